This is an optimization exercise on Yosys and OpenROAD, whose aim is small area, not a production implementation.
At most, simulation tests tie the RTL to the original design; equivalence was not proved.
Runs are listed by start time; runs that overlapped did not see each other's results, and the first one shown may already differ from the original design.
The series may have gaps, and a smaller design here may also do less where the tests do not look.
For runs 1, 2 and 5, only the layout was checked, not whether the RTL still works.
Power figures rest on the tool's default switching activity, not on a simulated workload.

$ cat flow/config.mk
export PLATFORM = sky130hd
export DESIGN_NAME = bp_exec
export DESIGN_NICKNAME = bp_exec
export VERILOG_FILES = /design/flow/design.v
export SDC_FILE = /design/flow/constraint.sdc
export NUM_CORES = 4
export LEC_CHECK = 0
export CAP_MARGIN = 20
export CORE_MARGIN = 2
export CORE_UTILIZATION = 40
export SLEW_MARGIN = 20
$ cat flow/constraint.sdc
create_clock -name core_clock -period 18.0 [get_ports {clk}]
set_input_delay 3.6000 -clock core_clock [delete_from_list [all_inputs] [get_ports {clk}]]
set_output_delay 3.6000 -clock core_clock [all_outputs]
set_load 0.01 [all_outputs]
$ cat flow/design.v
module bp_exec (
    input  wire         clk,
    input  wire         rst,           
    input  wire         in_valid,
    input  wire [127:0] in_insn,
    input  wire [15:0]  in_opa,        
    input  wire [15:0]  in_opb,        
    input  wire [15:0]  in_opc,        
    input  wire [15:0]  in_opd,        
    output reg          out_valid,
    output reg          out_we,        
    output reg  [15:0]  out_data,
    output reg          out_ext,       
    output reg          out_lat3,      
    output reg          out_heavy,     
    output reg          out_illegal,   
    output reg          out_format,    
    output reg          out_tap,       
    output reg          out_chk,       
    output reg  [3:0]   out_rd,        
    output reg  [3:0]   out_rdbit      
);
    reg         s1_valid;
    reg [127:0] s1_insn;
    reg [15:0]  s1_opa, s1_opb, s1_opc, s1_opd;
    always @(posedge clk) begin
        if (rst)
            s1_valid <= 1'b0;
        else
            s1_valid <= in_valid;
        s1_insn <= in_insn;
        s1_opa  <= in_opa;
        s1_opb  <= in_opb;
        s1_opc  <= in_opc;
        s1_opd  <= in_opd;
    end
    wire [5:0]  opc   = s1_insn[127:122];
    wire        f_tap = s1_insn[121];
    wire        f_chk = s1_insn[120];
    wire [1:0]  f_rsv = s1_insn[119:118];
    wire [7:0]  aux   = s1_insn[117:110];
    wire [15:0] imm   = s1_insn[109:94];
    wire [5:0]  sub   = s1_insn[93:88];
    wire [21:0] src_a = s1_insn[87:66];
    wire [21:0] src_b = s1_insn[65:44];
    wire [21:0] src_c = s1_insn[43:22];
    wire [21:0] src_d = s1_insn[21:0];
    localparam [5:0] OP_NOP    = 6'h00, OP_LUT4  = 6'h01, OP_LUT4E = 6'h02,
                     OP_GMUX   = 6'h03, OP_RED   = 6'h04, OP_CONST = 6'h05,
                     OP_ADD    = 6'h10, OP_ADDC  = 6'h11, OP_SUB   = 6'h12,
                     OP_SUBB   = 6'h13, OP_AND   = 6'h14, OP_OR    = 6'h15,
                     OP_XOR    = 6'h16, OP_WLUT2 = 6'h17, OP_SHL   = 6'h18,
                     OP_SHR    = 6'h19, OP_SAR   = 6'h1A, OP_ROT   = 6'h1B,
                     OP_CMPEQ  = 6'h1C, OP_CMPLTU= 6'h1D, OP_CMPLTS= 6'h1E,
                     OP_MUX2W  = 6'h1F, OP_INS   = 6'h20, OP_EXT   = 6'h21,
                     OP_SEXT   = 6'h22, OP_CAT8  = 6'h23, OP_MUL   = 6'h28,
                     OP_MULH   = 6'h29, OP_BRD   = 6'h2A, OP_BWR   = 6'h2B,
                     OP_DREQ   = 6'h2C, OP_DWR   = 6'h2D, OP_DGET  = 6'h2E,
                     OP_XOUT   = 6'h30, OP_XIN   = 6'h31, OP_QPUSH = 6'h32,
                     OP_QPOP   = 6'h33, OP_QSTAT = 6'h34, OP_SYNC  = 6'h38,
                     OP_CHECK  = 6'h39, OP_SREQ  = 6'h3A, OP_FINISH= 6'h3B;
    reg [3:0] dep16;
    reg [2:0] dep8;
    integer i, k;
    always @* begin
        dep16 = 4'b0000;
        dep8  = 3'b000;
        for (k = 0; k < 4; k = k + 1)
            for (i = 0; i < 16; i = i + 1)
                if (imm[i] != imm[i ^ (1 << k)])
                    dep16[k] = 1'b1;
        for (k = 0; k < 3; k = k + 1)
            for (i = 0; i < 8; i = i + 1)
                if (imm[i] != imm[i ^ (1 << k)])
                    dep8[k] = 1'b1;
    end
    reg        reserved;
    reg [5:0]  sub_mask;
    reg [7:0]  aux_mask;
    reg [15:0] imm_mask;
    reg [3:0]  rd;        
    reg [3:0]  rdbit;     
    reg        ext;       
    reg        handled;   
    reg [2:0]  xpath;
    reg [2:0]  lane;
    always @* begin
        reserved = 1'b0;
        sub_mask = 6'h00;
        aux_mask = 8'h00;
        imm_mask = 16'h0000;
        rd       = 4'b0000;
        rdbit    = 4'b0000;
        ext      = 1'b0;
        handled  = 1'b0;
        xpath    = aux[7:5];
        lane     = aux[4:2];
        case (opc)
            OP_NOP: ;
            OP_LUT4: begin
                handled  = 1'b1;
                imm_mask = 16'hFFFF;
                rd       = dep16;
                rdbit    = dep16;
            end
            OP_LUT4E: begin
                handled  = 1'b1;
                reserved = (sub > 6'd1);
                sub_mask = 6'h3F;
                imm_mask = 16'h00FF;
                rd       = {1'b1, dep8};
                rdbit    = {1'b1, dep8};
            end
            OP_GMUX: begin
                ext      = 1'b1;
                reserved = (sub > 6'd1) || (aux[7:4] == 4'h0);
                sub_mask = 6'h3F;
                aux_mask = 8'hFF;
                imm_mask = (aux[3:0] == 4'h0) ? 16'h07FF : 16'h0000;
                rd       = 4'b1111;
                rdbit    = (sub == 6'd1) ? 4'b0000 : 4'b1111;
            end
            OP_RED: begin
                handled  = 1'b1;
                reserved = (sub[1:0] == 2'd3);
                sub_mask = 6'h1F;
                imm_mask = 16'hFFFF;
                case (sub[4:3])
                    2'd0: rd = 4'b0001;
                    2'd1: rd = 4'b0011;
                    2'd2: rd = 4'b0111;
                    default: rd = 4'b1111;
                endcase
            end
            OP_CONST: begin
                handled  = 1'b1;
                imm_mask = 16'hFFFF;
            end
            OP_ADD, OP_SUB: begin
                handled  = 1'b1;
                reserved = (sub > 6'd2);
                sub_mask = 6'h3F;
                imm_mask = 16'h000F;
                rd       = 4'b0011;
            end
            OP_ADDC, OP_SUBB: begin
                handled  = 1'b1;
                reserved = (sub > 6'd2);
                sub_mask = 6'h3F;
                imm_mask = 16'h000F;
                rd       = 4'b0111;
                rdbit    = 4'b0100;
            end
            OP_AND, OP_OR, OP_XOR, OP_CAT8: begin
                handled  = 1'b1;
                reserved = (sub > 6'd3);
                sub_mask = 6'h3F;
                rd       = 4'b0011;
            end
            OP_WLUT2: begin
                handled  = 1'b1;
                imm_mask = 16'h000F;
                rd       = 4'b0011;
            end
            OP_SHL, OP_SHR: begin
                handled  = 1'b1;
                reserved = (sub > 6'd3);
                sub_mask = 6'h3F;
                imm_mask = sub[0] ? 16'h0000 : 16'h000F;
                rd       = {1'b0, sub[1], sub[0], 1'b1};
            end
            OP_SAR, OP_ROT: begin
                handled  = 1'b1;
                reserved = (sub > 6'd1);
                sub_mask = 6'h3F;
                imm_mask = sub[0] ? 16'h0000 : 16'h000F;
                rd       = {1'b0, 1'b0, sub[0], 1'b1};
            end
            OP_CMPEQ, OP_CMPLTU, OP_CMPLTS: begin
                handled  = 1'b1;
                reserved = (sub > 6'd3);
                sub_mask = 6'h3F;
                rd       = {1'b0, sub[1], 2'b11};
                rdbit    = {1'b0, sub[1], 2'b00};
            end
            OP_MUX2W: begin
                handled  = 1'b1;
                rd       = 4'b0111;
                rdbit    = 4'b0100;
            end
            OP_INS: begin
                handled  = 1'b1;
                imm_mask = 16'h00FF;
                rd       = 4'b0011;
            end
            OP_EXT: begin
                handled  = 1'b1;
                imm_mask = 16'h00FF;
                rd       = 4'b0001;
            end
            OP_SEXT: begin
                handled  = 1'b1;
                imm_mask = 16'h000F;
                rd       = 4'b0001;
            end
            OP_MUL: begin
                handled  = 1'b1;
                rd       = 4'b0011;
            end
            OP_MULH: begin
                handled  = 1'b1;
                reserved = (sub > 6'd3);
                sub_mask = 6'h3F;
                rd       = 4'b0011;
            end
            OP_BRD: begin
                ext      = 1'b1;
                reserved = (sub > 6'd2);
                sub_mask = 6'h3F;
                aux_mask = 8'h0F;
                imm_mask = (sub == 6'd0) ? 16'h0000 : 16'h7FFF;
                rd       = {3'b000, sub != 6'd1};
            end
            OP_BWR: begin
                ext      = 1'b1;
                reserved = (sub[1:0] == 2'd3);
                sub_mask = 6'h07;
                aux_mask = 8'h0F;
                imm_mask = (sub[1:0] == 2'd0) ? 16'h0000 : 16'h7FFF;
                rd       = {1'b0, sub[2], 1'b1, sub[1:0] != 2'd1};
                rdbit    = {1'b0, sub[2], 2'b00};
            end
            OP_DREQ: begin
                ext      = 1'b1;
                aux_mask = 8'h0F;
                rd       = 4'b0011;
            end
            OP_DWR: begin
                ext      = 1'b1;
                reserved = (sub > 6'd1);
                sub_mask = 6'h3F;
                aux_mask = 8'h0F;
                imm_mask = 16'h000F;
                rd       = {sub[0], 3'b111};
                rdbit    = {sub[0], 3'b000};
            end
            OP_DGET: begin
                ext      = 1'b1;
                reserved = (sub > 6'd1);
                sub_mask = 6'h3F;
                aux_mask = 8'h0F;
                imm_mask = 16'h000F;
            end
            OP_XOUT: begin
                ext      = 1'b1;
                reserved = (xpath == 3'd7) ||
                           (xpath == 3'd0 && sub[1:0] == 2'd3) ||
                           (xpath != 3'd0 && sub[1:0] != 2'd0);
                sub_mask = 6'h07;
                aux_mask = 8'hFF;
                imm_mask = 16'h7FFF;
                rd       = {2'b00, sub[2], 1'b1};
                rdbit    = {2'b00, sub[2], 1'b0};
            end
            OP_XIN: begin
                ext      = 1'b1;
                aux_mask = 8'h1F;
            end
            OP_QPUSH, OP_QPOP: begin
                ext      = 1'b1;
                reserved = (lane == 3'd3 && sub > 6'd1) || (lane > 3'd4);
                sub_mask = (lane == 3'd3) ? 6'h3F : 6'h00;
                aux_mask = 8'h1F;
                rd       = {2'b00, lane == 3'd3 && sub[0], opc == OP_QPUSH};
                rdbit    = {2'b00, lane == 3'd3 && sub[0], 1'b0};
            end
            OP_QSTAT: begin
                ext      = 1'b1;
                aux_mask = 8'h03;
            end
            OP_SYNC: begin
                ext      = 1'b1;
                reserved = (sub > 6'd1);
                sub_mask = 6'h3F;
                aux_mask = 8'h03;
                rd       = 4'b0001;
            end
            OP_CHECK: begin
                ext      = 1'b1;
                reserved = (sub > 6'd3);
                sub_mask = 6'h3F;
                imm_mask = 16'hFFFF;
                rd       = {2'b00, sub[0], 1'b1};
                rdbit    = {2'b00, sub[0], 1'b1};
            end
            OP_SREQ: begin
                ext      = 1'b1;
                reserved = (sub > 6'd1);
                sub_mask = 6'h3F;
                imm_mask = 16'h00FF;
                rd       = {2'b00, sub[0], 1'b1};
                rdbit    = 4'b0001;
            end
            OP_FINISH: begin
                ext      = 1'b1;
                reserved = (sub > 6'd1);
                sub_mask = 6'h3F;
                imm_mask = 16'hFFFF;
                rd       = {2'b00, sub[0], 1'b1};
                rdbit    = 4'b0001;
            end
            default: reserved = 1'b1;
        endcase
    end
    wire [21:0] src [0:3];
    assign src[0] = src_a;
    assign src[1] = src_b;
    assign src[2] = src_c;
    assign src[3] = src_d;
    reg src_bad;
    integer j;
    always @* begin
        src_bad = 1'b0;
        for (j = 0; j < 4; j = j + 1) begin
            if (!rd[j] && src[j] != 22'd0)
                src_bad = 1'b1;
            if (rd[j] && !rdbit[j] && src[j][3:0] != 4'd0)
                src_bad = 1'b1;
        end
    end
    wire format = !reserved &&
                  ((f_rsv != 2'b00) ||
                   ((sub & ~sub_mask) != 6'd0) ||
                   ((aux & ~aux_mask) != 8'd0) ||
                   ((imm & ~imm_mask) != 16'd0) ||
                   (opc == OP_NOP && f_chk) ||
                   src_bad);
    wire [15:0] wa = s1_opa;
    wire [15:0] wb = s1_opb;
    wire [15:0] wc = s1_opc;
    wire [15:0] wd = s1_opd;
    wire ba = s1_opa[src_a[3:0]];
    wire bb = s1_opb[src_b[3:0]];
    wire bc = s1_opc[src_c[3:0]];
    wire bd = s1_opd[src_d[3:0]];
    wire [3:0] lut4_idx  = {bd & dep16[3], bc & dep16[2], bb & dep16[1], ba & dep16[0]};
    wire [2:0] lut4e_idx = {bc & dep8[2], bb & dep8[1], ba & dep8[0]};
    wire       lut4_r    = imm[lut4_idx];
    wire       lut4e_r   = imm[lut4e_idx];
    wire       lut4e_en  = bd ^ sub[0];
    reg red_x;
    reg [15:0] red_v;
    integer r;
    always @* begin
        red_x = (sub[1:0] == 2'd0);
        for (r = 0; r < 4; r = r + 1) begin
            case (r)
                0: red_v = wa;
                1: red_v = wb;
                2: red_v = wc;
                default: red_v = wd;
            endcase
            if (r <= sub[4:3]) begin
                for (i = 0; i < 16; i = i + 1) begin
                    if (imm[i]) begin
                        if (sub[1:0] == 2'd0) red_x = red_x & red_v[i];
                        if (sub[1:0] == 2'd1) red_x = red_x | red_v[i];
                        if (sub[1:0] == 2'd2) red_x = red_x ^ red_v[i];
                    end
                end
            end
        end
    end
    wire red_r = red_x ^ sub[2];
    wire [4:0]  w     = {1'b0, imm[3:0]} + 5'd1;
    wire [16:0] wmask = (17'd1 << w) - 17'd1;
    wire [16:0] am    = {1'b0, wa} & wmask;
    wire [16:0] bm    = {1'b0, wb} & wmask;
    wire        ci    = (opc == OP_ADDC || opc == OP_SUBB) ? bc : 1'b0;
    wire        is_add = (opc == OP_ADD || opc == OP_ADDC);
    wire [16:0] add_t = am + bm + {16'd0, ci};
    wire [16:0] sub_t = am - bm - {16'd0, ci};
    wire [16:0] as_r  = (is_add ? add_t : sub_t) & wmask;
    wire        add_co = add_t[w];
    wire        sub_co = (am < (bm + {16'd0, ci}));
    wire [3:0]  tb    = imm[3:0];
    wire        a_top = wa[tb];
    wire        b_top = wb[tb];
    wire        r_top = as_r[tb];
    wire        add_ov = (a_top == b_top) && (r_top != a_top);
    wire        sub_ov = (a_top != b_top) && (r_top != a_top);
    reg  [15:0] addsub_r;
    always @* begin
        case (sub[1:0])
            2'd0:    addsub_r = as_r[15:0];
            2'd1:    addsub_r = {15'd0, is_add ? add_co : sub_co};
            default: addsub_r = {15'd0, is_add ? add_ov : sub_ov};
        endcase
    end
    wire [15:0] bw_b = sub[1] ? ~wb : wb;
    reg  [15:0] bw_t;
    always @* begin
        case (opc)
            OP_AND:  bw_t = wa & bw_b;
            OP_OR:   bw_t = wa | bw_b;
            default: bw_t = wa ^ bw_b;
        endcase
    end
    wire [15:0] bitwise_r = sub[0] ? ~bw_t : bw_t;
    reg [15:0] wlut2_r;
    always @* begin
        for (i = 0; i < 16; i = i + 1)
            wlut2_r[i] = imm[{wb[i], wa[i]}];
    end
    wire [4:0]  sh_n   = sub[0] ? wb[4:0] : {1'b0, imm[3:0]};
    wire [15:0] sh_f   = sub[1] ? wc : 16'h0000;
    wire [31:0] shl_t  = {wa, sh_f} << sh_n;
    wire [31:0] shr_t  = {sh_f, wa} >> sh_n;
    wire [31:0] sar_t  = $signed({{16{wa[15]}}, wa}) >>> sh_n;
    wire [31:0] rot_t  = {wa, wa} << sh_n[3:0];
    reg  [15:0] shift_r;
    always @* begin
        case (opc)
            OP_SHL:  shift_r = shl_t[31:16];
            OP_SHR:  shift_r = shr_t[15:0];
            OP_SAR:  shift_r = sar_t[15:0];
            default: shift_r = rot_t[31:16];
        endcase
    end
    wire eq  = (wa == wb);
    wire ltu = (wa < wb);
    wire lts = ($signed(wa) < $signed(wb));
    reg  cmp_t;
    always @* begin
        case (opc)
            OP_CMPEQ:  cmp_t = eq;
            OP_CMPLTU: cmp_t = ltu;
            default:   cmp_t = lts;
        endcase
        if (sub[1]) begin
            if (opc == OP_CMPEQ)
                cmp_t = cmp_t & bc;
            else
                cmp_t = cmp_t | (eq & bc);
        end
    end
    wire cmp_r = cmp_t ^ sub[0];
    wire [15:0] mux2w_r = bc ? wb : wa;
    wire [3:0]  fp     = imm[3:0];
    wire [4:0]  fw     = {1'b0, imm[7:4]} + 5'd1;
    wire [31:0] fones  = (32'd1 << fw) - 32'd1;
    wire [31:0] fmask  = fones << fp;
    wire [31:0] bshift = {16'd0, wb} << fp;
    wire [15:0] ins_r  = (wa & ~fmask[15:0]) | (bshift[15:0] & fmask[15:0]);
    wire [15:0] ext_r  = (wa >> fp) & fones[15:0];
    reg  [15:0] sext_r;
    always @* begin
        for (i = 0; i < 16; i = i + 1)
            sext_r[i] = (i <= fp) ? wa[i] : wa[fp];
    end
    wire [15:0] cat8_r = {sub[1] ? wb[15:8] : wb[7:0], sub[0] ? wa[15:8] : wa[7:0]};
    wire [31:0]        mul_p  = wa * wb;
    wire signed [16:0] mx     = {sub[0] & wa[15], wa};
    wire signed [16:0] my     = {sub[1] & wb[15], wb};
    wire signed [33:0] mulh_p = mx * my;
    reg [15:0] result;
    always @* begin
        case (opc)
            OP_LUT4:                             result = {15'd0, lut4_r};
            OP_LUT4E:                            result = {15'd0, lut4e_r};
            OP_RED:                              result = {15'd0, red_r};
            OP_CONST:                            result = imm;
            OP_ADD, OP_ADDC, OP_SUB, OP_SUBB:    result = addsub_r;
            OP_AND, OP_OR, OP_XOR:               result = bitwise_r;
            OP_WLUT2:                            result = wlut2_r;
            OP_SHL, OP_SHR, OP_SAR, OP_ROT:      result = shift_r;
            OP_CMPEQ, OP_CMPLTU, OP_CMPLTS:      result = {15'd0, cmp_r};
            OP_MUX2W:                            result = mux2w_r;
            OP_INS:                              result = ins_r;
            OP_EXT:                              result = ext_r;
            OP_SEXT:                             result = sext_r;
            OP_CAT8:                             result = cat8_r;
            OP_MUL:                              result = mul_p[15:0];
            OP_MULH:                             result = mulh_p[31:16];
            default:                             result = 16'h0000;
        endcase
    end
    wire we = s1_valid && handled && !reserved && !(opc == OP_LUT4E && !lut4e_en);
    always @(posedge clk) begin
        if (rst) begin
            out_valid <= 1'b0;
            out_we    <= 1'b0;
        end else begin
            out_valid <= s1_valid;
            out_we    <= we;
        end
        out_data    <= result;
        out_ext     <= ext && !reserved;
        out_lat3    <= !reserved && (opc == OP_MUL || opc == OP_MULH ||
                                     opc == OP_BRD || opc == OP_QPOP);
        out_heavy   <= (opc >= OP_MUL) && (opc <= OP_DGET);
        out_illegal <= reserved;
        out_format  <= format;
        out_tap     <= f_tap && !reserved;
        out_chk     <= f_chk && !reserved && (opc != OP_NOP);
        out_rd      <= reserved ? 4'b0000 : rd;
        out_rdbit   <= reserved ? 4'b0000 : rdbit;
    end
endmodule
$ cat flow/run.sh
#!/bin/bash
# synth_recipe.tcl (not shown) runs the flow's synth.tcl, then flattens the netlist and writes it again
# the make line also repeats each setting of config.mk as NAME=value (left out here)
make -C /OpenROAD-flow-scripts/flow DESIGN_CONFIG=/design/flow/config.mk WORK_HOME=/design/flow/orfs CLKGATE_MAP_FILE= SYNTH_SCRIPT=/design/flow/synth_recipe.tcl finish
==> impl_metrics.py, run 1 <==
metrics = {
    "global_routing": {
        "antenna_found_initial": 6,
        "grt_start_max_net_pins": 71,
        "grt_pass1_wl_um": 228400,
        "grt_pass1_vias": 34930,
        "grt_overflow": 0,
        "track_usage_pct": 32.31,
    },
    "sta": {
        "worst_pin_slew_ps": 1236,
        "min_period_ps": 16080,
        "slew_headroom_pct": 17.28,
        "finalSetupTns_ps": 0,
        "slew_violations": 0,
        "hold_slack_ps": 417.0,
        "final_hold_viol_count": 0,
        "max_freq_ghz": 0.06218,
        "fin_skew_ps": 69.72,
        "rsz0062_at_grt": "false",
        "setup_viol": 0,
        "period_share_pct": 89.34,
    },
    "detailed_routing": {
        "ant_nets": 0,
        "detail_route.first_pass.iterations": 6,
        "wire_per_inst_um": 26.05,
        "vias_per_cell": 6.079,
        "route.detailed.drc": 0,
        "route.vias.total": 36210,
        "wirelength_um": 155200,
        "drt_iter0_markers": 5114,
    },
    "hold_path": {
        "hold_path.class": "reg -> reg",
    },
    "floorplanning": {
        "die_h_um": 306.5,
        "core_area_um2": 90290,
        "start_util_pct": 40.53,
        "die_w_um": 306.5,
        "io_pins": 228,
        "die_area_um2": 93920,
        "rows": 110,
    },
    "clock_network": {
        "cts_setup_buffers": 0,
        "hold_buffers": 0,
        "clockBufferDepth": 3,
        "post_cts_resized": 0,
        "cts_max_level": 1,
        "cts_made_buffers": 28,
        "cts_num_sinks": 226,
        "cts.reportedPaths.clkPinSlew_ps": 70,
        "cts_tree": "done",
        "cts-root-buf": "clkbuf_16",
        "clkLatencyLatePin_ps": 670,
    },
    "final_layout": {
        "final_cell_mix": "543 x inv_1, 542 x nand2_1, 455 x nor2_1, 365 x fa_1, 311 x a21oi_1",
        "stdcell_area_um2": 41100,
        "utilization_pct": 45.52,
        "fill_cells": 9104,
        "synthToLayoutAreaGrowth_pct": 12.31,
        "layout_commonest_cell": "inv_1",
        "multi_input_area_um2": 28760,
        "n_antenna_cell": 0,
        "drive_above_1_share_pct": 6.318,
        "nets": 5591,
        "final_cells": 5956,
        "ff_latch_area_um2": 4541,
    },
    "setup_path": {
        "cpPeakStageDelay_ps": 700,
        "crit_type": "reg -> reg",
        "cp_data_required_time_ps": 18480,
        "reg2reg_setup_slack_ps": 1920,
        "crit_path_frequent_cell": "mux2i_1",
        "crit_family": "compound AO/OA/AOI/OAI gates",
        "startpoint_type": "flip-flop",
        "end_kind": "flip-flop",
        "critPathBufInv": 1,
        "slowest_stage": "dfxtp_2",
        "worst_ep_arrival_time_ps": 16560,
        "crit_fanout": 24,
    },
    "synth": {
        "synth.top_cell.area_share_pct": 19.97,
        "syn_inst": 4703,
        "synth_edf_count": 0,
        "ys_types": 104,
        "ys_seq_area_share_pct": 12.36,
        "yosys_register_bits": 226,
        "yosys_most_used_dff": "dfxtp_1",
        "synthTopCellsByArea": "fa_1 20%, dfxtp_1 12%, ha_1 9.3%",
        "avgSynthCellArea_um2": 7.781,
        "yosys_warnings": 1,
        "syn-num-nets": 5536,
        "async_flop_share_pct": 0,
        "synth_area_um2": 36590,
        "synth_top_cell_by_area": "fa_1",
    },
    "place": {
        "io_buffers": 227,
        "place_congestion": 1.056,
        "hpwl_um": 117300,
        "postPlaceCellArea_um2": 40060,
        "placed_cells": 5904,
    },
    "pwr": {
        "leakage_nw": 18.07,
        "vdd_drop_max_mv": 0.1551,
        "p_per_area_nw_per_um2": 114.3,
    },
    "job": {
        "maxCapViolCount": 0,
    },
    "outcome": {
        "status": "finished clean",
    },
}
[final cells by class]
| type | instances | share of cell area [%] |
|---|---|---|
| multi-input cells | 3593 | 69.97 |
| clock buffers | 31 | 1.805 |
| inverters | 560 | 5.114 |
| clock inverters | 21 | 0.7215 |
| flip-flops and latches | 226 | 11.05 |
| well taps | 1176 | 3.580 |
| repair buffers | 349 | 7.757 |
[synth_stat cells, types with 54 or more instances]
cell and number:
nand2_1 543, a21oi_1 313, mux2i_1 132, nand3_1 112
ha_1 273, o22ai_1 54, fa_1 365, a211oi_1 63
o21ai_0 259, xnor2_1 116, xor2_1 92, inv_1 544
nor3_1 74, buf_1 61, nor2_1 458, dfxtp_1 226
o211ai_1 54, clkbuf_1 227
[stage by stage]
stage          setup WS (ps)  power, mW
2_1_floorplan           4900      2.912
3_3_place_gp            2362      3.997
3_5_place_dp            2335      4.032
4_1_cts                 2276      4.706
5_1_grt                913.3      5.152
6_report                1918      4.698
[power by group]
group,switching (mW),internal (mW),total [mW]
clock,0.269,0.374,0.643
combinational,2.16,1.32,3.48
sequential,0.0349,0.536,0.571
total,2.46,2.23,4.70
[final timing paths]
path / startpoint / end / cells past startpoint
setup / recovery: s1_insn[88] / out_data[0] / 52
hold / removal: s1_insn[121] / out_tap / 2
setup reg to reg: s1_insn[88] / out_data[0] / 52
hold reg to reg: s1_insn[121] / out_tap / 2
[metal layers]
layer	vias up	track usage [%]	part of all wire, %
met4	10	15.29	5.6
met2	2134	47.63	42
met3	448	9.097	12
met5	-	0.7235	0.089
li1	16130	-	-
met1	17490	43.46	40
[kinds of logic after synthesis]
family | count (synthesis) | synth area share (%)
AOI/OAI and AO/OA | 1123 | 19.92
adders and majority gates | 638 | 29.30
muxes | 194 | 7.054
DFF | 226 | 12.36
and+or+nand+nor | 1430 | 17.11
xor gates and xnor gates | 208 | 4.978
buffers and inverters | 884 | 9.273
[flip-flops by register name (all words and copies together) (netlist names)]
name         count
out_chk          1
out_ext          1
out_format       1
out_illegal      1
out_data        16
out_heavy        1
out_valid        1
s1_insn        128
s1_opa          16
out_lat3         1
s1_opc          16
s1_opb          16
s1_opd          16
out_rdbit        4
out_rd           4
s1_valid         1
out_tap          1
out_we           1
[worst register-to-register path, delay by kind of cell, from the launching register on]
kind                   cells  cell delay [ps]
DFF                        1              700
AOI/OAI and AO/OA         31             9150
buffers and inverters      1              430
and+or+nand+nor           12             3020
muxes                      8             2610
==> run 2: changes to the inputs <==
--- a/flow/design.v
+++ b/flow/design.v
@@ -21,29 +21,15 @@
     output reg  [3:0]   out_rdbit      
 );
-    reg         s1_valid;
-    reg [127:0] s1_insn;
-    reg [15:0]  s1_opa, s1_opb, s1_opc, s1_opd;
-    always @(posedge clk) begin
-        if (rst)
-            s1_valid <= 1'b0;
-        else
-            s1_valid <= in_valid;
-        s1_insn <= in_insn;
-        s1_opa  <= in_opa;
-        s1_opb  <= in_opb;
-        s1_opc  <= in_opc;
-        s1_opd  <= in_opd;
-    end
-    wire [5:0]  opc   = s1_insn[127:122];
-    wire        f_tap = s1_insn[121];
-    wire        f_chk = s1_insn[120];
-    wire [1:0]  f_rsv = s1_insn[119:118];
-    wire [7:0]  aux   = s1_insn[117:110];
-    wire [15:0] imm   = s1_insn[109:94];
-    wire [5:0]  sub   = s1_insn[93:88];
-    wire [21:0] src_a = s1_insn[87:66];
-    wire [21:0] src_b = s1_insn[65:44];
-    wire [21:0] src_c = s1_insn[43:22];
-    wire [21:0] src_d = s1_insn[21:0];
+    wire [5:0]  opc   = in_insn[127:122];
+    wire        f_tap = in_insn[121];
+    wire        f_chk = in_insn[120];
+    wire [1:0]  f_rsv = in_insn[119:118];
+    wire [7:0]  aux   = in_insn[117:110];
+    wire [15:0] imm   = in_insn[109:94];
+    wire [5:0]  sub   = in_insn[93:88];
+    wire [21:0] src_a = in_insn[87:66];
+    wire [21:0] src_b = in_insn[65:44];
+    wire [21:0] src_c = in_insn[43:22];
+    wire [21:0] src_d = in_insn[21:0];
     localparam [5:0] OP_NOP    = 6'h00, OP_LUT4  = 6'h01, OP_LUT4E = 6'h02,
                      OP_GMUX   = 6'h03, OP_RED   = 6'h04, OP_CONST = 6'h05,
@@ -336,174 +322,952 @@
                    (opc == OP_NOP && f_chk) ||
                    src_bad);
-    wire [15:0] wa = s1_opa;
-    wire [15:0] wb = s1_opb;
-    wire [15:0] wc = s1_opc;
-    wire [15:0] wd = s1_opd;
-    wire ba = s1_opa[src_a[3:0]];
-    wire bb = s1_opb[src_b[3:0]];
-    wire bc = s1_opc[src_c[3:0]];
-    wire bd = s1_opd[src_d[3:0]];
-    wire [3:0] lut4_idx  = {bd & dep16[3], bc & dep16[2], bb & dep16[1], ba & dep16[0]};
-    wire [2:0] lut4e_idx = {bc & dep8[2], bb & dep8[1], ba & dep8[0]};
-    wire       lut4_r    = imm[lut4_idx];
-    wire       lut4e_r   = imm[lut4e_idx];
-    wire       lut4e_en  = bd ^ sub[0];
-    reg red_x;
-    reg [15:0] red_v;
-    integer r;
+    wire [15:0] wa = in_opa;
+    wire [15:0] wb = in_opb;
+    wire [15:0] wc = in_opc;
+    wire [15:0] wd = in_opd;
+    wire ba = wa[src_a[3:0]];
+    wire bb = wb[src_b[3:0]];
+    wire bc = wc[src_c[3:0]];
+    wire bd = wd[src_d[3:0]];
+    wire g_lo   = (opc[5:4] == 2'b00);           
+    wire g_mid  = (opc[5:4] == 2'b01);           
+    wire g_hi   = opc[5];                        
+    wire g_arith = g_mid && (opc[3:2] == 2'b00);  
+    wire g_logic = g_mid && (opc[3:2] == 2'b01);  
+    wire g_shift = g_mid && (opc[3:2] == 2'b10);  
+    wire g_cmp   = g_mid && (opc[3:2] == 2'b11);  
+    wire       lut_r    = imm[{bd & ~opc[1], bc, bb, ba}];
+    wire       lut4e_en = bd ^ sub[0];
+    wire [3:0]  red_en = {sub[4:3] == 2'd3, sub[4], sub[4:3] != 2'd0, 1'b1};
+    wire        red_and = (sub[1:0] == 2'd0);
+    wire [63:0] red_y = {{16{red_en[3]}} & imm & (wd ^ {16{red_and}}),
+                         {16{red_en[2]}} & imm & (wc ^ {16{red_and}}),
+                         {16{red_en[1]}} & imm & (wb ^ {16{red_and}}),
+                         {16{red_en[0]}} & imm & (wa ^ {16{red_and}})};
+    wire        red_or  = |red_y;
+    wire        red_xor = ^red_y;
+    wire        red_r   = (sub[1] ? red_xor : (red_or ^ red_and)) ^ sub[2];
+    wire        ad_inv = g_cmp | opc[1];
+    wire        ad_cin = ad_inv ^ (~g_cmp & opc[0] & bc);
+    wire [15:0] ad_y   = wb ^ {16{ad_inv}};
+    wire [16:0] ad_c;
+    wire [15:0] ad_s;
+    assign ad_c[0] = ad_cin;
+    genvar gi;
+    generate
+        for (gi = 0; gi < 16; gi = gi + 1) begin : g_add
+            assign ad_s[gi]   = wa[gi] ^ ad_y[gi] ^ ad_c[gi];
+            assign ad_c[gi+1] = (wa[gi] & ad_y[gi]) | (wa[gi] & ad_c[gi]) |
+                                (ad_y[gi] & ad_c[gi]);
+        end
+    endgenerate
+    wire [3:0]  ad_top = g_cmp ? 4'd15 : imm[3:0];
+    wire        c_w    = ad_c[{1'b0, ad_top} + 5'd1];
+    wire        c_wm   = ad_c[ad_top];
+    wire        ad_co  = c_w ^ ad_inv;
+    wire        ad_ov  = c_w ^ c_wm;
+    wire        ad_flag = sub[1] ? ad_ov : ad_co;
+    wire [15:0] th_lo;
+    generate
+        for (gi = 0; gi < 16; gi = gi + 1) begin : g_th
+            assign th_lo[gi] = (gi <= imm[3:0]);
+        end
+    endgenerate
+    wire eq  = (ad_s == 16'd0);
+    wire ltu = ad_co;
+    wire lts = ad_co ^ wa[15] ^ wb[15];
+    wire cmp_b = (opc[1:0] == 2'd0) ? eq : (opc[1] ? lts : ltu);
+    wire cmp_t = sub[1] ? ((opc[1:0] == 2'd0) ? (cmp_b & bc) : (cmp_b | (eq & bc))) : cmp_b;
+    wire cmp_r = cmp_t ^ sub[0];
+    reg  [3:0] lt;
     always @* begin
-        red_x = (sub[1:0] == 2'd0);
-        for (r = 0; r < 4; r = r + 1) begin
-            case (r)
-                0: red_v = wa;
-                1: red_v = wb;
-                2: red_v = wc;
-                default: red_v = wd;
+        if (opc[3]) begin
+            lt = bc ? 4'b1100 : 4'b1010;              
+        end else begin
+            case (opc[1:0])
+                2'd0: lt = 4'b1000;                   
+                2'd1: lt = 4'b1110;                   
+                2'd2: lt = 4'b0110;                   
+                default: lt = imm[3:0];               
             endcase
-            if (r <= sub[4:3]) begin
-                for (i = 0; i < 16; i = i + 1) begin
-                    if (imm[i]) begin
-                        if (sub[1:0] == 2'd0) red_x = red_x & red_v[i];
-                        if (sub[1:0] == 2'd1) red_x = red_x | red_v[i];
-                        if (sub[1:0] == 2'd2) red_x = red_x ^ red_v[i];
-                    end
-                end
+            if (opc[1:0] != 2'd3) begin
+                if (sub[1]) lt = {lt[1:0], lt[3:2]};
+                if (sub[0]) lt = ~lt;
             end
         end
     end
-    wire red_r = red_x ^ sub[2];
-    wire [4:0]  w     = {1'b0, imm[3:0]} + 5'd1;
-    wire [16:0] wmask = (17'd1 << w) - 17'd1;
-    wire [16:0] am    = {1'b0, wa} & wmask;
-    wire [16:0] bm    = {1'b0, wb} & wmask;
-    wire        ci    = (opc == OP_ADDC || opc == OP_SUBB) ? bc : 1'b0;
-    wire        is_add = (opc == OP_ADD || opc == OP_ADDC);
-    wire [16:0] add_t = am + bm + {16'd0, ci};
-    wire [16:0] sub_t = am - bm - {16'd0, ci};
-    wire [16:0] as_r  = (is_add ? add_t : sub_t) & wmask;
-    wire        add_co = add_t[w];
-    wire        sub_co = (am < (bm + {16'd0, ci}));
-    wire [3:0]  tb    = imm[3:0];
-    wire        a_top = wa[tb];
-    wire        b_top = wb[tb];
-    wire        r_top = as_r[tb];
-    wire        add_ov = (a_top == b_top) && (r_top != a_top);
-    wire        sub_ov = (a_top != b_top) && (r_top != a_top);
-    reg  [15:0] addsub_r;
-    always @* begin
-        case (sub[1:0])
-            2'd0:    addsub_r = as_r[15:0];
-            2'd1:    addsub_r = {15'd0, is_add ? add_co : sub_co};
-            default: addsub_r = {15'd0, is_add ? add_ov : sub_ov};
-        endcase
-    end
-    wire [15:0] bw_b = sub[1] ? ~wb : wb;
-    reg  [15:0] bw_t;
-    always @* begin
-        case (opc)
-            OP_AND:  bw_t = wa & bw_b;
-            OP_OR:   bw_t = wa | bw_b;
-            default: bw_t = wa ^ bw_b;
-        endcase
-    end
-    wire [15:0] bitwise_r = sub[0] ? ~bw_t : bw_t;
-    reg [15:0] wlut2_r;
+    reg [15:0] lut2_r;
     always @* begin
         for (i = 0; i < 16; i = i + 1)
-            wlut2_r[i] = imm[{wb[i], wa[i]}];
+            lut2_r[i] = lt[{wb[i], wa[i]}];
     end
-    wire [4:0]  sh_n   = sub[0] ? wb[4:0] : {1'b0, imm[3:0]};
-    wire [15:0] sh_f   = sub[1] ? wc : 16'h0000;
-    wire [31:0] shl_t  = {wa, sh_f} << sh_n;
-    wire [31:0] shr_t  = {sh_f, wa} >> sh_n;
-    wire [31:0] sar_t  = $signed({{16{wa[15]}}, wa}) >>> sh_n;
-    wire [31:0] rot_t  = {wa, wa} << sh_n[3:0];
-    reg  [15:0] shift_r;
+    wire        sh_left = g_shift ? ~(opc[1] ^ opc[0]) : (opc[1:0] == 2'd0);   
+    wire        sh_rot  = g_shift & opc[1] & opc[0];
+    wire        sh_sar  = g_shift & opc[1] & ~opc[0];
+    wire [4:0]  sh_n    = (g_shift & sub[0]) ? wb[4:0] : {1'b0, imm[3:0]};
+    wire        sh_big  = sh_n[4] & ~sh_rot;
+    wire [15:0] sh_f    = sh_rot ? wa : (sub[1] & g_shift) ? wc : 16'h0000;
+    wire        sh_sign = sh_sar & wa[15];
+    wire [15:0] sh_lw   = g_hi ? wb : wa;            
+    reg  [15:0] w_lo, w_hi;
     always @* begin
-        case (opc)
-            OP_SHL:  shift_r = shl_t[31:16];
-            OP_SHR:  shift_r = shr_t[15:0];
-            OP_SAR:  shift_r = sar_t[15:0];
-            default: shift_r = rot_t[31:16];
-        endcase
+        if (sh_left) begin
+            w_hi = sh_big ? sh_f : sh_lw;
+            w_lo = sh_big ? 16'h0000 : sh_f;
+        end else begin
+            w_hi = sh_sar ? {16{sh_sign}} : sh_big ? 16'h0000 : sh_f;
+            w_lo = sh_big ? (sh_sar ? {16{sh_sign}} : sh_f) : wa;
+        end
     end
-    wire eq  = (wa == wb);
-    wire ltu = (wa < wb);
-    wire lts = ($signed(wa) < $signed(wb));
-    reg  cmp_t;
+    wire [3:0]  sh_m = sh_n[3:0];
+    wire [4:0]  sh_k = sh_left ? (5'd16 - {1'b0, sh_m}) : {1'b0, sh_m};
+    wire [31:0] sh_w = {w_hi, w_lo};
+    wire [31:0] sh_t = sh_w >> sh_k;
+    wire [15:0] sh_o = sh_t[15:0];
+    wire [15:0] th_w;    
+    wire [4:0]  f_end = {1'b0, imm[3:0]} + {1'b0, imm[7:4]};
+    wire [15:0] th_e;    
+    generate
+        for (gi = 0; gi < 16; gi = gi + 1) begin : g_fm
+            assign th_w[gi] = (gi <= imm[7:4]);
+            assign th_e[gi] = (gi <= f_end);
+        end
+    endgenerate
+    wire [15:0] f_mask = th_e & ~{1'b0, th_lo[15:1]};
+    wire [15:0] ins_r  = (wa & ~f_mask) | (sh_o & f_mask);
+    wire [15:0] ext_r  = sh_o & th_w;
+    wire [15:0] sext_r = (wa & th_lo) | ({16{sh_o[0]}} & ~th_lo);
+    wire [15:0] cat8_r = {sub[1] ? wb[15:8] : wb[7:0], sub[0] ? wa[15:8] : wa[7:0]};
+    wire [31:0] mul_p;
+    bp_mul u_mul (.a(wa), .b(wb), .sa(sub[0]), .sb(sub[1]), .p(mul_p));
+    reg [15:0] word_r;
     always @* begin
-        case (opc)
-            OP_CMPEQ:  cmp_t = eq;
-            OP_CMPLTU: cmp_t = ltu;
-            default:   cmp_t = lts;
+        if (g_hi) begin
+            if (opc[3])
+                word_r = opc[0] ? mul_p[31:16] : mul_p[15:0];
+            else case (opc[1:0])
+                2'd0:    word_r = ins_r;
+                2'd1:    word_r = ext_r;
+                2'd2:    word_r = sext_r;
+                default: word_r = cat8_r;
+            endcase
+        end else if (g_lo) begin
+            word_r = imm;                                    
+        end else case (opc[3:2])
+            2'd0:    word_r = ad_s & th_lo;                  
+            2'd1:    word_r = lut2_r;                        
+            2'd2:    word_r = sh_o;                          
+            default: word_r = lut2_r;                        
         endcase
-        if (sub[1]) begin
-            if (opc == OP_CMPEQ)
-                cmp_t = cmp_t & bc;
-            else
-                cmp_t = cmp_t | (eq & bc);
-        end
     end
-    wire cmp_r = cmp_t ^ sub[0];
-    wire [15:0] mux2w_r = bc ? wb : wa;
-    wire [3:0]  fp     = imm[3:0];
-    wire [4:0]  fw     = {1'b0, imm[7:4]} + 5'd1;
-    wire [31:0] fones  = (32'd1 << fw) - 32'd1;
-    wire [31:0] fmask  = fones << fp;
-    wire [31:0] bshift = {16'd0, wb} << fp;
-    wire [15:0] ins_r  = (wa & ~fmask[15:0]) | (bshift[15:0] & fmask[15:0]);
-    wire [15:0] ext_r  = (wa >> fp) & fones[15:0];
-    reg  [15:0] sext_r;
+    reg bit_r;
+    reg is_bit;
     always @* begin
-        for (i = 0; i < 16; i = i + 1)
-            sext_r[i] = (i <= fp) ? wa[i] : wa[fp];
+        if (g_lo) begin
+            is_bit = !(opc[2] & opc[0]);
+            bit_r  = opc[2] ? red_r : lut_r;
+        end else if (g_arith) begin
+            is_bit = (sub[1:0] != 2'd0);
+            bit_r  = ad_flag;
+        end else begin
+            is_bit = g_cmp & ~(opc[1] & opc[0]);
+            bit_r  = cmp_r;
+        end
     end
-    wire [15:0] cat8_r = {sub[1] ? wb[15:8] : wb[7:0], sub[0] ? wa[15:8] : wa[7:0]};
-    wire [31:0]        mul_p  = wa * wb;
-    wire signed [16:0] mx     = {sub[0] & wa[15], wa};
-    wire signed [16:0] my     = {sub[1] & wb[15], wb};
-    wire signed [33:0] mulh_p = mx * my;
-    reg [15:0] result;
-    always @* begin
-        case (opc)
-            OP_LUT4:                             result = {15'd0, lut4_r};
-            OP_LUT4E:                            result = {15'd0, lut4e_r};
-            OP_RED:                              result = {15'd0, red_r};
-            OP_CONST:                            result = imm;
-            OP_ADD, OP_ADDC, OP_SUB, OP_SUBB:    result = addsub_r;
-            OP_AND, OP_OR, OP_XOR:               result = bitwise_r;
-            OP_WLUT2:                            result = wlut2_r;
-            OP_SHL, OP_SHR, OP_SAR, OP_ROT:      result = shift_r;
-            OP_CMPEQ, OP_CMPLTU, OP_CMPLTS:      result = {15'd0, cmp_r};
-            OP_MUX2W:                            result = mux2w_r;
-            OP_INS:                              result = ins_r;
-            OP_EXT:                              result = ext_r;
-            OP_SEXT:                             result = sext_r;
-            OP_CAT8:                             result = cat8_r;
-            OP_MUL:                              result = mul_p[15:0];
-            OP_MULH:                             result = mulh_p[31:16];
-            default:                             result = 16'h0000;
-        endcase
+    wire [15:0] result = is_bit ? {15'd0, bit_r} : word_r;
+    wire we = handled && !reserved && !(opc == OP_LUT4E && !lut4e_en);
+    reg         s1_valid, s1_we, s1_ext, s1_lat3, s1_heavy, s1_illegal;
+    reg         s1_format, s1_tap, s1_chk;
+    reg [15:0]  s1_data;
+    reg [3:0]   s1_rd, s1_rdbit;
+    always @(posedge clk) begin
+        if (rst)
+            s1_valid <= 1'b0;
+        else
+            s1_valid <= in_valid;
+        s1_we      <= we;
+        s1_data    <= result;
+        s1_ext     <= ext && !reserved;
+        s1_lat3    <= !reserved && (opc == OP_MUL || opc == OP_MULH ||
+                                    opc == OP_BRD || opc == OP_QPOP);
+        s1_heavy   <= (opc >= OP_MUL) && (opc <= OP_DGET);
+        s1_illegal <= reserved;
+        s1_format  <= format;
+        s1_tap     <= f_tap && !reserved;
+        s1_chk     <= f_chk && !reserved && (opc != OP_NOP);
+        s1_rd      <= reserved ? 4'b0000 : rd;
+        s1_rdbit   <= reserved ? 4'b0000 : rdbit;
     end
-    wire we = s1_valid && handled && !reserved && !(opc == OP_LUT4E && !lut4e_en);
     always @(posedge clk) begin
-        if (rst) begin
+        if (rst)
             out_valid <= 1'b0;
-            out_we    <= 1'b0;
-        end else begin
+        else
             out_valid <= s1_valid;
-            out_we    <= we;
-        end
-        out_data    <= result;
-        out_ext     <= ext && !reserved;
-        out_lat3    <= !reserved && (opc == OP_MUL || opc == OP_MULH ||
-                                     opc == OP_BRD || opc == OP_QPOP);
-        out_heavy   <= (opc >= OP_MUL) && (opc <= OP_DGET);
-        out_illegal <= reserved;
-        out_format  <= format;
-        out_tap     <= f_tap && !reserved;
-        out_chk     <= f_chk && !reserved && (opc != OP_NOP);
-        out_rd      <= reserved ? 4'b0000 : rd;
-        out_rdbit   <= reserved ? 4'b0000 : rdbit;
+        out_we      <= s1_we;
+        out_data    <= s1_data;
+        out_ext     <= s1_ext;
+        out_lat3    <= s1_lat3;
+        out_heavy   <= s1_heavy;
+        out_illegal <= s1_illegal;
+        out_format  <= s1_format;
+        out_tap     <= s1_tap;
+        out_chk     <= s1_chk;
+        out_rd      <= s1_rd;
+        out_rdbit   <= s1_rdbit;
     end
 endmodule
+module bp_mul (
+    input  wire [15:0] a,
+    input  wire [15:0] b,
+    input  wire        sa,
+    input  wire        sb,
+    output wire [31:0] p
+);
+    wire pp_0_0 = a[0] & b[0];
+    wire pp_0_1 = a[1] & b[0];
+    wire pp_0_2 = a[2] & b[0];
+    wire pp_0_3 = a[3] & b[0];
+    wire pp_0_4 = a[4] & b[0];
+    wire pp_0_5 = a[5] & b[0];
+    wire pp_0_6 = a[6] & b[0];
+    wire pp_0_7 = a[7] & b[0];
+    wire pp_0_8 = a[8] & b[0];
+    wire pp_0_9 = a[9] & b[0];
+    wire pp_0_10 = a[10] & b[0];
+    wire pp_0_11 = a[11] & b[0];
+    wire pp_0_12 = a[12] & b[0];
+    wire pp_0_13 = a[13] & b[0];
+    wire pp_0_14 = a[14] & b[0];
+    wire pp_0_15 = (a[15] & b[0]) ^ sa;
+    wire pp_1_0 = a[0] & b[1];
+    wire pp_1_1 = a[1] & b[1];
+    wire pp_1_2 = a[2] & b[1];
+    wire pp_1_3 = a[3] & b[1];
+    wire pp_1_4 = a[4] & b[1];
+    wire pp_1_5 = a[5] & b[1];
+    wire pp_1_6 = a[6] & b[1];
+    wire pp_1_7 = a[7] & b[1];
+    wire pp_1_8 = a[8] & b[1];
+    wire pp_1_9 = a[9] & b[1];
+    wire pp_1_10 = a[10] & b[1];
+    wire pp_1_11 = a[11] & b[1];
+    wire pp_1_12 = a[12] & b[1];
+    wire pp_1_13 = a[13] & b[1];
+    wire pp_1_14 = a[14] & b[1];
+    wire pp_1_15 = (a[15] & b[1]) ^ sa;
+    wire pp_2_0 = a[0] & b[2];
+    wire pp_2_1 = a[1] & b[2];
+    wire pp_2_2 = a[2] & b[2];
+    wire pp_2_3 = a[3] & b[2];
+    wire pp_2_4 = a[4] & b[2];
+    wire pp_2_5 = a[5] & b[2];
+    wire pp_2_6 = a[6] & b[2];
+    wire pp_2_7 = a[7] & b[2];
+    wire pp_2_8 = a[8] & b[2];
+    wire pp_2_9 = a[9] & b[2];
+    wire pp_2_10 = a[10] & b[2];
+    wire pp_2_11 = a[11] & b[2];
+    wire pp_2_12 = a[12] & b[2];
+    wire pp_2_13 = a[13] & b[2];
+    wire pp_2_14 = a[14] & b[2];
+    wire pp_2_15 = (a[15] & b[2]) ^ sa;
+    wire pp_3_0 = a[0] & b[3];
+    wire pp_3_1 = a[1] & b[3];
+    wire pp_3_2 = a[2] & b[3];
+    wire pp_3_3 = a[3] & b[3];
+    wire pp_3_4 = a[4] & b[3];
+    wire pp_3_5 = a[5] & b[3];
+    wire pp_3_6 = a[6] & b[3];
+    wire pp_3_7 = a[7] & b[3];
+    wire pp_3_8 = a[8] & b[3];
+    wire pp_3_9 = a[9] & b[3];
+    wire pp_3_10 = a[10] & b[3];
+    wire pp_3_11 = a[11] & b[3];
+    wire pp_3_12 = a[12] & b[3];
+    wire pp_3_13 = a[13] & b[3];
+    wire pp_3_14 = a[14] & b[3];
+    wire pp_3_15 = (a[15] & b[3]) ^ sa;
+    wire pp_4_0 = a[0] & b[4];
+    wire pp_4_1 = a[1] & b[4];
+    wire pp_4_2 = a[2] & b[4];
+    wire pp_4_3 = a[3] & b[4];
+    wire pp_4_4 = a[4] & b[4];
+    wire pp_4_5 = a[5] & b[4];
+    wire pp_4_6 = a[6] & b[4];
+    wire pp_4_7 = a[7] & b[4];
+    wire pp_4_8 = a[8] & b[4];
+    wire pp_4_9 = a[9] & b[4];
+    wire pp_4_10 = a[10] & b[4];
+    wire pp_4_11 = a[11] & b[4];
+    wire pp_4_12 = a[12] & b[4];
+    wire pp_4_13 = a[13] & b[4];
+    wire pp_4_14 = a[14] & b[4];
+    wire pp_4_15 = (a[15] & b[4]) ^ sa;
+    wire pp_5_0 = a[0] & b[5];
+    wire pp_5_1 = a[1] & b[5];
+    wire pp_5_2 = a[2] & b[5];
+    wire pp_5_3 = a[3] & b[5];
+    wire pp_5_4 = a[4] & b[5];
+    wire pp_5_5 = a[5] & b[5];
+    wire pp_5_6 = a[6] & b[5];
+    wire pp_5_7 = a[7] & b[5];
+    wire pp_5_8 = a[8] & b[5];
+    wire pp_5_9 = a[9] & b[5];
+    wire pp_5_10 = a[10] & b[5];
+    wire pp_5_11 = a[11] & b[5];
+    wire pp_5_12 = a[12] & b[5];
+    wire pp_5_13 = a[13] & b[5];
+    wire pp_5_14 = a[14] & b[5];
+    wire pp_5_15 = (a[15] & b[5]) ^ sa;
+    wire pp_6_0 = a[0] & b[6];
+    wire pp_6_1 = a[1] & b[6];
+    wire pp_6_2 = a[2] & b[6];
+    wire pp_6_3 = a[3] & b[6];
+    wire pp_6_4 = a[4] & b[6];
+    wire pp_6_5 = a[5] & b[6];
+    wire pp_6_6 = a[6] & b[6];
+    wire pp_6_7 = a[7] & b[6];
+    wire pp_6_8 = a[8] & b[6];
+    wire pp_6_9 = a[9] & b[6];
+    wire pp_6_10 = a[10] & b[6];
+    wire pp_6_11 = a[11] & b[6];
+    wire pp_6_12 = a[12] & b[6];
+    wire pp_6_13 = a[13] & b[6];
+    wire pp_6_14 = a[14] & b[6];
+    wire pp_6_15 = (a[15] & b[6]) ^ sa;
+    wire pp_7_0 = a[0] & b[7];
+    wire pp_7_1 = a[1] & b[7];
+    wire pp_7_2 = a[2] & b[7];
+    wire pp_7_3 = a[3] & b[7];
+    wire pp_7_4 = a[4] & b[7];
+    wire pp_7_5 = a[5] & b[7];
+    wire pp_7_6 = a[6] & b[7];
+    wire pp_7_7 = a[7] & b[7];
+    wire pp_7_8 = a[8] & b[7];
+    wire pp_7_9 = a[9] & b[7];
+    wire pp_7_10 = a[10] & b[7];
+    wire pp_7_11 = a[11] & b[7];
+    wire pp_7_12 = a[12] & b[7];
+    wire pp_7_13 = a[13] & b[7];
+    wire pp_7_14 = a[14] & b[7];
+    wire pp_7_15 = (a[15] & b[7]) ^ sa;
+    wire pp_8_0 = a[0] & b[8];
+    wire pp_8_1 = a[1] & b[8];
+    wire pp_8_2 = a[2] & b[8];
+    wire pp_8_3 = a[3] & b[8];
+    wire pp_8_4 = a[4] & b[8];
+    wire pp_8_5 = a[5] & b[8];
+    wire pp_8_6 = a[6] & b[8];
+    wire pp_8_7 = a[7] & b[8];
+    wire pp_8_8 = a[8] & b[8];
+    wire pp_8_9 = a[9] & b[8];
+    wire pp_8_10 = a[10] & b[8];
+    wire pp_8_11 = a[11] & b[8];
+    wire pp_8_12 = a[12] & b[8];
+    wire pp_8_13 = a[13] & b[8];
+    wire pp_8_14 = a[14] & b[8];
+    wire pp_8_15 = (a[15] & b[8]) ^ sa;
+    wire pp_9_0 = a[0] & b[9];
+    wire pp_9_1 = a[1] & b[9];
+    wire pp_9_2 = a[2] & b[9];
+    wire pp_9_3 = a[3] & b[9];
+    wire pp_9_4 = a[4] & b[9];
+    wire pp_9_5 = a[5] & b[9];
+    wire pp_9_6 = a[6] & b[9];
+    wire pp_9_7 = a[7] & b[9];
+    wire pp_9_8 = a[8] & b[9];
+    wire pp_9_9 = a[9] & b[9];
+    wire pp_9_10 = a[10] & b[9];
+    wire pp_9_11 = a[11] & b[9];
+    wire pp_9_12 = a[12] & b[9];
+    wire pp_9_13 = a[13] & b[9];
+    wire pp_9_14 = a[14] & b[9];
+    wire pp_9_15 = (a[15] & b[9]) ^ sa;
+    wire pp_10_0 = a[0] & b[10];
+    wire pp_10_1 = a[1] & b[10];
+    wire pp_10_2 = a[2] & b[10];
+    wire pp_10_3 = a[3] & b[10];
+    wire pp_10_4 = a[4] & b[10];
+    wire pp_10_5 = a[5] & b[10];
+    wire pp_10_6 = a[6] & b[10];
+    wire pp_10_7 = a[7] & b[10];
+    wire pp_10_8 = a[8] & b[10];
+    wire pp_10_9 = a[9] & b[10];
+    wire pp_10_10 = a[10] & b[10];
+    wire pp_10_11 = a[11] & b[10];
+    wire pp_10_12 = a[12] & b[10];
+    wire pp_10_13 = a[13] & b[10];
+    wire pp_10_14 = a[14] & b[10];
+    wire pp_10_15 = (a[15] & b[10]) ^ sa;
+    wire pp_11_0 = a[0] & b[11];
+    wire pp_11_1 = a[1] & b[11];
+    wire pp_11_2 = a[2] & b[11];
+    wire pp_11_3 = a[3] & b[11];
+    wire pp_11_4 = a[4] & b[11];
+    wire pp_11_5 = a[5] & b[11];
+    wire pp_11_6 = a[6] & b[11];
+    wire pp_11_7 = a[7] & b[11];
+    wire pp_11_8 = a[8] & b[11];
+    wire pp_11_9 = a[9] & b[11];
+    wire pp_11_10 = a[10] & b[11];
+    wire pp_11_11 = a[11] & b[11];
+    wire pp_11_12 = a[12] & b[11];
+    wire pp_11_13 = a[13] & b[11];
+    wire pp_11_14 = a[14] & b[11];
+    wire pp_11_15 = (a[15] & b[11]) ^ sa;
+    wire pp_12_0 = a[0] & b[12];
+    wire pp_12_1 = a[1] & b[12];
+    wire pp_12_2 = a[2] & b[12];
+    wire pp_12_3 = a[3] & b[12];
+    wire pp_12_4 = a[4] & b[12];
+    wire pp_12_5 = a[5] & b[12];
+    wire pp_12_6 = a[6] & b[12];
+    wire pp_12_7 = a[7] & b[12];
+    wire pp_12_8 = a[8] & b[12];
+    wire pp_12_9 = a[9] & b[12];
+    wire pp_12_10 = a[10] & b[12];
+    wire pp_12_11 = a[11] & b[12];
+    wire pp_12_12 = a[12] & b[12];
+    wire pp_12_13 = a[13] & b[12];
+    wire pp_12_14 = a[14] & b[12];
+    wire pp_12_15 = (a[15] & b[12]) ^ sa;
+    wire pp_13_0 = a[0] & b[13];
+    wire pp_13_1 = a[1] & b[13];
+    wire pp_13_2 = a[2] & b[13];
+    wire pp_13_3 = a[3] & b[13];
+    wire pp_13_4 = a[4] & b[13];
+    wire pp_13_5 = a[5] & b[13];
+    wire pp_13_6 = a[6] & b[13];
+    wire pp_13_7 = a[7] & b[13];
+    wire pp_13_8 = a[8] & b[13];
+    wire pp_13_9 = a[9] & b[13];
+    wire pp_13_10 = a[10] & b[13];
+    wire pp_13_11 = a[11] & b[13];
+    wire pp_13_12 = a[12] & b[13];
+    wire pp_13_13 = a[13] & b[13];
+    wire pp_13_14 = a[14] & b[13];
+    wire pp_13_15 = (a[15] & b[13]) ^ sa;
+    wire pp_14_0 = a[0] & b[14];
+    wire pp_14_1 = a[1] & b[14];
+    wire pp_14_2 = a[2] & b[14];
+    wire pp_14_3 = a[3] & b[14];
+    wire pp_14_4 = a[4] & b[14];
+    wire pp_14_5 = a[5] & b[14];
+    wire pp_14_6 = a[6] & b[14];
+    wire pp_14_7 = a[7] & b[14];
+    wire pp_14_8 = a[8] & b[14];
+    wire pp_14_9 = a[9] & b[14];
+    wire pp_14_10 = a[10] & b[14];
+    wire pp_14_11 = a[11] & b[14];
+    wire pp_14_12 = a[12] & b[14];
+    wire pp_14_13 = a[13] & b[14];
+    wire pp_14_14 = a[14] & b[14];
+    wire pp_14_15 = (a[15] & b[14]) ^ sa;
+    wire pp_15_0 = (a[0] & b[15]) ^ sb;
+    wire pp_15_1 = (a[1] & b[15]) ^ sb;
+    wire pp_15_2 = (a[2] & b[15]) ^ sb;
+    wire pp_15_3 = (a[3] & b[15]) ^ sb;
+    wire pp_15_4 = (a[4] & b[15]) ^ sb;
+    wire pp_15_5 = (a[5] & b[15]) ^ sb;
+    wire pp_15_6 = (a[6] & b[15]) ^ sb;
+    wire pp_15_7 = (a[7] & b[15]) ^ sb;
+    wire pp_15_8 = (a[8] & b[15]) ^ sb;
+    wire pp_15_9 = (a[9] & b[15]) ^ sb;
+    wire pp_15_10 = (a[10] & b[15]) ^ sb;
+    wire pp_15_11 = (a[11] & b[15]) ^ sb;
+    wire pp_15_12 = (a[12] & b[15]) ^ sb;
+    wire pp_15_13 = (a[13] & b[15]) ^ sb;
+    wire pp_15_14 = (a[14] & b[15]) ^ sb;
+    wire pp_15_15 = (a[15] & b[15]) ^ sa ^ sb;
+    wire k15 = sa ^ sb;
+    wire k16 = sa & sb;
+    wire k31 = sa | sb;
+    wire s1 = pp_0_13 ^ pp_1_12;
+    wire c2 = pp_0_13 & pp_1_12;
+    wire s3 = pp_0_14 ^ pp_1_13 ^ pp_2_12;
+    wire c4 = (pp_0_14 & pp_1_13) | (pp_0_14 & pp_2_12) | (pp_1_13 & pp_2_12);
+    wire s5 = pp_3_11 ^ pp_4_10;
+    wire c6 = pp_3_11 & pp_4_10;
+    wire s7 = pp_0_15 ^ pp_1_14 ^ pp_2_13;
+    wire c8 = (pp_0_15 & pp_1_14) | (pp_0_15 & pp_2_13) | (pp_1_14 & pp_2_13);
+    wire s9 = pp_3_12 ^ pp_4_11 ^ pp_5_10;
+    wire c10 = (pp_3_12 & pp_4_11) | (pp_3_12 & pp_5_10) | (pp_4_11 & pp_5_10);
+    wire s11 = pp_6_9 ^ pp_7_8 ^ pp_8_7;
+    wire c12 = (pp_6_9 & pp_7_8) | (pp_6_9 & pp_8_7) | (pp_7_8 & pp_8_7);
+    wire s13 = pp_1_15 ^ pp_2_14 ^ pp_3_13;
+    wire c14 = (pp_1_15 & pp_2_14) | (pp_1_15 & pp_3_13) | (pp_2_14 & pp_3_13);
+    wire s15 = pp_4_12 ^ pp_5_11 ^ pp_6_10;
+    wire c16 = (pp_4_12 & pp_5_11) | (pp_4_12 & pp_6_10) | (pp_5_11 & pp_6_10);
+    wire s17 = pp_7_9 ^ pp_8_8 ^ pp_9_7;
+    wire c18 = (pp_7_9 & pp_8_8) | (pp_7_9 & pp_9_7) | (pp_8_8 & pp_9_7);
+    wire s19 = pp_2_15 ^ pp_3_14 ^ pp_4_13;
+    wire c20 = (pp_2_15 & pp_3_14) | (pp_2_15 & pp_4_13) | (pp_3_14 & pp_4_13);
+    wire s21 = pp_5_12 ^ pp_6_11 ^ pp_7_10;
+    wire c22 = (pp_5_12 & pp_6_11) | (pp_5_12 & pp_7_10) | (pp_6_11 & pp_7_10);
+    wire s23 = pp_3_15 ^ pp_4_14 ^ pp_5_13;
+    wire c24 = (pp_3_15 & pp_4_14) | (pp_3_15 & pp_5_13) | (pp_4_14 & pp_5_13);
+    wire s25 = pp_0_9 ^ pp_1_8;
+    wire c26 = pp_0_9 & pp_1_8;
+    wire s27 = pp_0_10 ^ pp_1_9 ^ pp_2_8;
+    wire c28 = (pp_0_10 & pp_1_9) | (pp_0_10 & pp_2_8) | (pp_1_9 & pp_2_8);
+    wire s29 = pp_3_7 ^ pp_4_6;
+    wire c30 = pp_3_7 & pp_4_6;
+    wire s31 = pp_0_11 ^ pp_1_10 ^ pp_2_9;
+    wire c32 = (pp_0_11 & pp_1_10) | (pp_0_11 & pp_2_9) | (pp_1_10 & pp_2_9);
+    wire s33 = pp_3_8 ^ pp_4_7 ^ pp_5_6;
+    wire c34 = (pp_3_8 & pp_4_7) | (pp_3_8 & pp_5_6) | (pp_4_7 & pp_5_6);
+    wire s35 = pp_6_5 ^ pp_7_4;
+    wire c36 = pp_6_5 & pp_7_4;
+    wire s37 = pp_0_12 ^ pp_1_11 ^ pp_2_10;
+    wire c38 = (pp_0_12 & pp_1_11) | (pp_0_12 & pp_2_10) | (pp_1_11 & pp_2_10);
+    wire s39 = pp_3_9 ^ pp_4_8 ^ pp_5_7;
+    wire c40 = (pp_3_9 & pp_4_8) | (pp_3_9 & pp_5_7) | (pp_4_8 & pp_5_7);
+    wire s41 = pp_6_6 ^ pp_7_5 ^ pp_8_4;
+    wire c42 = (pp_6_6 & pp_7_5) | (pp_6_6 & pp_8_4) | (pp_7_5 & pp_8_4);
+    wire s43 = pp_9_3 ^ pp_10_2;
+    wire c44 = pp_9_3 & pp_10_2;
+    wire s45 = s1 ^ pp_2_11 ^ pp_3_10;
+    wire c46 = (s1 & pp_2_11) | (s1 & pp_3_10) | (pp_2_11 & pp_3_10);
+    wire s47 = pp_4_9 ^ pp_5_8 ^ pp_6_7;
+    wire c48 = (pp_4_9 & pp_5_8) | (pp_4_9 & pp_6_7) | (pp_5_8 & pp_6_7);
+    wire s49 = pp_7_6 ^ pp_8_5 ^ pp_9_4;
+    wire c50 = (pp_7_6 & pp_8_5) | (pp_7_6 & pp_9_4) | (pp_8_5 & pp_9_4);
+    wire s51 = pp_10_3 ^ pp_11_2 ^ pp_12_1;
+    wire c52 = (pp_10_3 & pp_11_2) | (pp_10_3 & pp_12_1) | (pp_11_2 & pp_12_1);
+    wire s53 = s3 ^ s5 ^ pp_5_9;
+    wire c54 = (s3 & s5) | (s3 & pp_5_9) | (s5 & pp_5_9);
+    wire s55 = pp_6_8 ^ pp_7_7 ^ pp_8_6;
+    wire c56 = (pp_6_8 & pp_7_7) | (pp_6_8 & pp_8_6) | (pp_7_7 & pp_8_6);
+    wire s57 = pp_9_5 ^ pp_10_4 ^ pp_11_3;
+    wire c58 = (pp_9_5 & pp_10_4) | (pp_9_5 & pp_11_3) | (pp_10_4 & pp_11_3);
+    wire s59 = pp_12_2 ^ pp_13_1 ^ pp_14_0;
+    wire c60 = (pp_12_2 & pp_13_1) | (pp_12_2 & pp_14_0) | (pp_13_1 & pp_14_0);
+    wire s61 = s7 ^ s9 ^ s11;
+    wire c62 = (s7 & s9) | (s7 & s11) | (s9 & s11);
+    wire s63 = pp_9_6 ^ pp_10_5 ^ pp_11_4;
+    wire c64 = (pp_9_6 & pp_10_5) | (pp_9_6 & pp_11_4) | (pp_10_5 & pp_11_4);
+    wire s65 = pp_12_3 ^ pp_13_2 ^ pp_14_1;
+    wire c66 = (pp_12_3 & pp_13_2) | (pp_12_3 & pp_14_1) | (pp_13_2 & pp_14_1);
+    wire s67 = pp_15_0 ^ k15 ^ c4;
+    wire c68 = (pp_15_0 & k15) | (pp_15_0 & c4) | (k15 & c4);
+    wire s69 = s13 ^ s15 ^ s17;
+    wire c70 = (s13 & s15) | (s13 & s17) | (s15 & s17);
+    wire s71 = pp_10_6 ^ pp_11_5 ^ pp_12_4;
+    wire c72 = (pp_10_6 & pp_11_5) | (pp_10_6 & pp_12_4) | (pp_11_5 & pp_12_4);
+    wire s73 = pp_13_3 ^ pp_14_2 ^ pp_15_1;
+    wire c74 = (pp_13_3 & pp_14_2) | (pp_13_3 & pp_15_1) | (pp_14_2 & pp_15_1);
+    wire s75 = k16 ^ c8 ^ c10;
+    wire c76 = (k16 & c8) | (k16 & c10) | (c8 & c10);
+    wire s77 = s19 ^ s21 ^ pp_8_9;
+    wire c78 = (s19 & s21) | (s19 & pp_8_9) | (s21 & pp_8_9);
+    wire s79 = pp_9_8 ^ pp_10_7 ^ pp_11_6;
+    wire c80 = (pp_9_8 & pp_10_7) | (pp_9_8 & pp_11_6) | (pp_10_7 & pp_11_6);
+    wire s81 = pp_12_5 ^ pp_13_4 ^ pp_14_3;
+    wire c82 = (pp_12_5 & pp_13_4) | (pp_12_5 & pp_14_3) | (pp_13_4 & pp_14_3);
+    wire s83 = pp_15_2 ^ c14 ^ c16;
+    wire c84 = (pp_15_2 & c14) | (pp_15_2 & c16) | (c14 & c16);
+    wire s85 = s23 ^ pp_6_12 ^ pp_7_11;
+    wire c86 = (s23 & pp_6_12) | (s23 & pp_7_11) | (pp_6_12 & pp_7_11);
+    wire s87 = pp_8_10 ^ pp_9_9 ^ pp_10_8;
+    wire c88 = (pp_8_10 & pp_9_9) | (pp_8_10 & pp_10_8) | (pp_9_9 & pp_10_8);
+    wire s89 = pp_11_7 ^ pp_12_6 ^ pp_13_5;
+    wire c90 = (pp_11_7 & pp_12_6) | (pp_11_7 & pp_13_5) | (pp_12_6 & pp_13_5);
+    wire s91 = pp_14_4 ^ pp_15_3 ^ c20;
+    wire c92 = (pp_14_4 & pp_15_3) | (pp_14_4 & c20) | (pp_15_3 & c20);
+    wire s93 = pp_4_15 ^ pp_5_14 ^ pp_6_13;
+    wire c94 = (pp_4_15 & pp_5_14) | (pp_4_15 & pp_6_13) | (pp_5_14 & pp_6_13);
+    wire s95 = pp_7_12 ^ pp_8_11 ^ pp_9_10;
+    wire c96 = (pp_7_12 & pp_8_11) | (pp_7_12 & pp_9_10) | (pp_8_11 & pp_9_10);
+    wire s97 = pp_10_9 ^ pp_11_8 ^ pp_12_7;
+    wire c98 = (pp_10_9 & pp_11_8) | (pp_10_9 & pp_12_7) | (pp_11_8 & pp_12_7);
+    wire s99 = pp_13_6 ^ pp_14_5 ^ pp_15_4;
+    wire c100 = (pp_13_6 & pp_14_5) | (pp_13_6 & pp_15_4) | (pp_14_5 & pp_15_4);
+    wire s101 = pp_5_15 ^ pp_6_14 ^ pp_7_13;
+    wire c102 = (pp_5_15 & pp_6_14) | (pp_5_15 & pp_7_13) | (pp_6_14 & pp_7_13);
+    wire s103 = pp_8_12 ^ pp_9_11 ^ pp_10_10;
+    wire c104 = (pp_8_12 & pp_9_11) | (pp_8_12 & pp_10_10) | (pp_9_11 & pp_10_10);
+    wire s105 = pp_11_9 ^ pp_12_8 ^ pp_13_7;
+    wire c106 = (pp_11_9 & pp_12_8) | (pp_11_9 & pp_13_7) | (pp_12_8 & pp_13_7);
+    wire s107 = pp_6_15 ^ pp_7_14 ^ pp_8_13;
+    wire c108 = (pp_6_15 & pp_7_14) | (pp_6_15 & pp_8_13) | (pp_7_14 & pp_8_13);
+    wire s109 = pp_9_12 ^ pp_10_11 ^ pp_11_10;
+    wire c110 = (pp_9_12 & pp_10_11) | (pp_9_12 & pp_11_10) | (pp_10_11 & pp_11_10);
+    wire s111 = pp_7_15 ^ pp_8_14 ^ pp_9_13;
+    wire c112 = (pp_7_15 & pp_8_14) | (pp_7_15 & pp_9_13) | (pp_8_14 & pp_9_13);
+    wire s113 = pp_0_6 ^ pp_1_5;
+    wire c114 = pp_0_6 & pp_1_5;
+    wire s115 = pp_0_7 ^ pp_1_6 ^ pp_2_5;
+    wire c116 = (pp_0_7 & pp_1_6) | (pp_0_7 & pp_2_5) | (pp_1_6 & pp_2_5);
+    wire s117 = pp_3_4 ^ pp_4_3;
+    wire c118 = pp_3_4 & pp_4_3;
+    wire s119 = pp_0_8 ^ pp_1_7 ^ pp_2_6;
+    wire c120 = (pp_0_8 & pp_1_7) | (pp_0_8 & pp_2_6) | (pp_1_7 & pp_2_6);
+    wire s121 = pp_3_5 ^ pp_4_4 ^ pp_5_3;
+    wire c122 = (pp_3_5 & pp_4_4) | (pp_3_5 & pp_5_3) | (pp_4_4 & pp_5_3);
+    wire s123 = pp_6_2 ^ pp_7_1;
+    wire c124 = pp_6_2 & pp_7_1;
+    wire s125 = s25 ^ pp_2_7 ^ pp_3_6;
+    wire c126 = (s25 & pp_2_7) | (s25 & pp_3_6) | (pp_2_7 & pp_3_6);
+    wire s127 = pp_4_5 ^ pp_5_4 ^ pp_6_3;
+    wire c128 = (pp_4_5 & pp_5_4) | (pp_4_5 & pp_6_3) | (pp_5_4 & pp_6_3);
+    wire s129 = pp_7_2 ^ pp_8_1 ^ pp_9_0;
+    wire c130 = (pp_7_2 & pp_8_1) | (pp_7_2 & pp_9_0) | (pp_8_1 & pp_9_0);
+    wire s131 = s27 ^ s29 ^ pp_5_5;
+    wire c132 = (s27 & s29) | (s27 & pp_5_5) | (s29 & pp_5_5);
+    wire s133 = pp_6_4 ^ pp_7_3 ^ pp_8_2;
+    wire c134 = (pp_6_4 & pp_7_3) | (pp_6_4 & pp_8_2) | (pp_7_3 & pp_8_2);
+    wire s135 = pp_9_1 ^ pp_10_0 ^ c26;
+    wire c136 = (pp_9_1 & pp_10_0) | (pp_9_1 & c26) | (pp_10_0 & c26);
+    wire s137 = s31 ^ s33 ^ s35;
+    wire c138 = (s31 & s33) | (s31 & s35) | (s33 & s35);
+    wire s139 = pp_8_3 ^ pp_9_2 ^ pp_10_1;
+    wire c140 = (pp_8_3 & pp_9_2) | (pp_8_3 & pp_10_1) | (pp_9_2 & pp_10_1);
+    wire s141 = pp_11_0 ^ c28 ^ c30;
+    wire c142 = (pp_11_0 & c28) | (pp_11_0 & c30) | (c28 & c30);
+    wire s143 = s37 ^ s39 ^ s41;
+    wire c144 = (s37 & s39) | (s37 & s41) | (s39 & s41);
+    wire s145 = s43 ^ pp_11_1 ^ pp_12_0;
+    wire c146 = (s43 & pp_11_1) | (s43 & pp_12_0) | (pp_11_1 & pp_12_0);
+    wire s147 = c32 ^ c34 ^ c36;
+    wire c148 = (c32 & c34) | (c32 & c36) | (c34 & c36);
+    wire s149 = s45 ^ s47 ^ s49;
+    wire c150 = (s45 & s47) | (s45 & s49) | (s47 & s49);
+    wire s151 = s51 ^ pp_13_0 ^ c38;
+    wire c152 = (s51 & pp_13_0) | (s51 & c38) | (pp_13_0 & c38);
+    wire s153 = c40 ^ c42 ^ c44;
+    wire c154 = (c40 & c42) | (c40 & c44) | (c42 & c44);
+    wire s155 = s53 ^ s55 ^ s57;
+    wire c156 = (s53 & s55) | (s53 & s57) | (s55 & s57);
+    wire s157 = s59 ^ c2 ^ c46;
+    wire c158 = (s59 & c2) | (s59 & c46) | (c2 & c46);
+    wire s159 = c48 ^ c50 ^ c52;
+    wire c160 = (c48 & c50) | (c48 & c52) | (c50 & c52);
+    wire s161 = s61 ^ s63 ^ s65;
+    wire c162 = (s61 & s63) | (s61 & s65) | (s63 & s65);
+    wire s163 = s67 ^ c6 ^ c54;
+    wire c164 = (s67 & c6) | (s67 & c54) | (c6 & c54);
+    wire s165 = c56 ^ c58 ^ c60;
+    wire c166 = (c56 & c58) | (c56 & c60) | (c58 & c60);
+    wire s167 = s69 ^ s71 ^ s73;
+    wire c168 = (s69 & s71) | (s69 & s73) | (s71 & s73);
+    wire s169 = s75 ^ c12 ^ c62;
+    wire c170 = (s75 & c12) | (s75 & c62) | (c12 & c62);
+    wire s171 = c64 ^ c66 ^ c68;
+    wire c172 = (c64 & c66) | (c64 & c68) | (c66 & c68);
+    wire s173 = s77 ^ s79 ^ s81;
+    wire c174 = (s77 & s79) | (s77 & s81) | (s79 & s81);
+    wire s175 = s83 ^ c18 ^ c70;
+    wire c176 = (s83 & c18) | (s83 & c70) | (c18 & c70);
+    wire s177 = c72 ^ c74 ^ c76;
+    wire c178 = (c72 & c74) | (c72 & c76) | (c74 & c76);
+    wire s179 = s85 ^ s87 ^ s89;
+    wire c180 = (s85 & s87) | (s85 & s89) | (s87 & s89);
+    wire s181 = s91 ^ c22 ^ c78;
+    wire c182 = (s91 & c22) | (s91 & c78) | (c22 & c78);
+    wire s183 = c80 ^ c82 ^ c84;
+    wire c184 = (c80 & c82) | (c80 & c84) | (c82 & c84);
+    wire s185 = s93 ^ s95 ^ s97;
+    wire c186 = (s93 & s95) | (s93 & s97) | (s95 & s97);
+    wire s187 = s99 ^ c24 ^ c86;
+    wire c188 = (s99 & c24) | (s99 & c86) | (c24 & c86);
+    wire s189 = c88 ^ c90 ^ c92;
+    wire c190 = (c88 & c90) | (c88 & c92) | (c90 & c92);
+    wire s191 = s101 ^ s103 ^ s105;
+    wire c192 = (s101 & s103) | (s101 & s105) | (s103 & s105);
+    wire s193 = pp_14_6 ^ pp_15_5 ^ c94;
+    wire c194 = (pp_14_6 & pp_15_5) | (pp_14_6 & c94) | (pp_15_5 & c94);
+    wire s195 = c96 ^ c98 ^ c100;
+    wire c196 = (c96 & c98) | (c96 & c100) | (c98 & c100);
+    wire s197 = s107 ^ s109 ^ pp_12_9;
+    wire c198 = (s107 & s109) | (s107 & pp_12_9) | (s109 & pp_12_9);
+    wire s199 = pp_13_8 ^ pp_14_7 ^ pp_15_6;
+    wire c200 = (pp_13_8 & pp_14_7) | (pp_13_8 & pp_15_6) | (pp_14_7 & pp_15_6);
+    wire s201 = c102 ^ c104 ^ c106;
+    wire c202 = (c102 & c104) | (c102 & c106) | (c104 & c106);
+    wire s203 = s111 ^ pp_10_12 ^ pp_11_11;
+    wire c204 = (s111 & pp_10_12) | (s111 & pp_11_11) | (pp_10_12 & pp_11_11);
+    wire s205 = pp_12_10 ^ pp_13_9 ^ pp_14_8;
+    wire c206 = (pp_12_10 & pp_13_9) | (pp_12_10 & pp_14_8) | (pp_13_9 & pp_14_8);
+    wire s207 = pp_15_7 ^ c108 ^ c110;
+    wire c208 = (pp_15_7 & c108) | (pp_15_7 & c110) | (c108 & c110);
+    wire s209 = pp_8_15 ^ pp_9_14 ^ pp_10_13;
+    wire c210 = (pp_8_15 & pp_9_14) | (pp_8_15 & pp_10_13) | (pp_9_14 & pp_10_13);
+    wire s211 = pp_11_12 ^ pp_12_11 ^ pp_13_10;
+    wire c212 = (pp_11_12 & pp_12_11) | (pp_11_12 & pp_13_10) | (pp_12_11 & pp_13_10);
+    wire s213 = pp_14_9 ^ pp_15_8 ^ c112;
+    wire c214 = (pp_14_9 & pp_15_8) | (pp_14_9 & c112) | (pp_15_8 & c112);
+    wire s215 = pp_9_15 ^ pp_10_14 ^ pp_11_13;
+    wire c216 = (pp_9_15 & pp_10_14) | (pp_9_15 & pp_11_13) | (pp_10_14 & pp_11_13);
+    wire s217 = pp_12_12 ^ pp_13_11 ^ pp_14_10;
+    wire c218 = (pp_12_12 & pp_13_11) | (pp_12_12 & pp_14_10) | (pp_13_11 & pp_14_10);
+    wire s219 = pp_10_15 ^ pp_11_14 ^ pp_12_13;
+    wire c220 = (pp_10_15 & pp_11_14) | (pp_10_15 & pp_12_13) | (pp_11_14 & pp_12_13);
+    wire s221 = pp_0_4 ^ pp_1_3;
+    wire c222 = pp_0_4 & pp_1_3;
+    wire s223 = pp_0_5 ^ pp_1_4 ^ pp_2_3;
+    wire c224 = (pp_0_5 & pp_1_4) | (pp_0_5 & pp_2_3) | (pp_1_4 & pp_2_3);
+    wire s225 = pp_3_2 ^ pp_4_1;
+    wire c226 = pp_3_2 & pp_4_1;
+    wire s227 = s113 ^ pp_2_4 ^ pp_3_3;
+    wire c228 = (s113 & pp_2_4) | (s113 & pp_3_3) | (pp_2_4 & pp_3_3);
+    wire s229 = pp_4_2 ^ pp_5_1 ^ pp_6_0;
+    wire c230 = (pp_4_2 & pp_5_1) | (pp_4_2 & pp_6_0) | (pp_5_1 & pp_6_0);
+    wire s231 = s115 ^ s117 ^ pp_5_2;
+    wire c232 = (s115 & s117) | (s115 & pp_5_2) | (s117 & pp_5_2);
+    wire s233 = pp_6_1 ^ pp_7_0 ^ c114;
+    wire c234 = (pp_6_1 & pp_7_0) | (pp_6_1 & c114) | (pp_7_0 & c114);
+    wire s235 = s119 ^ s121 ^ s123;
+    wire c236 = (s119 & s121) | (s119 & s123) | (s121 & s123);
+    wire s237 = pp_8_0 ^ c116 ^ c118;
+    wire c238 = (pp_8_0 & c116) | (pp_8_0 & c118) | (c116 & c118);
+    wire s239 = s125 ^ s127 ^ s129;
+    wire c240 = (s125 & s127) | (s125 & s129) | (s127 & s129);
+    wire s241 = c120 ^ c122 ^ c124;
+    wire c242 = (c120 & c122) | (c120 & c124) | (c122 & c124);
+    wire s243 = s131 ^ s133 ^ s135;
+    wire c244 = (s131 & s133) | (s131 & s135) | (s133 & s135);
+    wire s245 = c126 ^ c128 ^ c130;
+    wire c246 = (c126 & c128) | (c126 & c130) | (c128 & c130);
+    wire s247 = s137 ^ s139 ^ s141;
+    wire c248 = (s137 & s139) | (s137 & s141) | (s139 & s141);
+    wire s249 = c132 ^ c134 ^ c136;
+    wire c250 = (c132 & c134) | (c132 & c136) | (c134 & c136);
+    wire s251 = s143 ^ s145 ^ s147;
+    wire c252 = (s143 & s145) | (s143 & s147) | (s145 & s147);
+    wire s253 = c138 ^ c140 ^ c142;
+    wire c254 = (c138 & c140) | (c138 & c142) | (c140 & c142);
+    wire s255 = s149 ^ s151 ^ s153;
+    wire c256 = (s149 & s151) | (s149 & s153) | (s151 & s153);
+    wire s257 = c144 ^ c146 ^ c148;
+    wire c258 = (c144 & c146) | (c144 & c148) | (c146 & c148);
+    wire s259 = s155 ^ s157 ^ s159;
+    wire c260 = (s155 & s157) | (s155 & s159) | (s157 & s159);
+    wire s261 = c150 ^ c152 ^ c154;
+    wire c262 = (c150 & c152) | (c150 & c154) | (c152 & c154);
+    wire s263 = s161 ^ s163 ^ s165;
+    wire c264 = (s161 & s163) | (s161 & s165) | (s163 & s165);
+    wire s265 = c156 ^ c158 ^ c160;
+    wire c266 = (c156 & c158) | (c156 & c160) | (c158 & c160);
+    wire s267 = s167 ^ s169 ^ s171;
+    wire c268 = (s167 & s169) | (s167 & s171) | (s169 & s171);
+    wire s269 = c162 ^ c164 ^ c166;
+    wire c270 = (c162 & c164) | (c162 & c166) | (c164 & c166);
+    wire s271 = s173 ^ s175 ^ s177;
+    wire c272 = (s173 & s175) | (s173 & s177) | (s175 & s177);
+    wire s273 = c168 ^ c170 ^ c172;
+    wire c274 = (c168 & c170) | (c168 & c172) | (c170 & c172);
+    wire s275 = s179 ^ s181 ^ s183;
+    wire c276 = (s179 & s181) | (s179 & s183) | (s181 & s183);
+    wire s277 = c174 ^ c176 ^ c178;
+    wire c278 = (c174 & c176) | (c174 & c178) | (c176 & c178);
+    wire s279 = s185 ^ s187 ^ s189;
+    wire c280 = (s185 & s187) | (s185 & s189) | (s187 & s189);
+    wire s281 = c180 ^ c182 ^ c184;
+    wire c282 = (c180 & c182) | (c180 & c184) | (c182 & c184);
+    wire s283 = s191 ^ s193 ^ s195;
+    wire c284 = (s191 & s193) | (s191 & s195) | (s193 & s195);
+    wire s285 = c186 ^ c188 ^ c190;
+    wire c286 = (c186 & c188) | (c186 & c190) | (c188 & c190);
+    wire s287 = s197 ^ s199 ^ s201;
+    wire c288 = (s197 & s199) | (s197 & s201) | (s199 & s201);
+    wire s289 = c192 ^ c194 ^ c196;
+    wire c290 = (c192 & c194) | (c192 & c196) | (c194 & c196);
+    wire s291 = s203 ^ s205 ^ s207;
+    wire c292 = (s203 & s205) | (s203 & s207) | (s205 & s207);
+    wire s293 = c198 ^ c200 ^ c202;
+    wire c294 = (c198 & c200) | (c198 & c202) | (c200 & c202);
+    wire s295 = s209 ^ s211 ^ s213;
+    wire c296 = (s209 & s211) | (s209 & s213) | (s211 & s213);
+    wire s297 = c204 ^ c206 ^ c208;
+    wire c298 = (c204 & c206) | (c204 & c208) | (c206 & c208);
+    wire s299 = s215 ^ s217 ^ pp_15_9;
+    wire c300 = (s215 & s217) | (s215 & pp_15_9) | (s217 & pp_15_9);
+    wire s301 = c210 ^ c212 ^ c214;
+    wire c302 = (c210 & c212) | (c210 & c214) | (c212 & c214);
+    wire s303 = s219 ^ pp_13_12 ^ pp_14_11;
+    wire c304 = (s219 & pp_13_12) | (s219 & pp_14_11) | (pp_13_12 & pp_14_11);
+    wire s305 = pp_15_10 ^ c216 ^ c218;
+    wire c306 = (pp_15_10 & c216) | (pp_15_10 & c218) | (c216 & c218);
+    wire s307 = pp_11_15 ^ pp_12_14 ^ pp_13_13;
+    wire c308 = (pp_11_15 & pp_12_14) | (pp_11_15 & pp_13_13) | (pp_12_14 & pp_13_13);
+    wire s309 = pp_14_12 ^ pp_15_11 ^ c220;
+    wire c310 = (pp_14_12 & pp_15_11) | (pp_14_12 & c220) | (pp_15_11 & c220);
+    wire s311 = pp_12_15 ^ pp_13_14 ^ pp_14_13;
+    wire c312 = (pp_12_15 & pp_13_14) | (pp_12_15 & pp_14_13) | (pp_13_14 & pp_14_13);
+    wire s313 = pp_0_3 ^ pp_1_2;
+    wire c314 = pp_0_3 & pp_1_2;
+    wire s315 = s221 ^ pp_2_2 ^ pp_3_1;
+    wire c316 = (s221 & pp_2_2) | (s221 & pp_3_1) | (pp_2_2 & pp_3_1);
+    wire s317 = s223 ^ s225 ^ pp_5_0;
+    wire c318 = (s223 & s225) | (s223 & pp_5_0) | (s225 & pp_5_0);
+    wire s319 = s227 ^ s229 ^ c224;
+    wire c320 = (s227 & s229) | (s227 & c224) | (s229 & c224);
+    wire s321 = s231 ^ s233 ^ c228;
+    wire c322 = (s231 & s233) | (s231 & c228) | (s233 & c228);
+    wire s323 = s235 ^ s237 ^ c232;
+    wire c324 = (s235 & s237) | (s235 & c232) | (s237 & c232);
+    wire s325 = s239 ^ s241 ^ c236;
+    wire c326 = (s239 & s241) | (s239 & c236) | (s241 & c236);
+    wire s327 = s243 ^ s245 ^ c240;
+    wire c328 = (s243 & s245) | (s243 & c240) | (s245 & c240);
+    wire s329 = s247 ^ s249 ^ c244;
+    wire c330 = (s247 & s249) | (s247 & c244) | (s249 & c244);
+    wire s331 = s251 ^ s253 ^ c248;
+    wire c332 = (s251 & s253) | (s251 & c248) | (s253 & c248);
+    wire s333 = s255 ^ s257 ^ c252;
+    wire c334 = (s255 & s257) | (s255 & c252) | (s257 & c252);
+    wire s335 = s259 ^ s261 ^ c256;
+    wire c336 = (s259 & s261) | (s259 & c256) | (s261 & c256);
+    wire s337 = s263 ^ s265 ^ c260;
+    wire c338 = (s263 & s265) | (s263 & c260) | (s265 & c260);
+    wire s339 = s267 ^ s269 ^ c264;
+    wire c340 = (s267 & s269) | (s267 & c264) | (s269 & c264);
+    wire s341 = s271 ^ s273 ^ c268;
+    wire c342 = (s271 & s273) | (s271 & c268) | (s273 & c268);
+    wire s343 = s275 ^ s277 ^ c272;
+    wire c344 = (s275 & s277) | (s275 & c272) | (s277 & c272);
+    wire s345 = s279 ^ s281 ^ c276;
+    wire c346 = (s279 & s281) | (s279 & c276) | (s281 & c276);
+    wire s347 = s283 ^ s285 ^ c280;
+    wire c348 = (s283 & s285) | (s283 & c280) | (s285 & c280);
+    wire s349 = s287 ^ s289 ^ c284;
+    wire c350 = (s287 & s289) | (s287 & c284) | (s289 & c284);
+    wire s351 = s291 ^ s293 ^ c288;
+    wire c352 = (s291 & s293) | (s291 & c288) | (s293 & c288);
+    wire s353 = s295 ^ s297 ^ c292;
+    wire c354 = (s295 & s297) | (s295 & c292) | (s297 & c292);
+    wire s355 = s299 ^ s301 ^ c296;
+    wire c356 = (s299 & s301) | (s299 & c296) | (s301 & c296);
+    wire s357 = s303 ^ s305 ^ c300;
+    wire c358 = (s303 & s305) | (s303 & c300) | (s305 & c300);
+    wire s359 = s307 ^ s309 ^ c304;
+    wire c360 = (s307 & s309) | (s307 & c304) | (s309 & c304);
+    wire s361 = s311 ^ pp_15_12 ^ c308;
+    wire c362 = (s311 & pp_15_12) | (s311 & c308) | (pp_15_12 & c308);
+    wire s363 = pp_13_15 ^ pp_14_14 ^ pp_15_13;
+    wire c364 = (pp_13_15 & pp_14_14) | (pp_13_15 & pp_15_13) | (pp_14_14 & pp_15_13);
+    wire s365 = pp_0_2 ^ pp_1_1;
+    wire c366 = pp_0_2 & pp_1_1;
+    wire s367 = s313 ^ pp_2_1 ^ pp_3_0;
+    wire c368 = (s313 & pp_2_1) | (s313 & pp_3_0) | (pp_2_1 & pp_3_0);
+    wire s369 = s315 ^ pp_4_0 ^ c314;
+    wire c370 = (s315 & pp_4_0) | (s315 & c314) | (pp_4_0 & c314);
+    wire s371 = s317 ^ c222 ^ c316;
+    wire c372 = (s317 & c222) | (s317 & c316) | (c222 & c316);
+    wire s373 = s319 ^ c226 ^ c318;
+    wire c374 = (s319 & c226) | (s319 & c318) | (c226 & c318);
+    wire s375 = s321 ^ c230 ^ c320;
+    wire c376 = (s321 & c230) | (s321 & c320) | (c230 & c320);
+    wire s377 = s323 ^ c234 ^ c322;
+    wire c378 = (s323 & c234) | (s323 & c322) | (c234 & c322);
+    wire s379 = s325 ^ c238 ^ c324;
+    wire c380 = (s325 & c238) | (s325 & c324) | (c238 & c324);
+    wire s381 = s327 ^ c242 ^ c326;
+    wire c382 = (s327 & c242) | (s327 & c326) | (c242 & c326);
+    wire s383 = s329 ^ c246 ^ c328;
+    wire c384 = (s329 & c246) | (s329 & c328) | (c246 & c328);
+    wire s385 = s331 ^ c250 ^ c330;
+    wire c386 = (s331 & c250) | (s331 & c330) | (c250 & c330);
+    wire s387 = s333 ^ c254 ^ c332;
+    wire c388 = (s333 & c254) | (s333 & c332) | (c254 & c332);
+    wire s389 = s335 ^ c258 ^ c334;
+    wire c390 = (s335 & c258) | (s335 & c334) | (c258 & c334);
+    wire s391 = s337 ^ c262 ^ c336;
+    wire c392 = (s337 & c262) | (s337 & c336) | (c262 & c336);
+    wire s393 = s339 ^ c266 ^ c338;
+    wire c394 = (s339 & c266) | (s339 & c338) | (c266 & c338);
+    wire s395 = s341 ^ c270 ^ c340;
+    wire c396 = (s341 & c270) | (s341 & c340) | (c270 & c340);
+    wire s397 = s343 ^ c274 ^ c342;
+    wire c398 = (s343 & c274) | (s343 & c342) | (c274 & c342);
+    wire s399 = s345 ^ c278 ^ c344;
+    wire c400 = (s345 & c278) | (s345 & c344) | (c278 & c344);
+    wire s401 = s347 ^ c282 ^ c346;
+    wire c402 = (s347 & c282) | (s347 & c346) | (c282 & c346);
+    wire s403 = s349 ^ c286 ^ c348;
+    wire c404 = (s349 & c286) | (s349 & c348) | (c286 & c348);
+    wire s405 = s351 ^ c290 ^ c350;
+    wire c406 = (s351 & c290) | (s351 & c350) | (c290 & c350);
+    wire s407 = s353 ^ c294 ^ c352;
+    wire c408 = (s353 & c294) | (s353 & c352) | (c294 & c352);
+    wire s409 = s355 ^ c298 ^ c354;
+    wire c410 = (s355 & c298) | (s355 & c354) | (c298 & c354);
+    wire s411 = s357 ^ c302 ^ c356;
+    wire c412 = (s357 & c302) | (s357 & c356) | (c302 & c356);
+    wire s413 = s359 ^ c306 ^ c358;
+    wire c414 = (s359 & c306) | (s359 & c358) | (c306 & c358);
+    wire s415 = s361 ^ c310 ^ c360;
+    wire c416 = (s361 & c310) | (s361 & c360) | (c310 & c360);
+    wire s417 = s363 ^ c312 ^ c362;
+    wire c418 = (s363 & c312) | (s363 & c362) | (c312 & c362);
+    wire s419 = pp_14_15 ^ pp_15_14 ^ c364;
+    wire c420 = (pp_14_15 & pp_15_14) | (pp_14_15 & c364) | (pp_15_14 & c364);
+    wire [31:0] r0 = {k31, pp_15_15, s419, s417, s415, s413, s411, s409, s407, s405, s403, s401, s399, s397, s395, s393, s391, s389, s387, s385, s383, s381, s379, s377, s375, s373, s371, s369, s367, s365, pp_0_1, pp_0_0};
+    wire [31:0] r1 = {1'b0, c420, c418, c416, c414, c412, c410, c408, c406, c404, c402, c400, c398, c396, c394, c392, c390, c388, c386, c384, c382, c380, c378, c376, c374, c372, c370, c368, c366, pp_2_0, pp_1_0, 1'b0};
+    wire [32:0] cc;
+    assign cc[0] = 1'b0;
+    assign p[0] = r0[0] ^ r1[0] ^ cc[0];
+    assign cc[1] = (r0[0] & r1[0]) | (r0[0] & cc[0]) | (r1[0] & cc[0]);
+    assign p[1] = r0[1] ^ r1[1] ^ cc[1];
+    assign cc[2] = (r0[1] & r1[1]) | (r0[1] & cc[1]) | (r1[1] & cc[1]);
+    assign p[2] = r0[2] ^ r1[2] ^ cc[2];
+    assign cc[3] = (r0[2] & r1[2]) | (r0[2] & cc[2]) | (r1[2] & cc[2]);
+    assign p[3] = r0[3] ^ r1[3] ^ cc[3];
+    assign cc[4] = (r0[3] & r1[3]) | (r0[3] & cc[3]) | (r1[3] & cc[3]);
+    assign p[4] = r0[4] ^ r1[4] ^ cc[4];
+    assign cc[5] = (r0[4] & r1[4]) | (r0[4] & cc[4]) | (r1[4] & cc[4]);
+    assign p[5] = r0[5] ^ r1[5] ^ cc[5];
+    assign cc[6] = (r0[5] & r1[5]) | (r0[5] & cc[5]) | (r1[5] & cc[5]);
+    assign p[6] = r0[6] ^ r1[6] ^ cc[6];
+    assign cc[7] = (r0[6] & r1[6]) | (r0[6] & cc[6]) | (r1[6] & cc[6]);
+    assign p[7] = r0[7] ^ r1[7] ^ cc[7];
+    assign cc[8] = (r0[7] & r1[7]) | (r0[7] & cc[7]) | (r1[7] & cc[7]);
+    assign p[8] = r0[8] ^ r1[8] ^ cc[8];
+    assign cc[9] = (r0[8] & r1[8]) | (r0[8] & cc[8]) | (r1[8] & cc[8]);
+    assign p[9] = r0[9] ^ r1[9] ^ cc[9];
+    assign cc[10] = (r0[9] & r1[9]) | (r0[9] & cc[9]) | (r1[9] & cc[9]);
+    assign p[10] = r0[10] ^ r1[10] ^ cc[10];
+    assign cc[11] = (r0[10] & r1[10]) | (r0[10] & cc[10]) | (r1[10] & cc[10]);
+    assign p[11] = r0[11] ^ r1[11] ^ cc[11];
+    assign cc[12] = (r0[11] & r1[11]) | (r0[11] & cc[11]) | (r1[11] & cc[11]);
+    assign p[12] = r0[12] ^ r1[12] ^ cc[12];
+    assign cc[13] = (r0[12] & r1[12]) | (r0[12] & cc[12]) | (r1[12] & cc[12]);
+    assign p[13] = r0[13] ^ r1[13] ^ cc[13];
+    assign cc[14] = (r0[13] & r1[13]) | (r0[13] & cc[13]) | (r1[13] & cc[13]);
+    assign p[14] = r0[14] ^ r1[14] ^ cc[14];
+    assign cc[15] = (r0[14] & r1[14]) | (r0[14] & cc[14]) | (r1[14] & cc[14]);
+    assign p[15] = r0[15] ^ r1[15] ^ cc[15];
+    assign cc[16] = (r0[15] & r1[15]) | (r0[15] & cc[15]) | (r1[15] & cc[15]);
+    assign p[16] = r0[16] ^ r1[16] ^ cc[16];
+    assign cc[17] = (r0[16] & r1[16]) | (r0[16] & cc[16]) | (r1[16] & cc[16]);
+    assign p[17] = r0[17] ^ r1[17] ^ cc[17];
+    assign cc[18] = (r0[17] & r1[17]) | (r0[17] & cc[17]) | (r1[17] & cc[17]);
+    assign p[18] = r0[18] ^ r1[18] ^ cc[18];
+    assign cc[19] = (r0[18] & r1[18]) | (r0[18] & cc[18]) | (r1[18] & cc[18]);
+    assign p[19] = r0[19] ^ r1[19] ^ cc[19];
+    assign cc[20] = (r0[19] & r1[19]) | (r0[19] & cc[19]) | (r1[19] & cc[19]);
+    assign p[20] = r0[20] ^ r1[20] ^ cc[20];
+    assign cc[21] = (r0[20] & r1[20]) | (r0[20] & cc[20]) | (r1[20] & cc[20]);
+    assign p[21] = r0[21] ^ r1[21] ^ cc[21];
+    assign cc[22] = (r0[21] & r1[21]) | (r0[21] & cc[21]) | (r1[21] & cc[21]);
+    assign p[22] = r0[22] ^ r1[22] ^ cc[22];
+    assign cc[23] = (r0[22] & r1[22]) | (r0[22] & cc[22]) | (r1[22] & cc[22]);
+    assign p[23] = r0[23] ^ r1[23] ^ cc[23];
+    assign cc[24] = (r0[23] & r1[23]) | (r0[23] & cc[23]) | (r1[23] & cc[23]);
+    assign p[24] = r0[24] ^ r1[24] ^ cc[24];
+    assign cc[25] = (r0[24] & r1[24]) | (r0[24] & cc[24]) | (r1[24] & cc[24]);
+    assign p[25] = r0[25] ^ r1[25] ^ cc[25];
+    assign cc[26] = (r0[25] & r1[25]) | (r0[25] & cc[25]) | (r1[25] & cc[25]);
+    assign p[26] = r0[26] ^ r1[26] ^ cc[26];
+    assign cc[27] = (r0[26] & r1[26]) | (r0[26] & cc[26]) | (r1[26] & cc[26]);
+    assign p[27] = r0[27] ^ r1[27] ^ cc[27];
+    assign cc[28] = (r0[27] & r1[27]) | (r0[27] & cc[27]) | (r1[27] & cc[27]);
+    assign p[28] = r0[28] ^ r1[28] ^ cc[28];
+    assign cc[29] = (r0[28] & r1[28]) | (r0[28] & cc[28]) | (r1[28] & cc[28]);
+    assign p[29] = r0[29] ^ r1[29] ^ cc[29];
+    assign cc[30] = (r0[29] & r1[29]) | (r0[29] & cc[29]) | (r1[29] & cc[29]);
+    assign p[30] = r0[30] ^ r1[30] ^ cc[30];
+    assign cc[31] = (r0[30] & r1[30]) | (r0[30] & cc[30]) | (r1[30] & cc[30]);
+    assign p[31] = r0[31] ^ r1[31] ^ cc[31];
+    assign cc[32] = (r0[31] & r1[31]) | (r0[31] & cc[31]) | (r1[31] & cc[31]);
+endmodule
==> impl_metrics.py, run 2 <==
metrics = {
    "clock_network": {
        "cts_num_sinks": 66,
        "post_cts_resized": 0,
        "cts-root-buf": "clkbuf_16",
        "cts_max_level": 3,
        "hold_buffers": 0,
        "cts.reportedPaths.clkPinSlew_ps": 70,
        "cts_made_buffers": 9,
        "clkLatencyLatePin_ps": 330,
        "cts_setup_buffers": 0,
        "cts_tree": "done",
        "clockBufferDepth": 2,
    },
    "setup_path": {
        "crit_fanout": 17,
        "cpPeakStageDelay_ps": 1010,
        "slowest_stage": "clkdlybuf4s50_1",
        "worst_ep_arrival_time_ps": 16360,
        "reg2reg_setup_slack_ps": 17490,
        "startpoint_type": "input port",
        "crit_path_frequent_cell": "fa_1",
        "end_kind": "flip-flop",
        "crit_type": "in -> reg",
        "cp_data_required_time_ps": 18190,
    },
    "sta": {
        "final_hold_viol_count": 0,
        "rsz0062_at_grt": "false",
        "slew_headroom_pct": 20.13,
        "period_share_pct": 89.83,
        "max_freq_ghz": 0.06184,
        "setup_viol": 0,
        "final.setup.worst_slack_ps": 1830,
        "min_period_ps": 16170,
        "worst_pin_slew_ps": 1196,
        "finalSetupTns_ps": 0,
        "fin_skew_ps": 5.354,
        "slew_violations": 0,
        "hold_slack_ps": 320.3,
    },
    "synth": {
        "yosys.cell_count.top_type": "inv_1",
        "avgSynthCellArea_um2": 7.981,
        "synth_top_cell_by_area": "fa_1",
        "synth_area_um2": 21300,
        "ys_types": 99,
        "yosys_most_used_dff": "dfxtp_1",
        "syn-num-nets": 3185,
        "netlist_top_cells_count": "255 x inv_1, 250 x nand2_1, 243 x fa_1",
        "yosys_register_bits": 66,
        "ys_seq_area_share_pct": 6.203,
        "synthTopCellsByArea": "fa_1 23%, dfxtp_1 6.2%, and2_1 4.7%",
        "synth_edf_count": 0,
        "async_flop_share_pct": 0,
        "yosys_warnings": 1,
        "synth.top_cell.area_share_pct": 22.84,
        "syn_inst": 2669,
    },
    "pwr": {
        "p_per_area_nw_per_um2": 104.6,
        "vdd_drop_max_mv": 0.2524,
        "p_total_mw": 2.572,
        "leakage_nw": 9.939,
    },
    "place": {
        "placed_cells": 3453,
        "hpwl_um": 87150,
        "place_congestion": 1.042,
        "io_buffers": 227,
        "postPlaceCellArea_um2": 24240,
        "preCtsSetupSlack_ps": 1511,
    },
    "final_layout": {
        "final_cells": 3481,
        "final_cell_mix": "255 x inv_1, 250 x nand2_1, 243 x fa_1, 221 x clkdlybuf4s50_1, 161 x and2_1",
        "multi_input_area_um2": 18080,
        "layout_commonest_cell": "inv_1",
        "utilization_pct": 46.70,
        "stdcell_area_um2": 24590,
        "synthToLayoutAreaGrowth_pct": 15.45,
        "reg.largest.list": "out_data: 16 flops, s1_data: 16 flops",
        "nets": 3293,
        "drive_above_1_share_pct": 8.519,
        "fill_cells": 5211,
        "ff_latch_area_um2": 1321,
    },
    "detailed_routing": {
        "route.vias.total": 23460,
        "wirelength_um": 116400,
        "vias_per_cell": 6.739,
        "drt_iter0_markers": 2795,
        "detail_route.first_pass.iterations": 6,
        "route.detailed.drc": 0,
        "wire_per_inst_um": 33.44,
        "ant_nets": 0,
    },
    "floorplanning": {
        "io_pins": 228,
        "die_h_um": 234.8,
        "die_w_um": 234.8,
        "rows": 84,
        "start_util_pct": 40.45,
        "die_area_um2": 55110,
        "core_area_um2": 52660,
    },
    "global_routing": {
        "grt_pass1_wl_um": 167200,
        "grt_overflow": 0,
        "grt_start_max_net_pins": 68,
        "antenna_found_initial": 12,
        "track_usage_pct": 41.12,
        "grt_pass1_vias": 23250,
    },
    "job": {
        "maxCapViolCount": 0,
    },
    "outcome": {
        "status": "finished clean",
    },
    "hold_path": {
        "hold_path.class": "reg -> reg",
    },
}
[run 2: cell types whose count changed after synthesis, moves of 144 or more]
cell	change
o21ai_0	-144
dfxtp_1	-160
nor2_1	-335
a21oi_1	-209
nand2_1	-293
inv_1	-289
ha_1	-195
[run 2: routing by layer]
layer	routed length (µm)	global-route usage [%]	vias up
met1	43320	50.64	11620
li1	-	-	9645
met2	50640	62.96	1727
met4	9265	26.56	2
met5	13	0	-
met3	13170	11.81	467
[run 2: where the power goes]
group | total (mW) | switching [mW] | internal (mW)
clock network | 0.181 | 0.0716 | 0.110
logic | 2.19 | 1.34 | 0.857
registers | 0.199 | 0.0105 | 0.188
total | 2.57 | 1.42 | 1.15
[run 2: critical path: cells and delay by family]
kind            cells  cell delay (ps)
buf+inv             8             1690
mux                 1              150
fa+ha+maj          27             9990
compound gates      4              750
simple gates        1              150
[run 2: kinds of logic (layout without fill, tap and decap cells)]
logic type,Yosys count,count (layout),synth area share [%]
AND/OR/NAND/NOR,887,887,21.25
AO/OA/AOI/OAI,622,622,21.13
buffers and inverters,492,605,9.152
adder cells (fa/ha/maj),321,321,27.42
XOR/XNOR,181,181,7.442
multiplexers,100,100,7.401
flip-flops,66,66,6.203
other,0,11,0
[run 2: cell type report]
cell class | instances | share of cell area (%)
inverter | 257 | 3.923
clock inverter | 7 | 0.3358
tap | 688 | 3.501
multi-input combinational | 2111 | 73.53
clock buffer | 9 | 0.9158
sequential | 66 | 5.373
antenna | 11 | 0.1119
timing repair buffer | 332 | 12.31
[run 2: worst paths after layout]
kind,start,to,cells after the start
setup reg to reg,s1_valid,out_valid,1
setup / recovery,in_opb[1],s1_data[14],41
hold / removal,s1_rdbit[0],out_rdbit[0],0
hold reg to reg,s1_rdbit[0],out_rdbit[0],0
==> run 3: changes to the inputs <==
--- a/flow/design.v
+++ b/flow/design.v
@@ -339,13 +339,18 @@
     wire       lut_r    = imm[{bd & ~opc[1], bc, bb, ba}];
     wire       lut4e_en = bd ^ sub[0];
-    wire [3:0]  red_en = {sub[4:3] == 2'd3, sub[4], sub[4:3] != 2'd0, 1'b1};
-    wire        red_and = (sub[1:0] == 2'd0);
-    wire [63:0] red_y = {{16{red_en[3]}} & imm & (wd ^ {16{red_and}}),
-                         {16{red_en[2]}} & imm & (wc ^ {16{red_and}}),
-                         {16{red_en[1]}} & imm & (wb ^ {16{red_and}}),
-                         {16{red_en[0]}} & imm & (wa ^ {16{red_and}})};
-    wire        red_or  = |red_y;
-    wire        red_xor = ^red_y;
-    wire        red_r   = (sub[1] ? red_xor : (red_or ^ red_and)) ^ sub[2];
+    wire        red_e1 = (sub[4:3] != 2'd0);
+    wire        red_e2 = sub[4];
+    wire        red_e3 = (sub[4:3] == 2'd3);
+    wire [15:0] red_b  = wb & {16{red_e1}};
+    wire [15:0] red_c  = wc & {16{red_e2}};
+    wire [15:0] red_d  = wd & {16{red_e3}};
+    wire [15:0] red_o  = wa | red_b | red_c | red_d;
+    wire [15:0] red_a  = wa & (wb | {16{~red_e1}}) & (wc | {16{~red_e2}}) &
+                         (wd | {16{~red_e3}});
+    wire [15:0] red_x  = wa ^ red_b ^ red_c ^ red_d;
+    wire        red_or  = |(red_o & imm);
+    wire        red_and = &(red_a | ~imm);
+    wire        red_xor = ^(red_x & imm);
+    wire        red_r   = (sub[1] ? red_xor : sub[0] ? red_or : red_and) ^ sub[2];
     wire        ad_inv = g_cmp | opc[1];
     wire        ad_cin = ad_inv ^ (~g_cmp & opc[0] & bc);
@@ -420,9 +425,10 @@
         end
     end
-    wire [3:0]  sh_m = sh_n[3:0];
-    wire [4:0]  sh_k = sh_left ? (5'd16 - {1'b0, sh_m}) : {1'b0, sh_m};
-    wire [31:0] sh_w = {w_hi, w_lo};
-    wire [31:0] sh_t = sh_w >> sh_k;
-    wire [15:0] sh_o = sh_t[15:0];
+    wire [3:0]  sh_k  = sh_n[3:0] ^ {4{sh_left}};
+    wire [30:0] sh_w  = sh_left ? {w_hi, w_lo[15:1]} : {w_hi[14:0], w_lo};
+    wire [22:0] sh_w8 = sh_k[3] ? sh_w[30:8]  : sh_w[22:0];
+    wire [18:0] sh_w4 = sh_k[2] ? sh_w8[22:4] : sh_w8[18:0];
+    wire [16:0] sh_w2 = sh_k[1] ? sh_w4[18:2] : sh_w4[16:0];
+    wire [15:0] sh_o  = sh_k[0] ? sh_w2[16:1] : sh_w2[15:0];
     wire [15:0] th_w;    
     wire [4:0]  f_end = {1'b0, imm[3:0]} + {1'b0, imm[7:4]};
==> impl_metrics.py, run 3 <==
metrics = {
    "outcome": {
        "status": "finished clean",
    },
    "sta": {
        "rsz0062_at_grt": "false",
        "max_freq_ghz": 0.06092,
        "slew_headroom_pct": 30.16,
        "setup_viol": 0,
        "final.setup.worst_slack_ps": 1584,
        "slew_violations": 0,
        "fin_skew_ps": 20.99,
        "period_share_pct": 91.20,
        "final_hold_viol_count": 0,
        "finalSetupTns_ps": 0,
        "hold_slack_ps": 325.2,
        "min_period_ps": 16420,
        "worst_pin_slew_ps": 1048,
    },
    "detailed_routing": {
        "met2_wirelength_um": 43580,
        "ant_nets": 0,
        "vias_per_cell": 6.555,
        "drt_iter0_markers": 2813,
        "wire_per_inst_um": 30.12,
        "wirelength_um": 102100,
        "route.detailed.drc": 0,
        "highest_layer": "met5",
        "detail_route.first_pass.iterations": 6,
        "route.vias.total": 22210,
        "drt-met1-wl_um": 37960,
        "wl_met3_um": 13110,
    },
    "clock_network": {
        "cts_max_level": 3,
        "cts_setup_buffers": 0,
        "cts_tree": "done",
        "post_cts_resized": 0,
        "cts_made_buffers": 9,
        "clockBufferDepth": 2,
        "cts_num_sinks": 66,
        "hold_buffers": 0,
        "cts.reportedPaths.clkPinSlew_ps": 60,
        "cts-root-buf": "clkbuf_16",
        "clkLatencyLatePin_ps": 380,
    },
    "synth": {
        "avgSynthCellArea_um2": 7.728,
        "syn-num-nets": 3102,
        "synth_top_cell_by_area": "fa_1",
        "netlist_top_cells_count": "316 x nand2_1, 269 x inv_1, 243 x fa_1",
        "syn_inst": 2603,
        "yosys_most_used_dff": "dfxtp_1",
        "synth_edf_count": 0,
        "yosys.cell_count.top_type": "nand2_1",
        "synth_area_um2": 20120,
        "async_flop_share_pct": 0,
        "yosys_register_bits": 66,
        "ys_types": 98,
        "synthTopCellsByArea": "fa_1 24%, dfxtp_1 6.6%, nand2_1 5.9%",
        "yosys_warnings": 1,
        "synth.top_cell.area_share_pct": 24.18,
        "ys_seq_area_share_pct": 6.568,
    },
    "final_layout": {
        "drive_above_1_share_pct": 6.795,
        "stdcell_area_um2": 23270,
        "fill_cells": 5027,
        "nets": 3202,
        "layout_commonest_cell": "nand2_1",
        "synthToLayoutAreaGrowth_pct": 15.70,
        "final_cells": 3388,
        "multi_input_area_um2": 16880,
        "reg.largest.list": "out_data: 16 flops, s1_data: 16 flops",
        "ff_latch_area_um2": 1321,
        "final_cell_mix": "316 x nand2_1, 269 x inv_1, 243 x fa_1, 222 x clkdlybuf4s50_1, 180 x and2_1",
    },
    "place": {
        "preCtsSetupSlack_ps": 1269,
        "placed_cells": 3364,
        "place_congestion": 1.040,
        "postPlaceCellArea_um2": 22950,
        "hpwl_um": 76080,
        "io_buffers": 227,
    },
    "floorplanning": {
        "rows": 82,
        "die_h_um": 228.3,
        "io_pins": 228,
        "core_area_um2": 49860,
        "die_w_um": 228.3,
        "start_util_pct": 40.34,
        "die_area_um2": 52100,
    },
    "setup_path": {
        "crit_type": "in -> reg",
        "startpoint_type": "input port",
        "end_kind": "flip-flop",
        "slowest_stage": "clkdlybuf4s50_1",
        "worst_ep_arrival_time_ps": 16670,
        "cp_data_required_time_ps": 18250,
        "crit_fanout": 20,
        "crit_path_frequent_cell": "fa_1",
        "cpPeakStageDelay_ps": 930,
    },
    "global_routing": {
        "track_usage_pct": 38.47,
        "grt_start_max_net_pins": 65,
        "grt_pass1_vias": 21940,
        "antenna_found_initial": 8,
        "grt_pass1_wl_um": 148900,
        "grt_overflow": 0,
    },
    "pwr": {
        "p_per_area_nw_per_um2": 107.4,
        "vdd_drop_max_mv": 0.1992,
        "leakage_nw": 9.711,
    },
    "hold_path": {
        "hold_path.class": "reg -> reg",
    },
    "job": {
        "maxCapViolCount": 0,
    },
}
==> run 3: critical path: cells and delay by family <==
| family | cells | cell delay (ps) |
|---|---|---|
| compound gates | 4 | 860 |
| fa+ha+maj | 30 | 9940 |
| buf+inv | 9 | 1440 |
| mux | 1 | 320 |
| simple gates | 2 | 490 |
==> run 3: kinds of logic after synthesis <==
kind of cell | share of synthesized area (%)
simple gates | 21.03
compound gates | 21.65
buf+inv | 9.604
xor+xnor | 5.523
mux | 7.644
fa+ha+maj | 27.98
flops | 6.568
==> run 3: final timing paths <==
kind              cells after the start          end  slack (ps)      start
setup reg to reg                      1    out_valid       17490   s1_valid
hold / removal                        0      out_ext         330     s1_ext
hold reg to reg                       0      out_ext         330     s1_ext
setup / recovery                     46  s1_data[14]        1580  in_opb[1]
==> run 3: per-stage QoR <==
step	total power [mW]	util [%]
6_report	2.501	46.68
5_1_grt	2.673	46.64
4_1_cts	2.459	46.62
3_5_place_dp	2.258	46.02
3_3_place_gp	2.238	45.99
2_1_floorplan	1.405	-
==> run 3: cell type report <==
cell class	instances	area share (%)
tap	672	3.613
clock inverter	7	0.3226
antenna	8	0.08602
inverter	272	4.387
timing repair buffer	312	12.43
sequential	66	5.677
multi-input combinational	2042	72.52
clock buffer	9	0.9677
==> run 3: power by group <==
group	internal, mW	total [mW]	switching [mW]	leakage [nW]
sequential	0.188	0.201	0.0132	0.547
clock	0.108	0.192	0.0836	0.150
combinational	0.862	2.11	1.25	9.01
total	1.16	2.50	1.34	9.71
==> run 3: layer usage <==
layer	global-route usage, %	up-vias
met4	24.00	6
met2	57.83	1739
met1	48.66	10870
met5	0	-
li1	-	9148
met3	11.03	448
==> run 4: changes to the inputs <==
==> flow/flow/run.sh (new file) <==
#!/bin/bash
# Own layout flow: the standard ORFS flow (standard.sh) with
#  - synthesis by flow/synth.tcl (standard synthesis, area-oriented mapping),
#  - port buffers of the smallest buffer cell (every port still buffered).
# The whole make output goes to flow_make.log; ORFS's per-step logs stay in
# orfs/logs.
set -euo pipefail
W=$(pwd)
bash standard.sh "SYNTH_SCRIPT=$W/flow/synth.tcl" \
    "BUFFER_PORTS_ARGS=-buffer_cell sky130_fd_sc_hd__buf_1" \
    finish > "$W/flow_make.log" 2>&1
==> flow/flow/area.abc (new file) <==
strash
&get -n
&deepsyn -T 60
&put
dc2
dch -f
amap -F 2 -A 8
topo
==> flow/flow/synth.tcl (new file) <==
set my_dir [file dirname [file normalize [info script]]]
proc synth {args} { yosys synth -nofsm -noshare -noabc {*}$args }
proc abc {args} {
  global my_dir
  set i [lsearch -exact $args -script]
  if {$i >= 0} { set args [lreplace $args [expr {$i+1}] [expr {$i+1}] $my_dir/area.abc] }
  yosys abc {*}$args
}
source $::env(SCRIPTS_DIR)/synth.tcl
# left out here: clear keep_hierarchy, flatten, clean up, hide names made inside functions, write 1_2_yosys.v
==> flow/standard.sh (new file) <==
#!/bin/bash
# synth_recipe.tcl (not shown) runs the flow's synth.tcl, then flattens the netlist and writes it again
# the make line also repeats each setting of config.mk as NAME=value (left out here)
make -C /OpenROAD-flow-scripts/flow DESIGN_CONFIG=/design/flow/config.mk WORK_HOME=/design/flow/orfs CLKGATE_MAP_FILE= SYNTH_SCRIPT=/design/flow/synth_recipe.tcl "${@:-finish}"
removed: flow/run.sh
==> impl_metrics.py, run 4 <==
metrics = {
    "sta": {
        "final.setup.worst_slack_ps": 377.8,
        "max_freq_ghz": 0.05675,
        "finalSetupTns_ps": 0,
        "min_period_ps": 17620,
        "period_share_pct": 97.90,
        "rsz0062_at_grt": "false",
        "slew_violations": 0,
        "slew_headroom_pct": 18.53,
        "fin_skew_ps": 9.957,
        "final_hold_viol_count": 0,
        "worst_pin_slew_ps": 1218,
        "hold_slack_ps": 324.3,
        "setup_viol": 0,
    },
    "clock_network": {
        "cts_num_sinks": 66,
        "cts-root-buf": "clkbuf_16",
        "cts.reportedPaths.clkPinSlew_ps": 60,
        "clkLatencyLatePin_ps": 360,
        "hold_buffers": 0,
        "cts_made_buffers": 9,
        "clockBufferDepth": 2,
        "cts_tree": "done",
        "cts_max_level": 3,
    },
    "setup_path": {
        "crit_type": "in -> reg",
        "crit_path_frequent_cell": "fa_1",
        "cp_data_required_time_ps": 18250,
        "crit_family": "adder cells",
        "slowest_stage": "fa_1",
        "crit_fanout": 6,
        "critPathBufInv": 2,
        "cpPeakStageDelay_ps": 520,
        "startpoint_type": "input port",
        "end_kind": "flip-flop",
        "worst_ep_arrival_time_ps": 17870,
    },
    "pwr": {
        "leakage_nw": 6.976,
        "vdd_drop_max_mv": 0.2818,
        "p_per_area_nw_per_um2": 124.3,
    },
    "floorplanning": {
        "die_h_um": 201.8,
        "io_pins": 228,
        "die_area_um2": 40720,
        "die_w_um": 201.8,
        "start_util_pct": 40.49,
        "rows": 72,
        "core_area_um2": 38650,
    },
    "final_layout": {
        "synthToLayoutAreaGrowth_pct": 19.02,
        "nets": 2938,
        "reg.largest.list": "out_data: 16 flops, s1_data: 16 flops",
        "stdcell_area_um2": 18620,
        "drive_above_1_share_pct": 7.670,
        "layout_commonest_cell": "nor2_1",
        "final_cells": 2957,
        "final_cell_mix": "510 x nor2_1, 230 x fa_1, 221 x buf_1, 196 x o22ai_1, 169 x clkinv_1",
    },
    "global_routing": {
        "grt_pass1_wl_um": 142100,
        "grt_start_max_net_pins": 31,
        "grt_pass1_vias": 20310,
        "grt_overflow": 0,
        "antenna_found_initial": 3,
        "track_usage_pct": 48.24,
    },
    "synth": {
        "synth_compound_area_share_pct": 29.56,
        "yosys_register_bits": 66,
        "yosys_warnings": 1,
        "synth.top_cell.area_share_pct": 31.09,
        "synthTopCellsByArea": "fa_1 31%, nor2_1 12%, dfxtp_1 8.4%",
        "synth_mux_area_share_pct": 0,
        "synth_comb_area_leader": "adder cells",
        "async_flop_share_pct": 0,
        "ys_seq_area_share_pct": 8.444,
        "synthXorXnorAreaFrac_pct": 0.1119,
        "yosys.cell_count.top_type": "nor2_1",
        "netlist_top_cells_count": "512 x nor2_1, 243 x fa_1, 196 x o22ai_1",
        "syn_inst": 2056,
        "synth_edf_count": 0,
        "yosys.area_share.adder_pct": 36.45,
        "synth_area_um2": 15650,
        "yosys.area_share.simple_pct": 21.17,
        "synth_top_cell_by_area": "fa_1",
        "yosys_most_used_dff": "dfxtp_1",
        "syn-num-nets": 2561,
        "avgSynthCellArea_um2": 7.611,
        "ys_types": 49,
    },
    "outcome": {
        "status": "finished clean",
    },
    "place": {
        "place_congestion": 1.090,
        "hpwl_um": 77670,
        "postPlaceCellArea_um2": 18200,
        "placed_cells": 2938,
        "io_buffers": 227,
        "preCtsSetupSlack_ps": -933.9,
    },
    "hold_path": {
        "hold_path.class": "reg -> reg",
    },
    "detailed_routing": {
        "wire_per_inst_um": 33.84,
        "drt_iter0_markers": 3195,
        "detail_route.first_pass.iterations": 9,
        "vias_per_cell": 7.008,
        "wirelength_um": 100100,
        "route.vias.total": 20720,
        "ant_nets": 0,
        "route.detailed.drc": 0,
    },
    "job": {
        "maxCapViolCount": 0,
    },
}
run 4: logic make-up (layout without fill, tap and decap cells):
kind of cell             after synthesis  count (layout)
adder cells (fa/ha/maj)              310             310
flip-flops                            66              66
buffers and inverters                178             560
AO/OA/AOI/OAI                        697             697
other                                  0               1
XOR/XNOR                               2               2
AND/OR/NAND/NOR                      803             803
run 4: what timing repair did:
action | 4_1_cts | 5_1_grt
setup endpoints to repair | 3 | 3
pin swaps | 1 | 1
gates cloned | 0 | 0
setup buffers | 1 | 1
gates resized for setup | 10 | 18
run 4: area by class of cell:
cell class | count | area, µm²
inverter | 178 | 696.9
antenna | 1 | 2.502
sequential | 66 | 1321
tap | 518 | 648.1
multi-input combinational | 1812 | 13710
timing repair buffer | 366 | 1903
fill | 3943 | 20020
clock buffer | 9 | 225.2
clock inverter | 7 | 117.6
run 4: worst paths after layout:
path	from	to	slack, ps	depth (start not counted)
worst max-delay path	in_opb[2]	s1_data[15]	380	37
worst min register to register	s1_data[6]	out_data[6]	320	0
worst min-delay path	s1_data[6]	out_data[6]	320	0
worst max register to register	s1_valid	out_valid	17490	1
run 4: where the power goes:
group	internal, mW	switching [mW]
logic	0.752	1.15
registers	0.190	0.0130
clock network	0.135	0.0694
total	1.08	1.24
run 4: through the flow:
step,total power [mW],utilization [%]
floorplan,1.219,-
global placement,1.927,47.08
detailed placement,1.957,47.10
CTS,2.182,48.06
global route,2.397,48.18
finish,2.314,48.19
run 4: metal layers:
layer	part of all wire [%]	global-route usage, %
met1	35	58.98
met2	41	70.40
met3	15	17.32
met4	9.1	34.38
met5	0.027	0
==> run 5: changes to the inputs <==
--- a/flow/design.v
+++ b/flow/design.v
@@ -446,5 +446,8 @@
     wire [15:0] cat8_r = {sub[1] ? wb[15:8] : wb[7:0], sub[0] ? wa[15:8] : wa[7:0]};
     wire [31:0] mul_p;
-    bp_mul u_mul (.a(wa), .b(wb), .sa(sub[0]), .sb(sub[1]), .p(mul_p));
+    wire        mul_c16;
+    bp_mul u_mul (.a(wa), .b(wb), .sa(sub[0]), .sb(sub[1]), .p(mul_p),
+                  .carry16(mul_c16));
+    wire        mulh_inc = g_hi & opc[3] & opc[0] & mul_c16;
     reg [15:0] word_r;
     always @* begin
@@ -484,5 +487,5 @@
     wire we = handled && !reserved && !(opc == OP_LUT4E && !lut4e_en);
     reg         s1_valid, s1_we, s1_ext, s1_lat3, s1_heavy, s1_illegal;
-    reg         s1_format, s1_tap, s1_chk;
+    reg         s1_format, s1_tap, s1_chk, s1_inc;
     reg [15:0]  s1_data;
     reg [3:0]   s1_rd, s1_rdbit;
@@ -494,4 +497,5 @@
         s1_we      <= we;
         s1_data    <= result;
+        s1_inc     <= mulh_inc;
         s1_ext     <= ext && !reserved;
         s1_lat3    <= !reserved && (opc == OP_MUL || opc == OP_MULH ||
@@ -505,4 +509,13 @@
         s1_rdbit   <= reserved ? 4'b0000 : rdbit;
     end
+    wire [16:0] s1_ic;
+    wire [15:0] s1_data_inc;
+    assign s1_ic[0] = s1_inc;
+    generate
+        for (gi = 0; gi < 16; gi = gi + 1) begin : g_inc
+            assign s1_data_inc[gi] = s1_data[gi] ^ s1_ic[gi];
+            assign s1_ic[gi+1]     = s1_data[gi] & s1_ic[gi];
+        end
+    endgenerate
     always @(posedge clk) begin
         if (rst)
@@ -511,5 +524,5 @@
             out_valid <= s1_valid;
         out_we      <= s1_we;
-        out_data    <= s1_data;
+        out_data    <= s1_data_inc;
         out_ext     <= s1_ext;
         out_lat3    <= s1_lat3;
@@ -528,5 +541,6 @@
     input  wire        sa,
     input  wire        sb,
-    output wire [31:0] p
+    output wire [31:0] p,
+    output wire        carry16
 );
     wire pp_0_0 = a[0] & b[0];
@@ -786,7 +800,7 @@
     wire pp_15_14 = (a[14] & b[15]) ^ sb;
     wire pp_15_15 = (a[15] & b[15]) ^ sa ^ sb;
-    wire k15 = sa ^ sb;
-    wire k16 = sa & sb;
-    wire k31 = sa | sb;
+    wire k15 = (sa ^ sb);
+    wire k16 = (sa & sb);
+    wire k31 = (sa | sb);
     wire s1 = pp_0_13 ^ pp_1_12;
     wire c2 = pp_0_13 & pp_1_12;
@@ -1245,6 +1259,8 @@
     assign p[15] = r0[15] ^ r1[15] ^ cc[15];
     assign cc[16] = (r0[15] & r1[15]) | (r0[15] & cc[15]) | (r1[15] & cc[15]);
-    assign p[16] = r0[16] ^ r1[16] ^ cc[16];
-    assign cc[17] = (r0[16] & r1[16]) | (r0[16] & cc[16]) | (r1[16] & cc[16]);
+    assign carry16 = cc[16];
+    wire cz16 = 1'b0;
+    assign p[16] = r0[16] ^ r1[16] ^ cz16;
+    assign cc[17] = (r0[16] & r1[16]) | (r0[16] & cz16) | (r1[16] & cz16);
     assign p[17] = r0[17] ^ r1[17] ^ cc[17];
     assign cc[18] = (r0[17] & r1[17]) | (r0[17] & cc[17]) | (r1[17] & cc[17]);
==> impl_metrics.py, run 5 <==
metrics = {
    "final_layout": {
        "synthToLayoutAreaGrowth_pct": 14.95,
        "drive_above_1_share_pct": 3.867,
        "nets": 2946,
        "reg.largest.list": "out_data: 16 flops, s1_data: 16 flops",
        "layout_commonest_cell": "nor2_1",
        "final_cell_mix": "556 x nor2_1, 242 x fa_1, 227 x buf_1, 188 x o22ai_1, 172 x clkinv_1",
    },
    "global_routing": {
        "grt_overflow": 0,
        "grt_pass1_wl_um": 134900,
        "met2_usage_pct": 63.97,
        "track_usage_pct": 44.52,
        "grt_start_max_net_pins": 30,
        "use_met3_pct": 12.17,
        "antenna_found_initial": 9,
        "grt_pass1_vias": 19770,
        "use_met1_pct": 60.55,
        "globalRoute.busiestLayer": "met2",
    },
    "detailed_routing": {
        "drt_iter0_markers": 3168,
        "route.vias.total": 20320,
        "vias_per_cell": 6.862,
        "route.detailed.drc": 0,
        "wire_per_inst_um": 31.69,
        "detail_route.first_pass.iterations": 6,
        "wirelength_um": 93820,
        "ant_nets": 0,
    },
    "clock_network": {
        "cts.reportedPaths.clkPinSlew_ps": 70,
        "cts_tree": "done",
        "hold_buffers": 0,
        "cts_num_sinks": 67,
        "post_cts_resized": 0,
        "clockBufferDepth": 2,
        "cts_setup_buffers": 0,
        "cts_max_level": 3,
        "cts-root-buf": "clkbuf_16",
        "cts_made_buffers": 9,
        "clkLatencyLatePin_ps": 340,
    },
    "synth": {
        "yosys_most_used_dff": "dfxtp_1",
        "yosys.cell_count.top_type": "nor2_1",
        "netlist_top_cells_count": "559 x nor2_1, 242 x fa_1, 188 x o22ai_1",
        "syn-num-nets": 2636,
        "ys_seq_area_share_pct": 8.389,
        "synth.top_cell.area_share_pct": 30.30,
        "synth_edf_count": 0,
        "yosys_warnings": 1,
        "ys_types": 51,
        "synthTopCellsByArea": "fa_1 30%, nor2_1 13%, dfxtp_1 8.4%",
        "synth_area_um2": 15990,
        "avgSynthCellArea_um2": 7.556,
        "yosys_register_bits": 67,
        "async_flop_share_pct": 0,
        "synth_top_cell_by_area": "fa_1",
        "syn_inst": 2116,
    },
    "sta": {
        "rsz0062_at_grt": "false",
        "final.setup.worst_slack_ps": 2200,
        "setup_viol": 0,
        "max_freq_ghz": 0.06329,
        "period_share_pct": 87.78,
        "slew_headroom_pct": 17.09,
        "min_period_ps": 15800,
        "final_hold_viol_count": 0,
        "worst_pin_slew_ps": 1231,
        "fin_skew_ps": 13.30,
        "slew_violations": 0,
        "finalSetupTns_ps": 0,
    },
    "place": {
        "io_buffers": 227,
        "preCtsSetupSlack_ps": 1787,
        "hpwl_um": 73860,
        "place_congestion": 1.096,
    },
    "floorplanning": {
        "die_w_um": 203.9,
        "die_h_um": 203.9,
        "io_pins": 228,
        "rows": 73,
        "die_area_um2": 41590,
        "start_util_pct": 40.43,
        "core_area_um2": 39550,
    },
    "setup_path": {
        "cpPeakStageDelay_ps": 650,
        "startpoint_type": "input port",
        "cp_data_required_time_ps": 18280,
        "slowest_stage": "clkinv_1",
        "crit_type": "in -> reg",
        "crit_path_frequent_cell": "fa_1",
        "crit_fanout": 15,
        "end_kind": "flip-flop",
        "worst_ep_arrival_time_ps": 16080,
    },
    "pwr": {
        "leakage_nw": 6.873,
        "p_per_area_nw_per_um2": 124.2,
        "vdd_drop_max_mv": 0.2535,
    },
    "outcome": {
        "status": "finished clean",
    },
    "hold_path": {
        "hold_path.class": "reg -> reg",
    },
    "job": {
        "maxCapViolCount": 0,
    },
}
==> run 5: cell types whose count changed in the layout (fill, tap and decap cells not counted), moves of 14 or more <==
cell / previous run / this run
buf_4: 139 / 72
nor2_1: 510 / 556
a21oi_1: 113 / 153
nand2_1: 132 / 101
o221ai_1: 60 / 30
o21ai_0: 122 / 101
ha_1: 67 / 83
a221oi_1: 26 / 11
or2_0: 10 / 24
==> run 5: cells by family after synthesis <==
logic type | share of synthesized area, %
and+or+nand+nor | 22.44
AOI/OAI and AO/OA | 28.32
adders and majority gates | 36.79
buffers and inverters | 4.061
DFF | 8.389
==> run 5: path summary, 6_finish.rpt <==
path | start | to | slack (ps) | depth (start not counted)
worst max-delay path | in_opa[15] | s1_data[15] | 2200 | 32
worst min-delay path | s1_rdbit[1] | out_rdbit[1] | 320 | 0
worst min register to register | s1_rdbit[1] | out_rdbit[1] | 320 | 0
worst max register to register | s1_inc | out_data[15] | 14580 | 17
==> run 5: critical path: cells and delay by family <==
family / cells / cell delay, ps
AOI/OAI and AO/OA: 6 / 1160
adders and majority gates: 21 / 9750
buffers and inverters: 3 / 1410
and+or+nand+nor: 2 / 180
==> run 5: report_power, final <==
group | switching [mW] | total, mW | internal, mW
Combinational | 1.16 | 1.88 | 0.719
Sequential | 0.0167 | 0.212 | 0.195
Clock | 0.0784 | 0.188 | 0.110
==> run 5: metal layers <==
layer | up-vias | routed length, µm
li1 | 8406 | -
met1 | 9841 | 36580
met2 | 1707 | 38820
met3 | 361 | 12190
met4 | 2 | 6227
met5 | - | 11
==> run 5: per-stage QoR <==
stage / instances / hold WS [ps] / utilization [%] / total power [mW] / cell area [µm²]
floorplan: 2116 / 309.6 / - / 1.185 / 15990
global placement: 2940 / 310.4 / 45.66 / 2.016 / 18060
detailed placement: 2940 / 312.1 / 45.66 / 2.031 / 18060
CTS: 2956 / 328.2 / 46.44 / 2.231 / 18370
global route: 2959 / 331.6 / 46.46 / 2.425 / 18370
finish: 2961 / 323.6 / 46.47 / 2.282 / 18380
==> run 5: final cells by class <==
cell class,count,area [µm²]
fill,4104,21170
multi-input combinational,1876,14020
timing repair buffer,299,1393
sequential,67,1341
tap,525,656.9
inverter,173,649.4
clock buffer,9,225.2
clock inverter,7,82.58
antenna,5,12.51
==> run 6: changes to the inputs <==
--- a/flow/design.v
+++ b/flow/design.v
@@ -326,5 +326,6 @@
     wire [15:0] wc = in_opc;
     wire [15:0] wd = in_opd;
-    wire ba = wa[src_a[3:0]];
+    wire [3:0] ba_idx = opc[5] ? imm[3:0] : src_a[3:0];
+    wire ba = wa[ba_idx];
     wire bb = wb[src_b[3:0]];
     wire bc = wc[src_c[3:0]];
@@ -413,5 +414,7 @@
     wire        sh_big  = sh_n[4] & ~sh_rot;
     wire [15:0] sh_f    = sh_rot ? wa : (sub[1] & g_shift) ? wc : 16'h0000;
-    wire        sh_sign = sh_sar & wa[15];
+    wire        sh_sext = g_hi & opc[1];                  
+    wire        sh_fill = sh_sar | sh_sext;
+    wire        sh_sign = sh_sext ? ba : (sh_sar & wa[15]);
     wire [15:0] sh_lw   = g_hi ? wb : wa;            
     reg  [15:0] w_lo, w_hi;
@@ -421,6 +424,6 @@
             w_lo = sh_big ? 16'h0000 : sh_f;
         end else begin
-            w_hi = sh_sar ? {16{sh_sign}} : sh_big ? 16'h0000 : sh_f;
-            w_lo = sh_big ? (sh_sar ? {16{sh_sign}} : sh_f) : wa;
+            w_hi = sh_fill ? {16{sh_sign}} : sh_big ? 16'h0000 : sh_f;
+            w_lo = (sh_big | sh_sext) ? (sh_fill ? {16{sh_sign}} : sh_f) : wa;
         end
     end
@@ -431,17 +434,19 @@
     wire [16:0] sh_w2 = sh_k[1] ? sh_w4[18:2] : sh_w4[16:0];
     wire [15:0] sh_o  = sh_k[0] ? sh_w2[16:1] : sh_w2[15:0];
-    wire [15:0] th_w;    
-    wire [4:0]  f_end = {1'b0, imm[3:0]} + {1'b0, imm[7:4]};
-    wire [15:0] th_e;    
+    wire [4:0]  f_hi = {1'b0, opc[0] ? 4'd0 : imm[3:0]} +
+                       {1'b0, opc[1] ? 4'd15 : imm[7:4]};
+    wire [15:0] f_le;    
+    wire [15:0] f_ge;    
     generate
         for (gi = 0; gi < 16; gi = gi + 1) begin : g_fm
-            assign th_w[gi] = (gi <= imm[7:4]);
-            assign th_e[gi] = (gi <= f_end);
+            assign f_le[gi] = (gi <= f_hi);
+            if (gi == 15)
+                assign f_ge[gi] = opc[0] | ~(opc[1] & th_lo[15]);
+            else
+                assign f_ge[gi] = opc[0] | ~(opc[1] ? th_lo[gi] : th_lo[gi+1]);
         end
     endgenerate
-    wire [15:0] f_mask = th_e & ~{1'b0, th_lo[15:1]};
-    wire [15:0] ins_r  = (wa & ~f_mask) | (sh_o & f_mask);
-    wire [15:0] ext_r  = sh_o & th_w;
-    wire [15:0] sext_r = (wa & th_lo) | ({16{sh_o[0]}} & ~th_lo);
+    wire [15:0] f_sel   = f_le & f_ge;
+    wire [15:0] field_r = (f_sel & sh_o) | (~f_sel & wa & {16{~opc[0]}});
     wire [15:0] cat8_r = {sub[1] ? wb[15:8] : wb[7:0], sub[0] ? wa[15:8] : wa[7:0]};
     wire [31:0] mul_p;
@@ -455,10 +460,6 @@
             if (opc[3])
                 word_r = opc[0] ? mul_p[31:16] : mul_p[15:0];
-            else case (opc[1:0])
-                2'd0:    word_r = ins_r;
-                2'd1:    word_r = ext_r;
-                2'd2:    word_r = sext_r;
-                default: word_r = cat8_r;
-            endcase
+            else
+                word_r = (opc[1:0] == 2'd3) ? cat8_r : field_r;
         end else if (g_lo) begin
             word_r = imm;                                    
==> flow/flow/area.abc (replaced) <==
strash
&get -n
&deepsyn -T 60 -t
&put
dch -f
amap -F 2 -A 8
topo
--- a/flow/flow/synth.tcl
+++ b/flow/flow/synth.tcl
@@ -1,4 +1,5 @@
 set my_dir [file dirname [file normalize [info script]]]
 proc synth {args} { yosys synth -nofsm -noshare -noabc {*}$args }
+proc extract_fa {args} { yosys extract_fa -fa {*}$args }
 proc abc {args} {
   global my_dir
--- a/flow/config.mk
+++ b/flow/config.mk
@@ -9,3 +9,4 @@
 export CORE_MARGIN = 2
 export CORE_UTILIZATION = 40
+export GPL_TIMING_DRIVEN = 0
 export SLEW_MARGIN = 20
==> impl_metrics.py, run 6 <==
metrics = {
    "synth": {
        "async_flop_share_pct": 0,
        "synth_top_cell_by_area": "fa_1",
        "avgSynthCellArea_um2": 7.487,
        "synthTopCellsByArea": "fa_1 32%, nor2_1 13%, dfxtp_1 8.9%",
        "netlist_top_cells_count": "524 x nor2_1, 242 x fa_1, 183 x clkinv_1",
        "yosys_register_bits": 67,
        "yosys.cell_count.top_type": "nor2_1",
        "synth.top_cell.area_share_pct": 32.23,
        "yosys_most_used_dff": "dfxtp_1",
        "syn-num-nets": 2445,
        "yosys_warnings": 1,
        "ys_seq_area_share_pct": 8.922,
        "ys_types": 53,
        "syn_inst": 2008,
        "synth_area_um2": 15030,
        "synth_edf_count": 0,
    },
    "global_routing": {
        "grt_overflow": 0,
        "antenna_found_initial": 5,
        "grt_pass1_wl_um": 133100,
        "track_usage_pct": 48.00,
        "grt_pass1_vias": 18730,
        "grt_start_max_net_pins": 30,
    },
    "detailed_routing": {
        "detail_route.first_pass.iterations": 9,
        "wirelength_um": 95980,
        "route.vias.total": 19900,
        "route.detailed.drc": 0,
        "wire_per_inst_um": 35.09,
        "vias_per_cell": 7.275,
        "ant_nets": 0,
        "drt_iter0_markers": 3629,
    },
    "final_layout": {
        "layout_commonest_cell": "nor2_1",
        "fill_cells": 3962,
        "multi_input_area_um2": 13060,
        "nets": 2691,
        "drive_above_1_share_pct": 2.833,
        "final_cells": 2735,
        "final_cell_mix": "521 x nor2_1, 242 x fa_1, 216 x buf_1, 166 x clkinv_1, 145 x o21ai_0",
        "reg.largest.list": "out_data: 16 flops, s1_data: 16 flops",
        "synthToLayoutAreaGrowth_pct": 13.06,
        "ff_latch_area_um2": 1341,
    },
    "sta": {
        "max_freq_ghz": 0.05705,
        "min_period_ps": 17530,
        "slew_headroom_pct": 10.54,
        "period_share_pct": 97.39,
        "setup_viol": 0,
        "fin_skew_ps": 5.184,
        "final.setup.worst_slack_ps": 470.0,
        "worst_pin_slew_ps": 1342,
        "final_hold_viol_count": 0,
        "slew_violations": 0,
        "rsz0062_at_grt": "false",
    },
    "floorplanning": {
        "die_h_um": 197.9,
        "io_pins": 228,
        "start_util_pct": 40.29,
        "core_area_um2": 37310,
        "die_area_um2": 39150,
        "rows": 71,
        "die_w_um": 197.9,
    },
    "clock_network": {
        "post_cts_resized": 0,
        "cts_num_sinks": 67,
        "cts_setup_buffers": 0,
        "clockBufferDepth": 2,
        "cts_tree": "done",
        "cts_made_buffers": 9,
        "cts_max_level": 3,
        "cts-root-buf": "clkbuf_16",
        "clkLatencyLatePin_ps": 330,
        "hold_buffers": 0,
        "cts.reportedPaths.clkPinSlew_ps": 60,
    },
    "setup_path": {
        "end_kind": "flip-flop",
        "startpoint_type": "input port",
        "worst_ep_arrival_time_ps": 17690,
        "cp_data_required_time_ps": 18160,
        "crit_type": "in -> reg",
        "crit_fanout": 29,
    },
    "place": {
        "place_congestion": 1.092,
        "placed_cells": 2715,
        "hpwl_um": 70100,
        "io_buffers": 227,
        "preCtsSetupSlack_ps": 369.8,
    },
    "outcome": {
        "status": "finished clean",
    },
    "pwr": {
        "leakage_nw": 6.003,
        "p_per_area_nw_per_um2": 128.9,
        "vdd_drop_max_mv": 0.1536,
    },
    "job": {
        "maxCapViolCount": 0,
    },
    "hold_path": {
        "hold_path.class": "reg -> reg",
    },
}
[run 6: cell types whose count changed in the layout (fill, tap and decap cells not counted), moves of 15 or more]
cell	change
or2_0	-20
o21ai_0	+44
buf_4	-71
a21oi_1	-35
a221oi_1	+15
a22oi_1	+21
ha_1	-83
clkinv_2	+16
o22ai_1	-49
nor2_1	-35
nor3_1	-25
[run 6: critical path, stage by stage]
cell       delay, ps
buf_1            880
clkinv_2        1050
nor2_1           860
nor2_1           380
fa_1             570
fa_1             590
fa_1             450
fa_1             510
fa_1             480
and2_0           250
fa_1             500
fa_1             490
fa_1             470
fa_1             460
fa_1             480
fa_1             490
fa_1             470
fa_1             470
fa_1             460
fa_1             470
fa_1             480
fa_1             480
fa_1             530
fa_1             500
nand2_1           70
nand4_1           90
a2111oi_1        900
o31ai_1          190
[run 6: power by group]
part / internal [mW] / switching [mW] / leakage, nW
combinational: 0.689 / 1.12 / 5.30
clock: 0.111 / 0.0613 / 0.145
sequential: 0.190 / 0.0151 / 0.554
total: 0.990 / 1.20 / 6.00
[run 6: cell families (layout without fill, tap and decap cells)]
group,count (synthesis),after routing,share of synthesized area (%)
XOR/XNOR,3,3,0.1748
AND/OR/NAND/NOR,798,798,22.31
AO/OA/AOI/OAI,715,715,31.79
other,0,2,0
flip-flops,67,67,8.922
adder cells (fa/ha/maj),242,242,32.23
buffers and inverters,183,434,4.569
[run 6: metal layers]
metal  track usage [%]  share of wire (%)  vias up
li1                  -                  -     7962
met1             63.68                 38     9500
met2             66.76                 40     2040
met3             19.45                 16      387
met4             24.59                6.3        8
met5            0.8940              0.096        -
[run 6: final cells by class]
type	count	share of cell area, %
antenna	2	0.02945
timing repair buffer	235	5.830
multi-input combinational	1758	76.83
inverter	183	4.145
tap	474	3.489
clock inverter	6	0.3754
clock buffer	10	1.406
sequential	67	7.892
[run 6: metrics by stage]
| step | instance area (µm²) | hold WS (ps) | setup TNS (ps) | power [mW] | utilization, % |
|---|---|---|---|---|---|
| after detailed placement | 16620 | 312.1 | 0 | 1.922 | 44.56 |
| after CTS | 16930 | 322.7 | 0 | 2.107 | 45.37 |
| after global placement | 16480 | 310.0 | -4025 | 1.901 | 44.17 |
| after global routing | 16990 | 324.4 | 0 | 2.303 | 45.54 |
| after floorplan | 15030 | 309.6 | 0 | 1.200 | - |
| final | 17000 | 320.2 | 0 | 2.191 | 45.55 |
[run 6: final timing paths]
check | depth (start not counted) | from | slack, ps | to
worst min register to register | 0 | s1_rdbit[1] | 320 | out_rdbit[1]
worst max register to register | 10 | s1_inc | 15730 | out_data[15]
worst max-delay path | 28 | in_insn[89] | 470 | s1_data[14]
worst min-delay path | 0 | s1_rdbit[1] | 320 | out_rdbit[1]
==> run 7: changes to the inputs <==
--- a/flow/config.mk
+++ b/flow/config.mk
@@ -9,4 +9,5 @@
 export CORE_MARGIN = 2
 export CORE_UTILIZATION = 40
+export CTS_BUF_LIST = sky130_fd_sc_hd__clkbuf_4
 export GPL_TIMING_DRIVEN = 0
 export SLEW_MARGIN = 20
==> impl_metrics.py, run 7 <==
metrics = {
    "outcome": {
        "status": "finished clean",
    },
    "pwr": {
        "p_per_area_nw_per_um2": 125.4,
        "vdd_drop_max_mv": 0.1546,
        "p_total_mw": 2.110,
        "leakage_nw": 5.928,
    },
    "global_routing": {
        "track_usage_pct": 47.92,
        "antenna_found_initial": 6,
        "grt_pass1_vias": 18690,
        "grt_overflow": 0,
        "grt_pass1_wl_um": 132800,
        "grt_start_max_net_pins": 30,
    },
    "setup_path": {
        "r2r-end": "out_data[15]",
        "slowest_stage": "clkinv_2",
        "end_kind": "flip-flop",
        "startpoint_type": "input port",
        "crit_cells": 28,
        "worstSetupStartpoint": "in_insn[89]",
        "worst_ep_arrival_time_ps": 17790,
        "crit_fanout": 29,
        "reg2reg_setup_slack_ps": 15730,
        "cpPeakStageDelay_ps": 1050,
        "crit_family": "adder cells",
        "crit_path_frequent_cell": "fa_1",
        "r2r_cells": 10,
        "critPathBufInv": 2,
        "cp_data_required_time_ps": 18250,
        "crit_type": "in -> reg",
        "r2r_start": "s1_inc",
        "endpoint": "s1_data[14]",
    },
    "final_layout": {
        "final_cells": 2736,
        "layout_commonest_cell": "nor2_1",
        "fill_cells": 3988,
        "reg.largest.list": "out_data: 16 flops, s1_data: 16 flops",
        "drive_above_1_share_pct": 2.789,
        "final_cell_mix": "521 x nor2_1, 242 x fa_1, 216 x buf_1, 167 x clkinv_1, 145 x o21ai_0",
        "synthToLayoutAreaGrowth_pct": 11.96,
        "nets": 2691,
    },
    "sta": {
        "period_share_pct": 97.48,
        "rsz0062_at_grt": "false",
        "fin_skew_ps": 8.166,
        "setup_viol": 0,
        "final_hold_viol_count": 0,
        "slew_violations": 0,
        "final.setup.worst_slack_ps": 453.5,
        "max_freq_ghz": 0.05699,
        "finalSetupTns_ps": 0,
        "slew_headroom_pct": 10.31,
        "worst_pin_slew_ps": 1345,
        "min_period_ps": 17550,
    },
    "clock_network": {
        "clockBufferDepth": 2,
        "cts_max_level": 3,
        "cts.reportedPaths.clkPinSlew_ps": 110,
        "cts_setup_buffers": 0,
        "cts_num_sinks": 67,
        "hold_buffers": 0,
        "cts_tree": "done",
        "cts_made_buffers": 9,
        "post_cts_resized": 0,
        "clkLatencyLatePin_ps": 400,
        "cts-root-buf": "clkbuf_4",
    },
    "synth": {
        "ys_types": 53,
        "synth_area_um2": 15030,
        "syn-num-nets": 2445,
        "synth_top_cell_by_area": "fa_1",
        "synthTopCellsByArea": "fa_1 32%, nor2_1 13%, dfxtp_1 8.9%",
        "netlist_top_cells_count": "524 x nor2_1, 242 x fa_1, 183 x clkinv_1",
        "yosys_register_bits": 67,
        "synth.top_cell.area_share_pct": 32.23,
        "avgSynthCellArea_um2": 7.487,
        "yosys_warnings": 1,
        "synth_edf_count": 0,
        "ys_seq_area_share_pct": 8.922,
        "async_flop_share_pct": 0,
        "syn_inst": 2008,
        "yosys_most_used_dff": "dfxtp_1",
        "yosys.cell_count.top_type": "nor2_1",
    },
    "detailed_routing": {
        "vias_per_cell": 7.238,
        "route.detailed.drc": 0,
        "wire_per_inst_um": 35.03,
        "wirelength_um": 95850,
        "drt_iter0_markers": 3376,
        "detail_route.first_pass.iterations": 6,
        "ant_nets": 0,
        "route.vias.total": 19800,
    },
    "place": {
        "preCtsSetupSlack_ps": 369.8,
        "placed_cells": 2715,
        "hpwl_um": 70100,
        "io_buffers": 227,
        "place_congestion": 1.092,
    },
    "floorplanning": {
        "io_pins": 228,
        "die_w_um": 197.9,
        "die_h_um": 197.9,
        "core_area_um2": 37310,
        "start_util_pct": 40.29,
        "die_area_um2": 39150,
        "rows": 71,
    },
    "hold_path": {
        "hold_path.class": "reg -> reg",
    },
    "job": {
        "maxCapViolCount": 0,
    },
}
run 7: area by class of cell:
type | count | area, µm² | area share (%)
clock inverters | 7 | 67.56 | 0.4014
flip-flops and latches | 67 | 1341 | 7.969
repair buffers | 235 | 991.0 | 5.888
inverters | 183 | 704.4 | 4.185
well taps | 474 | 593.1 | 3.524
clock buffers | 9 | 67.56 | 0.4014
multi-input cells | 1758 | 13060 | 77.59
diodes | 3 | 7.507 | 0.04460
run 7: worst min-delay path by stage:
stage | slack, ps | to | start | depth (start not counted)
2_1_floorplan | 310 | out_chk | s1_chk | 0
3_3_place_gp | 310 | out_ext | s1_ext | 0
3_5_place_dp | 310 | out_lat3 | s1_lat3 | 0
4_1_cts | 330 | out_rd[3] | s1_rd[3] | 0
5_1_grt | 330 | out_rd[3] | s1_rd[3] | 0
6_report | 330 | out_rd[3] | s1_rd[3] | 0
run 7: power breakdown:
part | internal (mW) | leakage (nW) | switching, mW
sequential | 0.190 | 0.554 | 0.0152
combinational | 0.690 | 5.30 | 1.12
clock | 0.0418 | 0.0698 | 0.0518
total | 0.922 | 5.93 | 1.19
run 7: cells by family after synthesis:
family / Yosys count / synth area share [%]
and+or+nand+nor: 798 / 22.31
AOI/OAI and AO/OA: 715 / 31.79
adders and majority gates: 242 / 32.23
buffers and inverters: 183 / 4.569
DFF: 67 / 8.922
xor gates and xnor gates: 3 / 0.1748
run 7: through the flow:
step	utilization [%]	instance area, µm²	hold WS (ps)
after CTS	44.92	16760	332.9
after global placement	44.17	16480	310.0
after global routing	45.10	16830	333.3
after detailed placement	44.56	16620	312.1
final	45.11	16830	332.8
after floorplan	-	15030	309.6
run 7: metal layers:
| metal | wire (µm) | vias to the layer above | global-route usage [%] |
|---|---|---|---|
| li1 | - | 7966 | - |
| met1 | 35780 | 9482 | 63.14 |
| met2 | 37740 | 1947 | 66.15 |
| met3 | 15820 | 402 | 19.89 |
| met4 | 6423 | 6 | 25.95 |
| met5 | 77 | - | 0.8940 |
==> run 8: changes to the inputs <==
==> flow/flow/area.abc (replaced) <==
strash
&get -n
&deepsyn -T 60 -t
&put
dch -f
amap -F 2 -A 8
strash
&get -n
&deepsyn -T 60 -t -S 7
&put
dch -f
amap -F 2 -A 8
topo
--- a/flow/config.mk
+++ b/flow/config.mk
@@ -11,3 +11,4 @@
 export CTS_BUF_LIST = sky130_fd_sc_hd__clkbuf_4
 export GPL_TIMING_DRIVEN = 0
+export SETUP_SLACK_MARGIN = 0.3
 export SLEW_MARGIN = 20
==> impl_metrics.py, run 8 <==
metrics = {
    "outcome": {
        "status": "finished clean",
    },
    "setup_path": {
        "end_kind": "flip-flop",
        "cp_data_required_time_ps": 18270,
        "startpoint_type": "input port",
        "slowest_stage": "clkinv_1",
        "crit_fanout": 21,
        "crit_path_frequent_cell": "fa_1",
        "crit_type": "in -> reg",
        "worstSetupStartpoint": "in_opb[7]",
        "r2r_start": "s1_inc",
        "cpPeakStageDelay_ps": 1300,
        "worst_ep_arrival_time_ps": 17790,
    },
    "global_routing": {
        "grt_pass1_vias": 18700,
        "globalRoute.busiestLayer": "met2",
        "use_met3_pct": 18.00,
        "track_usage_pct": 46.68,
        "antenna_found_initial": 5,
        "grt_pass1_wl_um": 130100,
        "met2_usage_pct": 66.27,
        "grt_start_max_net_pins": 31,
        "grt_overflow": 0,
        "use_met1_pct": 60.77,
    },
    "place": {
        "placed_cells": 2682,
        "place_congestion": 1.050,
        "io_buffers": 227,
        "postPlaceCellArea_um2": 16500,
        "hpwl_um": 68090,
    },
    "synth": {
        "avgSynthCellArea_um2": 7.529,
        "synthTopCellsByArea": "fa_1 33%, nor2_1 13%, dfxtp_1 9.0%",
        "async_flop_share_pct": 0,
        "synth_area_um2": 14890,
        "yosys.cell_count.top_type": "nor2_1",
        "synth.top_cell.area_share_pct": 32.53,
        "synth_edf_count": 0,
        "syn_inst": 1978,
        "ys_seq_area_share_pct": 9.007,
        "syn-num-nets": 2415,
        "ys_types": 56,
        "netlist_top_cells_count": "526 x nor2_1, 242 x fa_1, 179 x clkinv_1",
        "synth_top_cell_by_area": "fa_1",
        "yosys_register_bits": 67,
        "yosys_warnings": 1,
        "yosys_most_used_dff": "dfxtp_1",
    },
    "sta": {
        "period_share_pct": 97.30,
        "setup_viol": 0,
        "worst_pin_slew_ps": 1333,
        "slew_headroom_pct": 11.16,
        "min_period_ps": 17510,
        "rsz0062_at_grt": "false",
        "max_freq_ghz": 0.05709,
        "final_hold_viol_count": 0,
        "finalSetupTns_ps": 0,
        "slew_violations": 0,
        "fin_skew_ps": 13.06,
    },
    "detailed_routing": {
        "detail_route.first_pass.iterations": 9,
        "ant_nets": 0,
        "wire_per_inst_um": 34.26,
        "route.vias.total": 19790,
        "drt_iter0_markers": 3378,
        "wirelength_um": 92600,
        "route.detailed.drc": 0,
        "vias_per_cell": 7.320,
    },
    "clock_network": {
        "cts_num_sinks": 67,
        "clkLatencyLatePin_ps": 410,
        "cts_max_level": 3,
        "post_cts_resized": 0,
        "cts_tree": "done",
        "cts_setup_buffers": 0,
        "cts_made_buffers": 9,
        "hold_buffers": 0,
        "clockBufferDepth": 2,
        "cts-root-buf": "clkbuf_4",
        "cts.reportedPaths.clkPinSlew_ps": 120,
    },
    "final_layout": {
        "stdcell_area_um2": 16710,
        "fill_cells": 3875,
        "nets": 2664,
        "layout_commonest_cell": "nor2_1",
        "utilization_pct": 45.65,
        "final_cell_mix": "520 x nor2_1, 242 x fa_1, 216 x buf_1, 164 x clkinv_1, 142 x o22ai_1",
        "drive_above_1_share_pct": 3.047,
        "reg.largest.list": "out_data: 16 flops, s1_data: 16 flops",
        "final_cells": 2703,
        "synthToLayoutAreaGrowth_pct": 12.22,
    },
    "floorplanning": {
        "die_h_um": 197.0,
        "rows": 70,
        "start_util_pct": 40.68,
        "die_area_um2": 38790,
        "core_area_um2": 36610,
        "io_pins": 228,
        "die_w_um": 197.0,
    },
    "job": {
        "maxCapViolCount": 0,
    },
    "pwr": {
        "p_per_area_nw_per_um2": 135.1,
        "vdd_drop_max_mv": 0.4132,
        "p_total_mw": 2.258,
        "leakage_nw": 5.913,
    },
    "hold_path": {
        "hp-start": "s1_rdbit[0]",
        "hold_path.class": "reg -> reg",
    },
}
## run 8: report_power, final
group,internal (mW),switching (mW)
Clock,0.0430,0.0546
Combinational,0.714,1.24
Sequential,0.191,0.0156
Total,0.948,1.31
## run 8: area by class of cell
type / instances / area (µm²) / share of cell area [%]
clock inverter: 7 / 75.07 / 0.4492
inverter: 179 / 691.9 / 4.140
timing repair buffer: 238 / 1003 / 6.005
clock buffer: 9 / 67.56 / 0.4043
sequential: 67 / 1341 / 8.026
antenna: 3 / 7.507 / 0.04492
tap: 468 / 585.6 / 3.504
multi-input combinational: 1732 / 12940 / 77.43
## run 8: final timing paths
check,end,slack (ps),cells past startpoint
worst min register to register,out_rdbit[0],320,0
worst max register to register,out_data[15],15760,10
worst max-delay path,s1_data[15],490,32
worst min-delay path,out_rdbit[0],320,0
## run 8: layer usage
metal	up-vias	wire, µm
met5	-	13
met4	2	6564
met3	433	14910
met2	1956	37160
met1	9523	33950
li1	7871	-
## run 8: logic make-up after synthesis
| logic type | synth area share (%) |
|---|---|
| DFF | 9.007 |
| AOI/OAI and AO/OA | 30.98 |
| and+or+nand+nor | 22.74 |
| buffers and inverters | 4.512 |
| adders and majority gates | 32.53 |
| xor gates and xnor gates | 0.2353 |
## run 8: worst max-delay path, delay by kind of cell
| kind | cells | cell delay, ps |
|---|---|---|
| adders and majority gates | 20 | 9630 |
| buffers and inverters | 3 | 2300 |
| and+or+nand+nor | 4 | 1250 |
| AOI/OAI and AO/OA | 5 | 970 |
## run 8: metrics by stage
stage,hold slack [ps],setup WS (ps)
CTS,325.5,518.7
detailed placement,312.1,36.07
floorplan,309.6,2464
global route,324.5,309.0
finish,322.3,485.1
global placement,310.8,-738.0
==> run 9: changes to the inputs <==
--- a/flow/design.v
+++ b/flow/design.v
@@ -350,8 +350,8 @@
                          (wd | {16{~red_e3}});
     wire [15:0] red_x  = wa ^ red_b ^ red_c ^ red_d;
-    wire        red_or  = |(red_o & imm);
-    wire        red_and = &(red_a | ~imm);
+    wire [15:0] red_z   = sub[0] ? red_o : ~red_a;
+    wire        red_oz  = |(red_z & imm);
     wire        red_xor = ^(red_x & imm);
-    wire        red_r   = (sub[1] ? red_xor : sub[0] ? red_or : red_and) ^ sub[2];
+    wire        red_r   = (sub[1] ? red_xor : (red_oz ^ ~sub[0])) ^ sub[2];
     wire        ad_inv = g_cmp | opc[1];
     wire        ad_cin = ad_inv ^ (~g_cmp & opc[0] & bc);
==> impl_metrics.py, run 9 <==
metrics = {
    "outcome": {
        "status": "finished clean",
    },
    "place": {
        "preCtsSetupSlack_ps": 1026,
        "io_buffers": 227,
        "place_congestion": 1.068,
        "hpwl_um": 69870,
        "placed_cells": 2724,
    },
    "sta": {
        "rsz0062_at_grt": "false",
        "worst_pin_slew_ps": 1343,
        "slew_headroom_pct": 10.49,
        "slew_violations": 0,
        "setup_viol": 0,
        "max_freq_ghz": 0.05957,
        "fin_skew_ps": 7.370,
        "min_period_ps": 16790,
        "final.setup.worst_slack_ps": 1212,
        "final_hold_viol_count": 0,
        "period_share_pct": 93.27,
    },
    "synth": {
        "avgSynthCellArea_um2": 7.415,
        "synth_edf_count": 0,
        "async_flop_share_pct": 0,
        "synth.top_cell.area_share_pct": 32.38,
        "synth_area_um2": 14960,
        "syn-num-nets": 2455,
        "syn_inst": 2018,
        "yosys.cell_count.top_type": "nor2_1",
        "ys_types": 50,
        "yosys_warnings": 1,
        "synth_top_cell_by_area": "fa_1",
        "netlist_top_cells_count": "577 x nor2_1, 242 x fa_1, 179 x clkinv_1",
        "yosys_most_used_dff": "dfxtp_1",
        "synthTopCellsByArea": "fa_1 32%, nor2_1 14%, dfxtp_1 9.0%",
        "ys_seq_area_share_pct": 8.964,
        "yosys_register_bits": 67,
    },
    "detailed_routing": {
        "detail_route.first_pass.iterations": 13,
        "wirelength_um": 95020,
        "route.detailed.drc": 0,
        "route.vias.total": 19730,
        "vias_per_cell": 7.198,
        "ant_nets": 0,
        "wire_per_inst_um": 34.67,
        "drt_iter0_markers": 2919,
    },
    "global_routing": {
        "grt_overflow": 0,
        "grt_start_max_net_pins": 33,
        "antenna_found_initial": 2,
        "track_usage_pct": 48.27,
        "grt_pass1_vias": 19340,
        "grt_pass1_wl_um": 134600,
    },
    "floorplanning": {
        "rows": 70,
        "start_util_pct": 40.77,
        "die_h_um": 197.4,
        "io_pins": 228,
        "die_w_um": 197.4,
        "die_area_um2": 38970,
        "core_area_um2": 36700,
    },
    "clock_network": {
        "cts_made_buffers": 9,
        "cts-root-buf": "clkbuf_4",
        "clkLatencyLatePin_ps": 400,
        "cts_setup_buffers": 0,
        "cts_max_level": 3,
        "cts_tree": "done",
        "clockBufferDepth": 2,
        "cts.reportedPaths.clkPinSlew_ps": 110,
        "post_cts_resized": 0,
        "cts_num_sinks": 67,
        "hold_buffers": 0,
    },
    "setup_path": {
        "end_kind": "flip-flop",
        "crit_type": "in -> reg",
        "crit_path_frequent_cell": "fa_1",
        "reg2reg_setup_slack_ps": 15670,
        "crit_cells": 31,
        "endpoint": "s1_data[15]",
        "cp_data_required_time_ps": 18210,
        "crit_family": "adder cells",
        "worstSetupStartpoint": "in_insn[89]",
        "cpPeakStageDelay_ps": 1000,
        "critPathBufInv": 4,
        "worst_ep_arrival_time_ps": 17000,
        "r2r_start": "s1_inc",
        "startpoint_type": "input port",
        "slowest_stage": "clkinv_1",
        "crit_fanout": 16,
        "r2r_cells": 10,
        "r2r-end": "out_data[15]",
    },
    "final_layout": {
        "drive_above_1_share_pct": 3.169,
        "layout_commonest_cell": "nor2_1",
        "final_cell_mix": "573 x nor2_1, 242 x fa_1, 220 x buf_1, 153 x clkinv_1, 136 x o21ai_0",
        "fill_cells": 3826,
        "final_cells": 2741,
        "synthToLayoutAreaGrowth_pct": 11.83,
        "multi_input_area_um2": 13000,
        "reg.largest.list": "out_data: 16 flops, s1_data: 16 flops",
        "ff_latch_area_um2": 1341,
        "nets": 2704,
    },
    "hold_path": {
        "hold_path.class": "reg -> reg",
        "hp-start": "s1_rdbit[3]",
    },
    "pwr": {
        "leakage_nw": 5.911,
        "vdd_drop_max_mv": 0.1748,
        "p_per_area_nw_per_um2": 117.5,
    },
    "job": {
        "maxCapViolCount": 0,
    },
}
==> run 9: cell types whose count changed after synthesis, sizes merged, moves of 9 or more <==
cell | previous run | this run
o221ai | 34 | 45
nand2 | 103 | 82
o22ai | 143 | 111
a22oi | 34 | 45
o32ai | 20 | 10
a21oi | 95 | 124
nor4 | 30 | 39
nor3 | 56 | 72
nor2 | 526 | 577
==> run 9: final cells by class <==
cell class	count	area share, %
antenna	1	0.01495
inverter	179	4.195
timing repair buffer	238	5.877
sequential	67	8.016
clock buffer	9	0.4038
tap	468	3.499
multi-input combinational	1772	77.70
clock inverter	7	0.2991
==> run 9: per-layer routing <==
layer  track usage, %  vias to the layer above  routed length [µm]
met2            69.80                     1769               39100
met1            60.61                     9516               34320
met3            16.22                      482               13360
met5                0                        -                  95
met4            33.50                        6                8144
li1                 -                     7957                   -
==> run 9: how the worst min path moves through the flow <==
stage | end | slack (ps) | depth (start not counted)
finish | out_rdbit[3] | 340 | 0
global route | out_rdbit[3] | 330 | 0
global placement | out_rdbit[1] | 310 | 0
CTS | out_rdbit[3] | 340 | 0
floorplan | out_chk | 310 | 0
detailed placement | out_rdbit[1] | 310 | 0
==> run 9: report_power, final <==
part / leakage, nW / switching [mW] / internal (mW)
Sequential: 0.554 / 0.0149 / 0.189
Combinational: 5.29 / 1.02 / 0.658
Clock: 0.0624 / 0.0544 / 0.0291
Total: 5.91 / 1.09 / 0.876
==> run 9: kinds of logic after synthesis <==
logic type               share of synthesized area, %
AO/OA/AOI/OAI                                   29.83
XOR/XNOR                                       0.1171
adder cells (fa/ha/maj)                         32.38
buffers and inverters                           4.490
flip-flops                                      8.964
AND/OR/NAND/NOR                                 24.22
==> run 9: worst register-to-register path: cells and delay by family, from the launching register on <==
family          cells  cell delay [ps]
simple gates        9             1830
flops               1              360
compound gates      1              100
==> run 9: through the flow <==
stage | hold WS (ps) | power (mW) | util, % | setup TNS, ps | area (µm²)
detailed placement | 312.1 | 1.824 | 45.25 | 0 | 16610
floorplan | 309.6 | 1.181 | - | 0 | 14960
global route | 333.6 | 2.099 | 45.59 | 0 | 16730
CTS | 335.5 | 1.913 | 45.57 | 0 | 16720
finish | 337.1 | 1.965 | 45.60 | 0 | 16730
global placement | 310.4 | 1.795 | 44.69 | -6980 | 16400
==> run 10: changes to the inputs <==
--- a/flow/design.v
+++ b/flow/design.v
@@ -447,5 +447,5 @@
         end
     endgenerate
-    wire [15:0] f_sel   = f_le & f_ge;
+    wire [15:0] f_sel   = (f_le & f_ge) | {16{~opc[5]}};    
     wire [15:0] field_r = (f_sel & sh_o) | (~f_sel & wa & {16{~opc[0]}});
     wire [15:0] cat8_r = {sub[1] ? wb[15:8] : wb[7:0], sub[0] ? wa[15:8] : wa[7:0]};
@@ -467,5 +467,5 @@
             2'd0:    word_r = ad_s & th_lo;                  
             2'd1:    word_r = lut2_r;                        
-            2'd2:    word_r = sh_o;                          
+            2'd2:    word_r = field_r;                       
             default: word_r = lut2_r;                        
         endcase
==> impl_metrics.py, run 10 <==
metrics = {
    "outcome": {
        "status": "finished clean",
    },
    "pwr": {
        "combPwrFrac_pct": 86.4,
        "leakage_nw": 5.814,
        "p_sw_share_pct": 57.10,
        "p_seq_share_pct": 9.4,
        "p_per_area_nw_per_um2": 135.7,
        "internal_power_uw": 952.1,
        "power.switching_mw": 1.267,
        "pwr-share-clk_pct": 4.2,
        "vdd_drop_max_mv": 0.5054,
    },
    "synth": {
        "synth_edf_count": 0,
        "yosys.area_share.adder_pct": 33.35,
        "synth_area_um2": 14530,
        "synth_comb_area_leader": "adder cells",
        "synthTopCellsByArea": "fa_1 33%, nor2_1 13%, dfxtp_1 9.2%",
        "synth_compound_area_share_pct": 31.29,
        "synthXorXnorAreaFrac_pct": 0.06030,
        "synth.top_cell.area_share_pct": 33.35,
        "ys_seq_area_share_pct": 9.234,
        "netlist_top_cells_count": "514 x nor2_1, 242 x fa_1, 160 x clkinv_1",
        "yosys.area_share.simple_pct": 21.93,
        "yosys_most_used_dff": "dfxtp_1",
        "yosys.cell_count.top_type": "nor2_1",
        "ys_types": 50,
        "async_flop_share_pct": 0,
        "yosys_warnings": 1,
        "avgSynthCellArea_um2": 7.593,
        "syn-num-nets": 2350,
        "syn_inst": 1913,
        "synth_mux_area_share_pct": 0,
        "synth_top_cell_by_area": "fa_1",
        "yosys_register_bits": 67,
    },
    "place": {
        "io_buffers": 227,
        "hpwl_um": 64940,
        "place_congestion": 1.025,
        "postPlaceCellArea_um2": 16170,
    },
    "sta": {
        "period_share_pct": 97.61,
        "max_freq_ghz": 0.05691,
        "rsz0062_at_grt": "false",
        "slew_violations": 0,
        "setup_viol": 0,
        "finalSetupTns_ps": 0,
        "slew_headroom_pct": 13.08,
        "worst_pin_slew_ps": 1304,
        "fin_skew_ps": 6.218,
        "min_period_ps": 17570,
        "final_hold_viol_count": 0,
        "hold_slack_ps": 329.2,
    },
    "detailed_routing": {
        "route.vias.total": 18690,
        "wirelength_um": 87400,
        "vias_per_cell": 7.102,
        "drt_iter0_markers": 3056,
        "highest_layer": "met5",
        "route.detailed.drc": 0,
        "ant_nets": 0,
        "detail_route.first_pass.iterations": 10,
        "met2_wirelength_um": 36170,
        "wl_met3_um": 13210,
        "wire_per_inst_um": 33.21,
        "drt-met1-wl_um": 31690,
    },
    "setup_path": {
        "crit_family": "adder cells",
        "end_kind": "flip-flop",
        "reg2reg_setup_slack_ps": 15750,
        "endpoint": "s1_data[14]",
        "worst_ep_arrival_time_ps": 17810,
        "slowest_stage": "nor2_1",
        "r2r_start": "s1_inc",
        "startpoint_type": "input port",
        "cpPeakStageDelay_ps": 1100,
        "critPathBufInv": 3,
        "crit_fanout": 36,
        "r2r_cells": 10,
        "cp_data_required_time_ps": 18240,
        "worstSetupStartpoint": "in_insn[88]",
        "r2r-end": "out_data[15]",
        "crit_type": "in -> reg",
        "crit_cells": 29,
        "crit_path_frequent_cell": "fa_1",
    },
    "final_layout": {
        "stdcell_area_um2": 16360,
        "drive_above_1_share_pct": 2.675,
        "layout_commonest_cell": "nor2_1",
        "nets": 2602,
        "utilization_pct": 45.89,
        "fill_cells": 3680,
        "synthToLayoutAreaGrowth_pct": 12.64,
        "reg.largest.list": "out_data: 16 flops, s1_data: 16 flops",
        "final_cell_mix": "506 x nor2_1, 242 x fa_1, 222 x buf_1, 153 x o21ai_0, 149 x clkinv_1",
    },
    "global_routing": {
        "grt_pass1_wl_um": 124000,
        "track_usage_pct": 45.11,
        "antenna_found_initial": 6,
        "grt_pass1_vias": 18160,
        "grt_overflow": 0,
        "grt_start_max_net_pins": 37,
    },
    "clock_network": {
        "cts_max_level": 3,
        "cts.reportedPaths.clkPinSlew_ps": 100,
        "cts-root-buf": "clkbuf_4",
        "clockBufferDepth": 2,
        "cts_tree": "done",
        "cts_made_buffers": 9,
        "cts_num_sinks": 67,
        "clkLatencyLatePin_ps": 400,
    },
    "floorplanning": {
        "rows": 69,
        "core_area_um2": 35660,
        "die_area_um2": 37850,
        "start_util_pct": 40.74,
        "die_h_um": 194.6,
        "io_pins": 228,
        "die_w_um": 194.6,
    },
    "hold_path": {
        "hold_path.class": "reg -> reg",
    },
    "job": {
        "maxCapViolCount": 0,
    },
}
==> run 10: cell count changes after synthesis, moves of 13 or more <==
cell	delta
nand3_1	-13
a222oi_1	+18
o22ai_1	+27
a22oi_1	-13
nor2_1	-63
nor3_1	-17
clkinv_1	-19
nand2_1	+19
o21ai_0	+17
==> run 10: what timing repair did <==
item,4_1_cts,5_1_grt
setup buffers,0,0
setup endpoints to repair,0,2
resized for setup,0,1
hold buffers,0,0
==> run 10: metal layers <==
| layer | vias up | GRT usage, % |
|---|---|---|
| met4 | 4 | 27.29 |
| met2 | 1732 | 66.08 |
| met5 | - | 0 |
| met3 | 373 | 15.32 |
| li1 | 7621 | - |
| met1 | 8963 | 57.49 |
==> run 10: cell families after synthesis <==
family / count (synthesis)
and+or+nand+nor: 765
AOI/OAI and AO/OA: 678
adders and majority gates: 242
buffers and inverters: 160
DFF: 67
xor gates and xnor gates: 1
==> run 10: how the worst min path moves through the flow <==
stage / from / to / slack [ps] / cells after the start
2_1_floorplan: s1_chk / out_chk / 310 / 0
3_3_place_gp: s1_heavy / out_heavy / 310 / 0
3_5_place_dp: s1_ext / out_ext / 310 / 0
4_1_cts: s1_heavy / out_heavy / 330 / 0
5_1_grt: s1_format / out_format / 350 / 0
6_report: s1_heavy / out_heavy / 330 / 0
==> run 10: worst register-to-register path: cells and delay by family (launching register included) <==
family          cells  cell delay, ps
compound gates      1             100
flops               1             350
simple gates        9            1730
==> run 10: area by class of cell <==
cell class / instances / area, µm² / share of cell area, %
clock inverters: 3 / 41.29 / 0.2524
flip-flops and latches: 67 / 1341 / 8.198
repair buffers: 241 / 1062 / 6.493
well taps: 461 / 576.8 / 3.526
clock buffers: 11 / 82.58 / 0.5047
multi-input cells: 1686 / 12640 / 77.23
inverters: 160 / 613.1 / 3.747
diodes: 3 / 7.507 / 0.04589
==> run 10: metrics by stage <==
step	worst slack (ps)	instances	total power, mW
2_1_floorplan	2614	1913	1.180
3_3_place_gp	-898.6	2601	1.979
3_5_place_dp	218.4	2613	2.008
4_1_cts	637.8	2627	2.108
5_1_grt	396.6	2630	2.301
6_report	429.5	2632	2.219
==> run 10: power groups by stage <==
stage | clock network (mW) | logic [mW] | registers [mW]
global route | 0.101 | 1.99 | 0.214
finish | 0.0922 | 1.92 | 0.209
floorplan | 0 | 0.960 | 0.219
detailed placement | 0 | 1.80 | 0.213
global placement | 0 | 1.77 | 0.212
CTS | 0.0964 | 1.80 | 0.209
==> run 11: changes to the inputs <==
==> flow/flow/area.abc (replaced) <==
strash
&get -n
&deepsyn -T 60 -t
&put
dch -f
amap -F 4 -A 16 -E 0.0001
strash
&get -n
&deepsyn -T 60 -t -S 7
&put
dch -f
amap -F 4 -A 16 -E 0.0001
strash
&get -n
&deepsyn -T 60 -t -S 13
&put
dch -f
amap -F 4 -A 16 -E 0.0001
topo
--- a/flow/config.mk
+++ b/flow/config.mk
@@ -8,5 +8,5 @@
 export CAP_MARGIN = 20
 export CORE_MARGIN = 2
-export CORE_UTILIZATION = 40
+export CORE_UTILIZATION = 50
 export CTS_BUF_LIST = sky130_fd_sc_hd__clkbuf_4
 export GPL_TIMING_DRIVEN = 0
==> impl_metrics.py, run 11 <==
metrics = {
    "clock_network": {
        "cts_max_level": 3,
        "cts-root-buf": "clkbuf_4",
        "hold_buffers": 0,
        "cts_made_buffers": 9,
        "cts_num_sinks": 67,
        "clkLatencyLatePin_ps": 450,
        "cts.reportedPaths.clkPinSlew_ps": 100,
        "clockBufferDepth": 2,
        "cts_tree": "done",
    },
    "global_routing": {
        "grt_overflow": 0,
        "grt_pass1_wl_um": 117500,
        "grt_pass1_vias": 18600,
        "track_usage_pct": 52.17,
        "grt_start_max_net_pins": 30,
        "antenna_found_initial": 4,
    },
    "detailed_routing": {
        "route.detailed.drc": 0,
        "detail_route.first_pass.iterations": 14,
        "wire_per_inst_um": 32.25,
        "route.vias.total": 19210,
        "wirelength_um": 81550,
        "drt_iter0_markers": 3584,
        "ant_nets": 0,
        "vias_per_cell": 7.595,
    },
    "place": {
        "io_buffers": 227,
        "preCtsSetupSlack_ps": -87.81,
        "hpwl_um": 59210,
        "place_congestion": 1.104,
    },
    "setup_path": {
        "end_kind": "flip-flop",
        "startpoint_type": "input port",
        "cpPeakStageDelay_ps": 1310,
        "worst_ep_arrival_time_ps": 17920,
        "crit_path_frequent_cell": "fa_1",
        "crit_fanout": 21,
        "crit_type": "in -> reg",
        "slowest_stage": "clkinv_1",
        "cp_data_required_time_ps": 18290,
    },
    "synth": {
        "yosys.area_share.adder_pct": 33.21,
        "synth_top_cell_by_area": "fa_1",
        "yosys_warnings": 1,
        "yosys_most_used_dff": "dfxtp_1",
        "netlist_top_cells_count": "482 x nor2_1, 242 x fa_1, 168 x o21ai_0",
        "async_flop_share_pct": 0,
        "synthXorXnorAreaFrac_pct": 0.06004,
        "syn-num-nets": 2328,
        "synth_compound_area_share_pct": 32.83,
        "synth_mux_area_share_pct": 0,
        "synth_area_um2": 14590,
        "synthTopCellsByArea": "fa_1 33%, nor2_1 12%, dfxtp_1 9.2%",
        "ys_types": 51,
        "syn_inst": 1891,
        "yosys_register_bits": 67,
        "synth_edf_count": 0,
        "avgSynthCellArea_um2": 7.714,
        "yosys.cell_count.top_type": "nor2_1",
        "ys_seq_area_share_pct": 9.195,
        "synth_comb_area_leader": "adder cells",
        "yosys.area_share.simple_pct": 20.54,
        "synth.top_cell.area_share_pct": 33.21,
    },
    "floorplanning": {
        "start_util_pct": 50.82,
        "die_h_um": 174.8,
        "core_area_um2": 28700,
        "die_area_um2": 30560,
        "die_w_um": 174.8,
        "rows": 62,
        "io_pins": 228,
    },
    "pwr": {
        "p_per_area_nw_per_um2": 136.3,
        "leakage_nw": 5.724,
        "vdd_drop_max_mv": 0.3488,
    },
    "hold_path": {
        "hold_path.class": "reg -> reg",
    },
    "final_layout": {
        "synthToLayoutAreaGrowth_pct": 11.80,
        "final_cell_mix": "477 x nor2_1, 242 x fa_1, 221 x buf_1, 165 x o21ai_0, 154 x clkinv_1",
        "reg.largest.list": "out_data: 16 flops, s1_data: 16 flops",
        "drive_above_1_share_pct": 2.332,
        "nets": 2576,
        "fill_cells": 2753,
        "layout_commonest_cell": "nor2_1",
    },
    "sta": {
        "slew_violations": 0,
        "rsz0062_at_grt": "false",
        "period_share_pct": 97.98,
        "min_period_ps": 17640,
        "slew_headroom_pct": 10.76,
        "finalSetupTns_ps": 0,
        "worst_pin_slew_ps": 1339,
        "max_freq_ghz": 0.05670,
        "final_hold_viol_count": 0,
        "setup_viol": 0,
        "fin_skew_ps": 10.13,
        "final.setup.worst_slack_ps": 363.2,
    },
    "job": {
        "maxCapViolCount": 0,
    },
    "outcome": {
        "status": "finished clean",
    },
}
==> run 11: cell types whose count changed after synthesis, sizes merged, moves of 10 or more <==
cell	change
a222oi	+10
a22oi	+12
a31oi	+26
nand2	-21
nand3	+10
nor2	-32
nor3	-10
o21ai	+12
o22a	+15
o22ai	-37
==> run 11: cell type report <==
cell class	instances	area, µm²	share of cell area [%]
Multi-Input combinational cell	1662	12680	77.77
Sequential cell	67	1341	8.225
Timing Repair Buffer	236	991.0	6.076
Inverter	162	615.6	3.775
Tap cell	384	480.5	2.946
Clock inverter	6	113.9	0.6982
Clock buffer	10	75.07	0.4603
Timing Repair inverter	1	5.005	0.03069
Antenna cell	1	2.502	0.01534
==> run 11: report_power, final <==
part | internal [mW] | switching [mW] | total, mW
Clock | 0.0719 | 0.0574 | 0.129
Combinational | 0.724 | 1.16 | 1.88
Sequential | 0.193 | 0.0154 | 0.208
==> run 11: kinds of logic after synthesis <==
kind of cell,count (synthesis)
simple gates,712
fa+ha+maj,242
buf+inv,162
flops,67
xor+xnor,1
compound gates,707
==> run 11: layer usage <==
| metal | up-vias | global-route usage, % | routed length, µm |
|---|---|---|---|
| li1 | 7604 | - | - |
| met1 | 9013 | 62.62 | 26760 |
| met2 | 2005 | 74.41 | 33130 |
| met3 | 584 | 21.85 | 13950 |
| met4 | 2 | 39.24 | 7707 |
| met5 | - | 0 | 13 |
==> run 11: what timing repair did <==
action	CTS	global route
endpoints found under the hold margin	0	0
setup endpoints to repair	0	2
setup buffers	0	0
gates resized for setup	0	2
==> run 11: worst paths after layout <==
| check | from | to | slack (ps) | cells after the start |
|---|---|---|---|---|
| min | s1_rdbit[0] | out_rdbit[0] | 340 | 0 |
| max | in_opb[9] | s1_data[15] | 360 | 33 |
| max reg2reg | s1_inc | out_data[15] | 15640 | 10 |
| min reg2reg | s1_rdbit[0] | out_rdbit[0] | 340 | 0 |
==> run 11: stage by stage <==
step,instances,instance area (µm²),util [%],power [mW],hold slack [ps]
global route,2529,16310,56.82,2.291,336.7
global placement,2502,15920,55.46,1.930,311.3
floorplan,1891,14590,-,1.189,309.6
finish,2529,16310,56.82,2.222,337.2
detailed placement,2508,16010,55.78,1.963,312.1
CTS,2524,16200,56.43,2.099,332.3
==> run 11: worst max-delay path: cells and delay by family <==
| family | cells | cell delay (ps) |
|---|---|---|
| AO/OA/AOI/OAI | 7 | 1680 |
| adder cells (fa/ha/maj) | 20 | 9740 |
| buffers and inverters | 3 | 2250 |
| AND/OR/NAND/NOR | 3 | 630 |
==> run 12: changes to the inputs <==
==> flow/flow/area.abc (replaced) <==
strash
&get -n
&deepsyn -J 25 -T 400 -t
&put
dch -f
amap -F 2 -A 8
topo
--- a/flow/config.mk
+++ b/flow/config.mk
@@ -8,6 +8,6 @@
 export CAP_MARGIN = 20
 export CORE_MARGIN = 2
-export CORE_UTILIZATION = 50
-export CTS_BUF_LIST = sky130_fd_sc_hd__clkbuf_4
+export CORE_UTILIZATION = 40
+export CTS_BUF_LIST = sky130_fd_sc_hd__clkbuf_8
 export GPL_TIMING_DRIVEN = 0
 export SETUP_SLACK_MARGIN = 0.3
==> impl_metrics.py, run 12 <==
metrics = {
    "outcome": {
        "status": "finished clean",
    },
    "place": {
        "preCtsSetupSlack_ps": 447.8,
        "placed_cells": 2636,
        "hpwl_um": 67100,
        "io_buffers": 227,
        "place_congestion": 1.045,
        "postPlaceCellArea_um2": 16300,
    },
    "detailed_routing": {
        "wire_per_inst_um": 34.57,
        "ant_nets": 0,
        "wirelength_um": 91930,
        "detail_route.first_pass.iterations": 9,
        "drt_iter0_markers": 3266,
        "route.detailed.drc": 0,
        "vias_per_cell": 7.272,
        "route.vias.total": 19340,
    },
    "global_routing": {
        "met2_usage_pct": 67.98,
        "grt_pass1_vias": 18310,
        "use_met3_pct": 17.53,
        "globalRoute.busiestLayer": "met2",
        "antenna_found_initial": 5,
        "track_usage_pct": 47.05,
        "grt_start_max_net_pins": 36,
        "grt_pass1_wl_um": 128900,
        "use_met1_pct": 60.60,
        "grt_overflow": 0,
    },
    "floorplanning": {
        "core_area_um2": 36350,
        "die_area_um2": 38220,
        "start_util_pct": 40.36,
        "io_pins": 228,
        "die_w_um": 195.5,
        "die_h_um": 195.5,
        "rows": 70,
    },
    "synth": {
        "yosys.area_share.simple_pct": 22.19,
        "netlist_top_cells_count": "507 x nor2_1, 242 x fa_1, 172 x clkinv_1",
        "yosys.area_share.adder_pct": 33.02,
        "yosys.cell_count.top_type": "nor2_1",
        "ys_types": 50,
        "ys_seq_area_share_pct": 9.143,
        "synth_top_cell_by_area": "fa_1",
        "syn-num-nets": 2370,
        "yosys_most_used_dff": "dfxtp_1",
        "synth_mux_area_share_pct": 0,
        "synth_edf_count": 0,
        "synthXorXnorAreaFrac_pct": 0.05970,
        "synth.top_cell.area_share_pct": 33.02,
        "yosys_warnings": 1,
        "synth_comb_area_leader": "adder cells",
        "syn_inst": 1933,
        "avgSynthCellArea_um2": 7.589,
        "async_flop_share_pct": 0,
        "synth_area_um2": 14670,
        "synth_compound_area_share_pct": 31.18,
        "synthTopCellsByArea": "fa_1 33%, nor2_1 13%, dfxtp_1 9.1%",
        "yosys_register_bits": 67,
    },
    "clock_network": {
        "cts-root-buf": "clkbuf_8",
        "cts_tree": "done",
        "cts_max_level": 3,
        "clockBufferDepth": 2,
        "cts_made_buffers": 9,
        "cts_num_sinks": 67,
        "clkLatencyLatePin_ps": 360,
        "cts.reportedPaths.clkPinSlew_ps": 70,
    },
    "setup_path": {
        "crit_family": "adder cells",
        "startpoint_type": "input port",
        "crit_fanout": 21,
        "crit_type": "in -> reg",
        "critPathBufInv": 3,
        "crit_path_frequent_cell": "fa_1",
        "end_kind": "flip-flop",
        "worst_ep_arrival_time_ps": 17510,
        "cpPeakStageDelay_ps": 1340,
        "slowest_stage": "clkinv_1",
        "cp_data_required_time_ps": 18190,
    },
    "final_layout": {
        "final_cells": 2659,
        "nets": 2620,
        "reg.largest.list": "out_data: 16 flops, s1_data: 16 flops",
        "layout_commonest_cell": "nor2_1",
        "utilization_pct": 45.66,
        "final_cell_mix": "502 x nor2_1, 242 x fa_1, 211 x buf_1, 160 x clkinv_1, 145 x o22ai_1",
        "synthToLayoutAreaGrowth_pct": 13.12,
        "drive_above_1_share_pct": 2.973,
        "stdcell_area_um2": 16590,
    },
    "hold_path": {
        "hold_path.class": "reg -> reg",
    },
    "sta": {
        "fin_skew_ps": 11.42,
        "period_share_pct": 96.20,
        "slew_violations": 0,
        "worst_pin_slew_ps": 1320,
        "min_period_ps": 17320,
        "max_freq_ghz": 0.05775,
        "slew_headroom_pct": 12.02,
        "setup_viol": 0,
        "rsz0062_at_grt": "false",
        "final_hold_viol_count": 0,
        "final.setup.worst_slack_ps": 684.7,
        "hold_slack_ps": 324.4,
    },
    "job": {
        "maxCapViolCount": 0,
    },
    "pwr": {
        "p_per_area_nw_per_um2": 126.6,
        "leakage_nw": 5.869,
        "vdd_drop_max_mv": 0.1709,
    },
}
[run 12: kinds of logic (layout without fill, tap and decap cells)]
logic type,after synthesis,after routing
fa+ha+maj,242,242
xor+xnor,1,1
flops,67,67
simple gates,769,769
other cells,0,5
buf+inv,172,425
compound gates,682,682
[run 12: final cells by class]
| class | count | area, µm² |
|---|---|---|
| diodes | 5 | 12.51 |
| clock buffers | 10 | 137.6 |
| clock inverters | 4 | 43.79 |
| fillers | 3766 | 19750 |
| inverters | 172 | 658.1 |
| multi-input cells | 1694 | 12730 |
| flip-flops and latches | 67 | 1341 |
| well taps | 468 | 585.6 |
| repair buffers | 239 | 1081 |
[run 12: power by group]
part | switching (mW) | leakage, nW | internal [mW]
combinational | 1.08 | 5.21 | 0.689
clock | 0.0545 | 0.0992 | 0.0652
sequential | 0.0161 | 0.556 | 0.193
[run 12: final timing paths]
| kind | start | end | slack (ps) | cells after the start |
|---|---|---|---|---|
| hold reg to reg | s1_rd[1] | out_rd[1] | 320 | 0 |
| setup reg to reg | s1_data[0] | out_data[15] | 15750 | 10 |
| hold / removal | s1_rd[1] | out_rd[1] | 320 | 0 |
| setup / recovery | in_opb[9] | s1_data[15] | 680 | 33 |
[run 12: worst reg2reg max path, stage by stage (launching register included)]
cell and delay, ps:
dfxtp_1 340, and2_0 180, and3_1 230, and3_1 210, and3_1 200, and3_1 210, and3_1 220, and3_1 220
and3_1 210, nor2_1 50, a21oi_1 110
[run 12: layer usage]
layer	part of all wire (%)	vias up
met2	41	1855
met1	36	9357
met5	0.013	-
li1	-	7691
met4	6.8	2
met3	16	431
[run 12: repair_timing]
action,CTS,global route
resized for setup,0,2
setup buffers,0,0
setup endpoints to repair,0,1
hold buffers,0,0
[run 12: per-stage QoR]
stage | total power, mW | setup TNS (ps)
2_1_floorplan | 1.180 | 0
3_3_place_gp | 1.889 | -2397
3_5_place_dp | 1.905 | 0
4_1_cts | 2.037 | 0
5_1_grt | 2.226 | 0
6_report | 2.102 | 0

==> static timing again, ports no longer ideal <==
In the flow no input, the clock included, has a driving cell. The finished layouts below were timed again as built, in two steps. Step 1 (the two cells are an assumption about what drives the block):
set clk [get_ports {clk}]
set_driving_cell -lib_cell sky130_fd_sc_hd__clkbuf_16 $clk
set_driving_cell -lib_cell sky130_fd_sc_hd__buf_2 [delete_from_list [all_inputs] $clk]
Step 2 moves the port delays by t, midway between the first and last clock arrival at a register: inputs arrive t later, outputs are due t later. That takes back most of the time a late clock gives input paths. Slacks: ideal ports / drivers / drivers and shift; pairs: ideal ports / drivers.
run | t (ns) | setup slack, ns | worst setup path after step 2 | worst register clock-pin slew, ns | worst data-port slew with drivers (ns)
run 1 | 0.692 | 1.918 / 1.918 / 1.918 | register to register | 0.07 / 0.07 | 0.08
run 2 | 0.361 | 1.830 / 1.839 / 1.478 | input to register | 0.07 / 0.07 | 0.18
run 3 | 0.417 | 1.584 / 1.604 / 1.187 | input to register | 0.08 / 0.08 | 0.20
run 4 | 0.391 | 0.378 / 0.391 / 0.001 | input to register | 0.06 / 0.06 | 0.06
run 5 | 0.381 | 2.200 / 2.161 / 1.781 | input to register | 0.07 / 0.07 | 0.09
run 6 | 0.362 | 0.470 / 0.469 / 0.107 | input to register | 0.06 / 0.06 | 0.07
run 7 | 0.428 | 0.453 / 0.447 / 0.018 | input to register | 0.11 / 0.11 | 0.07
run 8 | 0.429 | 0.485 / 0.481 / 0.052 | input to register | 0.12 / 0.12 | 0.08
run 9 | 0.427 | 1.212 / 1.206 / 0.779 | input to register | 0.11 / 0.11 | 0.08
run 10 | 0.427 | 0.429 / 0.428 / 0.001 | input to register | 0.10 / 0.10 | 0.05
run 11 | 0.485 | 0.363 / 0.364 / -0.121 | input to register | 0.12 / 0.12 | 0.06
run 12 | 0.383 | 0.685 / 0.682 / 0.299 | input to register | 0.07 / 0.07 | 0.07
Met with ideal ports but missed after step 2: setup timing in run 11. The setup slack of run 11, which loses most, moves by +0.001 ns with the drivers and by -0.484 ns with both steps.
